What follows belongs to an exercise in optimizing a design on an open flow for small area and a short achievable clock period; a production flow would make more cautious choices. In this exercise RTL edits were held to simulation tests only and were not proved equivalent to the original. Order is by start time. A run may have started before the one above it ended, and the first run may already hold edits. The series may have gaps, and a smaller design here may also do less where the tests do not look. No activity file was given, so power comes from the tool's default toggle rates.

==> design/flow/design.v <==
module ylb_fpu (
    input             clk,
    input             rst_n,
    input             in_valid,
    input      [3:0]  in_fn,
    input      [31:0] in_a,
    input      [31:0] in_b,
    input      [31:0] in_c,
    output reg        out_valid,
    output reg        out_wr,
    output reg        out_fl,
    output reg [31:0] out_res,
    output reg [3:0]  out_flags
);
    localparam [3:0] FADD   = 4'h0;
    localparam [3:0] FSUB   = 4'h1;
    localparam [3:0] FMUL   = 4'h2;
    localparam [3:0] FMA    = 4'h3;
    localparam [3:0] FMS    = 4'h4;
    localparam [3:0] FMIN   = 4'h7;
    localparam [3:0] FMAX   = 4'h8;
    localparam [3:0] FABS   = 4'h9;
    localparam [3:0] FNEG   = 4'hA;
    localparam [3:0] FCMP   = 4'hB;
    localparam [3:0] FCVT   = 4'hC;
    localparam [3:0] FCVTL  = 4'hD;
    localparam [3:0] FTOI   = 4'hE;
    localparam [3:0] FCLAMP = 4'hF;
    localparam [31:0] F_NAN = 32'h7FC0_0000;
    localparam [31:0] F_INF = 32'h7F80_0000;
    localparam [31:0] F_ONE = 32'h3F80_0000;
    localparam [31:0] SIGN  = 32'h8000_0000;
    wire is_arith = (in_fn == FADD) || (in_fn == FSUB) || (in_fn == FMUL) ||
                    (in_fn == FMA)  || (in_fn == FMS);
    reg [31:0] x, y, z;
    always @* begin
        x = in_a;
        y = in_b;
        z = in_c;
        case (in_fn)
            FADD: begin y = F_ONE; z = in_b;        end
            FSUB: begin y = F_ONE; z = in_b ^ SIGN; end
            FMUL: begin            z = SIGN;        end    
            FMS:  begin x = in_a ^ SIGN;            end
            default: ;
        endcase
    end
    wire       xs = x[31], ys = y[31], zs = z[31];
    wire [7:0] xe = x[30:23], ye = y[30:23], ze = z[30:23];
    wire [22:0] xf = x[22:0], yf = y[22:0], zf = z[22:0];
    wire x_nan = (xe == 8'hFF) && (xf != 0);
    wire y_nan = (ye == 8'hFF) && (yf != 0);
    wire z_nan = (ze == 8'hFF) && (zf != 0);
    wire x_inf = (xe == 8'hFF) && (xf == 0);
    wire y_inf = (ye == 8'hFF) && (yf == 0);
    wire z_inf = (ze == 8'hFF) && (zf == 0);
    wire x_zero = (xe == 0) && (xf == 0);
    wire y_zero = (ye == 0) && (yf == 0);
    wire z_zero = (ze == 0) && (zf == 0);
    wire sp = xs ^ ys;
    wire [23:0] xm = {xe != 0, xf};
    wire [23:0] ym = {ye != 0, yf};
    wire [23:0] zm = {ze != 0, zf};
    wire signed [11:0] xE = (xe == 0) ? 12'sd1 : {4'b0, xe};
    wire signed [11:0] yE = (ye == 0) ? 12'sd1 : {4'b0, ye};
    wire signed [11:0] zE = (ze == 0) ? 12'sd1 : {4'b0, ze};
    reg [4:0] xlz, ylz;
    integer i;
    always @* begin
        xlz = 0;
        for (i = 0; i < 24; i = i + 1)
            if (xm[i]) xlz = 5'd23 - i[4:0];
        ylz = 0;
        for (i = 0; i < 24; i = i + 1)
            if (ym[i]) ylz = 5'd23 - i[4:0];
    end
    wire [23:0] xmn = xm << xlz;
    wire [23:0] ymn = ym << ylz;
    wire signed [11:0] xEn = xE - {7'b0, xlz};
    wire signed [11:0] yEn = yE - {7'b0, ylz};
    wire [47:0]        prod = xmn * ymn;
    wire signed [11:0] pexp = xEn + yEn;
    wire signed [11:0] sh = pexp - zE - 12'sd100;
    wire signed [11:0] wexp = (sh < 0) ? zE + 12'sd100 : pexp;    
    reg  [75:0] c_al;
    reg         c_st;
    reg  [152:0] c_wide;
    always @* begin
        c_wide = 153'b0;
        if (sh <= 0) begin
            c_al = {zm, 52'b0};
            c_st = 1'b0;
        end else if (sh >= 12'sd77) begin
            c_al = 76'b0;
            c_st = (zm != 0);
        end else begin
            c_wide = {zm, 129'b0} >> sh[6:0];
            c_al = c_wide[152:77];
            c_st = |c_wide[76:0];
        end
    end
    reg        spec;
    reg [31:0] spec_res;
    always @* begin
        spec = 1'b1;
        spec_res = F_NAN;
        if (x_nan || y_nan || z_nan)
            spec_res = F_NAN;
        else if (x_inf || y_inf) begin
            if (x_zero || y_zero)
                spec_res = F_NAN;
            else if (z_inf && (zs != sp))
                spec_res = F_NAN;
            else
                spec_res = {sp, F_INF[30:0]};
        end else if (z_inf)
            spec_res = z;
        else if (x_zero || y_zero) begin
            if (z_zero)
                spec_res = {sp & zs, 31'b0};
            else
                spec_res = z;
        end else
            spec = 1'b0;
    end
    wire a_nan = (in_a[30:23] == 8'hFF) && (in_a[22:0] != 0);
    wire b_nan = (in_b[30:23] == 8'hFF) && (in_b[22:0] != 0);
    wire c_nan = (in_c[30:23] == 8'hFF) && (in_c[22:0] != 0);
    wire [31:0] a_key = in_a[31] ? {1'b0, ~in_a[30:0]} : {1'b1, in_a[30:0]};
    wire [31:0] b_key = in_b[31] ? {1'b0, ~in_b[30:0]} : {1'b1, in_b[30:0]};
    wire [31:0] c_key = in_c[31] ? {1'b0, ~in_c[30:0]} : {1'b1, in_c[30:0]};
    wire [31:0] min_ab = a_nan ? (b_nan ? F_NAN : in_b) :
                         b_nan ? in_a :
                         (a_key <= b_key) ? in_a : in_b;
    wire [31:0] max_ab = a_nan ? (b_nan ? F_NAN : in_b) :
                         b_nan ? in_a :
                         (a_key >= b_key) ? in_a : in_b;
    wire        m_nan = (max_ab[30:23] == 8'hFF) && (max_ab[22:0] != 0);
    wire [31:0] m_key = max_ab[31] ? {1'b0, ~max_ab[30:0]} : {1'b1, max_ab[30:0]};
    wire [31:0] clamp = m_nan ? (c_nan ? F_NAN : in_c) :
                        c_nan ? max_ab :
                        (m_key <= c_key) ? max_ab : in_c;
    wire both_zero = (in_a[30:0] == 0) && (in_b[30:0] == 0);
    reg [3:0] cmp_flags;
    always @* begin
        if (a_nan || b_nan)
            cmp_flags = 4'b0001;
        else if (both_zero || (in_a == in_b))
            cmp_flags = 4'b1000;
        else if (a_key < b_key)
            cmp_flags = 4'b0100;
        else
            cmp_flags = 4'b0000;
    end
    wire [63:0] ival = (in_fn == FCVTL) ? {in_b, in_a} : {{32{in_a[31]}}, in_a};
    wire        isgn = ival[63];
    wire [63:0] imag = isgn ? (~ival + 64'd1) : ival;
    reg  [5:0]  ilz;
    always @* begin
        ilz = 0;
        for (i = 0; i < 64; i = i + 1)
            if (imag[i]) ilz = 6'd63 - i[5:0];
    end
    wire [63:0] inorm = imag << ilz;
    wire        i_rnd = inorm[39] && ((|inorm[38:0]) || inorm[40]);
    wire [31:0] i_pack = ({24'b0, 8'd189 - {2'b0, ilz}} << 23) + {8'b0, inorm[63:40]} + {31'b0, i_rnd};
    wire [31:0] cvt_res = (imag == 0) ? 32'b0 : {isgn, i_pack[30:0]};
    wire [7:0]  te = in_a[30:23];
    wire [23:0] tm = {te != 0, in_a[22:0]};
    wire [7:0]  tE = (te == 0) ? 8'd1 : te;
    reg  [31:0] tq;
    reg  [48:0] tw;
    reg         t_r, t_s;
    always @* begin
        tw = 49'b0;
        t_r = 1'b0;
        t_s = 1'b0;
        if (tE >= 8'd150)
            tq = {8'b0, tm} << (tE - 8'd150);
        else if (tE < 8'd125)
            tq = 32'b0;
        else begin
            tw = {tm, 25'b0} >> (8'd150 - tE);
            tq = {8'b0, tw[48:25]};
            t_r = tw[24];
            t_s = |tw[23:0];
            tq = tq + {31'b0, t_r & (t_s | tq[0])};
        end
    end
    wire [31:0] ftoi_res = a_nan ? 32'b0 :
                           (te >= 8'd158) ? (in_a[31] ? 32'h8000_0000 : 32'h7FFF_FFFF) :
                           in_a[31] ? (~tq + 32'd1) : tq;
    reg [31:0] simple_res;
    always @* begin
        case (in_fn)
            FMIN:    simple_res = min_ab;
            FMAX:    simple_res = max_ab;
            FABS:    simple_res = a_nan ? F_NAN : {1'b0, in_a[30:0]};
            FNEG:    simple_res = a_nan ? F_NAN : {~in_a[31], in_a[30:0]};
            FCVT,
            FCVTL:   simple_res = cvt_res;
            FTOI:    simple_res = ftoi_res;
            FCLAMP:  simple_res = clamp;
            default: simple_res = 32'b0;
        endcase
    end
    reg         v1, arith1, wr1, fl1, spec1, sp1, zs1, st1;
    reg [47:0]  prod1;
    reg [75:0]  cal1;
    reg signed [11:0] pexp1;
    reg [31:0]  spec_res1, simple1;
    reg [3:0]   flags1;
    always @(posedge clk) begin
        if (!rst_n)
            v1 <= 1'b0;
        else
            v1 <= in_valid;
        arith1    <= is_arith;
        wr1       <= (in_fn != FCMP);
        fl1       <= (in_fn == FCMP);
        spec1     <= spec;
        spec_res1 <= spec_res;
        sp1       <= sp;
        zs1       <= zs;
        prod1     <= prod;
        pexp1     <= wexp;
        cal1      <= c_al;
        st1       <= c_st;
        simple1   <= simple_res;
        flags1    <= cmp_flags;
    end
    wire        sub2 = sp1 ^ zs1;
    wire [77:0] pv = {27'b0, prod1, 3'b0};
    wire [77:0] cv = {1'b0, cal1, st1};
    wire [78:0] diff = {1'b0, pv} - {1'b0, cv};
    reg  [77:0] vsum;
    reg         rsign;
    always @* begin
        if (!sub2) begin
            vsum  = pv + cv;
            rsign = sp1;
        end else if (diff[78]) begin
            vsum  = cv - pv;
            rsign = zs1;
        end else begin
            vsum  = diff[77:0];
            rsign = sp1;
        end
    end
    reg [6:0] vlz;
    always @* begin
        vlz = 7'd78;
        for (i = 0; i < 78; i = i + 1)
            if (vsum[i]) vlz = 7'd77 - i[6:0];
    end
    reg         v2, arith2, wr2, fl2, spec2, rsign2, zero2;
    reg [77:0]  vsum2;
    reg [6:0]   vlz2;
    reg signed [11:0] pexp2;
    reg [31:0]  spec_res2, simple2;
    reg [3:0]   flags2;
    always @(posedge clk) begin
        if (!rst_n)
            v2 <= 1'b0;
        else
            v2 <= v1;
        arith2    <= arith1;
        wr2       <= wr1;
        fl2       <= fl1;
        spec2     <= spec1;
        spec_res2 <= spec_res1;
        simple2   <= simple1;
        flags2    <= flags1;
        rsign2    <= rsign;
        zero2     <= (vsum == 0);
        vsum2     <= vsum;
        vlz2      <= vlz;
        pexp2     <= pexp1;
    end
    wire signed [11:0] msb  = 12'sd77 - {5'b0, vlz2};
    wire signed [11:0] u_n  = msb - 12'sd23;           
    wire signed [11:0] u_s  = 12'sd154 - pexp2;        
    wire               nrm  = (u_n >= u_s);
    wire signed [11:0] u    = nrm ? u_n : u_s;
    reg [77:0]  nv;
    reg         nst;
    reg [155:0] nw;
    always @* begin
        nw  = 156'b0;
        nst = 1'b0;
        if (u <= 12'sd54)
            nv = vsum2 << (12'sd54 - u);
        else if (u - 12'sd54 >= 12'sd78) begin
            nv  = 78'b0;
            nst = (vsum2 != 0);
        end else begin
            nw  = {vsum2, 78'b0} >> (u - 12'sd54);
            nv  = nw[155:78];
            nst = |nw[77:0];
        end
    end
    wire [23:0] rm   = nv[77:54];
    wire        rr   = nv[53];
    wire        rs   = (|nv[52:0]) | nst;
    wire        rup  = rr & (rs | rm[0]);
    wire signed [11:0] ebase = nrm ? (pexp2 + msb - 12'sd176) : 12'sd1;
    wire [35:0] pk = ({{24{ebase[11]}}, ebase} - 36'd1 << 23) + {12'b0, rm} + {35'b0, rup};
    wire        ovf  = (ebase >= 12'sd255) || (pk >= 36'h7F80_0000);
    wire [31:0] fma_res = zero2 ? 32'b0 :
                          ovf   ? {rsign2, F_INF[30:0]} :
                                  {rsign2, pk[30:0]};
    always @(posedge clk) begin
        if (!rst_n)
            out_valid <= 1'b0;
        else
            out_valid <= v2;
        out_wr    <= wr2;
        out_fl    <= fl2;
        out_flags <= flags2;
        out_res   <= !arith2 ? simple2 :
                     spec2   ? spec_res2 :
                               fma_res;
    end
endmodule
==> design/flow/run.sh <==
#!/bin/bash
# synth_recipe.tcl (not shown) runs the flow's synth.tcl, then flattens the netlist and writes it again
# the make line also repeats each setting of config.mk as NAME=value (left out here)
make -C /OpenROAD-flow-scripts/flow DESIGN_CONFIG=/design/flow/config.mk WORK_HOME=/design/flow/orfs CLKGATE_MAP_FILE= SYNTH_SCRIPT=/design/flow/synth_recipe.tcl finish
==> design/flow/config.mk <==
export PLATFORM = sky130hd
export DESIGN_NAME = ylb_fpu
export DESIGN_NICKNAME = ylb_fpu
export VERILOG_FILES = /design/flow/design.v
export SDC_FILE = /design/flow/constraint.sdc
export NUM_CORES = 4
export LEC_CHECK = 0
export CAP_MARGIN = 20
export CORE_MARGIN = 2
export CORE_UTILIZATION = 40
export SLEW_MARGIN = 20
==> design/flow/constraint.sdc <==
create_clock -name core_clock -period 12.0 [get_ports {clk}]
set_input_delay 2.4000 -clock core_clock [delete_from_list [all_inputs] [get_ports {clk}]]
set_output_delay 2.4000 -clock core_clock [all_outputs]
set_load 0.01 [all_outputs]
==> impl.org, run 1 <==
** Status
- Result of the run :: finished clean

** Synth
- Number of distinct standard cells referenced by the synthesized netlist :: 120
- Simple-gate portion of the synthesized area :: 21.9%
- In the synthesized netlist, mux cells make up 11.9% of the area.
- Number of flops mapped to enable cells by yosys :: 0
- After Yosys synthesis, full adders, half adders and majority gates account for 18.6% of the synthesized area.
- For this run, the number of Yosys warnings is 1.
- Of all cell types, the one taking the most synthesized area is sky130_fd_sc_hd__fa_1.
- Average cell area after synthesis :: 7.42 um2
- Share of the yosys chip area belonging to registers :: 9.91%
- Async set-reset flop share out of synthesis :: 0%
- The synthesized netlist devotes 5.16% of its cell area to XOR and XNOR gates.
- Dominant combinational cell family by area after synthesis :: compound AO/OA/AOI/OAI gates
- After synthesis, the cell types taking the most area are sky130_fd_sc_hd__fa_1, sky130_fd_sc_hd__dfxtp_1, sky130_fd_sc_hd__ha_1, sky130_fd_sc_hd__mux2i_1, sky130_fd_sc_hd__nand2_1.
- The synthesized netlist devotes 24.9% of its cell area to compound gates.
- In this run the cell area of the synthesized design comes to 84000 um2.
- Synth Instances :: 11300
- The synthesized design devotes to its leading area cell type 11.6% of total area.
- Dominant register cell in the synthesized netlist :: sky130_fd_sc_hd__dfxtp_1
- Number of synthesized register bits :: 416

** CTS
- Root buffer selected by CTS :: sky130_fd_sc_hd__clkbuf_16
- Number of clock sinks :: 416
- After clock tree synthesis, the clock-pin slew on the worst setup and hold paths is 0.07 ns.
- The H-tree generated during clock tree synthesis spans 2 levels.
- Number of clock buffers inserted by TritonCTS :: 44
- The number of hold buffers added after CTS was 0.
- Insertion delay of the later-clocked pin in the worst-skew pair :: 0.66 ns
- The longest clock path from root to sink contains 3 buffers.
- TritonCTS built the clock tree.

** Floorplan
- The floorplan step defined a die boundary enclosing 214000 um2.
- The core region is 209000 um2.
- For this configuration, the core starts out at a cell density of 40.2%.
- During I/O placement, the number of pins put on the boundary was 142.
- Site row count :: 168
- The die is 462 um wide.
- Die H :: 462 um

** Setup path
- Critical path startpoint category :: primary input
- At the worst endpoint, the required time is 12.56 ns.
- The largest single stage delay on the critical path is 0.56 ns.
- Crit path max-delay cell type :: sky130_fd_sc_hd__fa_1
- The critical path in this run is classified as primary input to flop.
- Kind of capture point of the worst setup path :: flop
- CP Data Arrival Time :: 12.24 ns
- Critical Path Fanout Max :: 15

** Timing
- Setup violations remaining at the end of the flow were counted as 0.
- The number of pins exceeding their max-slew limit in the final report is 0.
- Timing would allow up to 85.6 MHz.
- Of the available clock period, the critical path in the final layout requires 97.4%.
- Clk_skew :: 0.0577 ns
- The routed design could run at a clock period as short as 11.68 ns.
- At the pin with the least slew margin, the transition time is 1.27 ns.
- The number of hold violations in the final report was 0.
- Relative slew slack :: 13.0%

** Routing
- Via total after detailed routing :: 97100
- For this run, design rule violations remaining after detail routing come to 0.
- The detailed router finished its first iteration with 13200 violations.
- First-pass DRT Iterations :: 7
- Antenna viol nets, final :: 0
- After detailed routing, the average wire length per cell comes to 32.2 um.
- Routed via count divided by cell count :: 6.66
- Total Routed Length :: 469000 um

** Global routing
- Pin count of the biggest net entering global routing :: 79
- All-layer global routing usage :: 42.0%
- Global route overflow :: 0
- Vias in the first global route :: 93000
- The number of antenna violations at the first check in global routing is 31.
- Global-route wire length before repair :: 670000 um

** Place
- HPWL after DPL :: 383000 um
- GP Congestion :: 1.09
- Buffers on Ports :: 140
- Instance area after placement :: 94000 um2

** Flow run
- Across the run, the number of max-cap violations was 0.

** Cells and area
- For this run, the post-layout net count is 12800.
- Area overhead of the layout relative to synthesis :: 14.4%
- Design area :: 96200 um2
- The post-route netlist has 13.9% of its cells at a drive strength greater than 1.
- The filler cells instantiated in the layout total 21300.

** Min path
- The path class of the tightest hold or removal check is flop to flop.
[registers in the layout, indices dropped and copies added, names as in the netlist, 3 cells and up]
name / flops
flags2: 3
flags1: 3
simple2: 32
spec_res1: 32
cal1: 76
pexp2: 10
simple1: 32
out_flags: 3
vlz2: 7
prod1: 48
pexp1: 10
vsum2: 78
spec_res2: 32
out_res: 32
[placed cells by master, fill, tap and decap left out, drive strengths merged, types with 65 or more instances in the layout]
master / instances
a211oi: 173
a21o: 111
a21oi: 821
a22oi: 144
a31oi: 126
and2: 147
and3: 85
buf: 1024
clkdlybuf4s50: 133
dfxtp: 416
fa: 487
ha: 469
inv: 832
mux2: 71
mux2i: 521
mux4: 176
nand2: 1203
nand2b: 99
nand3: 336
nand4: 152
nor2: 1035
nor2b: 111
nor3: 320
nor4: 146
o211ai: 165
o21a: 73
o21ai: 637
o21bai: 84
o22ai: 96
o31ai: 108
or3: 65
xnor2: 328
xor2: 165
[worst max-delay path: cells and delay by family]
kind	cells	cell delay, ns
multiplexers	3	0.62
buffers and inverters	13	2.04
AND/OR/NAND/NOR	5	0.99
adder cells (fa/ha/maj)	9	3.93
AO/OA/AOI/OAI	13	2.08
XOR/XNOR	1	0.16
[path summary, 6_finish.rpt]
kind | from | to | slack, ns | depth (start not counted)
worst max-delay path | in_a[2] | prod1[44] | 0.32 | 44
worst min-delay path | simple1[0] | simple2[0] | 0.29 | 0
worst max register to register | vlz2[1] | out_res[1] | 0.91 | 32
worst min register to register | simple1[0] | simple2[0] | 0.29 | 0
[logic make-up (layout without fill, tap and decap cells)]
group / after synthesis / count (layout)
AND/OR/NAND/NOR: 3885 / 3885
multiplexers: 768 / 768
XOR/XNOR: 493 / 493
buffers and inverters: 1641 / 2065
AO/OA/AOI/OAI: 3166 / 3166
other: 2 / 19
adder cells (fa/ha/maj): 956 / 956
flip-flops: 416 / 416
[per-layer routing]
layer | wire length, um | track usage (%) | up-vias
li1 | - | - | 41700
met2 | 200000 | 64.2 | 6398
met5 | 135 | 0 | -
met3 | 48800 | 9.37 | 1500
met4 | 36300 | 25.9 | 20
met1 | 184000 | 53.7 | 47500
[what timing repair did]
action / 4_1_cts / 5_1_grt
gates cloned: 0 / 3
pin swaps: 0 / 38
gates resized for setup: 6 / 98
setup buffers: 0 / 17
setup endpoints to repair: 14 / 22
[cell usage after synthesis (54+ instances only)]
cell type and instances:
sky130_fd_sc_hd__nand3_1 333, sky130_fd_sc_hd__nand2_1 1202, sky130_fd_sc_hd__a211oi_1 169, sky130_fd_sc_hd__xor2_1 165, sky130_fd_sc_hd__a221oi_1 54, sky130_fd_sc_hd__o22ai_1 96
sky130_fd_sc_hd__mux2i_1 521, sky130_fd_sc_hd__buf_2 78, sky130_fd_sc_hd__o21a_1 73, sky130_fd_sc_hd__o211ai_1 164, sky130_fd_sc_hd__nor2b_1 111, sky130_fd_sc_hd__a22oi_1 144
sky130_fd_sc_hd__mux2_2 71, sky130_fd_sc_hd__nor3_1 315, sky130_fd_sc_hd__fa_1 487, sky130_fd_sc_hd__or3_1 62, sky130_fd_sc_hd__nor2_1 1035, sky130_fd_sc_hd__and3_1 85
sky130_fd_sc_hd__o31ai_1 106, sky130_fd_sc_hd__a21oi_1 818, sky130_fd_sc_hd__xnor2_1 326, sky130_fd_sc_hd__o21ai_0 608, sky130_fd_sc_hd__o21bai_1 84, sky130_fd_sc_hd__mux4_2 176
sky130_fd_sc_hd__inv_1 812, sky130_fd_sc_hd__buf_1 97, sky130_fd_sc_hd__nor4_1 136, sky130_fd_sc_hd__and2_1 143, sky130_fd_sc_hd__nand2b_1 99, sky130_fd_sc_hd__ha_1 469
sky130_fd_sc_hd__a21o_1 111, sky130_fd_sc_hd__clkbuf_1 607, sky130_fd_sc_hd__dfxtp_1 416, sky130_fd_sc_hd__a31oi_1 125, sky130_fd_sc_hd__nand4_1 151
[stage by stage]
stage / hold slack, ns / utilization, % / std cells / setup slack, ns / setup TNS, ns
floorplan: 0.310 / - / 11300 / 0.0113 / 0
detailed placement: 0.312 / 44.9 / 14500 / -1.18 / -18.65
CTS: 0.287 / 45.7 / 14500 / 0.0344 / 0
global route: 0.301 / 46.0 / 14600 / -0.0584 / -0.0584
global placement: 0.310 / 44.9 / 14500 / -1.12 / -19.21
finish: 0.294 / 46.0 / 14600 / 0.316 / 0
[cell type report]
type                    instances  area [um2]  area share, %
multi-input cells            9272       70200           73.0
clock buffers                  54        1210           1.26
diodes                         15        37.5         0.0390
inverters                     823        3100           3.22
flip-flops and latches        416        8330           8.66
repair buffers               1161        9520           9.90
clock inverters                27         307          0.319
well taps                    2805        3510           3.65
Power of run 1 is not shown: default switching activity piles up to over one toggle a cycle in this logic, so the estimate is an artifact.
==> run 2: too many edits to list; what changed since run 1 <==
design/flow/design.v: 324 -> 2135 lines; modules unchanged: 0
  ylb_fpu: edited, 324 -> 228 lines
  mac_tree: new, 1907 lines, shown in part
==> module ylb_fpu as of run 2 <==
module ylb_fpu (
    input             clk,
    input             rst_n,
    input             in_valid,
    input      [3:0]  in_fn,
    input      [31:0] in_a,
    input      [31:0] in_b,
    input      [31:0] in_c,
    output            out_valid,
    output            out_wr,
    output            out_fl,
    output     [31:0] out_res,
    output     [3:0]  out_flags
);
    localparam [3:0] FADD   = 4'h0;
    localparam [3:0] FSUB   = 4'h1;
    localparam [3:0] FMUL   = 4'h2;
    localparam [3:0] FMA    = 4'h3;
    localparam [3:0] FMS    = 4'h4;
    localparam [3:0] FMIN   = 4'h7;
    localparam [3:0] FMAX   = 4'h8;
    localparam [3:0] FABS   = 4'h9;
    localparam [3:0] FNEG   = 4'hA;
    localparam [3:0] FCMP   = 4'hB;
    localparam [3:0] FCVT   = 4'hC;
    localparam [3:0] FCVTL  = 4'hD;
    localparam [3:0] FTOI   = 4'hE;
    localparam [3:0] FCLAMP = 4'hF;
    localparam [31:0] F_ONE = 32'h3F80_0000;
    localparam [31:0] SIGN  = 32'h8000_0000;
    wire a_nan = (&in_a[30:23]) && (|in_a[22:0]);
    wire b_nan = (&in_b[30:23]) && (|in_b[22:0]);
    wire c_nan = (&in_c[30:23]) && (|in_c[22:0]);
    wire [31:0] a_key = in_a[31] ? {1'b0, ~in_a[30:0]} : {1'b1, in_a[30:0]};
    wire [31:0] b_key = in_b[31] ? {1'b0, ~in_b[30:0]} : {1'b1, in_b[30:0]};
    wire [31:0] c_key = in_c[31] ? {1'b0, ~in_c[30:0]} : {1'b1, in_c[30:0]};
    wire        a_le_b = (a_key <= b_key);
    wire        a_ge_b = (a_key >= b_key);
    wire [31:0] min_ab = a_nan ? in_b : b_nan ? in_a : a_le_b ? in_a : in_b;
    wire [31:0] max_ab = a_nan ? in_b : b_nan ? in_a : a_ge_b ? in_a : in_b;
    wire        a_le_c = (a_key <= c_key);
    wire        b_le_c = (b_key <= c_key);
    wire        max_a  = b_nan | (~a_nan & a_ge_b);
    wire        m_le_c = max_a ? a_le_c : b_le_c;
    wire [31:0] clamp  = (a_nan & b_nan) ? in_c : c_nan ? max_ab : m_le_c ? max_ab : in_c;
    wire both_zero = (in_a[30:0] == 0) && (in_b[30:0] == 0);
    reg [3:0] cmp_flags;
    always @* begin
        if (a_nan || b_nan)
            cmp_flags = 4'b0001;
        else if (both_zero || (in_a == in_b))
            cmp_flags = 4'b1000;
        else if (!a_ge_b)
            cmp_flags = 4'b0100;
        else
            cmp_flags = 4'b0000;
    end
    wire is_arith = (in_fn <= FMS);
    wire is_cvt   = (in_fn == FCVT) || (in_fn == FCVTL);
    wire is_ftoi  = (in_fn == FTOI);
    reg [31:0] x, y, z;
    always @* begin
        x = 32'b0;
        y = 32'b0;
        z = in_a;
        case (in_fn)
            FADD:   begin x = in_a;        y = F_ONE; z = in_b;        end
            FSUB:   begin x = in_a;        y = F_ONE; z = in_b ^ SIGN; end
            FMUL:   begin x = in_a;        y = in_b;  z = SIGN;        end
            FMA:    begin x = in_a;        y = in_b;  z = in_c;        end
            FMS:    begin x = in_a ^ SIGN; y = in_b;  z = in_c;        end
            FMIN:   z = min_ab;
            FMAX:   z = max_ab;
            FABS:   z = {1'b0, in_a[30:0]};
            FNEG:   z = in_a ^ SIGN;
            FCLAMP: z = clamp;
            FCVT:   y = {32{in_a[31]}};
            FCVTL:  y = in_b;
            default: ;
        endcase
    end
    wire [7:0] aE = {in_a[30:24], in_a[23] | ~|in_a[30:23]};
    wire [7:0] bE = {in_b[30:24], in_b[23] | ~|in_b[30:23]};
    wire [7:0] cE = {in_c[30:24], in_c[23] | ~|in_c[30:23]};
    wire       is_add = (in_fn == FADD) || (in_fn == FSUB);
    wire       is_mul = (in_fn == FMUL);
    wire       a_zero = ~|in_a[30:0];
    wire       b_zero = ~|in_b[30:0];
    wire [7:0] yE0 = is_add ? 8'd127 : bE;
    wire [7:0] zE0 = is_add ? bE : is_mul ? 8'd1 : cE;
    wire signed [11:0] dxy  = {4'b0, aE} + {4'b0, yE0} - {4'b0, zE0} - 12'sd100;
    wire signed [11:0] dti  = 12'sd158 - {4'b0, aE};
    wire               anch = ~is_arith | a_zero | (~is_add & b_zero) | (dxy <= 0);
    wire signed [11:0] sh   = is_ftoi ? dti : anch ? 12'sd0 : dxy;
    wire [6:0]         sh7  = (sh[11] ? 7'd0 : (|sh[10:7]) ? 7'd127 : sh[6:0]);
    reg         v1, arith1, cvt1, ftoi1, wr1, anch1;
    reg [6:0]   sh1;
    reg [31:0]  x1, y1, z1;
    reg [3:0]   flags1;
    always @(posedge clk) begin
        if (!rst_n)
            v1 <= 1'b0;
        else
            v1 <= in_valid;
        arith1 <= is_arith;
        cvt1   <= is_cvt;
        ftoi1  <= is_ftoi;
        wr1    <= (in_fn != FCMP);
        anch1  <= anch;
        sh1    <= sh7;
        x1     <= x;
        y1     <= y;
        z1     <= z;
        flags1 <= cmp_flags;
    end
    wire       xs = x1[31], ys = y1[31], zs = z1[31];
    wire [7:0] xe = x1[30:23], ye = y1[30:23], ze = z1[30:23];
    wire       xh = |xe, yh = |ye, zh = |ze;
    wire [23:0] xm = {xh, x1[22:0]};
    wire [23:0] ym = {yh, y1[22:0]};
    wire [23:0] zm = {zh, z1[22:0]};
    wire [7:0] xE = {xe[7:1], xe[0] | ~xh};
    wire [7:0] yE = {ye[7:1], ye[0] | ~yh};
    wire [7:0] zE = {ze[7:1], ze[0] | ~zh};
    wire x_max = &xe, y_max = &ye, z_max = &ze;
    wire x_fz = ~|x1[22:0], y_fz = ~|y1[22:0], z_fz = ~|z1[22:0];
    wire x_nan = x_max & ~x_fz, y_nan = y_max & ~y_fz, z_nan = z_max & ~z_fz;
    wire x_inf = x_max & x_fz,  y_inf = y_max & y_fz,  z_inf = z_max & z_fz;
    wire x_zero = ~xh & x_fz, y_zero = ~yh & y_fz, z_zero = ~zh & z_fz;
    wire p_zero = x_zero | y_zero;
    wire p_inf  = x_inf | y_inf;
    wire sp  = arith1 ? (xs ^ ys) : cvt1 ? 1'b0 : zs;
    wire sub = arith1 & (sp ^ zs);
    wire [75:0]        zal  = {zm, 52'b0} >> sh1;
    reg                zst;
    integer i;
    always @* begin
        zst = 1'b0;
        for (i = 0; i < 24; i = i + 1)
            if (sh1 > 7'd52 + i) zst = zst | zm[i];
    end
    wire [9:0] pe = cvt1 ? 10'd290 : (anch1 | ftoi1) ? ({2'b0, zE} + 10'd100) : ({2'b0, xE} + {2'b0, yE});
    wire [77:0] zwin = {1'b0, zal, zst};
    wire [77:0] zin  = cvt1 ? {y1[31], y1, z1, 13'b0} : (zwin ^ {78{sub}});
    wire [77:0] tsum;
    mac_tree u_mac (.mx(xm), .my(ym), .zin(zin), .cin(sub), .t(tsum));
    wire spec_nan = ~cvt1 & (x_nan | y_nan | z_nan | (p_inf & p_zero) | (p_inf & z_inf & (zs != sp)));
    wire spec_inf = ~cvt1 & (ftoi1 ? (zE >= 8'd158) : (p_inf | z_inf));
    wire inf_sgn  = p_inf ? sp : zs;
    wire zero_sgn = ~cvt1 & p_zero & z_zero & sp & zs;
    reg         v2, wr2, ftoi2, sp2, nan2, inf2, isg2, zsg2;
    reg [77:0]  t2;
    reg [9:0]   pe2;
    reg [3:0]   flags2;
    always @(posedge clk) begin
        if (!rst_n)
            v2 <= 1'b0;
        else
            v2 <= v1;
        wr2    <= wr1;
        ftoi2  <= ftoi1;
        sp2    <= sp;
        nan2   <= spec_nan;
        inf2   <= spec_inf;
        isg2   <= inf_sgn;
        zsg2   <= zero_sgn;
        t2     <= tsum;
        pe2    <= pe;
        flags2 <= flags1;
    end
    wire        neg = t2[77];
    wire [76:0] mo  = t2[76:0] ^ {77{neg}};         
    wire [76:0] mag = mo + {76'b0, neg};            
    reg  [6:0]  lz;
    always @* begin
        lz = 7'd77;
        for (i = 0; i < 77; i = i + 1)
            if (mo[i]) lz = 7'd76 - i[6:0];
    end
    wire signed [11:0] pml  = {2'b0, pe2} - {5'b0, lz};
    wire               nrm  = (pml >= 12'sd101);
    wire [6:0]         lsh  = ftoi2 ? 7'd0 : nrm ? lz : (pe2[6:0] - 7'd101);
    wire [77:0]        nv   = {1'b0, mag} << lsh;
    wire signed [11:0] ebm1 = nrm ? (pml - 12'sd101) : 12'sd0;   
    wire               zero = ~neg & (mo == 0);
    wire               sgn  = nan2 ? 1'b0 : inf2 ? isg2 : zero ? zsg2 : (neg ^ sp2);
    reg         v3, wr3, ftoi3, nan3, inf3, zero3, sgn3, stl3;
    reg [33:0]  nv3;
    reg signed [11:0] ebm3;
    reg [3:0]   flags3;
    always @(posedge clk) begin
        if (!rst_n)
            v3 <= 1'b0;
        else
            v3 <= v2;
        wr3    <= wr2;
        ftoi3  <= ftoi2;
        nan3   <= nan2;
        inf3   <= inf2;
        zero3  <= zero;
        sgn3   <= sgn;
        nv3    <= nv[77:44];
        stl3   <= |nv[43:0];
        ebm3   <= ebm1;
        flags3 <= flags2;
    end
    wire [23:0] rm  = {nv3[33] | nv3[32], nv3[31:9]};
    wire        rg  = nv3[8];
    wire        rs  = (|nv3[7:0]) | stl3;
    wire        rup = rg & (rs | rm[0]);
    wire signed [11:0] ef = ebm3 + {11'b0, nv3[33]} + {11'b0, rm[23]};
    wire [34:0] pk  = {ef, rm[22:0]} + {34'b0, rup};
    wire        ovf = ~pk[34] & (pk[33:23] >= 11'd255);
    wire [31:0] f_res = nan3 ? 32'h7FC0_0000 :
                        (inf3 | ovf) ? {sgn3, 31'h7F80_0000} :
                        zero3 ? {sgn3, 31'b0} :
                                {sgn3, pk[30:0]};
    wire        ig  = nv3[0];
    wire        iup = ig & (stl3 | nv3[1]);
    wire [31:0] ti  = (nv3[32:1] ^ {32{sgn3}}) + {31'b0, iup ^ sgn3};
    wire [31:0] i_res = nan3 ? 32'b0 :
                        inf3 ? (sgn3 ? 32'h8000_0000 : 32'h7FFF_FFFF) : ti;
    assign out_valid = v3;
    assign out_wr    = wr3;
    assign out_fl    = ~wr3;
    assign out_flags = flags3;
    assign out_res   = ftoi3 ? i_res : f_res;
endmodule
==> module mac_tree as of run 2, first 23 of 1907 lines <==
module mac_tree(input [23:0] mx, input [23:0] my, input [77:0] zin, input cin, output [77:0] t);
  wire [575:0] pp;
  genvar gi, gj;
  generate for (gi = 0; gi < 24; gi = gi + 1) begin : ppr
    for (gj = 0; gj < 24; gj = gj + 1) begin : ppc
      assign pp[gi*24+gj] = my[gi] & mx[gj];
    end end endgenerate
  wire [77:0] g0, p0;
  wire s1, c2, s3, c4, s5, c6, s7, c8, s9, c10, s11, c12, s13, c14, s15, c16;
  wire s17, c18, s19, c20, s21, c22, s23, c24, s25, c26, s27, c28, s29, c30, s31, c32;
  wire s33, c34, s35, c36, s37, c38, s39, c40, s41, c42, s43, c44, s45, c46, s47, c48;
  wire s49, c50, s51, c52, s53, c54, s55, c56, s57, c58, s59, c60, s61, c62, s63, c64;
  wire s65, c66, s67, c68, s69, c70, s71, c72, s73, c74, s75, c76, s77, c78, s79, c80;
  wire s81, c82, s83, c84, s85, c86, s87, c88, s89, c90, s91, c92, s93, c94, s95, c96;
  wire s97, c98, s99, c100, s101, c102, s103, c104, s105, c106, s107, c108, s109, c110, s111, c112;
  wire s113, c114, s115, c116, s117, c118, s119, c120, s121, c122, s123, c124, s125, c126, s127, c128;
  wire s129, c130, s131, c132, s133, c134, s135, c136, s137, c138, s139, c140, s141, c142, s143, c144;
  wire s145, c146, s147, c148, s149, c150, s151, c152, s153, c154, s155, c156, s157, c158, s159, c160;
  wire s161, c162, s163, c164, s165, c166, s167, c168, s169, c170, s171, c172, s173, c174, s175, c176;
  wire s177, c178, s179, c180, s181, c182, s183, c184, s185, c186, s187, c188, s189, c190, s191, c192;
  wire s193, c194, s195, c196, s197, c198, s199, c200, s201, c202, s203, c204, s205, c206, s207, c208;
  wire s209, c210, s211, c212, s213, c214, s215, c216, s217, c218, s219, c220, s221, c222, s223, c224;
  wire s225, c226, s227, c228, s229, c230, s231, c232, s233, c234, s235, c236, s237, c238, s239, c240;
==> run 2 against run 1 <==
- maximum frequency increased by 20%
- clock skew shrank 0.014 ns
- die area fell by 38%
- core utilization is 2.7 points lower
- via count down 50%
- critical path type is now flop to flop
- cell count fell by 44%
- first-iteration DRC count decreased by 62%
- area after synthesis fell by 38%
- register-to-register slack better by 1.4 ns
- wire length is 57% lower
- synthesized cell count fell by 42%
==> impl.org, run 2 <==
** CTS
- TritonCTS clock tree :: done
- CTS hold repair buffers :: 0
- Root buffer selected by CTS :: sky130_fd_sc_hd__clkbuf_16
- Clk pin slew, worst setup/hold paths :: 0.06 ns
- Buffers inserted during clock tree synthesis total 36.
- Once the clock tree was built, the setup fixing pass inserted 0 buffers.
- The H-tree was split into 2 levels.
- At the later pin of the worst-skew pair, clock insertion delay measures 0.60 ns.
- Number of clock sinks :: 267
- Once the clock tree was built, the resizer swapped 0 gates to a different size.
- Maximum buffer depth of the clock tree :: 3

** Global routing
- The total overflow left after global routing is 0.
- All-layer global routing usage :: 30.2%
- Initial antenna violation count :: 8
- Vias in the first global route :: 47900
- Global-route wire length before repair :: 305000 um
- Entering global routing, the biggest net connects 75 pins.

** Setup path
- Worst setup path category :: flop to flop
- Kind of capture point of the worst setup path :: flop
- Tracing the worst setup path back leads to its startpoint at t2[77].
- For flop-to-flop paths, the worst setup slack is 2.27 ns.
- Cells along the critical path :: buf_4, buf_4, nand3_1, o22a_1, a2111o_1, a221oi_1, nand2_1, inv_2, fa_1, nand2b_1, a21oi_1, o31a_1, o41ai_1, o21ai_0, nor3_1, a21o_1, mux2i_1, mux2i_1, mux2_2, mux4_2, a2111oi_0, nand4_1, nor4_1, a31oi_1
- The worst setup path is launched from a flop.
- Crit path max-delay cell type :: sky130_fd_sc_hd__dfxtp_4
- The number of buffers and inverters on the critical path is 3.
- Beginning of the worst register-to-register path :: t2[77]
- The cell family contributing the most delay on the critical path is compound AO/OA/AOI/OAI gates.
- Critical Path RT :: 12.46 ns
- For the worst setup path, the data arrival time is 10.19 ns.
- Worst path max stage delay :: 0.82 ns
- Critical Path Fanout Max :: 73

** Min path
- Class of the worst hold path :: flop to flop
- The worst hold path begins at wr2.

** Cells and area
- Number of nets in the finished design :: 7243
- The largest registers in the layout are t2 (78), nv3 (34).
- The register with the most flip-flops in the layout has 78 of them.
- The library cells used most frequently in the layout, excluding fill and tap cells, are sky130_fd_sc_hd__inv_1, sky130_fd_sc_hd__fa_1, sky130_fd_sc_hd__nand2_1.
- The register with the most flip-flops in the final layout is t2.
- Once layout is complete, the cells apart from fillers number 8145.
- Cells with a size suffix above 1 make up 6.21% of the layout.
- From synthesis to final layout, the design area changed by 7.19%.
- Most common cell after layout, fill and taps aside :: sky130_fd_sc_hd__inv_1
- Number of fill cells :: 13000

** Routing
- Routed via count divided by cell count :: 6.00
- Dividing the detail-routed wire length by the instance count gives 24.9 um.
- Antenna viol nets, final :: 0
- Via total after detailed routing :: 48800
- After the first detailed-routing iteration, the DRC count stood at 5043.
- First-pass DRT Iterations :: 8
- For this run, design rule violations remaining after detail routing come to 0.
- Total Routed Length :: 202000 um

** Floorplan
- Total core area :: 128000 um2
- In this run the vertical extent of the chip is 364 um.
- For this design the top-level I/O count stands at 142.
- Initial Utilization :: 40.4%
- Horiz. Die Dim :: 364 um
- Site row count :: 131
- The die covers 132000 um2.

** Synth
- The number of different library cells used by synthesis comes to 96.
- Largest cells by area after synthesis :: sky130_fd_sc_hd__fa_1, sky130_fd_sc_hd__dfxtp_1, sky130_fd_sc_hd__and2_1, sky130_fd_sc_hd__xnor2_1, sky130_fd_sc_hd__ha_1
- Summed over all instances, the cell type with the most area after synthesis is sky130_fd_sc_hd__fa_1.
- Top-count cell post-synth :: sky130_fd_sc_hd__inv_1
- Portion of synthesized cell area occupied by the leading cell type :: 21.0%
- Dominant register cell in the synthesized netlist :: sky130_fd_sc_hd__dfxtp_1
- For this run, the register share of the synthesized area comes to 10.3%.
- The synthesized design contains 0 enable-type register cells.
- Total number of yosys warnings :: 1
- By count the netlist is led by sky130_fd_sc_hd__inv_1, sky130_fd_sc_hd__fa_1, sky130_fd_sc_hd__nand2_1.
- The synthesized netlist occupies a cell area of 51700 um2.
- Number of synthesized register bits :: 267
- The average instance in the mapped netlist occupies 7.82 um2.
- The cell count after synthesis came out at 6616.
- Of all flip-flops after synthesis, the portion carrying an async set or reset was 0%.

** Timing
- The routed design could run at a clock period as short as 9.73 ns.
- At the pin with the least slew margin, the transition time is 1.11 ns.
- Hold violation count in the final report :: 0
- Static timing analysis puts the maximum clock frequency at 103 MHz.
- Measured against its own limit, the worst slew margin works out to 25.8%.
- Setup violations remaining at the end of the flow were counted as 0.
- Clk_skew :: 0.0436 ns
- The number of pins exceeding their max-slew limit in the final report is 0.
- Setup slack on the critical path of the routed design comes to 2.27 ns.
- Across all hold checks on the routed design, the worst slack comes to 0.320 ns.
- Unrepaired setup endpoints after global routing :: no
- Dividing the final minimum period by the clock period gives 81.1%.
- Summed over all failing endpoints, the final setup total negative slack is 0 ns.

** Place
- HPWL after DPL :: 151000 um
- Timing analysis after detailed placement gives a worst setup slack of 2.56 ns.
- Buffers on Ports :: 140
- Dpl cells :: 8079
- The congestion estimate from routability-driven global placement came to 1.01.

** Status
- The flow ran to the end and the layout has no timing, DRC or antenna violations.

** Flow run
- Max-cap violation count :: 0
## run 2: through the flow
stage | instance area (um2) | utilization (%)
after floorplan | 51700 | -
after global placement | 54200 | 42.3
after detailed placement | 54200 | 42.4
after CTS | 55400 | 43.3
after global routing | 55400 | 43.3
final | 55400 | 43.3
## run 2: routing by layer
metal / part of all wire [%] / routed length, um / vias up / GRT usage, %
li1: - / - / 21900 / -
met5: 0.046 / 94 / - / 0.254
met1: 41 / 82200 / 23800 / 38.7
met2: 45 / 91600 / 2569 / 48.8
met3: 7.9 / 15900 / 592 / 4.95
met4: 6.2 / 12600 / 10 / 15.8
## run 2: path summary, 6_finish.rpt
path              endpoint  cells after the start
setup reg to reg      stl3                     24
hold / removal         wr3                      0
hold reg to reg        wr3                      0
setup / recovery      stl3                     24
## run 2: layout make-up
cell class / instances / area [um2] / share of cell area, %
clock inverter: 20 / 240 / 0.433
sequential: 267 / 5380 / 9.70
multi-input combinational: 5146 / 41900 / 75.5
antenna: 2 / 5.00 / 0.00903
timing repair buffer: 257 / 2260 / 4.08
tap: 1729 / 2160 / 3.90
clock buffer: 44 / 972 / 1.75
inverter: 680 / 2550 / 4.60
## run 2: cells by family after synthesis
| kind of cell | count (synthesis) | share of synthesized area, % |
|---|---|---|
| flops | 267 | 10.3 |
| other cells | 1 | 0.00725 |
| compound gates | 1395 | 18.0 |
| simple gates | 2196 | 21.6 |
| mux | 290 | 6.36 |
| fa+ha+maj | 755 | 26.1 |
| buf+inv | 1203 | 8.97 |
| xor+xnor | 509 | 8.67 |
## run 2: worst register-to-register path: stages, from the launching register on
cell and delay, ns:
sky130_fd_sc_hd__dfxtp_4 0.82, sky130_fd_sc_hd__buf_4 0.60, sky130_fd_sc_hd__buf_4 0.58, sky130_fd_sc_hd__nand3_1 0.19, sky130_fd_sc_hd__o22a_1 0.26, sky130_fd_sc_hd__a2111o_1 0.40, sky130_fd_sc_hd__a221oi_1 0.39, sky130_fd_sc_hd__nand2_1 0.20
sky130_fd_sc_hd__inv_2 0.18, sky130_fd_sc_hd__fa_1 0.22, sky130_fd_sc_hd__nand2b_1 0.14, sky130_fd_sc_hd__a21oi_1 0.09, sky130_fd_sc_hd__o31a_1 0.27, sky130_fd_sc_hd__o41ai_1 0.65, sky130_fd_sc_hd__o21ai_0 0.41, sky130_fd_sc_hd__nor3_1 0.77
sky130_fd_sc_hd__a21o_1 0.75, sky130_fd_sc_hd__mux2i_1 0.58, sky130_fd_sc_hd__mux2i_1 0.24, sky130_fd_sc_hd__mux2_2 0.31, sky130_fd_sc_hd__mux4_2 0.51, sky130_fd_sc_hd__a2111oi_0 0.38, sky130_fd_sc_hd__nand4_1 0.19, sky130_fd_sc_hd__nor4_1 0.35
sky130_fd_sc_hd__a31oi_1 0.13
Power of run 2 is not shown: the default activity estimate is doubtful for this run.
==> run 3: changes to the inputs <==
--- a/design/flow/design.v
+++ b/design/flow/design.v
@@ -36,9 +36,9 @@
     wire [31:0] c_key = in_c[31] ? {1'b0, ~in_c[30:0]} : {1'b1, in_c[30:0]};
-    wire        a_le_b = (a_key <= b_key);
-    wire        a_ge_b = (a_key >= b_key);
-    wire [31:0] min_ab = a_nan ? in_b : b_nan ? in_a : a_le_b ? in_a : in_b;
-    wire [31:0] max_ab = a_nan ? in_b : b_nan ? in_a : a_ge_b ? in_a : in_b;
-    wire        a_le_c = (a_key <= c_key);
-    wire        b_le_c = (b_key <= c_key);
-    wire        max_a  = b_nan | (~a_nan & a_ge_b);
+    wire        a_lt_b = (a_key < b_key);
+    wire        ab_eq  = (in_a == in_b);
+    wire [31:0] min_ab = a_nan ? in_b : b_nan ? in_a : a_lt_b ? in_a : in_b;
+    wire [31:0] max_ab = a_nan ? in_b : b_nan ? in_a : a_lt_b ? in_b : in_a;
+    wire        a_le_c = ~(c_key < a_key);
+    wire        b_le_c = ~(c_key < b_key);
+    wire        max_a  = b_nan | (~a_nan & ~a_lt_b);
     wire        m_le_c = max_a ? a_le_c : b_le_c;
@@ -50,5 +50,5 @@
             cmp_flags = 4'b0001;
-        else if (both_zero || (in_a == in_b))
+        else if (both_zero || ab_eq)
             cmp_flags = 4'b1000;
-        else if (!a_ge_b)
+        else if (a_lt_b)
             cmp_flags = 4'b0100;
@@ -95,3 +95,14 @@
     wire [6:0]         sh7  = (sh[11] ? 7'd0 : (|sh[10:7]) ? 7'd127 : sh[6:0]);
-    reg         v1, arith1, cvt1, ftoi1, wr1, anch1;
+    reg sub0;
+    always @* begin
+        case (in_fn)
+            FADD:    sub0 = in_a[31] ^ in_b[31];
+            FSUB:    sub0 = ~(in_a[31] ^ in_b[31]);
+            FMUL:    sub0 = ~(in_a[31] ^ in_b[31]);
+            FMA:     sub0 = in_a[31] ^ in_b[31] ^ in_c[31];
+            FMS:     sub0 = ~(in_a[31] ^ in_b[31] ^ in_c[31]);
+            default: sub0 = 1'b0;
+        endcase
+    end
+    reg         v1, arith1, cvt1, ftoi1, wr1, anch1, sub1;
     reg [6:0]   sh1;
@@ -109,2 +120,3 @@
         anch1  <= anch;
+        sub1   <= sub0;
         sh1    <= sh7;
@@ -132,4 +144,14 @@
     wire sp  = arith1 ? (xs ^ ys) : cvt1 ? 1'b0 : zs;
-    wire sub = arith1 & (sp ^ zs);
-    wire [75:0]        zal  = {zm, 52'b0} >> sh1;
+    wire sub = sub1;
+    reg  [76:0]        zsh;
+    always @* begin
+        zsh = {sub, zm ^ {24{sub}}, {52{sub}}};
+        if (sh1[0]) zsh = {{ 1{sub}}, zsh[76:1]};
+        if (sh1[1]) zsh = {{ 2{sub}}, zsh[76:2]};
+        if (sh1[2]) zsh = {{ 4{sub}}, zsh[76:4]};
+        if (sh1[3]) zsh = {{ 8{sub}}, zsh[76:8]};
+        if (sh1[4]) zsh = {{16{sub}}, zsh[76:16]};
+        if (sh1[5]) zsh = {{32{sub}}, zsh[76:32]};
+        if (sh1[6]) zsh = {{64{sub}}, zsh[76:64]};
+    end
     reg                zst;
@@ -141,5 +163,4 @@
     end
-    wire [9:0] pe = cvt1 ? 10'd290 : (anch1 | ftoi1) ? ({2'b0, zE} + 10'd100) : ({2'b0, xE} + {2'b0, yE});
-    wire [77:0] zwin = {1'b0, zal, zst};
-    wire [77:0] zin  = cvt1 ? {y1[31], y1, z1, 13'b0} : (zwin ^ {78{sub}});
+    wire [8:0] pl = ftoi1 ? 9'd0 : cvt1 ? 9'd189 : anch1 ? ({1'b0, zE} - 9'd1) : ({1'b0, xE} + {1'b0, yE} - 9'd101);
+    wire [77:0] zin  = cvt1 ? {y1[31], y1, z1, 13'b0} : {sub, sub, zsh[75:0], zst ^ sub};
     wire [77:0] tsum;
@@ -152,3 +173,3 @@
     reg [77:0]  t2;
-    reg [9:0]   pe2;
+    reg [8:0]   pl2;
     reg [3:0]   flags2;
@@ -167,3 +188,3 @@
         t2     <= tsum;
-        pe2    <= pe;
+        pl2    <= pl;
         flags2 <= flags1;
@@ -171,19 +192,27 @@
     wire        neg = t2[77];
-    wire [76:0] mo  = t2[76:0] ^ {77{neg}};         
-    wire [76:0] mag = mo + {76'b0, neg};            
-    reg  [6:0]  lz;
+    reg  [76:0] lzd;
     always @* begin
-        lz = 7'd77;
         for (i = 0; i < 77; i = i + 1)
-            if (mo[i]) lz = 7'd76 - i[6:0];
+            lzd[i] = (t2[i] ^ t2[i+1]) | (pl2 == 9'd76 - i);
+    end
+    wire [6:0]  lsh;
+    lzc77 u_lzc (.d(lzd), .lz(lsh));
+    wire               ix   = ftoi2 & sp2;
+    wire [76:0]        nvf  = (t2[76:0] ^ {77{ix}}) << lsh;
+    reg                stf;                  
+    always @* begin
+        stf = 1'b0;
+        for (i = 0; i < 52; i = i + 1)
+            if (lsh < 7'd52 - i) stf = stf | t2[i];
     end
-    wire signed [11:0] pml  = {2'b0, pe2} - {5'b0, lz};
-    wire               nrm  = (pml >= 12'sd101);
-    wire [6:0]         lsh  = ftoi2 ? 7'd0 : nrm ? lz : (pe2[6:0] - 7'd101);
-    wire [77:0]        nv   = {1'b0, mag} << lsh;
-    wire signed [11:0] ebm1 = nrm ? (pml - 12'sd101) : 12'sd0;   
-    wire               zero = ~neg & (mo == 0);
+    wire [24:0]        nn   = ~nvf[76:52];
+    wire [25:0]        nni  = {1'b0, nn} + 26'd1;
+    wire [25:0]        nv   = ~neg ? {1'b0, nvf[76:52]} : stf ? {1'b0, nn} : nni;
+    wire               sti  = |t2[43:0];                       
+    wire signed [11:0] ebm1 = {3'b0, pl2} - {5'b0, lsh};     
+    wire               zero = (t2 == 78'b0);
     wire               sgn  = nan2 ? 1'b0 : inf2 ? isg2 : zero ? zsg2 : (neg ^ sp2);
-    reg         v3, wr3, ftoi3, nan3, inf3, zero3, sgn3, stl3;
-    reg [33:0]  nv3;
+    reg         v3, wr3, ftoi3, nan3, inf3, zero3, sgn3, stf3, sti3;
+    reg [25:0]  nv3;
+    reg [7:0]   mi3;
     reg signed [11:0] ebm3;
@@ -201,4 +230,6 @@
         sgn3   <= sgn;
-        nv3    <= nv[77:44];
-        stl3   <= |nv[43:0];
+        nv3    <= nv;
+        mi3    <= t2[51:44] ^ {8{ix}};
+        stf3   <= stf;
+        sti3   <= sti;
         ebm3   <= ebm1;
@@ -206,9 +237,16 @@
     end
-    wire [23:0] rm  = {nv3[33] | nv3[32], nv3[31:9]};
-    wire        rg  = nv3[8];
-    wire        rs  = (|nv3[7:0]) | stl3;
+    wire [23:0] rm  = {nv3[25] | nv3[24], nv3[23:1]};
+    wire        rg  = nv3[0];
+    wire        rs  = stf3;
     wire        rup = rg & (rs | rm[0]);
-    wire signed [11:0] ef = ebm3 + {11'b0, nv3[33]} + {11'b0, rm[23]};
-    wire [34:0] pk  = {ef, rm[22:0]} + {34'b0, rup};
-    wire        ovf = ~pk[34] & (pk[33:23] >= 11'd255);
+    wire [31:0] iv  = {nv3[24:0], mi3[7:1]};
+    wire        ig  = mi3[0] ^ sgn3;
+    wire        il  = mi3[1] ^ sgn3;
+    wire        iup = ig & (sti3 | il);
+    wire [22:0] blo = ftoi3 ? iv[22:0] : rm[22:0];
+    wire        bin = ftoi3 ? (iup ^ sgn3) : rup;
+    wire [23:0] lo  = {1'b0, blo} + {23'b0, bin};
+    wire signed [11:0] ehi = ebm3 + {11'b0, nv3[25]} + {11'b0, rm[23]} + {11'b0, lo[23]};
+    wire        ovf = ~ehi[11] & (ehi[10:0] >= 11'd255);
+    wire [31:0] pk  = {1'b0, ehi[7:0], lo[22:0]};
     wire [31:0] f_res = nan3 ? 32'h7FC0_0000 :
@@ -217,5 +255,3 @@
                                 {sgn3, pk[30:0]};
-    wire        ig  = nv3[0];
-    wire        iup = ig & (stl3 | nv3[1]);
-    wire [31:0] ti  = (nv3[32:1] ^ {32{sgn3}}) + {31'b0, iup ^ sgn3};
+    wire [31:0] ti  = {iv[31:23] + {8'b0, lo[23]}, lo[22:0]};
     wire [31:0] i_res = nan3 ? 32'b0 :
@@ -2135 +2171,315 @@
 endmodule
+module lzc77(input [76:0] d, output [6:0] lz);
+  wire v1 = d[76] | d[75];
+  wire k1_0 = ~d[76];
+  wire v2 = d[74] | d[73];
+  wire k2_0 = ~d[74];
+  wire v3 = v1 | v2;
+  wire k3_0 = v1 ? k1_0 : k2_0;
+  wire v4 = d[72] | d[71];
+  wire k4_0 = ~d[72];
+  wire v5 = d[70] | d[69];
+  wire k5_0 = ~d[70];
+  wire v6 = v4 | v5;
+  wire k6_0 = v4 ? k4_0 : k5_0;
+  wire v7 = v3 | v6;
+  wire k7_0 = v3 ? ~v1 : ~v4;
+  wire k7_1 = v3 ? k3_0 : k6_0;
+  wire v8 = d[68] | d[67];
+  wire k8_0 = ~d[68];
+  wire v9 = d[66] | d[65];
+  wire k9_0 = ~d[66];
+  wire v10 = v8 | v9;
+  wire k10_0 = v8 ? k8_0 : k9_0;
+  wire v11 = d[64] | d[63];
+  wire k11_0 = ~d[64];
+  wire v12 = d[62] | d[61];
+  wire k12_0 = ~d[62];
+  wire v13 = v11 | v12;
+  wire k13_0 = v11 ? k11_0 : k12_0;
+  wire v14 = v10 | v13;
+  wire k14_0 = v10 ? ~v8 : ~v11;
+  wire k14_1 = v10 ? k10_0 : k13_0;
+  wire v15 = v7 | v14;
+  wire k15_0 = v7 ? ~v3 : ~v10;
+  wire k15_1 = v7 ? k7_0 : k14_0;
+  wire k15_2 = v7 ? k7_1 : k14_1;
+  wire v16 = d[60] | d[59];
+  wire k16_0 = ~d[60];
+  wire v17 = d[58] | d[57];
+  wire k17_0 = ~d[58];
+  wire v18 = v16 | v17;
+  wire k18_0 = v16 ? k16_0 : k17_0;
+  wire v19 = d[56] | d[55];
+  wire k19_0 = ~d[56];
+  wire v20 = d[54] | d[53];
+  wire k20_0 = ~d[54];
+  wire v21 = v19 | v20;
+  wire k21_0 = v19 ? k19_0 : k20_0;
+  wire v22 = v18 | v21;
+  wire k22_0 = v18 ? ~v16 : ~v19;
+  wire k22_1 = v18 ? k18_0 : k21_0;
+  wire v23 = d[52] | d[51];
+  wire k23_0 = ~d[52];
+  wire v24 = d[50] | d[49];
+  wire k24_0 = ~d[50];
+  wire v25 = v23 | v24;
+  wire k25_0 = v23 ? k23_0 : k24_0;
+  wire v26 = d[48] | d[47];
+  wire k26_0 = ~d[48];
+  wire v27 = d[46] | d[45];
+  wire k27_0 = ~d[46];
+  wire v28 = v26 | v27;
+  wire k28_0 = v26 ? k26_0 : k27_0;
+  wire v29 = v25 | v28;
+  wire k29_0 = v25 ? ~v23 : ~v26;
+  wire k29_1 = v25 ? k25_0 : k28_0;
+  wire v30 = v22 | v29;
+  wire k30_0 = v22 ? ~v18 : ~v25;
+  wire k30_1 = v22 ? k22_0 : k29_0;
+  wire k30_2 = v22 ? k22_1 : k29_1;
+  wire v31 = v15 | v30;
+  wire k31_0 = v15 ? ~v7 : ~v22;
+  wire k31_1 = v15 ? k15_0 : k30_0;
+  wire k31_2 = v15 ? k15_1 : k30_1;
+  wire k31_3 = v15 ? k15_2 : k30_2;
+  wire v32 = d[44] | d[43];
+  wire k32_0 = ~d[44];
+  wire v33 = d[42] | d[41];
+  wire k33_0 = ~d[42];
+  wire v34 = v32 | v33;
+  wire k34_0 = v32 ? k32_0 : k33_0;
+  wire v35 = d[40] | d[39];
+  wire k35_0 = ~d[40];
+  wire v36 = d[38] | d[37];
+  wire k36_0 = ~d[38];
+  wire v37 = v35 | v36;
+  wire k37_0 = v35 ? k35_0 : k36_0;
+  wire v38 = v34 | v37;
+  wire k38_0 = v34 ? ~v32 : ~v35;
+  wire k38_1 = v34 ? k34_0 : k37_0;
+  wire v39 = d[36] | d[35];
+  wire k39_0 = ~d[36];
+  wire v40 = d[34] | d[33];
+  wire k40_0 = ~d[34];
+  wire v41 = v39 | v40;
+  wire k41_0 = v39 ? k39_0 : k40_0;
+  wire v42 = d[32] | d[31];
+  wire k42_0 = ~d[32];
+  wire v43 = d[30] | d[29];
+  wire k43_0 = ~d[30];
+  wire v44 = v42 | v43;
+  wire k44_0 = v42 ? k42_0 : k43_0;
+  wire v45 = v41 | v44;
+  wire k45_0 = v41 ? ~v39 : ~v42;
+  wire k45_1 = v41 ? k41_0 : k44_0;
+  wire v46 = v38 | v45;
+  wire k46_0 = v38 ? ~v34 : ~v41;
+  wire k46_1 = v38 ? k38_0 : k45_0;
+  wire k46_2 = v38 ? k38_1 : k45_1;
+  wire v47 = d[28] | d[27];
+  wire k47_0 = ~d[28];
+  wire v48 = d[26] | d[25];
+  wire k48_0 = ~d[26];
+  wire v49 = v47 | v48;
+  wire k49_0 = v47 ? k47_0 : k48_0;
+  wire v50 = d[24] | d[23];
+  wire k50_0 = ~d[24];
+  wire v51 = d[22] | d[21];
+  wire k51_0 = ~d[22];
+  wire v52 = v50 | v51;
+  wire k52_0 = v50 ? k50_0 : k51_0;
+  wire v53 = v49 | v52;
+  wire k53_0 = v49 ? ~v47 : ~v50;
+  wire k53_1 = v49 ? k49_0 : k52_0;
+  wire v54 = d[20] | d[19];
+  wire k54_0 = ~d[20];
+  wire v55 = d[18] | d[17];
+  wire k55_0 = ~d[18];
+  wire v56 = v54 | v55;
+  wire k56_0 = v54 ? k54_0 : k55_0;
+  wire v57 = d[16] | d[15];
+  wire k57_0 = ~d[16];
+  wire v58 = d[14] | d[13];
+  wire k58_0 = ~d[14];
+  wire v59 = v57 | v58;
+  wire k59_0 = v57 ? k57_0 : k58_0;
+  wire v60 = v56 | v59;
+  wire k60_0 = v56 ? ~v54 : ~v57;
+  wire k60_1 = v56 ? k56_0 : k59_0;
+  wire v61 = v53 | v60;
+  wire k61_0 = v53 ? ~v49 : ~v56;
+  wire k61_1 = v53 ? k53_0 : k60_0;
+  wire k61_2 = v53 ? k53_1 : k60_1;
+  wire v62 = v46 | v61;
+  wire k62_0 = v46 ? ~v38 : ~v53;
+  wire k62_1 = v46 ? k46_0 : k61_0;
+  wire k62_2 = v46 ? k46_1 : k61_1;
+  wire k62_3 = v46 ? k46_2 : k61_2;
+  wire v63 = v31 | v62;
+  wire k63_0 = v31 ? ~v15 : ~v46;
+  wire k63_1 = v31 ? k31_0 : k62_0;
+  wire k63_2 = v31 ? k31_1 : k62_1;
+  wire k63_3 = v31 ? k31_2 : k62_2;
+  wire k63_4 = v31 ? k31_3 : k62_3;
+  wire v64 = d[12] | d[11];
+  wire k64_0 = ~d[12];
+  wire v65 = d[10] | d[9];
+  wire k65_0 = ~d[10];
+  wire v66 = v64 | v65;
+  wire k66_0 = v64 ? k64_0 : k65_0;
+  wire v67 = d[8] | d[7];
+  wire k67_0 = ~d[8];
+  wire v68 = d[6] | d[5];
+  wire k68_0 = ~d[6];
+  wire v69 = v67 | v68;
+  wire k69_0 = v67 ? k67_0 : k68_0;
+  wire v70 = v66 | v69;
+  wire k70_0 = v66 ? ~v64 : ~v67;
+  wire k70_1 = v66 ? k66_0 : k69_0;
+  wire v71 = d[4] | d[3];
+  wire k71_0 = ~d[4];
+  wire v72 = d[2] | d[1];
+  wire k72_0 = ~d[2];
+  wire v73 = v71 | v72;
+  wire k73_0 = v71 ? k71_0 : k72_0;
+  wire v74 = d[0] | 1'b1;
+  wire k74_0 = ~d[0];
+  wire v75 = 1'b0 | 1'b0;
+  wire k75_0 = ~1'b0;
+  wire v76 = v74 | v75;
+  wire k76_0 = v74 ? k74_0 : k75_0;
+  wire v77 = v73 | v76;
+  wire k77_0 = v73 ? ~v71 : ~v74;
+  wire k77_1 = v73 ? k73_0 : k76_0;
+  wire v78 = v70 | v77;
+  wire k78_0 = v70 ? ~v66 : ~v73;
+  wire k78_1 = v70 ? k70_0 : k77_0;
+  wire k78_2 = v70 ? k70_1 : k77_1;
+  wire v79 = 1'b0 | 1'b0;
+  wire k79_0 = ~1'b0;
+  wire v80 = 1'b0 | 1'b0;
+  wire k80_0 = ~1'b0;
+  wire v81 = v79 | v80;
+  wire k81_0 = v79 ? k79_0 : k80_0;
+  wire v82 = 1'b0 | 1'b0;
+  wire k82_0 = ~1'b0;
+  wire v83 = 1'b0 | 1'b0;
+  wire k83_0 = ~1'b0;
+  wire v84 = v82 | v83;
+  wire k84_0 = v82 ? k82_0 : k83_0;
+  wire v85 = v81 | v84;
+  wire k85_0 = v81 ? ~v79 : ~v82;
+  wire k85_1 = v81 ? k81_0 : k84_0;
+  wire v86 = 1'b0 | 1'b0;
+  wire k86_0 = ~1'b0;
+  wire v87 = 1'b0 | 1'b0;
+  wire k87_0 = ~1'b0;
+  wire v88 = v86 | v87;
+  wire k88_0 = v86 ? k86_0 : k87_0;
+  wire v89 = 1'b0 | 1'b0;
+  wire k89_0 = ~1'b0;
+  wire v90 = 1'b0 | 1'b0;
+  wire k90_0 = ~1'b0;
+  wire v91 = v89 | v90;
+  wire k91_0 = v89 ? k89_0 : k90_0;
+  wire v92 = v88 | v91;
+  wire k92_0 = v88 ? ~v86 : ~v89;
+  wire k92_1 = v88 ? k88_0 : k91_0;
+  wire v93 = v85 | v92;
+  wire k93_0 = v85 ? ~v81 : ~v88;
+  wire k93_1 = v85 ? k85_0 : k92_0;
+  wire k93_2 = v85 ? k85_1 : k92_1;
+  wire v94 = v78 | v93;
+  wire k94_0 = v78 ? ~v70 : ~v85;
+  wire k94_1 = v78 ? k78_0 : k93_0;
+  wire k94_2 = v78 ? k78_1 : k93_1;
+  wire k94_3 = v78 ? k78_2 : k93_2;
+  wire v95 = 1'b0 | 1'b0;
+  wire k95_0 = ~1'b0;
+  wire v96 = 1'b0 | 1'b0;
+  wire k96_0 = ~1'b0;
+  wire v97 = v95 | v96;
+  wire k97_0 = v95 ? k95_0 : k96_0;
+  wire v98 = 1'b0 | 1'b0;
+  wire k98_0 = ~1'b0;
+  wire v99 = 1'b0 | 1'b0;
+  wire k99_0 = ~1'b0;
+  wire v100 = v98 | v99;
+  wire k100_0 = v98 ? k98_0 : k99_0;
+  wire v101 = v97 | v100;
+  wire k101_0 = v97 ? ~v95 : ~v98;
+  wire k101_1 = v97 ? k97_0 : k100_0;
+  wire v102 = 1'b0 | 1'b0;
+  wire k102_0 = ~1'b0;
+  wire v103 = 1'b0 | 1'b0;
+  wire k103_0 = ~1'b0;
+  wire v104 = v102 | v103;
+  wire k104_0 = v102 ? k102_0 : k103_0;
+  wire v105 = 1'b0 | 1'b0;
+  wire k105_0 = ~1'b0;
+  wire v106 = 1'b0 | 1'b0;
+  wire k106_0 = ~1'b0;
+  wire v107 = v105 | v106;
+  wire k107_0 = v105 ? k105_0 : k106_0;
+  wire v108 = v104 | v107;
+  wire k108_0 = v104 ? ~v102 : ~v105;
+  wire k108_1 = v104 ? k104_0 : k107_0;
+  wire v109 = v101 | v108;
+  wire k109_0 = v101 ? ~v97 : ~v104;
+  wire k109_1 = v101 ? k101_0 : k108_0;
+  wire k109_2 = v101 ? k101_1 : k108_1;
+  wire v110 = 1'b0 | 1'b0;
+  wire k110_0 = ~1'b0;
+  wire v111 = 1'b0 | 1'b0;
+  wire k111_0 = ~1'b0;
+  wire v112 = v110 | v111;
+  wire k112_0 = v110 ? k110_0 : k111_0;
+  wire v113 = 1'b0 | 1'b0;
+  wire k113_0 = ~1'b0;
+  wire v114 = 1'b0 | 1'b0;
+  wire k114_0 = ~1'b0;
+  wire v115 = v113 | v114;
+  wire k115_0 = v113 ? k113_0 : k114_0;
+  wire v116 = v112 | v115;
+  wire k116_0 = v112 ? ~v110 : ~v113;
+  wire k116_1 = v112 ? k112_0 : k115_0;
+  wire v117 = 1'b0 | 1'b0;
+  wire k117_0 = ~1'b0;
+  wire v118 = 1'b0 | 1'b0;
+  wire k118_0 = ~1'b0;
+  wire v119 = v117 | v118;
+  wire k119_0 = v117 ? k117_0 : k118_0;
+  wire v120 = 1'b0 | 1'b0;
+  wire k120_0 = ~1'b0;
+  wire v121 = 1'b0 | 1'b0;
+  wire k121_0 = ~1'b0;
+  wire v122 = v120 | v121;
+  wire k122_0 = v120 ? k120_0 : k121_0;
+  wire v123 = v119 | v122;
+  wire k123_0 = v119 ? ~v117 : ~v120;
+  wire k123_1 = v119 ? k119_0 : k122_0;
+  wire v124 = v116 | v123;
+  wire k124_0 = v116 ? ~v112 : ~v119;
+  wire k124_1 = v116 ? k116_0 : k123_0;
+  wire k124_2 = v116 ? k116_1 : k123_1;
+  wire v125 = v109 | v124;
+  wire k125_0 = v109 ? ~v101 : ~v116;
+  wire k125_1 = v109 ? k109_0 : k124_0;
+  wire k125_2 = v109 ? k109_1 : k124_1;
+  wire k125_3 = v109 ? k109_2 : k124_2;
+  wire v126 = v94 | v125;
+  wire k126_0 = v94 ? ~v78 : ~v109;
+  wire k126_1 = v94 ? k94_0 : k125_0;
+  wire k126_2 = v94 ? k94_1 : k125_1;
+  wire k126_3 = v94 ? k94_2 : k125_2;
+  wire k126_4 = v94 ? k94_3 : k125_3;
+  wire v127 = v63 | v126;
+  wire k127_0 = v63 ? ~v31 : ~v94;
+  wire k127_1 = v63 ? k63_0 : k126_0;
+  wire k127_2 = v63 ? k63_1 : k126_1;
+  wire k127_3 = v63 ? k63_2 : k126_2;
+  wire k127_4 = v63 ? k63_3 : k126_3;
+  wire k127_5 = v63 ? k63_4 : k126_4;
+  assign lz = {~v63, k127_0, k127_1, k127_2, k127_3, k127_4, k127_5};
+endmodule
--- a/design/flow/config.mk
+++ b/design/flow/config.mk
@@ -9,3 +9,4 @@
 export CORE_MARGIN = 2
-export CORE_UTILIZATION = 40
+export CORE_UTILIZATION = 60
+export SETUP_SLACK_MARGIN = 5
 export SLEW_MARGIN = 20
==> run 3 against run 2 <==
- clock skew down 0.020 ns
- maximum frequency up 23%
- die area fell by 34%
- via count up 10%
- hold slack better by 0.0059 ns
- critical path depth rose by 5
- design area rose by 6.4%
- wire length grew 13%
- non-clock buffer count grew 221
- largest cell class unchanged
- highest routed layer unchanged
==> impl.org, run 3 <==
** Status
- The run finished with no timing, DRC or antenna violations.

** Floorplan
- Total die area :: 87800 um2
- Die H :: 296 um
- Num ports :: 142
- Site row count :: 107
- The floorplan step defined a core boundary enclosing 84900 um2.
- The initial utilization of the core area, before any placement, comes to 60.4%.
- The die is 296 um wide.

** Routing
- Routed via count divided by cell count :: 6.96
- Via total after detailed routing :: 53900
- The first detailed-routing pass took 8 iterations.
- Number of remaining DRC errors :: 0
- DRC violation total after the first TritonRoute iteration :: 6780
- Routed wire length per instance :: 29.4 um
- Total Routed Length :: 228000 um
- Once detail routing completed, the nets flagged for antenna violations numbered 0.

** Setup path
- The endpoint identified for the worst register-to-register timing path is t2[77].
- Register-to-register setup slack :: 4.11 ns
- STA classifies the critical path endpoint as an output port.
- Crit path max-delay cell type :: sky130_fd_sc_hd__fa_1
- Of all nets on the critical path, the largest fanout is 4.
- R2R cell count :: 32
- CP Data Arrival Time :: 5.51 ns
- Worst setup path category :: flop to output port
- Worst path max stage delay :: 0.47 ns
- Data on the critical path is required at its endpoint by 9.60 ns.
- Beginning of the worst register-to-register path :: sh1[0]
- The worst setup path is launched from a flop.

** Synth
- After technology mapping, the gate count stands at 6538.
- Counting flops with a built-in enable in the synthesized netlist gives 0.
- Dominant cell type by area after synthesis :: sky130_fd_sc_hd__fa_1
- Number of distinct standard cells referenced by the synthesized netlist :: 121
- In this run the cell area of the synthesized design comes to 51300 um2.
- Ranked by total cell area, the synthesized netlist is headed by sky130_fd_sc_hd__fa_1, sky130_fd_sc_hd__dfxtp_1, sky130_fd_sc_hd__and2_1, sky130_fd_sc_hd__ha_1, sky130_fd_sc_hd__inv_1.
- For this run, the leading register cell type out of synthesis is sky130_fd_sc_hd__dfxtp_1.
- Commonest cells in the netlist :: sky130_fd_sc_hd__inv_1, sky130_fd_sc_hd__fa_1, sky130_fd_sc_hd__and2_1
- For this run, the number of Yosys warnings is 1.
- The average instance in the mapped netlist occupies 7.84 um2.
- Top-count cell post-synth :: sky130_fd_sc_hd__inv_1
- Number of synthesized register bits :: 267
- Async set-reset flop share out of synthesis :: 0%
- Share of the yosys chip area belonging to registers :: 10.4%
- Portion of synthesized cell area occupied by the leading cell type :: 21.2%

** Place
- After detailed placement, the total cell area comes to 53600 um2.
- HPWL after DPL :: 161000 um
- Port buffering added 140 buffers.
- Before CTS, the worst setup slack after placement is 2.96 ns.
- At the end of routability-driven placement, the weighted congestion stood at 1.09.

** Min path
- Class of the worst hold path :: flop to flop
- The worst hold path terminates at flags2[0].
- Hold Crit Start :: flags1[0]
- Number of instances on the worst hold path :: 0

** Timing
- Hold violation count in the final report :: 0
- Total Negative Setup Slacks :: 0 ns
- Final cycle utilization of the critical path :: 65.9%
- Measured against its own limit, the worst slew margin works out to 12.9%.
- Final setup vio count :: 0
- Unrepaired setup endpoints after global routing :: yes
- The number of pins exceeding their max-slew limit in the final report was 0.
- Max Clock Freq :: 126 MHz
- Setup slack of the critical path after layout :: 4.09 ns
- Clk_skew :: 0.0237 ns
- For the pin with the worst max-slew slack, the measured transition is 1.30 ns.
- Minimum clock period :: 7.91 ns

** Cells and area
- Fraction of layout instances using a drive strength above 1 :: 15.9%
- The register with the most flip-flops in the final layout is t2.
- Util after Layout :: 69.5%
- At the end of the flow, the number of nets in the layout was 7463.
- Max FFs per register :: 78
- Fill cells in the final layout number 6665.
- Most common cell after layout, fill and taps aside :: sky130_fd_sc_hd__inv_1
- Area overhead of the layout relative to synthesis :: 15.1%
- Commonest cells after routing, fill and taps aside :: sky130_fd_sc_hd__inv_1, sky130_fd_sc_hd__fa_1, sky130_fd_sc_hd__and2_1
- Design area :: 59000 um2

** CTS
- Number of clock buffers inserted by TritonCTS :: 31
- Number of clock sinks :: 267
- CTS hold repair buffers :: 0
- Clk pin slew, worst setup/hold paths :: 0.06 ns
- In this run the clock root is driven by a sky130_fd_sc_hd__clkbuf_16.
- Insertion delay of the later-clocked pin in the worst-skew pair :: 0.65 ns
- Number of levels in the clock H-tree :: 1
- TritonCTS built the clock tree.
- In this run the deepest clock path goes through 3 buffers.

** Global routing
- Global-route wire length before repair :: 330000 um
- The number of antenna violations at the first check in global routing is 13.
- The via count of the first global-routing pass came to 51600.
- All-layer global routing usage :: 50.7%
- Global route overflow :: 0
- Pin count of the biggest net entering global routing :: 75

** Flow run
- Across the run, the number of max-cap violations was 0.
run 3: changes by cell type after synthesis, moves of 38 or more:
cell                       before  now
sky130_fd_sc_hd__a21oi_1      342  475
sky130_fd_sc_hd__nor2_1       471  368
sky130_fd_sc_hd__o21ai_0      225  307
sky130_fd_sc_hd__nand2_1      531  455
sky130_fd_sc_hd__inv_1        675  749
sky130_fd_sc_hd__mux2_2        89   19
sky130_fd_sc_hd__nor3_1        98  152
sky130_fd_sc_hd__xor2_1       197  152
sky130_fd_sc_hd__a221oi_1      13   57
sky130_fd_sc_hd__clkbuf_1     383  340
sky130_fd_sc_hd__ha_1         210  248
sky130_fd_sc_hd__o22ai_1       67   29
run 3: cell type report:
type	count	area, um2	area share, %
sequential	267	5450	9.24
timing repair inverter	1	7.51	0.0127
tap	1144	1430	2.43
timing repair buffer	478	4200	7.12
multi-input combinational	5032	44000	74.5
inverter	757	2900	4.91
clock buffer	40	870	1.47
antenna	14	35.0	0.0594
clock inverter	17	146	0.248
run 3: repair_timing:
item                       CTS  global route
setup buffers               83            92
cloned                       6             4
resized for setup          382           451
setup endpoints to repair  159           141
pin swaps                   84           137
run 3: worst max-delay path: cells and delay by family, from the launching register on:
family / cells / cell delay, ns
flip-flops: 1 / 0.33
AND/OR/NAND/NOR: 16 / 2.03
adder cells (fa/ha/maj): 4 / 1.31
AO/OA/AOI/OAI: 7 / 0.97
buffers and inverters: 2 / 0.24
run 3: per-stage QoR:
step	instances	hold WS [ns]
floorplan	6538	0.310
global placement	7487	0.310
detailed placement	7488	0.315
CTS	7634	0.327
global route	7737	0.333
finish	7750	0.326
run 3: per-layer routing:
layer	share of wire [%]	track usage (%)
met1	33	58.4
met2	42	74.7
met3	14	19.7
met4	11	41.4
met5	0.016	0.166
run 3: kinds of logic (layout without fill, tap and decap cells):
kind of cell	Yosys count	in the layout	share of synthesized area [%]
buffers and inverters	1245	1293	9.56
muxes	216	216	4.67
other	1	15	0.00731
and+or+nand+nor	2016	2020	20.6
AOI/OAI and AO/OA	1551	1553	19.7
xor gates and xnor gates	448	448	7.67
DFF	267	267	10.4
adders and majority gates	794	794	27.3
run 3: worst max-delay path by stage:
| stage | startpoint | to | slack [ns] |
|---|---|---|---|
| 6_report | mi3[1] | out_res[2] | 4.09 |
| 5_1_grt | mi3[1] | out_res[2] | 3.85 |
| 4_1_cts | mi3[1] | out_res[2] | 4.12 |
| 3_5_place_dp | sh1[1] | t2[77] | 2.96 |
| 3_3_place_gp | sh1[1] | t2[77] | 2.93 |
| 2_1_floorplan | ftoi3 | out_res[2] | 4.60 |
Power of run 3 is not shown: the default activity estimate is doubtful for this run.
==> run 4: changes to the inputs <==
--- a/design/flow/design.v
+++ b/design/flow/design.v
@@ -33,2 +33,3 @@
     wire c_nan = (&in_c[30:23]) && (|in_c[22:0]);
+    wire a_hid = |in_a[30:23], b_hid = |in_b[30:23], c_hid = |in_c[30:23];
     wire [31:0] a_key = in_a[31] ? {1'b0, ~in_a[30:0]} : {1'b1, in_a[30:0]};
@@ -38,9 +39,8 @@
     wire        ab_eq  = (in_a == in_b);
-    wire [31:0] min_ab = a_nan ? in_b : b_nan ? in_a : a_lt_b ? in_a : in_b;
-    wire [31:0] max_ab = a_nan ? in_b : b_nan ? in_a : a_lt_b ? in_b : in_a;
+    wire        min_a  = ~a_nan & (b_nan | a_lt_b);      
+    wire        max_b  = a_nan | (~b_nan & a_lt_b);      
     wire        a_le_c = ~(c_key < a_key);
     wire        b_le_c = ~(c_key < b_key);
-    wire        max_a  = b_nan | (~a_nan & ~a_lt_b);
-    wire        m_le_c = max_a ? a_le_c : b_le_c;
-    wire [31:0] clamp  = (a_nan & b_nan) ? in_c : c_nan ? max_ab : m_le_c ? max_ab : in_c;
+    wire        m_le_c = max_b ? b_le_c : a_le_c;
+    wire        clamp_c = (a_nan & b_nan) | (~c_nan & ~m_le_c);
     wire both_zero = (in_a[30:0] == 0) && (in_b[30:0] == 0);
@@ -60,3 +60,3 @@
     wire is_ftoi  = (in_fn == FTOI);
-    reg [31:0] x, y, z;
+    reg [31:0] x, y;
     always @* begin
@@ -64,14 +64,8 @@
         y = 32'b0;
-        z = in_a;
         case (in_fn)
-            FADD:   begin x = in_a;        y = F_ONE; z = in_b;        end
-            FSUB:   begin x = in_a;        y = F_ONE; z = in_b ^ SIGN; end
-            FMUL:   begin x = in_a;        y = in_b;  z = SIGN;        end
-            FMA:    begin x = in_a;        y = in_b;  z = in_c;        end
-            FMS:    begin x = in_a ^ SIGN; y = in_b;  z = in_c;        end
-            FMIN:   z = min_ab;
-            FMAX:   z = max_ab;
-            FABS:   z = {1'b0, in_a[30:0]};
-            FNEG:   z = in_a ^ SIGN;
-            FCLAMP: z = clamp;
+            FADD:   begin x = in_a;        y = F_ONE; end
+            FSUB:   begin x = in_a;        y = F_ONE; end
+            FMUL:   begin x = in_a;        y = in_b;  end
+            FMA:    begin x = in_a;        y = in_b;  end
+            FMS:    begin x = in_a ^ SIGN; y = in_b;  end
             FCVT:   y = {32{in_a[31]}};
@@ -81,5 +75,27 @@
     end
-    wire [7:0] aE = {in_a[30:24], in_a[23] | ~|in_a[30:23]};
-    wire [7:0] bE = {in_b[30:24], in_b[23] | ~|in_b[30:23]};
-    wire [7:0] cE = {in_c[30:24], in_c[23] | ~|in_c[30:23]};
+    reg z_a, z_b, z_c, z_s;
+    always @* begin
+        z_a = 1'b0;
+        z_b = 1'b0;
+        z_c = 1'b0;
+        z_s = in_a[31];
+        case (in_fn)
+            FADD:   begin z_b = 1'b1; z_s = in_b[31];  end
+            FSUB:   begin z_b = 1'b1; z_s = ~in_b[31]; end
+            FMUL:   z_s = 1'b1;
+            FMA,
+            FMS:    begin z_c = 1'b1; z_s = in_c[31];  end
+            FMIN:   begin z_a = min_a; z_b = ~min_a;
+                          z_s = min_a ? in_a[31] : in_b[31]; end
+            FMAX:   begin z_a = ~max_b; z_b = max_b;
+                          z_s = max_b ? in_b[31] : in_a[31]; end
+            FABS:   begin z_a = 1'b1; z_s = 1'b0;      end
+            FNEG:   begin z_a = 1'b1; z_s = ~in_a[31]; end
+            FCLAMP: begin z_a = ~clamp_c & ~max_b; z_b = ~clamp_c & max_b; z_c = clamp_c;
+                          z_s = clamp_c ? in_c[31] : max_b ? in_b[31] : in_a[31]; end
+            default: z_a = 1'b1;
+        endcase
+    end
+    wire [31:0] z  = {z_s, ({31{z_a}} & in_a[30:0]) | ({31{z_b}} & in_b[30:0]) | ({31{z_c}} & in_c[30:0])};
+    wire        z_hid = (z_a & a_hid) | (z_b & b_hid) | (z_c & c_hid);
     wire       is_add = (in_fn == FADD) || (in_fn == FSUB);
@@ -88,6 +104,9 @@
     wire       b_zero = ~|in_b[30:0];
-    wire [7:0] yE0 = is_add ? 8'd127 : bE;
-    wire [7:0] zE0 = is_add ? bE : is_mul ? 8'd1 : cE;
-    wire signed [11:0] dxy  = {4'b0, aE} + {4'b0, yE0} - {4'b0, zE0} - 12'sd100;
-    wire signed [11:0] dti  = 12'sd158 - {4'b0, aE};
+    wire [7:0] ye0 = is_add ? 8'd127 : in_b[30:23];
+    wire       yh0 = is_add | b_hid;
+    wire [7:0] ze0 = is_add ? in_b[30:23] : is_mul ? 8'd0 : in_c[30:23];
+    wire       zh0 = is_add ? b_hid : ~is_mul & c_hid;
+    wire signed [11:0] dxy  = {4'b0, in_a[30:23]} + {4'b0, ye0} - {4'b0, ze0} - 12'sd100 +
+                              {11'b0, ~a_hid} + {11'b0, ~yh0} - {11'b0, ~zh0};
+    wire signed [11:0] dti  = 12'sd158 - {4'b0, in_a[30:23]} - {11'b0, ~a_hid};
     wire               anch = ~is_arith | a_zero | (~is_add & b_zero) | (dxy <= 0);
@@ -109,2 +128,3 @@
     reg [31:0]  x1, y1, z1;
+    reg         xh1, yh1, zh1;
     reg [3:0]   flags1;
@@ -125,2 +145,5 @@
         z1     <= z;
+        xh1    <= |x[30:23];
+        yh1    <= |y[30:23];
+        zh1    <= z_hid;
         flags1 <= cmp_flags;
@@ -129,3 +152,3 @@
     wire [7:0] xe = x1[30:23], ye = y1[30:23], ze = z1[30:23];
-    wire       xh = |xe, yh = |ye, zh = |ze;
+    wire       xh = xh1, yh = yh1, zh = zh1;
     wire [23:0] xm = {xh, x1[22:0]};
@@ -200,3 +223,3 @@
     wire               ix   = ftoi2 & sp2;
-    wire [76:0]        nvf  = (t2[76:0] ^ {77{ix}}) << lsh;
+    wire [76:0]        nvf  = {t2[76:52] ^ {25{ix}}, t2[51:0]} << lsh;
     reg                stf;                  
@@ -245,7 +268,10 @@
     wire        iup = ig & (sti3 | il);
-    wire [22:0] blo = ftoi3 ? iv[22:0] : rm[22:0];
-    wire        bin = ftoi3 ? (iup ^ sgn3) : rup;
-    wire [23:0] lo  = {1'b0, blo} + {23'b0, bin};
-    wire signed [11:0] ehi = ebm3 + {11'b0, nv3[25]} + {11'b0, rm[23]} + {11'b0, lo[23]};
-    wire        ovf = ~ehi[11] & (ehi[10:0] >= 11'd255);
+    wire [22:0] lo  = rm[22:0] + {22'b0, rup};
+    wire        c23 = rup & (&rm[22:0]);
+    wire signed [11:0] eh0 = ebm3 + {11'b0, nv3[25]} + {11'b0, rm[23]};
+    wire signed [11:0] eh1 = eh0 + 12'sd1;
+    wire        ov0 = ~eh0[11] & (eh0[10:0] >= 11'd255);
+    wire        ov1 = ~eh1[11] & (eh1[10:0] >= 11'd255);
+    wire signed [11:0] ehi = c23 ? eh1 : eh0;
+    wire        ovf = c23 ? ov1 : ov0;
     wire [31:0] pk  = {1'b0, ehi[7:0], lo[22:0]};
@@ -255,3 +281,3 @@
                                 {sgn3, pk[30:0]};
-    wire [31:0] ti  = {iv[31:23] + {8'b0, lo[23]}, lo[22:0]};
+    wire [31:0] ti  = iv + {31'b0, iup ^ sgn3};
     wire [31:0] i_res = nan3 ? 32'b0 :
--- a/design/flow/config.mk
+++ b/design/flow/config.mk
@@ -9,4 +9,5 @@
 export CORE_MARGIN = 2
-export CORE_UTILIZATION = 60
+export CORE_UTILIZATION = 45
 export SETUP_SLACK_MARGIN = 5
 export SLEW_MARGIN = 20
+export TNS_END_PERCENT = 5
==> run 4 against run 3 <==
- still clean on timing, DRC and antenna
- cell count decreased by 3.9%
- area after synthesis fell by 5.1%
- synthesized cell count decreased by 8.0%
- via count down 13%
- critical path depth rose by 6
- maximum frequency up 3.1%
- hold slack better by 0.0013 ns
==> impl.org, run 4 <==
** Status
- The run finished with no timing, DRC or antenna violations.

** Floorplan
- Site row count :: 120
- The floorplan step defined a core boundary enclosing 107000 um2.
- Horiz. Die Dim :: 333 um
- 142 I/O pins were placed.
- The die covers 111000 um2.
- Initial Utilization :: 45.4%
- From bottom edge to top edge, the die measures 333 um.

** CTS
- CTS hold repair buffers :: 0
- Root buffer selected by CTS :: sky130_fd_sc_hd__clkbuf_16
- Insertion delay of the later-clocked pin in the worst-skew pair :: 0.60 ns
- After clock tree synthesis, the clock-pin slew on the worst setup and hold paths is 0.06 ns.
- Maximum buffer depth of the clock tree :: 3
- Number of clock buffers inserted by TritonCTS :: 37
- TritonCTS clock tree :: done
- The H-tree was split into 2 levels.
- Number of clock sinks :: 270

** Setup path
- Tracing the worst setup path back leads to its startpoint at sh1[0].
- Critical Path Fanout Max :: 5
- The worst register-to-register path begins at sh1[0].
- The most numerous cell type found on the critical path is sky130_fd_sc_hd__a21o_1.
- CP Data Arrival Time :: 8.11 ns
- For the worst setup path, the data required time is 12.44 ns.
- In this design, the stage delay of the slowest critical-path cell is 0.56 ns.
- Worst setup path category :: flop to flop
- STA classifies the critical path endpoint as a flop.
- Register-to-register setup slack :: 4.33 ns
- Crit path max-delay cell type :: sky130_fd_sc_hd__mux4_2
- The worst setup path is launched from a flop.

** Routing
- The routed layout has 46700 vias.
- DRC violation total after the first TritonRoute iteration :: 5662
- Antenna viol nets, final :: 0
- For this run, the detailed router's first-pass iteration total came to 8.
- The final layout contains routed wiring with a total length of 202000 um.
- Dividing the detail-routed via count by the number of cells gives 6.27.
- Routed wire length per instance :: 27.2 um
- In the routed design, unresolved DRC markers number 0.

** Place
- The wire-length estimate of the detail-placed layout is 149000 um.
- The congestion estimate from routability-driven global placement came to 1.09.
- During placement, the flow inserted port buffers numbering 140.
- Instance area after placement :: 51300 um2
- Dpl cells :: 7305

** Timing
- Setup violations remaining at the end of the flow were counted as 0.
- Derived from the worst setup path, the maximum achievable clock frequency is 130 MHz.
- Unrepaired setup endpoints after global routing :: yes
- Of the available clock period, the critical path in the final layout requires 63.9%.
- The number of pins exceeding their max-slew limit in the final report came to 0.
- The number of hold violations in the final report was 0.
- Clk_skew :: 0.0292 ns
- Actual transition at the worst max-transition pin :: 1.15 ns
- In this run the tightest slew margin relative to its limit is 23.1%.
- In the final timing run, aggregate negative setup slack is 0 ns.
- The clock period could shrink to 7.67 ns.

** Power
- Worst IR drop on VDD :: 0.000200 V
- P_leak :: 0.0230 uW
- Power spread over the standard cell area amounts to 277 nW/um2.

** Global routing
- Vias in the first global route :: 46400
- In the global route stage, overall resource usage came out at 35.7%.
- Pin count of the biggest net entering global routing :: 63
- Initial antenna violation count :: 6
- The first global-routing pass estimated 300000 um of wire.
- Summed over all layers, the global routing overflow is 0.

** Synth
- In the post-synthesis netlist, the cell with the most instances is sky130_fd_sc_hd__inv_1.
- Share of the yosys chip area belonging to registers :: 11.1%
- Counting instances in the post-synthesis netlist gives the leading cell types as sky130_fd_sc_hd__inv_1, sky130_fd_sc_hd__fa_1, sky130_fd_sc_hd__and2_1.
- Synth Instances :: 6015
- Of all flip-flops after synthesis, the portion carrying an async set or reset was 0%.
- The biggest area contributor in the post-synthesis netlist is sky130_fd_sc_hd__fa_1.
- After synthesis, the cell types taking the most area are sky130_fd_sc_hd__fa_1, sky130_fd_sc_hd__dfxtp_1, sky130_fd_sc_hd__ha_1, sky130_fd_sc_hd__and2_1, sky130_fd_sc_hd__inv_1.
- Summed over its instances, the top area cell type makes up 22.4% of the synthesized netlist area.
- Average cell area after synthesis :: 8.09 um2
- Number of synthesized register bits :: 270
- Yosys mapped a number of flops with a built-in enable equal to 0.
- For this run, the number of Yosys warnings is 1.
- The synthesized netlist contains 117 unique library cells.
- Dominant register cell in the synthesized netlist :: sky130_fd_sc_hd__dfxtp_1
- The cell area that synthesis handed to floorplanning was 48600 um2.

** Cells and area
- Most common cell after layout, fill and taps aside :: sky130_fd_sc_hd__inv_1
- Number of nets in the finished design :: 6922
- Cells fill 50.7% of the core in the end.
- Design area :: 54400 um2
- Of the cells placed in the final design, the portion with a size suffix greater than 1 is 10.4%.
- In the layout the commonest cells are sky130_fd_sc_hd__inv_1, sky130_fd_sc_hd__fa_1, sky130_fd_sc_hd__and2_1.
- The register with the most flip-flops in the layout has 78 of them.
- Fill cells in the final layout number 10500.
- Non-filler instance count after layout :: 7446
- From synthesis to final layout, the design area changed by 11.8%.
- Ranked by flip-flop count, first place goes to t2.

** Min path
- Hold Crit Start :: flags2[0]
- Class of the worst hold path :: flop to flop

** Flow run
- Max-cap violation count :: 0
[run 4: changes by cell type after synthesis, sizes merged, moves of 34 or more]
cell,before,now
clkbuf,340,270
buf,148,99
a21oi,479,351
nor3,155,95
xnor2,296,255
a221oi,59,25
o21ai,328,205
[run 4: timing repair]
action / in CTS / in global routing
setup endpoints to repair: 117 / 144
cloned: 2 / 2
resized for setup: 132 / 168
pin swaps: 55 / 45
setup buffers: 34 / 36
[run 4: routing by layer]
metal,global-route usage [%],vias up,part of all wire (%)
met4,20.5,2,6.7
li1,-,20300,-
met5,0,-,0.0064
met2,56.3,2850,44
met3,6.85,722,9.8
met1,45.7,22900,39
[run 4: kinds of logic after synthesis]
| kind of cell | count (synthesis) | synth area share, % |
|---|---|---|
| fa+ha+maj | 807 | 29.1 |
| mux | 240 | 5.61 |
| buf+inv | 1138 | 9.18 |
| flops | 270 | 11.1 |
| compound gates | 1226 | 16.9 |
| other cells | 1 | 0.00771 |
| xor+xnor | 430 | 7.74 |
| simple gates | 1903 | 20.3 |
[run 4: area by class of cell]
cell class / count / area (um2) / share of cell area, %
inverter: 769 / 2910 / 5.35
tap: 1403 / 1760 / 3.23
multi-input combinational: 4608 / 40000 / 73.5
sequential: 270 / 5460 / 10.0
timing repair buffer: 330 / 3070 / 5.64
antenna: 1 / 2.50 / 0.00460
clock buffer: 43 / 978 / 1.80
clock inverter: 22 / 240 / 0.442
[run 4: through the flow]
step,setup WS [ns],power (uW),hold slack [ns]
floorplan,5.04,9060,0.310
global placement,3.23,12600,0.314
detailed placement,3.09,12500,0.316
CTS,4.44,14000,0.327
global route,4.10,15800,0.329
finish,4.33,15000,0.327
[run 4: final timing paths]
path	endpoint	cells after the start
min	flags3[0]	0
max	t2[51]	35
min reg2reg	flags3[0]	0
max reg2reg	t2[51]	35
[run 4: power by group]
part	internal, uW	switching [uW]	total (uW)	leakage [uW]
logic	4460	7610	12100	0.0202
registers	1230	635	1860	0.00226
clock network	624	480	1100	0.000587
total	6310	8730	15000	0.0230
[run 4: worst max-delay path: cells and delay by family (launching register included)]
family	cells	cell delay (ns)
adder cells (fa/ha/maj)	5	2.04
flip-flops	1	0.40
XOR/XNOR	2	0.28
multiplexers	2	0.79
AND/OR/NAND/NOR	4	0.51
buffers and inverters	7	0.84
AO/OA/AOI/OAI	15	2.66
==> run 5: changes to the inputs <==
--- a/design/flow/design.v
+++ b/design/flow/design.v
@@ -114,2 +114,13 @@
     wire [6:0]         sh7  = (sh[11] ? 7'd0 : (|sh[10:7]) ? 7'd127 : sh[6:0]);
+    wire       is_fma = (in_fn == FMA) || (in_fn == FMS);
+    wire [23:0] zm0 = is_add  ? {b_hid, in_b[22:0]} :
+                      is_fma  ? {c_hid, in_c[22:0]} :
+                      is_ftoi ? {a_hid, in_a[22:0]} : 24'b0;
+    reg  [6:0] zthr0;
+    integer k;
+    always @* begin
+        zthr0 = 7'd127;
+        for (k = 23; k >= 0; k = k - 1)
+            if (zm0[k]) zthr0 = 7'd52 + k[6:0];
+    end
     reg sub0;
@@ -126,2 +137,3 @@
     reg         v1, arith1, cvt1, ftoi1, wr1, anch1, sub1;
+    reg [6:0]   zthr1;
     reg [6:0]   sh1;
@@ -142,2 +154,3 @@
         sh1    <= sh7;
+        zthr1  <= zthr0;
         x1     <= x;
@@ -168,2 +181,3 @@
     wire sub = sub1;
+    integer i;
     reg  [76:0]        zsh;
@@ -179,11 +193,4 @@
     end
-    reg                zst;
-    integer i;
-    always @* begin
-        zst = 1'b0;
-        for (i = 0; i < 24; i = i + 1)
-            if (sh1 > 7'd52 + i) zst = zst | zm[i];
-    end
     wire [8:0] pl = ftoi1 ? 9'd0 : cvt1 ? 9'd189 : anch1 ? ({1'b0, zE} - 9'd1) : ({1'b0, xE} + {1'b0, yE} - 9'd101);
-    wire [77:0] zin  = cvt1 ? {y1[31], y1, z1, 13'b0} : {sub, sub, zsh[75:0], zst ^ sub};
+    wire [77:0] zin  = cvt1 ? {y1[31], y1, z1, 13'b0} : {sub, sub, zsh[75:0], (sh1 > zthr1) ^ sub};
     wire [77:0] tsum;
==> run 5 against run 4 <==
- die area about the same
- power shrank 8.7%
- critical path depth grew 1
- critical path type unchanged
- critical endpoint is now t2[76]
==> impl.org, run 5 <==
** CTS
- In this run the deepest clock path goes through 3 buffers.
- Number of levels in the clock H-tree :: 2
- Clk pin slew, worst setup/hold paths :: 0.06 ns
- For this design, the sink count on the clock tree is 276.
- Insertion delay of the later-clocked pin in the worst-skew pair :: 0.60 ns
- Number of clock buffers inserted by TritonCTS :: 34
- TritonCTS built the clock tree.
- The tree is rooted in a sky130_fd_sc_hd__clkbuf_16.

** Power
- Worst IR drop on VDD :: 0.000237 V
- Cell-internal power :: 6060 uW
- For this design the total switching power over the nets is 7660 uW.
- P_leak :: 0.0232 uW
- Per report_power, the sequential group accounts for 13.4% of the total.
- Share of power burned in combinational logic :: 78.7%
- Fraction of power consumed by the clock network :: 7.8%
- In this run switching power makes up 55.9% of total power.
- Power per standard cell area :: 251 nW/um2

** Global routing
- Met3 Usage GRT :: 5.41%
- Vias in the first global route :: 44800
- All-layer global routing usage :: 34.3%
- Global route overflow :: 0
- For met2 alone, demand over resource in global routing was 55.2%.
- The first global-routing pass estimated 287000 um of wire.
- In the global route stage, met1 resource usage came out at 44.1%.
- Pin count of the biggest net entering global routing :: 76
- Initial antenna violation count :: 8
- Most crowded layer after global routing :: met2

** Routing
- The first TritonRoute pass finished after 7 iterations.
- Routed via count divided by cell count :: 6.11
- Summed over all layers, the routed wires come to 194000 um.
- Via total after detailed routing :: 45200
- After the first detailed-routing iteration, the DRC count stood at 4460.
- Antenna viol nets, final :: 0
- Routed wire length per instance :: 26.3 um
- For this run, design rule violations remaining after detail routing come to 0.

** Synth
- After synthesis, the most frequently instantiated cells are sky130_fd_sc_hd__inv_1, sky130_fd_sc_hd__fa_1, sky130_fd_sc_hd__and2_1.
- Number of flops mapped to enable cells by yosys :: 0
- Sequential cells were found to cover 11.4% of the synthesized design area.
- Yosys instantiated no cell more often than sky130_fd_sc_hd__inv_1.
- Synthesis produced a netlist whose cell count is 5956.
- Of the post-synthesis cell area, the dominant cell type holds 22.4%.
- Async set-reset flop share out of synthesis :: 0%
- Post-synthesis cell area :: 48600 um2
- Dominant register cell in the synthesized netlist :: sky130_fd_sc_hd__dfxtp_1
- Number of distinct standard cells referenced by the synthesized netlist :: 118
- For this run, the number of Yosys warnings is 1.
- Largest cells by area after synthesis :: sky130_fd_sc_hd__fa_1, sky130_fd_sc_hd__dfxtp_1, sky130_fd_sc_hd__ha_1, sky130_fd_sc_hd__and2_1, sky130_fd_sc_hd__inv_1
- Average cell area after synthesis :: 8.17 um2
- The largest total area in the synthesized netlist belongs to sky130_fd_sc_hd__fa_1.
- Number of synthesized register bits :: 276

** Timing
- Hold violation count in the final report :: 0
- Unrepaired setup endpoints after global routing :: yes
- Final setup vio count :: 0
- Number of slew-limit violations in the final report :: 0
- Actual transition at the worst max-transition pin :: 1.12 ns
- Max Clock Freq :: 138 MHz
- Final cycle utilization of the critical path :: 60.6%
- Clk_skew :: 0.0422 ns
- After layout, the worst setup slack is 4.73 ns.
- Relative slew slack :: 25.1%
- After layout, the minimum clock period comes to 7.27 ns.
- Total Negative Setup Slacks :: 0 ns

** Setup path
- Along the worst path, the maximum fanout reaches 7.
- Worst setup path category :: flop to flop
- Critical path startpoint category :: flop
- The worst setup path is captured at a flop.
- Cell mode on critical path :: sky130_fd_sc_hd__fa_1
- On the worst path, the slowest cell contributes a delay of 0.57 ns.
- For this design, the slowest cell found on the critical path is sky130_fd_sc_hd__fa_1.
- Data arrives at the worst endpoint at 7.71 ns.
- Critical Path RT :: 12.44 ns

** Cells and area
- The top cell types in the final layout, fill and taps aside, are sky130_fd_sc_hd__inv_1, sky130_fd_sc_hd__fa_1, sky130_fd_sc_hd__and2_1.
- Max FFs per register :: 78
- Non-filler instance count after layout :: 7399
- After the last flow step, the layout net total stands at 6881.
- The library cell used most frequently in the layout, excluding fill and tap cells, is sky130_fd_sc_hd__inv_1.
- Top register by number of flip-flops :: t2
- From synthesis to final layout, the design area changed by 12.5%.
- In the final layout, the share of cells above drive strength 1 is 10.8%.
- For this run, the share of the core covered by cells in the final layout is 51.0%.
- The filler cells instantiated in the layout total 10400.

** Floorplan
- The region available for standard cell placement spans 107000 um2.
- Initial Utilization :: 45.4%
- Num ports :: 142
- The die is 333 um wide.
- Total die area :: 111000 um2
- Row generation in the floorplan step produced 120 rows.
- The die is 333 um tall.

** Flow run
- Across the run, the number of max-cap violations was 0.

** Place
- Counting tap cells, the placed design contains a total of 7257 instances.
- GP Congestion :: 1.03
- Once detailed placement completed, the half-perimeter wirelength came to 145000 um.
- Post-placement worst setup slack :: 3.11 ns
- Buffers on Ports :: 140

** Status
- Result of the run :: finished clean

** Min path
- Class of the worst hold path :: flop to flop
==> run 5: cell count changes after synthesis, sizes merged, moves of 22 or more <==
cell	delta
a221o	+34
nor2b	+41
a222oi	-22
o21ai	+24
a211oi	-35
mux2i	+49
xnor2	-26
a21oi	-33
a31oi	-23
xor2	+29
==> run 5: layout make-up <==
cell class / count / area (um2) / area share (%)
flip-flops and latches: 276 / 5580 / 10.2
repair buffers: 331 / 3120 / 5.70
diodes: 4 / 10.0 / 0.0183
well taps: 1403 / 1760 / 3.21
multi-input cells: 4566 / 40200 / 73.5
repair inverters: 2 / 16.3 / 0.0297
clock inverters: 18 / 198 / 0.361
clock buffers: 42 / 942 / 1.72
inverters: 757 / 2890 / 5.29
==> run 5: power by group through the flow <==
stage          Sequential (uW)  Clock [uW]  Combinational (uW)
2_1_floorplan             1480           0                6960
3_3_place_gp              1810           0                9660
3_5_place_dp              1810           0                9630
4_1_cts                   1800        1100               10300
5_1_grt                   1850        1130               11500
6_report                  1840        1080               10800
==> run 5: logic make-up (layout without fill, tap and decap cells) <==
kind of cell               count (synthesis)  after routing  share of synthesized area [%]
AOI/OAI and AO/OA                       1140           1140                           15.6
xor gates and xnor gates                 433            433                           7.80
muxes                                    291            291                           6.47
other                                      1              5                        0.00771
and+or+nand+nor                         1891           1891                           20.4
buffers and inverters                   1114           1150                           9.06
adders and majority gates                810            810                           29.2
DFF                                      276            276                           11.4
==> run 5: worst max-delay path, delay by kind of cell, from the launching register on <==
kind,cells,cell delay (ns)
adder cells (fa/ha/maj),5,2.28
AO/OA/AOI/OAI,13,2.16
AND/OR/NAND/NOR,8,0.84
multiplexers,3,0.56
buffers and inverters,5,0.55
flip-flops,1,0.39
XOR/XNOR,2,0.37
==> run 5: path summary, 6_finish.rpt <==
| kind | cells past startpoint | end | from | slack, ns |
|---|---|---|---|---|
| max | 36 | t2[76] | sh1[0] | 4.73 |
| min | 0 | flags3[0] | flags2[0] | 0.33 |
| max reg2reg | 36 | t2[76] | sh1[0] | 4.73 |
| min reg2reg | 0 | flags3[0] | flags2[0] | 0.33 |
==> run 5: timing repair <==
| action | in CTS | in global routing |
|---|---|---|
| resized for setup | 282 | 107 |
| pin swaps | 68 | 53 |
| setup endpoints to repair | 162 | 132 |
| setup buffers | 42 | 29 |
| hold buffers | 0 | 0 |
| cloned | 6 | 1 |
==> run 5: per-stage QoR <==
step	total power [uW]	instance area [um2]	hold WS, ns
global placement	11500	51200	0.311
finish	13700	54700	0.326
floorplan	8440	48700	0.310
detailed placement	11400	51200	0.312
global route	14500	54700	0.328
CTS	13200	54000	0.326
==> run 5: per-layer routing <==
metal  vias to the layer above  routed length [um]
met4                         2               12500
li1                      20000                   -
met5                         -                  14
met1                     22300               77600
met3                       542               16200
met2                      2417               88200
==> run 6: changes to the inputs <==
--- a/design/flow/config.mk
+++ b/design/flow/config.mk
@@ -10,2 +10,3 @@
 export CORE_UTILIZATION = 45
+export PLACE_DENSITY = 0.72
 export SETUP_SLACK_MARGIN = 5
==> run 6 against run 5 <==
- still clean on timing, DRC and antenna
- power fell by 1.2%
- worst setup slack got worse by 0.11 ns
- synthesized cell count did not move
- cell count barely moved
- register-to-register slack got worse by 0.11 ns
- area after synthesis did not move
- die area did not move
- sequential share of layout area rose by 0.073 points
- wire length fell by 3.1%
- maximum frequency fell by 1.5%
- sequential power barely moved
- design area fell by 0.64%
- largest cell class unchanged
==> impl.org, run 6 <==
** Setup path
- In this run the critical register-to-register path is captured at t2[76].
- CP Data Arrival Time :: 7.85 ns
- Worst path max stage delay :: 0.53 ns
- The startpoint identified for the worst register-to-register timing path is sh1[0].
- The worst setup path is of the flop to flop kind.
- Across all register-to-register paths, the minimum setup slack is 4.62 ns.
- Measured in cells, the most critical reg-to-reg path has a length of 34.
- Critical Path RT :: 12.46 ns
- STA classifies the critical path startpoint as a flop.
- The slowest stage of the critical path belongs to the cell sky130_fd_sc_hd__fa_1.
- Critical Path Fanout Max :: 7
- Kind of capture point of the worst setup path :: flop

** Synth
- Average cell area after synthesis :: 8.17 um2
- Sorting the synthesized cells by area gives the leading types as sky130_fd_sc_hd__fa_1, sky130_fd_sc_hd__dfxtp_1, sky130_fd_sc_hd__ha_1, sky130_fd_sc_hd__and2_1, sky130_fd_sc_hd__inv_1.
- Total number of yosys warnings :: 1
- The synthesized design contains 0 enable-type register cells.
- Dominant cell type by area after synthesis :: sky130_fd_sc_hd__fa_1
- Counting flops and latches in the post-synthesis netlist gives 276.
- Summing the sequential cell areas from Yosys gives 11.4% of the chip area.
- Post-synthesis cell area :: 48600 um2
- Portion of synthesized cell area occupied by the leading cell type :: 22.4%
- After synthesis, the netlist uses 118 different library cells.
- Dominant register cell in the synthesized netlist :: sky130_fd_sc_hd__dfxtp_1
- Top-count cell post-synth :: sky130_fd_sc_hd__inv_1
- Commonest cells in the netlist :: sky130_fd_sc_hd__inv_1, sky130_fd_sc_hd__fa_1, sky130_fd_sc_hd__and2_1
- After synthesis, the share of flip-flops with an asynchronous set or reset is 0%.
- Synth Instances :: 5956

** Status
- The flow ran to the end and the layout has no timing, DRC or antenna violations.

** Global routing
- Global routing finished with a remaining overflow of 0.
- The number of antenna violations at the first check in global routing was 2.
- Vias in the first global route :: 45900
- Entering global routing, the biggest net connects 70 pins.
- For this run, the total global-route usage over all layers was measured as 33.2%.
- The first global-routing pass estimated 281000 um of wire.

** Timing
- Unrepaired setup endpoints after global routing :: yes
- After layout, the minimum clock period comes to 7.38 ns.
- The number of hold violations in the final report came to 0.
- Total Negative Setup Slacks :: 0 ns
- Number of slew-limit violations in the final report :: 0
- Clk_skew :: 0.0554 ns
- In the finished design, the share of the clock period the worst path needs comes to 61.5%.
- Based on the critical path, the design can be clocked at up to 135 MHz.
- Setup violations remaining at the end of the flow were counted as 0.
- Relative slew slack :: 24.1%
- Actual transition at the worst max-transition pin :: 1.14 ns

** Power
- Net Sw Frac :: 55.8%
- The clock network is responsible for 8.0% of the overall power.
- Cell-internal power :: 5990 uW
- The analysis attributes to cell leakage a power of 0.0231 uW.
- IR analysis of the VDD net gives a maximum drop of 0.000230 V.
- In this run, the combinational gates consume 78.4% of the power.
- Switching component of the power :: 7570 uW
- Power per standard cell area :: 249 nW/um2
- Sequential Power Share :: 13.6%

** Cells and area
- The net count of the finished layout is 6878.
- For this run, the share of the core covered by cells in the final layout is 50.7%.
- The register with the most flip-flops in the layout has 78 of them.
- The filler cells instantiated in the layout total 10100.
- The top cell types in the final layout, fill and taps aside, are sky130_fd_sc_hd__inv_1, sky130_fd_sc_hd__fa_1, sky130_fd_sc_hd__and2_1.
- Summing all multi-input logic gate instances after layout gives 39800 um2.
- The library cell used most frequently in the layout, excluding fill and tap cells, is sky130_fd_sc_hd__inv_1.
- Fraction of layout instances using a drive strength above 1 :: 9.73%
- Area taken by flip-flops and latches :: 5590 um2
- Relative to the synthesized area, the layout overhead comes to 11.8%.
- Top register by number of flip-flops :: t2

** Routing
- The routed layout has 46100 vias.
- Routed via count divided by cell count :: 6.23
- Total Routed Length :: 188000 um
- After detailed routing, the average wire length per cell comes to 25.5 um.
- DRC violation total after the first TritonRoute iteration :: 5438
- The detail route stage leaves a number of antenna-violating nets equal to 0.
- For this run, the detailed router's first-pass iteration total came to 10.
- After detailed routing, the number of remaining DRC violations is 0.

** Place
- GP Congestion :: 1.05
- The count of buffers added on input and output ports is 140.
- The wire-length estimate of the detail-placed layout is 138000 um.

** Floorplan
- Site row count :: 120
- Total core area :: 107000 um2
- For this design the top-level I/O count stands at 142.
- The die covers 111000 um2.
- From bottom edge to top edge, the die measures 333 um.
- In this run the horizontal extent of the chip is 333 um.
- Once the floorplan was initialized, standard cells occupied 45.4% of the core.

** CTS
- Number of levels in the clock H-tree :: 2
- Number of clock sinks :: 276
- TritonCTS built the clock tree.
- The tree is rooted in a sky130_fd_sc_hd__clkbuf_16.
- No sink is reached through more buffers than the 3 on the longest clock path.
- At the later pin of the worst-skew pair, clock insertion delay measures 0.60 ns.
- Clk pin slew, worst setup/hold paths :: 0.06 ns
- In this run, CTS created clock tree buffers numbering 34.

** Flow run
- Max-cap violations in this run came to 0.

** Min path
- Number of instances on the worst hold path :: 0
- Terminating pin of the worst hold path :: flags3[0]
- Class of the worst hold path :: flop to flop
- Hold Crit Start :: flags2[0]
## run 6: cell counts after synthesis
Identical to the previous run, type by type.
## run 6: cells by family (layout without fill, tap and decap cells)
| kind of cell | count (synthesis) | count (layout) | synth area share, % |
|---|---|---|---|
| and+or+nand+nor | 1891 | 1891 | 20.4 |
| AOI/OAI and AO/OA | 1140 | 1140 | 15.6 |
| buffers and inverters | 1114 | 1147 | 9.06 |
| adders and majority gates | 810 | 810 | 29.2 |
| xor gates and xnor gates | 433 | 433 | 7.80 |
| muxes | 291 | 291 | 6.47 |
| DFF | 276 | 276 | 11.4 |
| other | 1 | 3 | 0.00771 |
## run 6: power by group through the flow
stage	Clock, uW	Sequential, uW	Combinational, uW
global route	1140	1830	11300
global placement	0	1780	9350
finish	1090	1840	10600
CTS	1100	1780	9880
detailed placement	0	1780	9440
floorplan	0	1480	6960
## run 6: repair_timing
item                       CTS  global route
setup buffers               43            29
hold buffers                 0             0
setup endpoints to repair  143           143
resized for setup          209           120
gates cloned                 6             3
pin swaps                   45            47
## run 6: metal layers
layer	vias to the layer above	part of all wire (%)	track usage (%)
li1	20000	-	-
met1	22200	38	41.6
met2	3050	43	51.8
met3	832	11	7.14
met4	2	7.8	21.3
met5	-	0.0048	0
## run 6: cell type report
class | instances | share of cell area (%)
flip-flops and latches | 276 | 10.3
clock buffers | 45 | 1.83
well taps | 1403 | 3.23
repair inverters | 3 | 0.0437
multi-input cells | 4566 | 73.2
diodes | 2 | 0.00920
clock inverters | 15 | 0.354
inverters | 757 | 5.31
repair buffers | 327 | 5.71
## run 6: worst max path at each step
stage	start	end	slack (ns)	cells past startpoint
floorplan	sub1	t2[77]	4.99	36
global placement	t2[77]	nv3[22]	3.00	22
detailed placement	t2[77]	nv3[22]	2.82	22
CTS	sh1[0]	t2[77]	4.82	34
global route	sh1[0]	t2[77]	4.40	35
finish	sh1[0]	t2[76]	4.62	34
## run 6: stage by stage
stage / instance area (um2) / hold WS (ns) / std cells / setup slack [ns] / power (uW)
finish: 54400 / 0.322 / 7394 / 4.62 / 13600
global route: 54400 / 0.332 / 7392 / 4.40 / 14300
CTS: 53600 / 0.322 / 7360 / 4.82 / 12800
detailed placement: 51100 / 0.312 / 7251 / 2.82 / 11200
global placement: 51100 / 0.311 / 7251 / 3.00 / 11100
floorplan: 48700 / 0.310 / 5956 / 4.99 / 8440
## run 6: worst max-delay path: cells and delay by family (launching register included)
family / cells / cell delay (ns)
buffers and inverters: 4 / 0.38
muxes: 4 / 0.92
xor gates and xnor gates: 2 / 0.36
DFF: 1 / 0.42
and+or+nand+nor: 7 / 0.79
adders and majority gates: 5 / 2.17
AOI/OAI and AO/OA: 12 / 2.20
--- run 7: outline of the changes from run 6 ---
design/flow/design.v: 2518 -> 1974 lines; modules unchanged: 2
  mac_tree: edited, 1907 -> 1355 lines, shown in part
  mac_fa: new, 4 lines
  mac_ha: new, 4 lines
==> module mac_tree as of run 7, first 23 of 1355 lines <==
module mac_tree(input [23:0] mx, input [23:0] my, input [77:0] zin, input cin, output [77:0] t);
  wire [575:0] pp;
  genvar gi, gj;
  generate for (gi = 0; gi < 24; gi = gi + 1) begin : ppr
    for (gj = 0; gj < 24; gj = gj + 1) begin : ppc
      assign pp[gi*24+gj] = my[gi] & mx[gj];
    end end endgenerate
  wire [77:0] g0, p0;
  wire s1, c2, s3, c4, s5, c6, s7, c8, s9, c10, s11, c12, s13, c14, s15, c16;
  wire s17, c18, s19, c20, s21, c22, s23, c24, s25, c26, s27, c28, s29, c30, s31, c32;
  wire s33, c34, s35, c36, s37, c38, s39, c40, s41, c42, s43, c44, s45, c46, s47, c48;
  wire s49, c50, s51, c52, s53, c54, s55, c56, s57, c58, s59, c60, s61, c62, s63, c64;
  wire s65, c66, s67, c68, s69, c70, s71, c72, s73, c74, s75, c76, s77, c78, s79, c80;
  wire s81, c82, s83, c84, s85, c86, s87, c88, s89, c90, s91, c92, s93, c94, s95, c96;
  wire s97, c98, s99, c100, s101, c102, s103, c104, s105, c106, s107, c108, s109, c110, s111, c112;
  wire s113, c114, s115, c116, s117, c118, s119, c120, s121, c122, s123, c124, s125, c126, s127, c128;
  wire s129, c130, s131, c132, s133, c134, s135, c136, s137, c138, s139, c140, s141, c142, s143, c144;
  wire s145, c146, s147, c148, s149, c150, s151, c152, s153, c154, s155, c156, s157, c158, s159, c160;
  wire s161, c162, s163, c164, s165, c166, s167, c168, s169, c170, s171, c172, s173, c174, s175, c176;
  wire s177, c178, s179, c180, s181, c182, s183, c184, s185, c186, s187, c188, s189, c190, s191, c192;
  wire s193, c194, s195, c196, s197, c198, s199, c200, s201, c202, s203, c204, s205, c206, s207, c208;
  wire s209, c210, s211, c212, s213, c214, s215, c216, s217, c218, s219, c220, s221, c222, s223, c224;
  wire s225, c226, s227, c228, s229, c230, s231, c232, s233, c234, s235, c236, s237, c238, s239, c240;
==> module mac_fa as of run 7 <==
module mac_fa(input a, input b, input c, output s, output co);
  assign s = a ^ b ^ c;
  assign co = (a & b) | (a & c) | (b & c);
endmodule
==> module mac_ha as of run 7 <==
module mac_ha(input a, input b, output s, output co);
  assign s = a ^ b;
  assign co = a & b;
endmodule
--- a/design/flow/config.mk
+++ b/design/flow/config.mk
@@ -10,5 +10,6 @@
 export CORE_UTILIZATION = 45
-export PLACE_DENSITY = 0.72
 export SETUP_SLACK_MARGIN = 5
 export SLEW_MARGIN = 20
+export SYNTH_HIERARCHICAL = 1
+export SYNTH_MINIMUM_KEEP_SIZE = 0
 export TNS_END_PERCENT = 5
==> run 7 against run 6 <==
- largest cell class unchanged
- first-iteration DRC count down 15%
- die area decreased by 2.0%
- sequential power increased by 9%
- critical endpoint is now t2[58]
- global-route usage about the same
==> impl.org, run 7 <==
** Setup path
- STA classifies the critical path endpoint as a flop.
- STA puts the critical path data required time at 12.45 ns.
- Launch point of the worst path :: sh1[0]
- Critical Path Fanout Max :: 6
- Data arrives at the worst endpoint at 7.57 ns.
- In this run the critical register-to-register path is launched from sh1[0].
- The critical path is of the flop to flop type.
- Critical path startpoint category :: flop

** Floorplan
- Horiz. Die Dim :: 329 um
- Measured along the y axis, the die boundary spans 329 um.
- The initial utilization of the core area, before any placement, comes to 45.3%.
- The initialized floorplan defines 119 standard-cell rows.
- The core region is 105000 um2.
- Pin placement for this block handled 142 I/O pins.
- Total die area :: 108000 um2

** Synth
- Top-count cell post-synth :: sky130_fd_sc_hd__and2_1
- The synthesized design contains 0 enable-type register cells.
- Dominant cell type by area after synthesis :: sky130_fd_sc_hd__fa_1
- Total number of yosys warnings :: 7
- Number of distinct standard cells referenced by the synthesized netlist :: 109
- Dominant register cell in the synthesized netlist :: sky130_fd_sc_hd__dfxtp_1
- Portion of synthesized cell area occupied by the leading cell type :: 22.9%
- Async set-reset flop share out of synthesis :: 0%
- Ranked by total cell area, the synthesized netlist is headed by sky130_fd_sc_hd__fa_1, sky130_fd_sc_hd__dfxtp_1, sky130_fd_sc_hd__and2_1, sky130_fd_sc_hd__ha_1, sky130_fd_sc_hd__mux4_2.
- Number of synthesized register bits :: 276
- Synth Instances :: 5375
- Post-synthesis cell area :: 47600 um2
- Average cell area after synthesis :: 8.86 um2
- In the synthesized netlist, the cells that appear most often are sky130_fd_sc_hd__and2_1, sky130_fd_sc_hd__fa_1, sky130_fd_sc_hd__nand2_1.
- After synthesis, flip-flops and latches occupy 11.6% of the total area.

** Timing
- Final cycle utilization of the critical path :: 59.3%
- Final setup vio count :: 0
- Relative slew slack :: 25.2%
- Hold violation count in the final report :: 0
- After layout, the worst setup slack is 4.88 ns.
- Number of slew-limit violations in the final report :: 0
- Total Negative Setup Slacks :: 0 ns
- Actual transition at the worst max-transition pin :: 1.11 ns
- Setup repair after global routing could not meet its margin everywhere.
- The clock arrives with 0.0202 ns of skew.
- Max Clock Freq :: 141 MHz
- Across all hold checks on the routed design, the worst slack comes to 0.328 ns.
- Minimum clock period :: 7.12 ns

** Cells and area
- Counting flops per register, the top entry is t2.
- In the final layout, flip-flops and latches occupy 5570 um2.
- Number of nets in the finished design :: 6208
- Area of the multi-input gates :: 39900 um2
- The area growth from synthesis to layout is 9.55%.
- Most common cell after layout, fill and taps aside :: sky130_fd_sc_hd__and2_1
- Number of fill cells :: 10100
- The register with the most flip-flops in the layout has 78 of them.
- For this run, the number of standard cells in the final layout without fillers is 6713.
- In the layout the commonest cells are sky130_fd_sc_hd__and2_1, sky130_fd_sc_hd__fa_1, sky130_fd_sc_hd__nand2_1.
- The post-route netlist has 10.2% of its cells at a drive strength greater than 1.

** CTS
- CTS saw 276 sinks.
- Root buffer selected by CTS :: sky130_fd_sc_hd__clkbuf_16
- Insertion delay of the later-clocked pin in the worst-skew pair :: 0.59 ns
- In this run the deepest clock path goes through 3 buffers.
- Clock-pin slew was measured on the worst setup and hold paths at 0.06 ns.
- TritonCTS clock tree :: done
- Number of levels in the clock H-tree :: 2
- CTS hold repair buffers :: 0
- Number of clock buffers inserted by TritonCTS :: 36

** Power
- Overall power :: 13400 uW
- P_leak :: 0.0229 uW
- For this design the ratio of total power to cell area is 258 nW/um2.
- Worst IR drop on VDD :: 0.000345 V

** Global routing
- Global route overflow :: 0
- The via count of the first global-routing pass was 42400.
- Entering global routing, the biggest net connects 125 pins.
- Across every metal layer, demand over resource in global routing totals 33.1%.
- Initial antenna violation count :: 2
- Global-route wire length before repair :: 272000 um

** Place
- Port buffering added 140 buffers.
- GP Congestion :: 1.02
- Post-placement worst setup slack :: 3.55 ns
- HPWL after DPL :: 131000 um
- Dpl cells :: 6596

** Routing
- Routed via count divided by cell count :: 6.36
- Total Routed Length :: 184000 um
- The count of nets left with antenna violations once routing finished came out at 0.
- Number of remaining DRC errors :: 0
- The first routing iteration left 4615 violations.
- Summing over every cut layer, the via total after detailed routing is 42700.
- First-pass DRT Iterations :: 8
- Dividing the detail-routed wire length by the instance count gives 27.4 um.

** Flow run
- Across the run, the number of max-cap violations was 0.

** Min path
- Hold Crit Start :: wr2
- The tightest min-delay check is of the flop to flop type.

** Status
- Result of the run :: finished clean
-- run 7: cell count changes after synthesis, moves of 40 or more --
cell / change
sky130_fd_sc_hd__xnor2_1: +55
sky130_fd_sc_hd__xor2_1: -63
sky130_fd_sc_hd__nor2_1: -68
sky130_fd_sc_hd__a21oi_1: -51
sky130_fd_sc_hd__and2_1: +126
sky130_fd_sc_hd__mux4_2: +113
sky130_fd_sc_hd__inv_1: -443
sky130_fd_sc_hd__mux2i_1: -74
sky130_fd_sc_hd__nand2_1: -103
sky130_fd_sc_hd__o21ai_0: +40
-- run 7: cells by family (layout without fill, tap and decap cells) --
logic type	Yosys count	after routing	share of synthesized area (%)
buffers and inverters	707	650	6.06
other	1	2	0.00787
flip-flops	276	276	11.6
adder cells (fa/ha/maj)	815	815	30.0
multiplexers	314	314	10.0
AO/OA/AOI/OAI	1051	1053	14.4
XOR/XNOR	426	426	7.86
AND/OR/NAND/NOR	1785	1786	20.1
-- run 7: per-stage QoR --
| stage | instance area (um2) | utilization [%] |
|---|---|---|
| 2_1_floorplan | 47700 | - |
| 3_3_place_gp | 49800 | 47.4 |
| 3_5_place_dp | 49800 | 47.4 |
| 4_1_cts | 51500 | 49.0 |
| 5_1_grt | 52200 | 49.6 |
| 6_report | 52200 | 49.7 |
-- run 7: final timing paths --
kind | endpoint | slack [ns] | depth (start not counted)
worst min register to register | wr3 | 0.33 | 0
worst max register to register | t2[58] | 4.88 | 23
worst max-delay path | t2[58] | 4.88 | 23
worst min-delay path | wr3 | 0.33 | 0
-- run 7: worst max-delay path, cell delays in order (launching register included) --
cell and delay (ns):
sky130_fd_sc_hd__dfxtp_4 0.41, sky130_fd_sc_hd__buf_6 0.15, sky130_fd_sc_hd__buf_6 0.12, sky130_fd_sc_hd__mux4_2 0.51, sky130_fd_sc_hd__mux2i_1 0.19, sky130_fd_sc_hd__xnor2_1 0.16
sky130_fd_sc_hd__mux2i_1 0.26, sky130_fd_sc_hd__a21oi_2 0.13, sky130_fd_sc_hd__a211oi_4 0.37, sky130_fd_sc_hd__a21oi_4 0.10, sky130_fd_sc_hd__fa_1 0.55, sky130_fd_sc_hd__fa_1 0.44
sky130_fd_sc_hd__fa_1 0.58, sky130_fd_sc_hd__fa_2 0.49, sky130_fd_sc_hd__ha_4 0.32, sky130_fd_sc_hd__and4_4 0.23, sky130_fd_sc_hd__and3_4 0.21, sky130_fd_sc_hd__nand3_4 0.08
sky130_fd_sc_hd__a2111o_1 0.42, sky130_fd_sc_hd__a2111o_1 0.57, sky130_fd_sc_hd__a21oi_4 0.28, sky130_fd_sc_hd__buf_6 0.15, sky130_fd_sc_hd__nand4_1 0.11, sky130_fd_sc_hd__xnor2_1 0.16
-- run 7: per-layer routing --
metal | vias to the layer above | track usage, % | share of wire, %
met4 | 0 | 16.8 | 5.9
li1 | 18500 | - | -
met1 | 21000 | 43.5 | 39
met2 | 2622 | 52.7 | 45
met3 | 562 | 5.66 | 9.6
met5 | - | 0 | 0
-- run 7: cell type report --
class                      count  area share (%)
antenna                        1         0.00479
multi-input combinational   4395            76.4
sequential                   276            10.7
clock buffer                  45            1.91
tap                         1391            3.33
inverter                     307            2.22
clock inverter                20           0.403
timing repair inverter         1          0.0144
timing repair buffer         277            5.07
-- run 7: per-module statistics from Yosys, one instance, submodules excluded --
module	times used	flip-flops and latches	cells inside	area, um2
lzc77	1	0	153	900
mac_fa	528	0	1	20.0
mac_ha	24	0	1	12.5
mac_tree	1	0	1036	6650
ylb_fpu	1	276	3634	29200
-- run 7: power by group --
group	total (uW)	switching [uW]	internal (uW)
Sequential	2000	766	1240
Clock	1110	463	643
Combinational	10300	5980	4350
Total	13400	7210	6230
-- run 7: what timing repair did --
action	4_1_cts	5_1_grt
setup buffers	12	29
endpoints found under the setup margin	116	110
gates cloned	4	6
resized for setup	93	93
pin swaps	7	31
==> run 8: changes to the inputs <==
--- a/design/flow/config.mk
+++ b/design/flow/config.mk
@@ -14,2 +14,2 @@
 export SYNTH_MINIMUM_KEEP_SIZE = 0
-export TNS_END_PERCENT = 5
+export TNS_END_PERCENT = 20
==> run 8 against run 7 <==
- register-to-register slack worse by 0.02 ns
- power is 2.5% higher
- via count is 0.12% lower
- die area unchanged
- count of clock-buffer cells in the layout decreased by 1
- critical endpoint is now t2[59]
- highest routed layer is now met5
==> impl.org, run 8 <==
** Synth
- Number of flops mapped to enable cells by yosys :: 0
- Counting flops with an async set or reset pin after synthesis yields a share of 0%.
- For this run, the number of Yosys warnings is 7.
- Top-count cell post-synth :: sky130_fd_sc_hd__and2_1
- Summed over its instances, the top area cell type makes up 22.9% of the synthesized netlist area.
- Synthesis produced 5375 cells.
- Largest cells by area after synthesis :: sky130_fd_sc_hd__fa_1, sky130_fd_sc_hd__dfxtp_1, sky130_fd_sc_hd__and2_1, sky130_fd_sc_hd__ha_1, sky130_fd_sc_hd__mux4_2
- Average cell area after synthesis :: 8.86 um2
- Number of synthesized register bits :: 276
- Share of the yosys chip area belonging to registers :: 11.6%
- The synthesized netlist contains 109 unique library cells.
- The mapped netlist covers 47600 um2.
- Dominant register cell in the synthesized netlist :: sky130_fd_sc_hd__dfxtp_1
- Commonest cells in the netlist :: sky130_fd_sc_hd__and2_1, sky130_fd_sc_hd__fa_1, sky130_fd_sc_hd__nand2_1
- Dominant cell type by area after synthesis :: sky130_fd_sc_hd__fa_1

** Floorplan
- Once the floorplan was initialized, standard cells occupied 45.3% of the core.
- The die is 329 um tall.
- Total core area :: 105000 um2
- Site row count :: 119
- The die is 329 um wide.
- Total die area :: 108000 um2
- Num ports :: 142

** Timing
- Final setup vio count :: 0
- At the pin with the least slew margin, the transition time is 1.06 ns.
- Total Negative Setup Slacks :: 0 ns
- The clock arrives with 0.0391 ns of skew.
- Final cycle utilization of the critical path :: 59.5%
- Subtracting the final worst setup slack from the clock period gives 7.14 ns.
- Based on the critical path, the design can be clocked at up to 140 MHz.
- Number of slew-limit violations in the final report :: 0
- Measured against its own limit, the worst slew margin works out to 29.4%.
- Unrepaired setup endpoints after global routing :: yes
- Hold violation count in the final report :: 0

** Setup path
- Broken down by cell family, the worst path's largest delay share belongs to adder cells.
- Kind of capture point of the worst setup path :: flop
- In this run the worst path has a maximum fanout of 6.
- CP Data Arrival Time :: 7.60 ns
- Data on the critical path is required at its endpoint by 12.46 ns.
- On the worst path, the slowest cell contributes a delay of 0.56 ns.
- WP buf/inv :: 3
- Crit path max-delay cell type :: sky130_fd_sc_hd__a2111o_1
- The setup path with the least slack is of type flop to flop.
- Critical path startpoint category :: flop

** CTS
- After clock tree synthesis, the clock-pin slew on the worst setup and hold paths is 0.07 ns.
- CTS hold repair buffers :: 0
- The number of clock buffers added by TritonCTS is 35.
- Number of clock sinks :: 276
- Root buffer selected by CTS :: sky130_fd_sc_hd__clkbuf_16
- Maximum buffer depth of the clock tree :: 3
- Clock latency on the worst-skew pair, taken at its later pin, is 0.60 ns.
- Number of levels in the clock H-tree :: 2
- TritonCTS built the clock tree.

** Global routing
- The number of antenna violations at the first check in global routing came to 4.
- The total overflow left after global routing is 0.
- The via count of the first global-routing pass came to 42600.
- Across every metal layer, demand over resource in global routing totals 33.3%.
- Entering global routing, the biggest net connects 83 pins.
- The first global-routing pass estimated 273000 um of wire.

** Place
- Routability-driven placement finished with a final weighted congestion of 1.03.
- Summed over all nets, the half-perimeter wirelength after detailed placement is 132000 um.
- Buffers on Ports :: 140

** Cells and area
- Area overhead of the layout relative to synthesis :: 10.6%
- Counting flops per register, the top entry is t2.
- Most common cell after layout, fill and taps aside :: sky130_fd_sc_hd__and2_1
- The final layout contains 6222 nets.
- Fraction of layout instances using a drive strength above 1 :: 11.3%
- Commonest cells after routing, fill and taps aside :: sky130_fd_sc_hd__and2_1, sky130_fd_sc_hd__fa_1, sky130_fd_sc_hd__nand2_1
- Max FFs per register :: 78
- Fill cells in the final layout number 10100.

** Routing
- First-pass DRT Iterations :: 10
- Routed via count divided by cell count :: 6.34
- Number of remaining DRC errors :: 0
- Summing over every cut layer, the via total after detailed routing is 42700.
- Dividing the detail-routed wire length by the instance count gives 27.3 um.
- The detailed router finished its first iteration with 4774 violations.
- Antenna viol nets, final :: 0
- Summed over all layers, the routed wires come to 184000 um.

** Status
- Result of the run :: finished clean

** Flow run
- Max-cap violation count :: 0

** Power
- Across the VDD grid, the largest voltage drop is 0.000412 V.
- Power per standard cell area :: 261 nW/um2
- Overall power :: 13800 uW
- P_leak :: 0.0231 uW

** Min path
- Class of the worst hold path :: flop to flop
-- run 8: cell counts after synthesis --
No cell type changed its count.
-- run 8: cell type report --
| class | count | area, um2 | area share (%) |
|---|---|---|---|
| Clock buffer | 44 | 970 | 1.84 |
| Timing Repair Buffer | 292 | 2780 | 5.28 |
| Antenna cell | 2 | 5.00 | 0.00950 |
| Tap cell | 1391 | 1740 | 3.30 |
| Clock inverter | 20 | 274 | 0.520 |
| Sequential cell | 276 | 5560 | 10.6 |
| Timing Repair inverter | 1 | 7.51 | 0.0142 |
| Inverter | 307 | 1160 | 2.19 |
| Multi-Input combinational cell | 4395 | 40200 | 76.3 |
-- run 8: layer usage --
| metal | track usage [%] | wire length [um] |
|---|---|---|
| met1 | 43.5 | 73000 |
| met5 | 0 | 24 |
| met3 | 6.80 | 17400 |
| met2 | 52.5 | 82400 |
| met4 | 16.7 | 11000 |
-- run 8: what timing repair did --
action / CTS / global route
endpoints found under the setup margin: 114 / 98
pin swaps: 15 / 50
gates resized for setup: 101 / 133
endpoints found under the hold margin: 0 / 0
cloned: 5 / 4
setup buffers: 13 / 40
-- run 8: where the power goes --
part	switching (uW)	internal [uW]
sequential	726	1240
combinational	6140	4520
clock	477	674
total	7340	6430
-- run 8: cells by family after synthesis --
logic type	count (synthesis)	synth area share, %
compound gates	1051	14.4
xor+xnor	426	7.86
fa+ha+maj	815	30.0
buf+inv	707	6.06
flops	276	11.6
mux	314	10.0
other cells	1	0.00787
simple gates	1785	20.1
-- run 8: worst paths after layout --
| kind | cells past startpoint | end | start | slack, ns |
|---|---|---|---|---|
| worst min register to register | 0 | flags2[2] | flags1[2] | 0.33 |
| worst min-delay path | 0 | flags2[2] | flags1[2] | 0.33 |
| worst max-delay path | 25 | t2[59] | sh1[0] | 4.86 |
| worst max register to register | 25 | t2[59] | sh1[0] | 4.86 |
-- run 8: through the flow --
| stage | cell area (um2) | worst slack (ns) | cells | hold slack [ns] | util [%] |
|---|---|---|---|---|---|
| 6_report | 52700 | 4.86 | 6728 | 0.328 | 50.1 |
| 3_5_place_dp | 49900 | 3.59 | 6600 | 0.314 | 47.4 |
| 2_1_floorplan | 47700 | 5.03 | 5375 | 0.310 | - |
| 5_1_grt | 52700 | 4.69 | 6726 | 0.330 | 50.1 |
| 3_3_place_gp | 49900 | 3.69 | 6600 | 0.312 | 47.4 |
| 4_1_cts | 51700 | 4.97 | 6682 | 0.328 | 49.2 |
-- run 8: per-module statistics from Yosys (local to each module, per instance) --
module    flops+latches  times used
lzc77                 0           1
mac_fa                0         528
mac_ha                0          24
mac_tree              0           1
ylb_fpu             276           1
==> run 9: changes to the inputs <==
--- a/design/flow/config.mk
+++ b/design/flow/config.mk
@@ -10,2 +10,3 @@
 export CORE_UTILIZATION = 45
+export CTS_BUF_LIST = sky130_fd_sc_hd__clkbuf_4 sky130_fd_sc_hd__clkbuf_8
 export SETUP_SLACK_MARGIN = 5
@@ -14,2 +15,2 @@
 export SYNTH_MINIMUM_KEEP_SIZE = 0
-export TNS_END_PERCENT = 20
+export TNS_END_PERCENT = 5
==> run 9 against run 8 <==
- critical endpoint is now t2[58]
- first-iteration DRC count decreased by 0.40%
- maximum frequency increased by 0.67%
- power decreased by 2.0%
- area after synthesis unchanged
- sequential power increased by 2%
- largest cell class unchanged
- hold slack improved by 0.00085 ns
- cell count increased by 0.59%
- critical path depth decreased by 1
- die area unchanged
- count of clock-buffer cells in the layout increased by 24
- combinational power about the same
- still clean
==> impl.org, run 9 <==
** Status
- The run finished with no timing, DRC or antenna violations.

** Timing
- The routed design could run at a clock period as short as 7.09 ns.
- Adding up every negative setup slack in the final design gives 0 ns.
- Setup slack of the critical path after layout :: 4.91 ns
- For this run, the top clock speed supported by timing is 141 MHz.
- Hold violation count in the final report :: 0
- Clk_skew :: 0.0306 ns
- After layout, the worst path uses 59.1% of the clock period.
- Setup violations remaining at the end of the flow were counted as 0.
- Unrepaired setup endpoints after global routing :: yes
- The number of pins exceeding their max-slew limit in the final report came to 0.
- The worst pin sits at a relative slew slack of 30.6%.
- Final hold analysis gives a worst-case slack of 0.329 ns.
- Actual transition at the worst max-transition pin :: 1.04 ns

** Routing
- Wires add up to 184000 um.
- In this run the remaining antenna-violating nets after routing total 0.
- For this run, design rule violations remaining after detail routing come to 0.
- The detailed router finished its first iteration with 4755 violations.
- The first TritonRoute pass finished after 9 iterations.
- After detailed routing, the average wire length per cell comes to 27.2 um.
- Routed via count divided by cell count :: 6.37
- Via total after detailed routing :: 43100

** Synth
- Async set-reset flop share out of synthesis :: 0%
- Synth Instances :: 5375
- A synthesized cell averages 8.86 um2.
- After synthesis the cells add up to 47600 um2.
- Number of distinct standard cells referenced by the synthesized netlist :: 109
- Summed over all instances, the cell type with the most area after synthesis is sky130_fd_sc_hd__fa_1.
- Dominant register cell in the synthesized netlist :: sky130_fd_sc_hd__dfxtp_1
- Sequential cells were found to cover 11.6% of the synthesized design area.
- Top-count cell post-synth :: sky130_fd_sc_hd__and2_1
- Portion of synthesized cell area occupied by the leading cell type :: 22.9%
- After synthesis, the cell types taking the most area are sky130_fd_sc_hd__fa_1, sky130_fd_sc_hd__dfxtp_1, sky130_fd_sc_hd__and2_1, sky130_fd_sc_hd__ha_1, sky130_fd_sc_hd__mux4_2.
- Yosys mapped a number of flops with a built-in enable equal to 0.
- Commonest cells in the netlist :: sky130_fd_sc_hd__and2_1, sky130_fd_sc_hd__fa_1, sky130_fd_sc_hd__nand2_1
- During synthesis, Yosys emitted a total of 7 warnings.
- Counting flops and latches in the post-synthesis netlist gives 276.

** Cells and area
- Fraction of layout instances using a drive strength above 1 :: 11.6%
- Top register by number of flip-flops :: t2
- For this run, the share of the core covered by cells in the final layout is 49.9%.
- The library cell used most frequently in the layout, excluding fill and tap cells, is sky130_fd_sc_hd__and2_1.
- Max FFs per register :: 78
- The top cell types in the final layout, fill and taps aside, are sky130_fd_sc_hd__and2_1, sky130_fd_sc_hd__fa_1, sky130_fd_sc_hd__nand2_1.
- Number of nets in the finished design :: 6248
- From synthesis to final layout, the design area changed by 10.1%.

** Global routing
- All-layer global routing usage :: 33.3%
- Global-route wire length before repair :: 273000 um
- Initial antenna violation count :: 3
- The via count of the first global-routing pass came to 42800.
- Global routing finished with a remaining overflow of 0.
- Entering global routing, the biggest net connects 125 pins.

** Place
- At the end of routability-driven placement, the weighted congestion stood at 1.02.
- Buffers on Ports :: 140
- Summed over all nets, the half-perimeter wirelength after detailed placement is 131000 um.
- OpenSTA, run right after detailed placement, puts the worst setup slack at 3.55 ns.

** CTS
- Clock-pin slew was measured on the worst setup and hold paths at 0.07 ns.
- The root buffer cell chosen for the clock tree is sky130_fd_sc_hd__clkbuf_8.
- Number of levels in the clock H-tree :: 2
- CTS hold repair buffers :: 0
- Number of clock buffers inserted by TritonCTS :: 49
- Number of clock sinks :: 276
- TritonCTS clock tree :: done
- Maximum buffer depth of the clock tree :: 3
- Clock latency on the worst-skew pair, taken at its later pin, is 0.67 ns.

** Floorplan
- The die is 329 um wide.
- After floorplanning, the core was divided into 119 placement rows.
- The die is 329 um tall.
- Num ports :: 142
- The die covers 108000 um2.
- Initial Utilization :: 45.3%
- The core region is 105000 um2.

** Power
- Sequential Power Share :: 14.8%
- Across the VDD grid, the largest voltage drop is 0.000348 V.
- Share of power burned in combinational logic :: 78.0%
- Net Sw Frac :: 53.6%
- Switching component of the power :: 7240 uW
- Overall power consumption after layout is estimated at 13500 uW.
- Fraction of power consumed by the clock network :: 7.2%
- Cell-internal power :: 6260 uW
- The analysis attributes to cell leakage a power of 0.0230 uW.
- Power per standard cell area :: 257 nW/um2

** Setup path
- The worst register-to-register path ends at t2[58].
- Counting cells, the worst reg-to-reg path comes to 24.
- Worst setup path category :: flop to flop
- Critical path startpoint category :: flop
- Beginning of the worst register-to-register path :: sh1[0]
- Of all nets on the critical path, the largest fanout is 5.
- Across all register-to-register paths, the minimum setup slack is 4.91 ns.
- Critical Path RT :: 12.54 ns
- The worst setup path is captured at a flop.
- CP Data Arrival Time :: 7.63 ns

** Min path
- Class of the worst hold path :: flop to flop
- The worst hold path begins at flags2[3].
- Number of instances on the worst hold path :: 0
- Terminating pin of the worst hold path :: flags3[3]

** Flow run
- Across the run, the number of max-cap violations was 0.
run 9: cell counts after synthesis:
Identical to the previous run, type by type.
run 9: area by class of cell:
class,instances,area (um2)
Tap cell,1391,1740
Clock inverter,21,211
Timing Repair Buffer,304,2860
Multi-Input combinational cell,4395,40000
Fill cell,10100,52700
Timing Repair inverter,1,7.51
Antenna cell,5,12.5
Inverter,307,1160
Sequential cell,276,5560
Clock buffer,68,873
run 9: logic make-up after synthesis:
group / share of synthesized area (%)
other: 0.00787
multiplexers: 10.0
AND/OR/NAND/NOR: 20.1
XOR/XNOR: 7.86
buffers and inverters: 6.06
adder cells (fa/ha/maj): 30.0
flip-flops: 11.6
AO/OA/AOI/OAI: 14.4
run 9: power by group through the flow:
stage                     registers, uW  clock network [uW]  logic, uW
final                              2000                 973      10500
after global placement             1960                   0       9450
after global routing               1990                1040      11200
after floorplan                    1450                   0       7200
after CTS                          1940                1000       9930
after detailed placement           1970                   0       9480
run 9: per-layer routing:
| metal | share of wire (%) | GRT usage (%) | vias up |
|---|---|---|---|
| li1 | - | - | 18600 |
| met1 | 40 | 43.7 | 21200 |
| met2 | 45 | 52.8 | 2729 |
| met3 | 9.3 | 5.58 | 588 |
| met4 | 6.3 | 17.5 | 0 |
| met5 | 0 | 0 | - |
run 9: repair_timing:
action,in CTS,in global routing
cloned,5,5
pin swaps,29,32
endpoints found under the setup margin,116,111
gates resized for setup,125,94
setup buffers,42,26
run 9: modules after synthesis, one instance, submodules excluded:
module,area [um2],flops+latches,copies in the design
lzc77,900,0,1
ylb_fpu,29200,276,1
mac_ha,12.5,0,24
mac_fa,20.0,0,528
mac_tree,6650,0,1
run 9: critical path, stage by stage (launching register included):
cell                       delay, ns
sky130_fd_sc_hd__dfxtp_4        0.39
sky130_fd_sc_hd__buf_12         0.12
sky130_fd_sc_hd__buf_4          0.14
sky130_fd_sc_hd__mux4_2         0.52
sky130_fd_sc_hd__mux2i_1        0.19
sky130_fd_sc_hd__xnor2_1        0.22
sky130_fd_sc_hd__mux2i_1        0.19
sky130_fd_sc_hd__buf_4          0.17
sky130_fd_sc_hd__mux2i_2        0.19
sky130_fd_sc_hd__a21oi_1        0.11
sky130_fd_sc_hd__o21ai_2        0.25
sky130_fd_sc_hd__fa_1           0.47
sky130_fd_sc_hd__fa_2           0.36
sky130_fd_sc_hd__fa_1           0.47
sky130_fd_sc_hd__fa_1           0.52
sky130_fd_sc_hd__ha_4           0.30
sky130_fd_sc_hd__nand4_1        0.11
sky130_fd_sc_hd__nor3_2         0.20
sky130_fd_sc_hd__a41oi_2        0.22
sky130_fd_sc_hd__a2111o_1       0.52
sky130_fd_sc_hd__a2111o_1       0.57
sky130_fd_sc_hd__a21oi_4        0.30
sky130_fd_sc_hd__buf_6          0.15
sky130_fd_sc_hd__nand4_1        0.11
sky130_fd_sc_hd__xnor2_1        0.17
run 9: how the worst max path moves through the flow:
| stage | to | start | cells past startpoint |
|---|---|---|---|
| 2_1_floorplan | sh1[1] | in_fn[2] | 22 |
| 3_3_place_gp | t2[65] | sub1 | 24 |
| 3_5_place_dp | t2[65] | sub1 | 24 |
| 4_1_cts | nv3[25] | pl2[7] | 20 |
| 5_1_grt | t2[65] | sh1[0] | 24 |
| 6_report | t2[58] | sh1[0] | 24 |
run 9: metrics by stage:
step                      instances  area (um2)
final                          6768       52400
after global routing           6764       52400
after CTS                      6732       51800
after detailed placement       6596       49800
after global placement         6596       49800
after floorplan                5375       47700
==> run 10: changes to the inputs <==
--- a/design/flow/config.mk
+++ b/design/flow/config.mk
@@ -10,3 +10,3 @@
 export CORE_UTILIZATION = 45
-export CTS_BUF_LIST = sky130_fd_sc_hd__clkbuf_4 sky130_fd_sc_hd__clkbuf_8
+export GPL_ROUTABILITY_DRIVEN = 0
 export SETUP_SLACK_MARGIN = 5
==> run 10 against run 9 <==
- register-to-register slack hardly changed
- non-clock buffer count is 29 lower
- area after synthesis stayed put
- via count is 1.4% lower
- worst setup slack better by 0.0012 ns
- critical path depth is 1 lower
- clock power is about 10% higher
- wire length is 3.5% lower
- critical endpoint is now t2[61]
==> impl.org, run 10 <==
** Synth
- Top-count cell post-synth :: sky130_fd_sc_hd__and2_1
- The synthesized design contains 0 enable-type register cells.
- Synth Instances :: 5375
- Synthesized-area fraction occupied by xor and xnor cells :: 7.86%
- By area, the combinational part of the netlist is dominated by adder cells.
- Average cell area after synthesis :: 8.86 um2
- The number of different library cells used by synthesis comes to 109.
- Number of synthesized register bits :: 276
- Commonest cells in the netlist :: sky130_fd_sc_hd__and2_1, sky130_fd_sc_hd__fa_1, sky130_fd_sc_hd__nand2_1
- Counting flops with an async set or reset pin after synthesis yields a share of 0%.
- Compound-gate portion of the synthesized area :: 14.4%
- Yosys attributes the largest share of cell area to sky130_fd_sc_hd__fa_1, sky130_fd_sc_hd__dfxtp_1, sky130_fd_sc_hd__and2_1, sky130_fd_sc_hd__ha_1, sky130_fd_sc_hd__mux4_2.
- The biggest area contributor in the post-synthesis netlist is sky130_fd_sc_hd__fa_1.
- After synthesis, flip-flops and latches occupy 11.6% of the total area.
- The synthesized netlist devotes 30.0% of its cell area to adder and majority cells.
- Post-synthesis cell area :: 47600 um2
- Dominant register cell in the synthesized netlist :: sky130_fd_sc_hd__dfxtp_1
- Total number of yosys warnings :: 7
- After Yosys synthesis, and, or, nand and nor cells account for 20.1% of the synthesized area.
- After synthesis, the share of cell area in mux cells is 10.0%.
- Of the post-synthesis cell area, the dominant cell type holds 22.9%.

** Place
- Dpl cells :: 6592
- HPWL after DPL :: 128000 um
- The count of buffers added on input and output ports is 140.

** Routing
- Routed via count divided by cell count :: 6.34
- Detailed-routed wire length on met2 :: 80100 um
- First-pass DRT Iterations :: 10
- Summed over all layers, the routed wires come to 178000 um.
- After detailed routing, the average wire length per cell comes to 26.5 um.
- Number of remaining DRC errors :: 0
- In this run, the number of DRC markers left after iteration 0 of detailed routing was 5138.
- In the final routing, the length of wire on met1 measures 70600 um.
- Summed over all nets, wire length on met3 after detailed routing comes to 17100 um.
- The highest metal layer carrying signal wires in the routed design is met5.
- The count of nets left with antenna violations once routing finished came out at 0.
- Summing over every cut layer, the via total after detailed routing is 42500.

** Global routing
- Global route overflow :: 0
- The via count of the first global-routing pass came to 41900.
- Global routing consumed, over all layers together, 32.0% of the routing resources.
- The number of antenna violations at the first check in global routing was 6.
- Global-route wire length before repair :: 264000 um
- Pin count of the biggest net entering global routing :: 125

** Cells and area
- Commonest cells after routing, fill and taps aside :: sky130_fd_sc_hd__and2_1, sky130_fd_sc_hd__fa_1, sky130_fd_sc_hd__nand2_1
- Leaving out fill and tap cells, the most frequent cell in the layout is sky130_fd_sc_hd__and2_1.
- The post-route netlist has 10.8% of its cells at a drive strength greater than 1.
- Max FFs per register :: 78
- Excluding fillers, the count of instances in the completed layout stands at 6708.
- Counting flops per register, the top entry is t2.
- After the last flow step, the layout net total stands at 6204.
- Compared with the post-synthesis result, the final layout area differs by 9.90%.

** Setup path
- Crit path max-delay family :: adder cells
- STA classifies the critical path startpoint as a flop.
- Critical Path RT :: 12.43 ns
- CP Data Arrival Time :: 7.52 ns
- In this design, the critical path's most frequently occurring cell is sky130_fd_sc_hd__fa_1.
- Critical Path Fanout Max :: 8
- Kind of capture point of the worst setup path :: flop
- The largest single stage delay on the critical path is 0.59 ns.
- Walking the worst path, the cells encountered are buf_12, mux4_2, xnor2_1, nand2_1, o21ai_1, a21oi_1, a211oi_2, a211oi_2, a21oi_2, fa_1, fa_1, fa_1, fa_1, ha_4, and4_4, and3_4, nand3_2, a2111o_1, a2111o_1, a21oi_4, buf_2, nand3_1, xnor2_1.
- By startpoint and endpoint, the worst setup path is classified as flop to flop.
- On the critical path, the stage with the largest delay is an instance of sky130_fd_sc_hd__fa_1.
- WP buf/inv :: 2

** Timing
- Clk_skew :: 0.0298 ns
- Final cycle utilization of the critical path :: 59.1%
- Setup repair after global routing could not meet its margin everywhere.
- Setup violations remaining at the end of the flow were counted as 0.
- Based on the critical path, the design can be clocked at up to 141 MHz.
- The number of hold violations in the final report was 0.
- Number of slew-limit violations in the final report :: 0
- Total Negative Setup Slacks :: 0 ns
- Actual transition at the worst max-transition pin :: 1.14 ns
- Relative slew slack :: 24.1%
- Counting I/O delays and the setup requirement, the final critical path takes 7.09 ns.

** Floorplan
- Die H :: 329 um
- Num ports :: 142
- Horiz. Die Dim :: 329 um
- In this run the standard cell core region covers 105000 um2.
- The floorplan step defined a die boundary enclosing 108000 um2.
- Row generation in the floorplan step produced 119 rows.
- Initial Utilization :: 45.3%

** Power
- Net Sw Frac :: 53.1%
- The share of total power dissipated in combinational logic is 76.8%.
- Per report_power, the clock group accounts for 8.0% of the total.
- Worst IR drop on VDD :: 0.000283 V
- Cell-internal power :: 6260 uW
- P_leak :: 0.0229 uW
- Summed over all nets, the switching power comes to 7100 uW.
- In this run the power density over the cells is 255 nW/um2.
- Registers are responsible for 15.1% of the overall power.

** CTS
- Number of clock sinks :: 276
- CTS hold repair buffers :: 0
- TritonCTS built the clock tree.
- The tree is rooted in a sky130_fd_sc_hd__clkbuf_16.
- Number of clock buffers inserted by TritonCTS :: 35
- The H-tree generated during clock tree synthesis spans 2 levels.
- Maximum buffer depth of the clock tree :: 3
- Clock-pin slew was measured on the worst setup and hold paths at 0.07 ns.
- Insertion delay of the later-clocked pin in the worst-skew pair :: 0.58 ns

** Status
- The run finished with no timing, DRC or antenna violations.

** Flow run
- Across the run, the number of max-cap violations was 0.

** Min path
- Class of the worst hold path :: flop to flop
[run 10: cell counts after synthesis]
Identical to the previous run, type by type.
[run 10: per-module statistics from Yosys, one instance, submodules excluded]
module	copies in the design	cells	cell area [um2]
ylb_fpu	1	3634	29200
mac_tree	1	1036	6650
lzc77	1	153	900
mac_fa	528	1	20.0
mac_ha	24	1	12.5
[run 10: metrics by stage]
| stage | cell area (um2) | hold WS [ns] | setup WS, ns | total power (uW) | utilization [%] |
|---|---|---|---|---|---|
| 2_1_floorplan | 47700 | 0.310 | 4.93 | 8660 | - |
| 3_3_place_gp | 49800 | 0.312 | 3.61 | 11300 | 47.4 |
| 3_5_place_dp | 49800 | 0.314 | 3.82 | 11300 | 47.4 |
| 4_1_cts | 51400 | 0.329 | 4.88 | 12700 | 48.9 |
| 5_1_grt | 52300 | 0.337 | 4.76 | 14100 | 49.8 |
| 6_report | 52400 | 0.327 | 4.91 | 13400 | 49.8 |
[run 10: cell type report]
| class | count | area [um2] |
|---|---|---|
| fill | 9939 | 52800 |
| multi-input combinational | 4394 | 40100 |
| sequential | 276 | 5560 |
| timing repair buffer | 275 | 2640 |
| tap | 1391 | 1740 |
| inverter | 307 | 1160 |
| clock buffer | 41 | 950 |
| clock inverter | 19 | 205 |
| antenna | 4 | 10.0 |
| timing repair inverter | 1 | 7.51 |
[run 10: what timing repair did]
item,CTS,global route
setup buffers,8,37
pin swaps,9,47
gates cloned,3,4
setup endpoints to repair,112,102
gates resized for setup,79,147
[run 10: worst reg2reg max path: cells and delay by family (launching register included)]
kind | cells | cell delay (ns)
adder cells (fa/ha/maj) | 5 | 2.34
AO/OA/AOI/OAI | 8 | 2.29
AND/OR/NAND/NOR | 5 | 0.70
multiplexers | 1 | 0.51
flip-flops | 1 | 0.42
buffers and inverters | 2 | 0.35
XOR/XNOR | 2 | 0.34
[run 10: path summary, 6_finish.rpt]
| path | from | to | slack, ns | cells past startpoint |
|---|---|---|---|---|
| max reg2reg | sh1[0] | t2[61] | 4.91 | 23 |
| min reg2reg | wr1 | wr2 | 0.33 | 0 |
| max | sh1[0] | t2[61] | 4.91 | 23 |
| min | wr1 | wr2 | 0.33 | 0 |
[run 10: power by group through the flow]
stage	clock network, uW	registers, uW	logic, uW
finish	1070	2020	10300
global placement	0	2000	9280
floorplan	0	1450	7200
global route	1130	2020	11000
detailed placement	0	1990	9340
CTS	1090	1960	9610
[run 10: cells by family after synthesis]
kind of cell               count (synthesis)
DFF                                      276
other                                      1
buffers and inverters                    707
and+or+nand+nor                         1785
adders and majority gates                815
muxes                                    314
xor gates and xnor gates                 426
AOI/OAI and AO/OA                       1051
[run 10: metal layers]
layer	vias to the layer above	track usage, %
li1	18500	-
met1	20900	42.1
met2	2594	51.3
met3	573	5.61
met4	4	15.2
met5	-	0
==> run 11: changes to the inputs <==
--- a/design/flow/config.mk
+++ b/design/flow/config.mk
@@ -10,3 +10,2 @@
 export CORE_UTILIZATION = 45
-export GPL_ROUTABILITY_DRIVEN = 0
 export SETUP_SLACK_MARGIN = 5
@@ -15,2 +14,2 @@
 export SYNTH_MINIMUM_KEEP_SIZE = 0
-export TNS_END_PERCENT = 5
+export TNS_END_PERCENT = 1
==> run 11 against run 10 <==
- largest power group unchanged
- clock skew decreased by 0.0095 ns
- design area increased by 0.11%
- combinational power about the same
- maximum frequency decreased by 0.75%
- worst setup slack got worse by 0.053 ns
- area after synthesis unchanged
- count of clock-buffer cells in the layout increased by 4
- critical endpoint is now t2[65]
- sequential share of layout area about the same
- clock power about the same
- first-iteration DRC count decreased by 6.3%
- global-route usage increased by 1.1 points
- synthesized cell count unchanged
==> impl.org, run 11 <==
** Status
- The run finished with no timing, DRC or antenna violations.

** Timing
- Setup slack closes at 4.86 ns.
- Across all hold checks on the routed design, the worst slack comes to 0.329 ns.
- For the pin with the worst max-slew slack, the measured transition is 1.04 ns.
- Number of slew-limit violations in the final report :: 0
- Final cycle utilization of the critical path :: 59.5%
- Setup violations remaining at the end of the flow were counted as 0.
- Timing would allow up to 140 MHz.
- Unrepaired setup endpoints after global routing :: yes
- Clk_skew :: 0.0203 ns
- Minimum clock period :: 7.14 ns
- Hold violation count in the final report :: 0
- Relative slew slack :: 30.6%
- Total Negative Setup Slacks :: 0 ns

** Global routing
- Pin count of the biggest net entering global routing :: 125
- Vias in the first global route :: 42400
- Initial antenna violation count :: 2
- Global route overflow :: 0
- Global routing consumed, over all layers together, 33.1% of the routing resources.
- The first global-routing pass estimated 272000 um of wire.

** Synth
- By instance count, the leading cell after synthesis is sky130_fd_sc_hd__and2_1.
- Number of flops mapped to enable cells by yosys :: 0
- Portion of synthesized cell area occupied by the leading cell type :: 22.9%
- After synthesis, the share of flip-flops with an asynchronous set or reset is 0%.
- In this run, synthesis produced a sequential element count of 276.
- Synth Instances :: 5375
- Area share of fa/ha/maj cells after synthesis :: 30.0%
- After Yosys synthesis, and, or, nand and nor cells account for 20.1% of the synthesized area.
- Dividing the synthesized area by the synthesized cell count gives 8.86 um2.
- By area, the combinational part of the netlist is dominated by adder cells.
- Multiplexer area fraction after synthesis :: 10.0%
- Dominant register cell in the synthesized netlist :: sky130_fd_sc_hd__dfxtp_1
- By count the netlist is led by sky130_fd_sc_hd__and2_1, sky130_fd_sc_hd__fa_1, sky130_fd_sc_hd__nand2_1.
- Summing the areas of all compound-gate instances in the mapped netlist gives 14.4% of the synthesized area.
- Share of the yosys chip area belonging to registers :: 11.6%
- In this run the cell area of the synthesized design comes to 47600 um2.
- Dominant cell type by area after synthesis :: sky130_fd_sc_hd__fa_1
- Synthesized-area fraction occupied by xor and xnor cells :: 7.86%
- Largest cells by area after synthesis :: sky130_fd_sc_hd__fa_1, sky130_fd_sc_hd__dfxtp_1, sky130_fd_sc_hd__and2_1, sky130_fd_sc_hd__ha_1, sky130_fd_sc_hd__mux4_2
- In this run, distinct cell masters in the synthesized netlist total 109.
- The Yosys step of the flow raised 7 warnings.

** CTS
- TritonCTS clock tree :: done
- Number of levels in the clock H-tree :: 2
- Clk pin slew, worst setup/hold paths :: 0.06 ns
- Root buffer selected by CTS :: sky130_fd_sc_hd__clkbuf_16
- The clock passes through at most 3 buffers.
- The clock net in this run drives a total of 276 sinks.
- The clock reaches the later pin of the worst-skew pair after 0.59 ns.
- The number of clock buffers added by TritonCTS is 36.

** Min path
- Hold Crit Start :: wr2
- Class of the worst hold path :: flop to flop
- Number of instances on the worst hold path :: 0
- The path with the worst hold slack has its endpoint at wr3.

** Routing
- The first routing iteration left 4815 violations.
- Total Routed Length :: 183000 um
- After detailed routing, the number of remaining DRC violations is 0.
- In the routed layout, each cell is associated on average with a via count of 6.34.
- After detailed routing, the average wire length per cell comes to 27.2 um.
- Antenna viol nets, final :: 0
- Before antenna repair, the detailed router went through 10 iterations.
- The routed layout has 42700 vias.

** Power
- Overall power :: 13500 uW
- Power per standard cell area :: 258 nW/um2
- P_leak :: 0.0230 uW
- Across the VDD grid, the largest voltage drop is 0.000324 V.

** Setup path
- Cell mode on critical path :: sky130_fd_sc_hd__fa_1
- For the worst flop-to-flop path, the logic depth is 25.
- The endpoint identified for the worst register-to-register timing path is t2[65].
- Data on the critical path is required at its endpoint by 12.45 ns.
- Along the worst path, the maximum fanout reaches 8.
- Crit path max-delay cell type :: sky130_fd_sc_hd__mux4_2
- CP Data Arrival Time :: 7.60 ns
- Launch point of the worst path :: sh1[0]
- Worst setup path category :: flop to flop
- Worst path max stage delay :: 0.54 ns
- The worst setup path is launched from a flop.
- Register-to-register setup slack :: 4.86 ns
- The startpoint identified for the worst register-to-register timing path is sh1[0].
- Kind of capture point of the worst setup path :: flop

** Floorplan
- The floorplan step defined a die boundary enclosing 108000 um2.
- Total core area :: 105000 um2
- Row generation in the floorplan step produced 119 rows.
- Initial Utilization :: 45.3%
- Num ports :: 142
- Horiz. Die Dim :: 329 um
- Die H :: 329 um

** Cells and area
- The final layout contains 6219 nets.
- The library cell used most frequently in the layout, excluding fill and tap cells, is sky130_fd_sc_hd__and2_1.
- Of the cells placed in the final design, the portion with a size suffix greater than 1 is 10.8%.
- Area taken by flip-flops and latches :: 5560 um2
- Max FFs per register :: 78
- Counting flops per register, the top entry is t2.
- Number of fill cells :: 10100
- Design area :: 52400 um2
- In the final layout, the multi-input gates occupy 40100 um2.
- From synthesis to final layout, the design area changed by 10.0%.
- Commonest cells after routing, fill and taps aside :: sky130_fd_sc_hd__and2_1, sky130_fd_sc_hd__fa_1, sky130_fd_sc_hd__nand2_1

** Place
- Detailed placement finished with a half-perimeter wire length of 131000 um.
- After detailed placement, the total cell area comes to 49800 um2.
- Post-placement worst setup slack :: 3.55 ns
- GP Congestion :: 1.02
- Port buffering added 140 buffers.

** Flow run
- Max-cap violation count :: 0
==> run 11: cell counts after synthesis <==
No cell type changed its count.
==> run 11: critical path, delay by kind of cell, from the launching register on <==
kind            cells  cell delay (ns)
compound gates      9             2.40
xor+xnor            2             0.30
fa+ha+maj           6             2.40
buf+inv             3             0.45
flops               1             0.37
mux                 3             0.89
simple gates        2             0.16
==> run 11: worst max path at each step <==
| stage | to | cells past startpoint |
|---|---|---|
| 2_1_floorplan | sh1[1] | 22 |
| 3_3_place_gp | t2[65] | 24 |
| 3_5_place_dp | t2[65] | 24 |
| 4_1_cts | t2[65] | 24 |
| 5_1_grt | t2[65] | 24 |
| 6_report | t2[65] | 25 |
==> run 11: through the flow <==
stage,instances,util (%)
after floorplan,5375,-
after global placement,6596,47.4
after detailed placement,6596,47.4
after CTS,6676,48.9
after global routing,6723,49.9
final,6724,49.9
==> run 11: kinds of logic after synthesis <==
group                      count (synthesis)
AOI/OAI and AO/OA                       1051
DFF                                      276
xor gates and xnor gates                 426
and+or+nand+nor                         1785
adders and majority gates                815
buffers and inverters                    707
muxes                                    314
other                                      1
==> run 11: cell type report <==
| class | count | share of cell area (%) |
|---|---|---|
| inverter | 307 | 2.21 |
| multi-input combinational | 4395 | 76.4 |
| timing repair inverter | 1 | 0.0143 |
| tap | 1391 | 3.32 |
| timing repair buffer | 288 | 5.11 |
| clock inverter | 20 | 0.401 |
| clock buffer | 45 | 1.90 |
| sequential | 276 | 10.6 |
| antenna | 1 | 0.00477 |
==> run 11: what timing repair did <==
item	4_1_cts	5_1_grt
hold buffers	0	0
hold endpoints to repair	0	0
pin swaps	6	47
gates cloned	4	2
gates resized for setup	75	133
setup buffers	11	45
setup endpoints to repair	116	113
==> run 11: report_power, final <==
part | internal [uW] | switching, uW | leakage (uW)
registers | 1240 | 760 | 0.00231
logic | 4420 | 6000 | 0.0201
clock network | 643 | 462 | 0.000580
total | 6300 | 7220 | 0.0230
==> run 11: per-module statistics from Yosys (local to each module, per instance) <==
module,area [um2],flip-flops and latches
mac_tree,6650,0
lzc77,900,0
mac_fa,20.0,0
mac_ha,12.5,0
ylb_fpu,29200,276
==> run 11: metal layers <==
layer  track usage [%]  up-vias  routed length [um]
met3              5.67      527               17200
met4              16.9        0               10500
li1                  -    18500                   -
met2              52.6     2603               82800
met1              43.5    21000               72500
met5                 0        -                   0
==> run 12: changes to the inputs <==
--- a/design/flow/config.mk
+++ b/design/flow/config.mk
@@ -9,3 +9,3 @@
 export CORE_MARGIN = 2
-export CORE_UTILIZATION = 45
+export CORE_UTILIZATION = 50
 export SETUP_SLACK_MARGIN = 5
@@ -14,2 +14,2 @@
 export SYNTH_MINIMUM_KEEP_SIZE = 0
-export TNS_END_PERCENT = 1
+export TNS_END_PERCENT = 5
==> run 12 against run 11 <==
- sequential share of layout area about the same
- power grew 1.2%
- critical path depth is 2 lower
- synthesized cell count stayed put
- design area hardly changed
- clock skew increased by 0.0037 ns
- sequential power shrank 3%
- count of clock-buffer cells in the layout fell by 5
- core utilization up 5.5 points
- largest cell class unchanged
- highest routed layer is now met5
==> impl.org, run 12 <==
** Status
- Result of the run :: finished clean

** Setup path
- Critical Path Fanout Max :: 35
- Kind of capture point of the worst setup path :: flop
- At the worst endpoint, the arrival time is 7.60 ns.
- Cell mode on critical path :: sky130_fd_sc_hd__fa_1
- In this run the critical register-to-register path is launched from sh1[1].
- Worst setup path category :: flop to flop
- The setup check on the worst reg-to-reg path leaves a slack of 4.85 ns.
- Data on the critical path is required at its endpoint by 12.45 ns.
- STA classifies the critical path startpoint as a flop.
- Worst path max stage delay :: 0.57 ns
- The endpoint identified for the worst register-to-register timing path is t2[64].
- Crit path max-delay cell type :: sky130_fd_sc_hd__a2111o_1
- Cells along the critical path :: clkbuf_8, mux2i_1, o21ai_0, xnor2_1, mux2_2, mux2i_2, mux2i_2, o21ai_0, o21ai_2, fa_1, fa_1, fa_1, fa_1, ha_1, and4_1, and3_4, nand3_4, a2111o_1, a2111o_1, a21oi_4, nand2_2, nor2_2, ha_2
- R2R cell count :: 23

** Synth
- Async set-reset flop share out of synthesis :: 0%
- Summed over all instances, the cell type with the most area after synthesis is sky130_fd_sc_hd__fa_1.
- Largest cells by area after synthesis :: sky130_fd_sc_hd__fa_1, sky130_fd_sc_hd__dfxtp_1, sky130_fd_sc_hd__and2_1, sky130_fd_sc_hd__ha_1, sky130_fd_sc_hd__mux4_2
- In this run the biggest area consumer among cell types represents 22.9% of the synthesized area.
- In the synthesized netlist, the cells that appear most often are sky130_fd_sc_hd__and2_1, sky130_fd_sc_hd__fa_1, sky130_fd_sc_hd__nand2_1.
- Top-count cell post-synth :: sky130_fd_sc_hd__and2_1
- The mapped netlist covers 47600 um2.
- Each instance of the synthesized netlist takes up on average 8.86 um2.
- In this run, synthesis produced a sequential element count of 276.
- Yosys mapped a number of flops with a built-in enable equal to 0.
- Dominant register cell in the synthesized netlist :: sky130_fd_sc_hd__dfxtp_1
- Synth Instances :: 5375
- During synthesis, Yosys emitted a total of 7 warnings.
- Number of distinct standard cells referenced by the synthesized netlist :: 109
- Share of the yosys chip area belonging to registers :: 11.6%

** Power
- P_leak :: 0.0230 uW
- For this design the ratio of total power to cell area is 261 nW/um2.
- IR analysis of the VDD net gives a maximum drop of 0.000277 V.

** Floorplan
- Total die area :: 97800 um2
- Initial Utilization :: 50.3%
- Pin placement for this block handled 142 I/O pins.
- Die H :: 313 um
- The floorplan has 113 rows.
- Total core area :: 94700 um2
- Horiz. Die Dim :: 313 um

** CTS
- In this run the number of H-tree levels came out at 2.
- Number of clock buffers inserted by TritonCTS :: 35
- TritonCTS clock tree :: done
- The later pin in the worst-skew pair is clocked with a latency of 0.58 ns.
- Clk pin slew, worst setup/hold paths :: 0.07 ns
- Maximum buffer depth of the clock tree :: 3
- Clock tree synthesis found a total of 276 sinks.
- Root buffer selected by CTS :: sky130_fd_sc_hd__clkbuf_16

** Flow run
- Max-cap violations in this run came to 0.

** Timing
- The number of hold violations in the final report came to 0.
- Derived from the worst setup path, the maximum achievable clock frequency is 140 MHz.
- Relative slew slack :: 24.1%
- The worst path uses 59.6% of the clock period.
- Final setup vio count :: 0
- For the final routed database, the setup TNS stands at 0 ns.
- The number of pins exceeding their max-slew limit in the final report is 0.
- Setup repair after global routing could not meet its margin everywhere.
- Minimum clock period :: 7.15 ns
- Setup slack of the critical path after layout :: 4.85 ns
- Clk_skew :: 0.0240 ns
- Actual transition at the worst max-transition pin :: 1.14 ns

** Routing
- Number of remaining DRC errors :: 0
- First-pass DRT Iterations :: 10
- After detailed routing, the total wire length is 184000 um.
- Routed via count divided by cell count :: 6.49
- Routed wire length per instance :: 27.9 um
- Via total after detailed routing :: 42800
- After the first detailed-routing iteration, the DRC count stood at 5420.
- The count of nets left with antenna violations once routing finished came out at 0.

** Global routing
- Global routing finished with a remaining overflow of 0.
- The number of antenna violations at the first check in global routing was 3.
- Vias in the first global route :: 42800
- All-layer global routing usage :: 36.5%
- The first global-routing pass estimated 271000 um of wire.
- Entering global routing, the biggest net connects 101 pins.

** Cells and area
- The layout has 8678 filler cells.
- Max FFs per register :: 78
- Relative to the synthesized area, the layout overhead comes to 10.1%.
- Number of nets in the finished design :: 6213
- Top register by number of flip-flops :: t2
- Commonest cells after routing, fill and taps aside :: sky130_fd_sc_hd__and2_1, sky130_fd_sc_hd__fa_1, sky130_fd_sc_hd__nand2_1
- Util after Layout :: 55.4%
- The number of antenna diodes in the final layout is 0.
- Cells with a size suffix above 1 make up 11.2% of the layout.
- The library cell used most frequently in the layout, excluding fill and tap cells, is sky130_fd_sc_hd__and2_1.

** Min path
- The startpoint identified for the worst hold timing path is wr1.
- Class of the worst hold path :: flop to flop
- The worst hold path was traced through 0 stages.
- The path with the worst hold slack has its endpoint at wr2.

** Place
- Buffers on Ports :: 140
- Once detailed placement completed, the half-perimeter wirelength came to 131000 um.
- Routability-driven placement finished with a final weighted congestion of 1.04.
- Post-placement worst setup slack :: 3.43 ns
[run 12: changes by cell type in the layout (fill, tap and decap cells not counted), moves of 4 or more]
cell,before,now
sky130_fd_sc_hd__buf_4,131,121
sky130_fd_sc_hd__mux2i_1,155,145
sky130_fd_sc_hd__mux2i_2,8,16
sky130_fd_sc_hd__nor4_1,58,53
sky130_fd_sc_hd__nor4_2,3,9
sky130_fd_sc_hd__xnor2_2,7,11
[run 12: per-layer routing]
| layer | up-vias | wire length (um) | track usage (%) |
|---|---|---|---|
| li1 | 18500 | - | - |
| met1 | 21100 | 72100 | 47.5 |
| met2 | 2583 | 82700 | 57.9 |
| met3 | 602 | 17700 | 7.22 |
| met4 | 2 | 11100 | 18.7 |
| met5 | - | 12 | 0 |
[run 12: worst max-delay path by stage]
stage / from / to / slack, ns
floorplan: in_fn[2] / sh1[1] / 4.93
global placement: sh1[0] / t2[65] / 3.59
detailed placement: sh1[0] / t2[65] / 3.43
CTS: t2[45] / nv3[20] / 4.88
global route: sh1[0] / t2[65] / 4.68
finish: sh1[1] / t2[64] / 4.85
[run 12: worst max-delay path, delay by kind of cell (launching register included)]
kind	cells	cell delay, ns
muxes	4	0.95
buffers and inverters	1	0.30
xor gates and xnor gates	1	0.33
AOI/OAI and AO/OA	6	1.86
adders and majority gates	6	2.47
DFF	1	0.32
and+or+nand+nor	5	0.76
[run 12: layout make-up]
class	instances	area, um2	area share [%]
Clock buffer	40	947	1.81
Clock inverter	23	278	0.530
Inverter	307	1160	2.22
Multi-Input combinational cell	4394	40200	76.6
Sequential cell	276	5570	10.6
Tap cell	1265	1580	3.02
Timing Repair Buffer	284	2740	5.22
Timing Repair inverter	1	7.51	0.0143
[run 12: modules after synthesis (local to each module, per instance)]
module | cells | flops+latches | times used | cell area (um2)
mac_ha | 1 | 0 | 24 | 12.5
ylb_fpu | 3634 | 276 | 1 | 29200
mac_tree | 1036 | 0 | 1 | 6650
lzc77 | 153 | 0 | 1 | 900
mac_fa | 1 | 0 | 528 | 20.0
[run 12: report_power, final]
part           switching (uW)  internal [uW]  total (uW)
sequential                707           1240        1940
clock                     458            684        1140
combinational            6110           4480       10600
total                    7270           6400       13700
[run 12: stage by stage]
step | hold slack, ns | area, um2 | total power, uW | instances
floorplan | 0.310 | 47700 | 8660 | 5375
global placement | 0.310 | 49700 | 11400 | 6472
detailed placement | 0.315 | 49700 | 11400 | 6472
CTS | 0.329 | 51500 | 12900 | 6554
global route | 0.338 | 52500 | 14400 | 6590
finish | 0.330 | 52500 | 13700 | 6590
[run 12: repair_timing]
item,in CTS,in global routing
hold buffers,0,0
gates cloned,4,4
pin swaps,11,45
setup endpoints to repair,116,102
resized for setup,103,146
setup buffers,15,32
[run 12: cell families (layout without fill, tap and decap cells)]
| kind of cell | after synthesis | after routing | synth area share (%) |
|---|---|---|---|
| flip-flops | 276 | 276 | 11.6 |
| AND/OR/NAND/NOR | 1785 | 1785 | 20.1 |
| other | 1 | 1 | 0.00787 |
| AO/OA/AOI/OAI | 1051 | 1053 | 14.4 |
| XOR/XNOR | 426 | 426 | 7.86 |
| buffers and inverters | 707 | 655 | 6.06 |
| multiplexers | 314 | 314 | 10.0 |
| adder cells (fa/ha/maj) | 815 | 815 | 30.0 |

re-timing with driven ports:
The flow's constraints put no driver on any port. The routed layouts listed below were extracted and timed again, unchanged, in two steps.
Step 1 (the two cells are an assumption about what drives the block):
set clk [get_ports {clk}]
set_driving_cell -lib_cell sky130_fd_sc_hd__clkbuf_16 $clk
set_driving_cell -lib_cell sky130_fd_sc_hd__buf_2 [delete_from_list [all_inputs] $clk]
Step 2, shift: input delay + t, output delay - t, t = (earliest + latest rising clock arrival at the registers) / 2. This alone moves slack from input paths to output paths.
Slacks: no drivers / after step 1 / after step 2; pairs: no drivers / after step 1.
| run | t, ns | setup slack, ns | cell pins on the clock port's net |
|---|---|---|---|
| run 1 | 0.714 | 0.316 / 0.373 / -0.341 | 1 |
| run 2 | 0.653 | 2.271 / 2.271 / 2.271 | 1 |
| run 3 | 0.711 | 4.088 / 4.011 / 4.109 | 1 |
| run 4 | 0.665 | 4.326 / 4.326 / 4.148 | 1 |
| run 5 | 0.647 | 4.730 / 4.730 / 4.328 | 1 |
| run 6 | 0.644 | 4.619 / 4.619 / 4.139 | 1 |
| run 7 | 0.661 | 4.884 / 4.884 / 4.493 | 1 |
| run 8 | 0.655 | 4.863 / 4.863 / 4.506 | 1 |
| run 9 | 0.734 | 4.911 / 4.911 / 4.437 | 1 |
| run 10 | 0.648 | 4.912 / 4.912 / 4.626 | 1 |
| run 11 | 0.659 | 4.859 / 4.858 / 4.470 | 1 |
| run 12 | 0.647 | 4.850 / 4.844 / 4.397 | 1 |
Met with ideal ports but missed after step 2: setup timing in run 1. For run 1, which loses most, drivers alone change the setup slack by +0.057 ns; drivers and shift together by -0.657 ns.
